Context: an optimization exercise on an open-source flow, tuned for small area and a short achievable clock period. The choices shown serve that exercise and are no tape-out recipe.
Only simulation tests tie the RTL to the original design; equivalence was not proved.
Order is by start time. A run may have started before the one above it ended, and the first run may already hold edits.
Some runs may be left out. An edit can pass the tests and still lose a function that they never use.
No activity file was given, so power comes from the tool's default toggle rates.

<file path="flow/config.mk">
export PLATFORM = sky130hd
export DESIGN_NAME = rs_burst_dec
export DESIGN_NICKNAME = rs_burst_dec
export VERILOG_FILES = /design/flow/design.v
export SDC_FILE = /design/flow/constraint.sdc
export NUM_CORES = 4
export LEC_CHECK = 0
export CAP_MARGIN = 20
export CORE_MARGIN = 2
export CORE_UTILIZATION = 30
export PLACE_DENSITY = 0.4
export SLEW_MARGIN = 20
</file>
<file path="flow/constraint.sdc">
create_clock -name core_clock -period 25.0 [get_ports {clk}]
set_input_delay 5.0000 -clock core_clock [delete_from_list [all_inputs] [get_ports {clk}]]
set_output_delay 5.0000 -clock core_clock [all_outputs]
set_load 0.01 [all_outputs]
</file>
<file path="flow/design.v">
module rs_gf_mul (
    input  wire [7:0] a,
    input  wire [7:0] b,
    output reg  [7:0] p
);
    integer i;
    reg [7:0] aa;
    always @* begin
        p  = 8'h00;
        aa = a;
        for (i = 0; i < 8; i = i + 1) begin
            if (b[i])
                p = p ^ aa;
            aa = {aa[6:0], 1'b0} ^ (aa[7] ? 8'h1D : 8'h00);
        end
    end
endmodule
module rs_gf_inv (
    input  wire [7:0] a,
    output reg  [7:0] y
);
    always @* begin
        case (a)
      default: y = 8'h00;
      8'h01: y = 8'h01;
      8'h02: y = 8'h8e;
      8'h03: y = 8'hf4;
      8'h04: y = 8'h47;
      8'h05: y = 8'ha7;
      8'h06: y = 8'h7a;
      8'h07: y = 8'hba;
      8'h08: y = 8'had;
      8'h09: y = 8'h9d;
      8'h0a: y = 8'hdd;
      8'h0b: y = 8'h98;
      8'h0c: y = 8'h3d;
      8'h0d: y = 8'haa;
      8'h0e: y = 8'h5d;
      8'h0f: y = 8'h96;
      8'h10: y = 8'hd8;
      8'h11: y = 8'h72;
      8'h12: y = 8'hc0;
      8'h13: y = 8'h58;
      8'h14: y = 8'he0;
      8'h15: y = 8'h3e;
      8'h16: y = 8'h4c;
      8'h17: y = 8'h66;
      8'h18: y = 8'h90;
      8'h19: y = 8'hde;
      8'h1a: y = 8'h55;
      8'h1b: y = 8'h80;
      8'h1c: y = 8'ha0;
      8'h1d: y = 8'h83;
      8'h1e: y = 8'h4b;
      8'h1f: y = 8'h2a;
      8'h20: y = 8'h6c;
      8'h21: y = 8'hed;
      8'h22: y = 8'h39;
      8'h23: y = 8'h51;
      8'h24: y = 8'h60;
      8'h25: y = 8'h56;
      8'h26: y = 8'h2c;
      8'h27: y = 8'h8a;
      8'h28: y = 8'h70;
      8'h29: y = 8'hd0;
      8'h2a: y = 8'h1f;
      8'h2b: y = 8'h4a;
      8'h2c: y = 8'h26;
      8'h2d: y = 8'h8b;
      8'h2e: y = 8'h33;
      8'h2f: y = 8'h6e;
      8'h30: y = 8'h48;
      8'h31: y = 8'h89;
      8'h32: y = 8'h6f;
      8'h33: y = 8'h2e;
      8'h34: y = 8'ha4;
      8'h35: y = 8'hc3;
      8'h36: y = 8'h40;
      8'h37: y = 8'h5e;
      8'h38: y = 8'h50;
      8'h39: y = 8'h22;
      8'h3a: y = 8'hcf;
      8'h3b: y = 8'ha9;
      8'h3c: y = 8'hab;
      8'h3d: y = 8'h0c;
      8'h3e: y = 8'h15;
      8'h3f: y = 8'he1;
      8'h40: y = 8'h36;
      8'h41: y = 8'h5f;
      8'h42: y = 8'hf8;
      8'h43: y = 8'hd5;
      8'h44: y = 8'h92;
      8'h45: y = 8'h4e;
      8'h46: y = 8'ha6;
      8'h47: y = 8'h04;
      8'h48: y = 8'h30;
      8'h49: y = 8'h88;
      8'h4a: y = 8'h2b;
      8'h4b: y = 8'h1e;
      8'h4c: y = 8'h16;
      8'h4d: y = 8'h67;
      8'h4e: y = 8'h45;
      8'h4f: y = 8'h93;
      8'h50: y = 8'h38;
      8'h51: y = 8'h23;
      8'h52: y = 8'h68;
      8'h53: y = 8'h8c;
      8'h54: y = 8'h81;
      8'h55: y = 8'h1a;
      8'h56: y = 8'h25;
      8'h57: y = 8'h61;
      8'h58: y = 8'h13;
      8'h59: y = 8'hc1;
      8'h5a: y = 8'hcb;
      8'h5b: y = 8'h63;
      8'h5c: y = 8'h97;
      8'h5d: y = 8'h0e;
      8'h5e: y = 8'h37;
      8'h5f: y = 8'h41;
      8'h60: y = 8'h24;
      8'h61: y = 8'h57;
      8'h62: y = 8'hca;
      8'h63: y = 8'h5b;
      8'h64: y = 8'hb9;
      8'h65: y = 8'hc4;
      8'h66: y = 8'h17;
      8'h67: y = 8'h4d;
      8'h68: y = 8'h52;
      8'h69: y = 8'h8d;
      8'h6a: y = 8'hef;
      8'h6b: y = 8'hb3;
      8'h6c: y = 8'h20;
      8'h6d: y = 8'hec;
      8'h6e: y = 8'h2f;
      8'h6f: y = 8'h32;
      8'h70: y = 8'h28;
      8'h71: y = 8'hd1;
      8'h72: y = 8'h11;
      8'h73: y = 8'hd9;
      8'h74: y = 8'he9;
      8'h75: y = 8'hfb;
      8'h76: y = 8'hda;
      8'h77: y = 8'h79;
      8'h78: y = 8'hdb;
      8'h79: y = 8'h77;
      8'h7a: y = 8'h06;
      8'h7b: y = 8'hbb;
      8'h7c: y = 8'h84;
      8'h7d: y = 8'hcd;
      8'h7e: y = 8'hfe;
      8'h7f: y = 8'hfc;
      8'h80: y = 8'h1b;
      8'h81: y = 8'h54;
      8'h82: y = 8'ha1;
      8'h83: y = 8'h1d;
      8'h84: y = 8'h7c;
      8'h85: y = 8'hcc;
      8'h86: y = 8'he4;
      8'h87: y = 8'hb0;
      8'h88: y = 8'h49;
      8'h89: y = 8'h31;
      8'h8a: y = 8'h27;
      8'h8b: y = 8'h2d;
      8'h8c: y = 8'h53;
      8'h8d: y = 8'h69;
      8'h8e: y = 8'h02;
      8'h8f: y = 8'hf5;
      8'h90: y = 8'h18;
      8'h91: y = 8'hdf;
      8'h92: y = 8'h44;
      8'h93: y = 8'h4f;
      8'h94: y = 8'h9b;
      8'h95: y = 8'hbc;
      8'h96: y = 8'h0f;
      8'h97: y = 8'h5c;
      8'h98: y = 8'h0b;
      8'h99: y = 8'hdc;
      8'h9a: y = 8'hbd;
      8'h9b: y = 8'h94;
      8'h9c: y = 8'hac;
      8'h9d: y = 8'h09;
      8'h9e: y = 8'hc7;
      8'h9f: y = 8'ha2;
      8'ha0: y = 8'h1c;
      8'ha1: y = 8'h82;
      8'ha2: y = 8'h9f;
      8'ha3: y = 8'hc6;
      8'ha4: y = 8'h34;
      8'ha5: y = 8'hc2;
      8'ha6: y = 8'h46;
      8'ha7: y = 8'h05;
      8'ha8: y = 8'hce;
      8'ha9: y = 8'h3b;
      8'haa: y = 8'h0d;
      8'hab: y = 8'h3c;
      8'hac: y = 8'h9c;
      8'had: y = 8'h08;
      8'hae: y = 8'hbe;
      8'haf: y = 8'hb7;
      8'hb0: y = 8'h87;
      8'hb1: y = 8'he5;
      8'hb2: y = 8'hee;
      8'hb3: y = 8'h6b;
      8'hb4: y = 8'heb;
      8'hb5: y = 8'hf2;
      8'hb6: y = 8'hbf;
      8'hb7: y = 8'haf;
      8'hb8: y = 8'hc5;
      8'hb9: y = 8'h64;
      8'hba: y = 8'h07;
      8'hbb: y = 8'h7b;
      8'hbc: y = 8'h95;
      8'hbd: y = 8'h9a;
      8'hbe: y = 8'hae;
      8'hbf: y = 8'hb6;
      8'hc0: y = 8'h12;
      8'hc1: y = 8'h59;
      8'hc2: y = 8'ha5;
      8'hc3: y = 8'h35;
      8'hc4: y = 8'h65;
      8'hc5: y = 8'hb8;
      8'hc6: y = 8'ha3;
      8'hc7: y = 8'h9e;
      8'hc8: y = 8'hd2;
      8'hc9: y = 8'hf7;
      8'hca: y = 8'h62;
      8'hcb: y = 8'h5a;
      8'hcc: y = 8'h85;
      8'hcd: y = 8'h7d;
      8'hce: y = 8'ha8;
      8'hcf: y = 8'h3a;
      8'hd0: y = 8'h29;
      8'hd1: y = 8'h71;
      8'hd2: y = 8'hc8;
      8'hd3: y = 8'hf6;
      8'hd4: y = 8'hf9;
      8'hd5: y = 8'h43;
      8'hd6: y = 8'hd7;
      8'hd7: y = 8'hd6;
      8'hd8: y = 8'h10;
      8'hd9: y = 8'h73;
      8'hda: y = 8'h76;
      8'hdb: y = 8'h78;
      8'hdc: y = 8'h99;
      8'hdd: y = 8'h0a;
      8'hde: y = 8'h19;
      8'hdf: y = 8'h91;
      8'he0: y = 8'h14;
      8'he1: y = 8'h3f;
      8'he2: y = 8'he6;
      8'he3: y = 8'hf0;
      8'he4: y = 8'h86;
      8'he5: y = 8'hb1;
      8'he6: y = 8'he2;
      8'he7: y = 8'hf1;
      8'he8: y = 8'hfa;
      8'he9: y = 8'h74;
      8'hea: y = 8'hf3;
      8'heb: y = 8'hb4;
      8'hec: y = 8'h6d;
      8'hed: y = 8'h21;
      8'hee: y = 8'hb2;
      8'hef: y = 8'h6a;
      8'hf0: y = 8'he3;
      8'hf1: y = 8'he7;
      8'hf2: y = 8'hb5;
      8'hf3: y = 8'hea;
      8'hf4: y = 8'h03;
      8'hf5: y = 8'h8f;
      8'hf6: y = 8'hd3;
      8'hf7: y = 8'hc9;
      8'hf8: y = 8'h42;
      8'hf9: y = 8'hd4;
      8'hfa: y = 8'he8;
      8'hfb: y = 8'h75;
      8'hfc: y = 8'h7f;
      8'hfd: y = 8'hff;
      8'hfe: y = 8'h7e;
      8'hff: y = 8'hfd;
        endcase
    end
endmodule
module rs_syndrome (
    input  wire [159:0] cw,     
    output reg  [31:0]  syn     
);
    function automatic [7:0] gf_mul(input [7:0] a, input [7:0] b);
        integer i;
        reg [7:0] p, aa;
        begin
            p  = 8'h00;
            aa = a;
            for (i = 0; i < 8; i = i + 1) begin
                if (b[i])
                    p = p ^ aa;
                aa = {aa[6:0], 1'b0} ^ (aa[7] ? 8'h1D : 8'h00);
            end
            gf_mul = p;
        end
    endfunction
    function automatic [7:0] alpha_pow(input integer e);
        integer i;
        reg [7:0] x;
        begin
            x = 8'h01;
            for (i = 0; i < (e % 255); i = i + 1)
                x = {x[6:0], 1'b0} ^ (x[7] ? 8'h1D : 8'h00);
            alpha_pow = x;
        end
    endfunction
    integer j, p;
    always @* begin
        syn = 32'h0;
        for (j = 0; j < 4; j = j + 1)
            for (p = 0; p < 20; p = p + 1)
                syn[8*j +: 8] = syn[8*j +: 8] ^ gf_mul(cw[8*p +: 8], alpha_pow(j * (19 - p)));
    end
endmodule
module rs_cw_dec (
    input  wire [31:0]  syn,       
    output wire         fail,      
    output wire [1:0]   nerr,      
    output wire [19:0]  err_loc,   
    output wire [127:0] err_val    
);
    function automatic [7:0] gf_mul(input [7:0] a, input [7:0] b);
        integer i;
        reg [7:0] p, aa;
        begin
            p  = 8'h00;
            aa = a;
            for (i = 0; i < 8; i = i + 1) begin
                if (b[i])
                    p = p ^ aa;
                aa = {aa[6:0], 1'b0} ^ (aa[7] ? 8'h1D : 8'h00);
            end
            gf_mul = p;
        end
    endfunction
    function automatic [7:0] alpha_pow(input integer e);
        integer i;
        reg [7:0] x;
        begin
            x = 8'h01;
            for (i = 0; i < (e % 255); i = i + 1)
                x = {x[6:0], 1'b0} ^ (x[7] ? 8'h1D : 8'h00);
            alpha_pow = x;
        end
    endfunction
    wire [7:0] s0 = syn[7:0];
    wire [7:0] s1 = syn[15:8];
    wire [7:0] s2 = syn[23:16];
    wire [7:0] s3 = syn[31:24];
    wire [7:0] s1s1, s0s2, s0s3, s1s2, s2s2, s1s3;
    rs_gf_mul u_m0 (.a(s1), .b(s1), .p(s1s1));
    rs_gf_mul u_m1 (.a(s0), .b(s2), .p(s0s2));
    rs_gf_mul u_m2 (.a(s0), .b(s3), .p(s0s3));
    rs_gf_mul u_m3 (.a(s1), .b(s2), .p(s1s2));
    rs_gf_mul u_m4 (.a(s2), .b(s2), .p(s2s2));
    rs_gf_mul u_m5 (.a(s1), .b(s3), .p(s1s3));
    wire [7:0] det = s1s1 ^ s0s2;
    wire [7:0] det_inv;
    rs_gf_inv u_i0 (.a(det), .y(det_inv));
    wire [7:0] l1_two, l2_two;
    rs_gf_mul u_m6 (.a(s0s3 ^ s1s2), .b(det_inv), .p(l1_two));
    rs_gf_mul u_m7 (.a(s2s2 ^ s1s3), .b(det_inv), .p(l2_two));
    wire [7:0] s0_inv, l1_one, s1x, s2x;
    rs_gf_inv u_i1 (.a(s0), .y(s0_inv));
    rs_gf_mul u_m8 (.a(s1), .b(s0_inv), .p(l1_one));
    rs_gf_mul u_m9 (.a(s1), .b(l1_one), .p(s1x));
    rs_gf_mul u_m10 (.a(s2), .b(l1_one), .p(s2x));
    wire syn_zero = (syn == 32'h0);
    wire two      = (det != 8'h00);
    wire one_ok   = (s0 != 8'h00) && (s2 == s1x) && (s3 == s2x);
    wire [7:0] l1 = two ? l1_two : l1_one;
    wire [7:0] l2 = two ? l2_two : 8'h00;
    reg [19:0] root;
    integer p;
    always @* begin
        for (p = 0; p < 20; p = p + 1)
            root[p] = ((gf_mul(l1, alpha_pow(19 - p)) ^ l2) == alpha_pow(2 * (19 - p)));
    end
    reg [19:0] first;
    reg [7:0]  x_first;
    reg [4:0]  nroots;
    reg        seen;
    always @* begin
        seen    = 1'b0;
        x_first = 8'h00;
        nroots  = 5'd0;
        for (p = 0; p < 20; p = p + 1) begin
            first[p] = root[p] && !seen;
            if (root[p] && !seen)
                x_first = alpha_pow(19 - p);
            if (root[p])
                seen = 1'b1;
            nroots = nroots + {4'd0, root[p]};
        end
    end
    wire [7:0] l1_inv, s0_xo, y_first;
    rs_gf_inv u_i2 (.a(l1), .y(l1_inv));
    rs_gf_mul u_m11 (.a(s0), .b(l1 ^ x_first), .p(s0_xo));
    rs_gf_mul u_m12 (.a(s1 ^ s0_xo), .b(l1_inv), .p(y_first));
    wire [7:0] y_second = s0 ^ y_first;
    wire ok = syn_zero ||
              (two && nroots == 5'd2) ||
              (!two && one_ok && nroots == 5'd1);
    assign fail    = !ok;
    assign nerr    = syn_zero ? 2'd0 : (two ? 2'd2 : 2'd1);
    assign err_loc = syn_zero ? 20'h0 : root;
    genvar g;
    generate
        for (g = 0; g < 16; g = g + 1) begin : g_val
            assign err_val[8*g +: 8] = syn_zero  ? 8'h00 :
                                       first[g]  ? y_first :
                                       root[g]   ? y_second : 8'h00;
        end
    endgenerate
endmodule
module rs_burst_dec (
    input  wire         clk,
    input  wire         rst,
    input  wire         in_valid,
    input  wire [39:0]  in_beat,
    output reg          out_valid,
    output reg  [511:0] out_data,
    output reg          out_ue,
    output reg  [2:0]   out_ce_count,
    output reg  [3:0]   out_dev
);
    reg [3:0]   beat_cnt;
    reg         burst_full;
    reg [639:0] beats;        
    always @(posedge clk) begin
        if (rst) begin
            beat_cnt   <= 4'd0;
            burst_full <= 1'b0;
        end else begin
            burst_full <= in_valid && (beat_cnt == 4'd15);
            if (in_valid)
                beat_cnt <= beat_cnt + 4'd1;
        end
    end
    always @(posedge clk) begin
        if (in_valid)
            beats[40*beat_cnt +: 40] <= in_beat;
    end
    function automatic [7:0] dev_sym(input [639:0] bb, input integer d, input integer j);
        dev_sym = {bb[40*(2*j+1) + 4*d +: 4], bb[40*(2*j) + 4*d +: 4]};
    endfunction
    reg [159:0] cw [0:3];     
    integer c, d;
    always @* begin
        for (c = 0; c < 4; c = c + 1)
            for (d = 0; d < 10; d = d + 1) begin
                cw[c][8*(2*d)   +: 8] = dev_sym(beats, d, c);
                cw[c][8*(2*d+1) +: 8] = dev_sym(beats, d, c + 4);
            end
    end
    wire [31:0] syn [0:3];
    genvar g;
    generate
        for (g = 0; g < 4; g = g + 1) begin : g_syn
            rs_syndrome u_syn (.cw(cw[g]), .syn(syn[g]));
        end
    endgenerate
    reg         s1_valid;
    reg [127:0] s1_syn;       
    reg [511:0] s1_data;      
    always @(posedge clk) begin
        if (rst)
            s1_valid <= 1'b0;
        else
            s1_valid <= burst_full;
    end
    always @(posedge clk) begin
        if (burst_full) begin
            for (c = 0; c < 4; c = c + 1) begin
                s1_syn[32*c +: 32]   <= syn[c];
                s1_data[128*c +: 128] <= cw[c][127:0];
            end
        end
    end
    wire [3:0]   cw_fail;
    wire [1:0]   cw_nerr [0:3];
    wire [19:0]  cw_loc  [0:3];
    wire [127:0] cw_val  [0:3];
    generate
        for (g = 0; g < 4; g = g + 1) begin : g_dec
            rs_cw_dec u_dec (
                .syn     (s1_syn[32*g +: 32]),
                .fail    (cw_fail[g]),
                .nerr    (cw_nerr[g]),
                .err_loc (cw_loc[g]),
                .err_val (cw_val[g])
            );
        end
    endgenerate
    reg [9:0] dev_hit;
    reg       max_one;        
    reg [2:0] ncorr;          
    reg       ue;
    reg [3:0] dev;
    reg [3:0] ndev;
    always @* begin
        dev_hit = 10'h0;
        max_one = 1'b1;
        ncorr   = 3'd0;
        for (c = 0; c < 4; c = c + 1) begin
            for (d = 0; d < 10; d = d + 1)
                dev_hit[d] = dev_hit[d] | cw_loc[c][2*d] | cw_loc[c][2*d+1];
            if (cw_nerr[c] == 2'd2)
                max_one = 1'b0;
            if (cw_nerr[c] != 2'd0)
                ncorr = ncorr + 3'd1;
        end
        ndev = 4'd0;
        dev  = 4'hF;
        for (d = 0; d < 10; d = d + 1) begin
            ndev = ndev + {3'd0, dev_hit[d]};
            if (dev_hit[d])
                dev = d[3:0];
        end
        ue = (cw_fail != 4'h0) || !(max_one || ndev == 4'd1);
    end
    wire [511:0] err_all = {cw_val[3], cw_val[2], cw_val[1], cw_val[0]};
    always @(posedge clk) begin
        if (rst)
            out_valid <= 1'b0;
        else
            out_valid <= s1_valid;
    end
    always @(posedge clk) begin
        if (s1_valid) begin
            out_ue       <= ue;
            out_data     <= ue ? s1_data : (s1_data ^ err_all);
            out_ce_count <= ue ? 3'd0 : ncorr;
            out_dev      <= (!ue && ndev == 4'd1) ? dev : 4'hF;
        end
    end
endmodule
</file>
<file path="flow/run.sh">
#!/bin/bash
# synth_recipe.tcl (not shown) runs the flow's synth.tcl, then flattens the netlist and writes it again
# the make line also repeats each setting of config.mk as NAME=value (left out here)
make -C /OpenROAD-flow-scripts/flow DESIGN_CONFIG=/design/flow/config.mk WORK_HOME=/design/flow/orfs CLKGATE_MAP_FILE= SYNTH_SCRIPT=/design/flow/synth_recipe.tcl finish
</file>
==> insert_results.sql, run 1 <==
INSERT INTO impl_metrics (metric_group, metric, value, unit) VALUES
('worst_setup_path', 'critical_path.startpoint', 's1_syn[102]', ''),
('flow_run', 'max_cap_violations', '0', ''),
('timing', 'relSlewSlack', '14.50', '%'),
('timing', 'skew', '0.1288', 'ns'),
('global_route', 'grt_overflow_total', '0', ''),
('clock_tree', 'clock_tree.root_cell', 'sky130_fd_sc_hd__clkbuf_16', ''),
('die', 'placementRows', '324', ''),
('pwr', 'pwr-share-seq', '24.1', '%'),
('worst_setup_path', 'worstSetupStartpointType', 'register', ''),
('yosys', 'yosys.cell_types.count', '146', ''),
('clock_tree', 'cts_tree', 'done', ''),
('die', 'initial_utilization', '30.09', '%'),
('global_route', 'grt_util_all_layers', '33.60', '%'),
('pwr', 'pwr_density_cell', '64.13', 'nW/um2'),
('yosys', 'syn_inst', '28056', ''),
('global_route', 'first_global_vias', '205596', ''),
('worst_setup_path', 'worstReg2RegEnd', 'out_data[107]', ''),
('global_route', 'grt_first_pass_wirelength', '1865000', 'um'),
('pwr', 'power.clock.fraction', '20.3', '%'),
('clock_tree', 'cts_repair_resize_count', '0', ''),
('placed_design', 'place.port_buffers', '563', ''),
('timing', 'report.final.hold_viol_count', '0', ''),
('layout', 'share_of_the_core_filled_with_cells', '33.61', '%'),
('timing', 'clock.fmax', '0.04828', 'GHz'),
('run_status', 'status', 'complete, no violations', ''),
('die', 'die_area', '787200', 'um2'),
('worst_setup_path', 'worst_setup_endpoint', 'out_data[107]', ''),
('clock_tree', 'cts_setup_buffers', '0', ''),
('global_route', 'grt_antenna_before_repair', '126', ''),
('die', 'die_width', '887.3', 'um'),
('yosys', 'synth_ff_type', 'sky130_fd_sc_hd__edfxtp_1', ''),
('timing', 'setup_tns', '0', 'ns'),
('timing', 'timing.final.setup_violations', '0', ''),
('yosys', 'synth.ff_latch_count', '1839', ''),
('clock_tree', 'cts.path.max_buffers', '4', ''),
('yosys', 'combined_area_of_all_synthesized_cells', '234000', 'um2'),
('layout', 'layout-drive-gt1-share', '8.046', '%'),
('yosys', 'synth_fp_nets', '28392', ''),
('global_route', 'grt_start_max_net_pins', '156', ''),
('clock_tree', 'tritoncts.num_buffers', '229', ''),
('worst_setup_path', 'timing.setup.critical_path_class', 'reg -> reg', ''),
('layout', 'fin_nets', '28131', ''),
('clock_tree', 'worstSkewPairLatency', '1.05', 'ns'),
('worst_setup_path', 'cp_data_arrival_time', '21.47', 'ns'),
('die', 'coreArea', '777900', 'um2'),
('detailed_routing', 'drc_errors', '0', ''),
('timing', 'timing.final.crit_period', '20.71', 'ns'),
('worst_setup_path', 'crit_required', '25.76', 'ns'),
('worst_hold_path', 'hold-path-cell-count', '1', ''),
('detailed_routing', 'drt-wirelength-per-cell', '36.26', 'um'),
('yosys', 'synth_edf_count', '1800', ''),
('timing', 'fin_crit_sh', '82.86', '%'),
('worst_setup_path', 'slowest_delay', '0.90', 'ns'),
('pwr', 'power.switching', '7.282', 'mW'),
('timing', 'rsz0062_at_grt', 'no', ''),
('worst_hold_path', 'timing.hold.worst.class', 'reg -> reg', ''),
('yosys', 'synth.yosys.seq_area_share', '23.43', '%'),
('yosys', 'ys_async_sr_fraction', '0', '%'),
('placed_design', 'gpl.final_weighted_congestion', '1.064', ''),
('worst_setup_path', 'worst_path_most_repeated_cell', 'sky130_fd_sc_hd__fa_1', ''),
('detailed_routing', 'route.vias.total', '220660', ''),
('clock_tree', 'cts_sinks', '1839', ''),
('clock_tree', 'htree_num_levels', '4', ''),
('layout', 'final_cell_count_no_fill', '38310', ''),
('detailed_routing', 'routed_via_density', '5.760', ''),
('yosys', 'ys_warn_count', '7', ''),
('worst_setup_path', 'timing.critical_path.to_type', 'register', ''),
('worst_setup_path', 'rrSetupSlack', '4.29', 'ns'),
('placed_design', 'placed_cells', '37833', ''),
('placed_design', 'post_dp_hpwl', '1049000', 'um'),
('detailed_routing', 'postRouteWirelength', '1389000', 'um');
## per-layer routing
metal | vias up | global-route usage [%] | routed length, um
li1 | 95325 | - | -
met4 | 62 | 14.63 | 75220
met3 | 2200 | 5.439 | 111800
met2 | 12084 | 52.64 | 614500
met1 | 110989 | 45.66 | 587400
met5 | - | 0 | 397
## synth_stat cells (119+ instances only)
cell type	instances	share of area, %
sky130_fd_sc_hd__buf_2	313	0.67
sky130_fd_sc_hd__nand2b_1	125	0.33
sky130_fd_sc_hd__and3_1	144	0.38
sky130_fd_sc_hd__ha_1	234	1.3
sky130_fd_sc_hd__nand3_1	470	1.0
sky130_fd_sc_hd__edfxtp_1	1800	23
sky130_fd_sc_hd__xnor3_1	390	3.8
sky130_fd_sc_hd__o221ai_1	121	0.45
sky130_fd_sc_hd__a311oi_1	130	0.49
sky130_fd_sc_hd__o211ai_1	272	0.87
sky130_fd_sc_hd__nor2_1	2018	3.2
sky130_fd_sc_hd__xnor2_1	6638	25
sky130_fd_sc_hd__o22ai_1	145	0.39
sky130_fd_sc_hd__buf_1	264	0.42
sky130_fd_sc_hd__a22o_1	214	0.80
sky130_fd_sc_hd__clkbuf_1	1555	2.5
sky130_fd_sc_hd__a21oi_1	1140	2.4
sky130_fd_sc_hd__nor3_1	512	1.1
sky130_fd_sc_hd__o21ai_0	1308	2.8
sky130_fd_sc_hd__nand2_1	4251	6.8
sky130_fd_sc_hd__a31oi_1	214	0.57
sky130_fd_sc_hd__nor2b_1	123	0.33
sky130_fd_sc_hd__xor2_1	2016	7.5
sky130_fd_sc_hd__a211oi_1	272	0.87
sky130_fd_sc_hd__a22oi_1	119	0.38
sky130_fd_sc_hd__mux2i_1	272	1.2
sky130_fd_sc_hd__inv_1	402	0.64
## power groups by stage
stage | sequential (mW) | combinational (mW) | clock (mW)
global route | 4.03 | 9.52 | 3.56
floorplan | 3.97 | 5.96 | 0
CTS | 4.03 | 9.11 | 3.46
detailed placement | 4.10 | 9.04 | 0
global placement | 4.10 | 9.14 | 0
finish | 4.04 | 9.32 | 3.41
## flip-flops by register name (all words and copies together) (netlist names)
register,flops
beat_cnt,4
beats,640
burst_full,1
g_dec.u_dec.s0_inv,32
out_ce_count,3
out_data,512
out_dev,4
out_ue,1
out_valid,1
s1_data,512
s1_syn,128
s1_valid,1
## per-stage QoR
stage | area [um2] | setup slack, ns
2_1_floorplan | 234000 | 6.902
6_report | 261500 | 4.286
5_1_grt | 261300 | 3.654
4_1_cts | 261200 | 4.523
3_3_place_gp | 253900 | 4.264
3_5_place_dp | 254000 | 4.539
## cell families (layout without fill, tap and decap cells)
group / Yosys count / count (layout) / synth area share (%)
xor+xnor: 9267 / 9267 / 38.12
simple gates: 8363 / 8363 / 15.35
compound gates: 5188 / 5188 / 14.79
buf+inv: 2762 / 2683 / 4.947
flops: 1839 / 1839 / 23.43
mux: 343 / 343 / 1.599
fa+ha+maj: 294 / 294 / 1.760
other cells: 0 / 64 / 0
## final cells by class
type / count / area [um2] / share of cell area (%)
Timing Repair Buffer: 1807 / 15060 / 5.760
Antenna cell: 64 / 160.2 / 0.06125
Tap cell: 10269 / 12850 / 4.914
Clock buffer: 289 / 6030 / 2.306
Sequential cell: 1839 / 54840 / 20.97
Inverter: 463 / 1740 / 0.6656
Multi-Input combinational cell: 23455 / 169500 / 64.84
Clock inverter: 124 / 1260 / 0.4819
## cells in the final DEF, fill, tap and decap left out, types with 272 or more instances in the layout
cell type,instances
sky130_fd_sc_hd__xnor2_1,6571
sky130_fd_sc_hd__nand2_1,4250
sky130_fd_sc_hd__nor2_1,2007
sky130_fd_sc_hd__xor2_1,1996
sky130_fd_sc_hd__edfxtp_1,1800
sky130_fd_sc_hd__o21ai_0,1295
sky130_fd_sc_hd__buf_4,1238
sky130_fd_sc_hd__a21oi_1,1120
sky130_fd_sc_hd__clkdlybuf4s50_1,562
sky130_fd_sc_hd__nor3_1,500
sky130_fd_sc_hd__nand3_1,468
sky130_fd_sc_hd__inv_1,398
sky130_fd_sc_hd__xnor3_1,386
sky130_fd_sc_hd__o211ai_1,272
## worst max-delay path, delay by kind of cell, from the launching register on
family	cells	cell delay, ns
AND/OR/NAND/NOR	17	5.58
adder cells (fa/ha/maj)	8	4.22
buffers and inverters	14	3.95
AO/OA/AOI/OAI	9	2.87
XOR/XNOR	8	2.48
flip-flops	1	0.90
multiplexers	2	0.33
## how the worst min path moves through the flow
stage | to | slack [ns]
final | out_data[363] | 0.47
after global routing | out_data[363] | 0.51
after CTS | out_data[363] | 0.47
after detailed placement | burst_full | 0.53
after global placement | out_data[261] | 0.53
after floorplan | s1_data[0] | 0.42
==> run 2: changes to the inputs <==
==> flow/design.v (replaced) <==
module rs_cmul (
    input  wire [7:0] a,
    input  wire [7:0] b,
    output wire [7:0] p
);
    function automatic [3:0] m16(input [3:0] x, input [3:0] y);
        reg [6:0] t;
        integer i;
        begin
            t = 7'd0;
            for (i = 0; i < 4; i = i + 1)
                if (y[i]) t = t ^ ({3'd0, x} << i);
            m16 = t[3:0] ^ {t[6:4], 1'b0} ^ {1'b0, t[6:4]};
        end
    endfunction
    wire [3:0] hh = m16(a[7:4], b[7:4]);
    wire [3:0] ll = m16(a[3:0], b[3:0]);
    wire [3:0] mm = m16(a[7:4] ^ a[3:0], b[7:4] ^ b[3:0]);
    assign p = {mm ^ ll, ll ^ m16(hh, 4'd8)};
endmodule
module rs_cinv (
    input  wire [7:0] a,
    output wire [7:0] y
);
    function automatic [3:0] m16(input [3:0] x, input [3:0] y);
        reg [6:0] t;
        integer i;
        begin
            t = 7'd0;
            for (i = 0; i < 4; i = i + 1)
                if (y[i]) t = t ^ ({3'd0, x} << i);
            m16 = t[3:0] ^ {t[6:4], 1'b0} ^ {1'b0, t[6:4]};
        end
    endfunction
    function automatic [3:0] inv16(input [3:0] x);
        case (x)
            4'd0: inv16 = 4'd0;
            4'd1: inv16 = 4'd1;
            4'd2: inv16 = 4'd9;
            4'd3: inv16 = 4'd14;
            4'd4: inv16 = 4'd13;
            4'd5: inv16 = 4'd11;
            4'd6: inv16 = 4'd7;
            4'd7: inv16 = 4'd6;
            4'd8: inv16 = 4'd15;
            4'd9: inv16 = 4'd2;
            4'd10: inv16 = 4'd12;
            4'd11: inv16 = 4'd5;
            4'd12: inv16 = 4'd10;
            4'd13: inv16 = 4'd4;
            4'd14: inv16 = 4'd3;
            4'd15: inv16 = 4'd8;
            default: inv16 = 4'd0;
        endcase
    endfunction
    wire [3:0] a1 = a[7:4];
    wire [3:0] a0 = a[3:0];
    wire [3:0] n  = m16(m16(a1, a1), 4'd8) ^ m16(a1, a0) ^ m16(a0, a0);
    wire [3:0] ni = inv16(n);
    assign y = {m16(a1, ni), m16(a0 ^ a1, ni)};
endmodule
module rs_syndrome (
    input  wire [39:0] beat,
    input  wire        h,       
    input  wire        o,       
    output wire [31:0] t        
);
    function automatic [7:0] u1(input [39:0] a);
        begin
            u1[0] = a[2] ^ a[5] ^ a[11] ^ a[12] ^ a[13] ^ a[17] ^ a[18] ^ a[19] ^ a[23] ^ a[25] ^ a[31];
            u1[1] = a[0] ^ a[3] ^ a[6] ^ a[8] ^ a[12] ^ a[13] ^ a[14] ^ a[18] ^ a[19] ^ a[20] ^ a[26] ^ a[36];
            u1[2] = a[1] ^ a[2] ^ a[5] ^ a[7] ^ a[8] ^ a[9] ^ a[11] ^ a[12] ^ a[14] ^ a[15] ^ a[17] ^ a[18] ^ a[21] ^ a[23] ^ a[25] ^ a[27] ^ a[31] ^ a[37];
            u1[3] = a[0] ^ a[3] ^ a[4] ^ a[5] ^ a[6] ^ a[9] ^ a[10] ^ a[11] ^ a[15] ^ a[16] ^ a[17] ^ a[20] ^ a[22] ^ a[23] ^ a[25] ^ a[26] ^ a[31] ^ a[32] ^ a[38];
            u1[4] = a[0] ^ a[1] ^ a[2] ^ a[4] ^ a[6] ^ a[7] ^ a[10] ^ a[13] ^ a[19] ^ a[20] ^ a[21] ^ a[25] ^ a[26] ^ a[27] ^ a[31] ^ a[33] ^ a[39];
            u1[5] = a[1] ^ a[2] ^ a[3] ^ a[5] ^ a[7] ^ a[8] ^ a[11] ^ a[14] ^ a[16] ^ a[20] ^ a[21] ^ a[22] ^ a[26] ^ a[27] ^ a[28] ^ a[34];
            u1[6] = a[0] ^ a[2] ^ a[3] ^ a[6] ^ a[9] ^ a[15] ^ a[16] ^ a[17] ^ a[21] ^ a[22] ^ a[23] ^ a[27] ^ a[29] ^ a[35];
            u1[7] = a[1] ^ a[3] ^ a[4] ^ a[7] ^ a[10] ^ a[12] ^ a[16] ^ a[17] ^ a[18] ^ a[22] ^ a[23] ^ a[24] ^ a[30];
        end
    endfunction
    function automatic [7:0] u2(input [39:0] a);
        begin
            u2[0] = a[1] ^ a[6] ^ a[10] ^ a[11] ^ a[17] ^ a[18] ^ a[19] ^ a[20] ^ a[23] ^ a[24] ^ a[30] ^ a[31] ^ a[34];
            u2[1] = a[2] ^ a[4] ^ a[7] ^ a[11] ^ a[12] ^ a[16] ^ a[18] ^ a[19] ^ a[21] ^ a[24] ^ a[25] ^ a[31] ^ a[35];
            u2[2] = a[0] ^ a[1] ^ a[3] ^ a[4] ^ a[5] ^ a[6] ^ a[10] ^ a[11] ^ a[12] ^ a[13] ^ a[18] ^ a[20] ^ a[22] ^ a[23] ^ a[25] ^ a[26] ^ a[28] ^ a[30] ^ a[31] ^ a[34] ^ a[36];
            u2[3] = a[2] ^ a[4] ^ a[5] ^ a[7] ^ a[10] ^ a[13] ^ a[14] ^ a[16] ^ a[17] ^ a[18] ^ a[20] ^ a[21] ^ a[26] ^ a[27] ^ a[29] ^ a[30] ^ a[34] ^ a[35] ^ a[37];
            u2[4] = a[0] ^ a[1] ^ a[3] ^ a[5] ^ a[10] ^ a[14] ^ a[15] ^ a[21] ^ a[22] ^ a[23] ^ a[24] ^ a[27] ^ a[28] ^ a[34] ^ a[35] ^ a[38];
            u2[5] = a[1] ^ a[2] ^ a[6] ^ a[8] ^ a[11] ^ a[15] ^ a[16] ^ a[20] ^ a[22] ^ a[23] ^ a[25] ^ a[28] ^ a[29] ^ a[35] ^ a[39];
            u2[6] = a[2] ^ a[3] ^ a[4] ^ a[7] ^ a[8] ^ a[9] ^ a[16] ^ a[17] ^ a[21] ^ a[23] ^ a[26] ^ a[28] ^ a[29] ^ a[30] ^ a[32];
            u2[7] = a[0] ^ a[3] ^ a[5] ^ a[9] ^ a[10] ^ a[16] ^ a[17] ^ a[18] ^ a[22] ^ a[27] ^ a[29] ^ a[30] ^ a[31] ^ a[33];
        end
    endfunction
    function automatic [7:0] u3(input [39:0] a);
        begin
            u3[0] = a[1] ^ a[3] ^ a[8] ^ a[9] ^ a[10] ^ a[12] ^ a[15] ^ a[16] ^ a[19] ^ a[24] ^ a[26] ^ a[27] ^ a[31] ^ a[35];
            u3[1] = a[0] ^ a[2] ^ a[4] ^ a[9] ^ a[10] ^ a[11] ^ a[13] ^ a[16] ^ a[17] ^ a[25] ^ a[27] ^ a[28] ^ a[32];
            u3[2] = a[5] ^ a[9] ^ a[11] ^ a[12] ^ a[14] ^ a[15] ^ a[16] ^ a[17] ^ a[18] ^ a[19] ^ a[20] ^ a[24] ^ a[27] ^ a[28] ^ a[29] ^ a[31] ^ a[33] ^ a[35];
            u3[3] = a[0] ^ a[1] ^ a[3] ^ a[4] ^ a[6] ^ a[9] ^ a[13] ^ a[17] ^ a[18] ^ a[20] ^ a[21] ^ a[25] ^ a[26] ^ a[27] ^ a[29] ^ a[30] ^ a[31] ^ a[32] ^ a[34] ^ a[35] ^ a[36];
            u3[4] = a[0] ^ a[2] ^ a[3] ^ a[5] ^ a[7] ^ a[9] ^ a[12] ^ a[14] ^ a[15] ^ a[18] ^ a[21] ^ a[22] ^ a[24] ^ a[30] ^ a[32] ^ a[33] ^ a[37];
            u3[5] = a[0] ^ a[1] ^ a[3] ^ a[6] ^ a[10] ^ a[12] ^ a[13] ^ a[15] ^ a[16] ^ a[19] ^ a[22] ^ a[23] ^ a[24] ^ a[25] ^ a[28] ^ a[31] ^ a[32] ^ a[33] ^ a[34] ^ a[38];
            u3[6] = a[1] ^ a[2] ^ a[7] ^ a[8] ^ a[11] ^ a[13] ^ a[14] ^ a[17] ^ a[23] ^ a[24] ^ a[25] ^ a[26] ^ a[29] ^ a[33] ^ a[34] ^ a[35] ^ a[39];
            u3[7] = a[0] ^ a[2] ^ a[3] ^ a[8] ^ a[9] ^ a[14] ^ a[15] ^ a[18] ^ a[25] ^ a[26] ^ a[27] ^ a[30] ^ a[34] ^ a[35];
        end
    endfunction
    function automatic [7:0] so1(input [7:0] a);
        begin
            so1[0] = a[1];
            so1[1] = a[0] ^ a[2];
            so1[2] = a[0] ^ a[3];
            so1[3] = a[0] ^ a[4];
            so1[4] = a[5];
            so1[5] = a[6];
            so1[6] = a[7];
            so1[7] = a[0];
        end
    endfunction
    function automatic [7:0] tl1(input [7:0] a);
        begin
            tl1[0] = a[0] ^ a[1] ^ a[2] ^ a[3] ^ a[4] ^ a[6] ^ a[7];
            tl1[1] = a[2] ^ a[3] ^ a[6] ^ a[7];
            tl1[2] = a[2] ^ a[4] ^ a[6];
            tl1[3] = a[3] ^ a[4] ^ a[5] ^ a[6];
            tl1[4] = a[4] ^ a[7];
            tl1[5] = a[1] ^ a[3] ^ a[4];
            tl1[6] = a[2] ^ a[5] ^ a[6];
            tl1[7] = a[5];
        end
    endfunction
    function automatic [7:0] th1(input [7:0] a);
        begin
            th1[0] = a[0] ^ a[2] ^ a[3] ^ a[5] ^ a[6] ^ a[7];
            th1[1] = a[2] ^ a[3] ^ a[5] ^ a[7];
            th1[2] = a[0] ^ a[2] ^ a[5] ^ a[6] ^ a[7];
            th1[3] = a[0] ^ a[1] ^ a[2] ^ a[5] ^ a[6] ^ a[7];
            th1[4] = a[0] ^ a[3] ^ a[4] ^ a[5] ^ a[6] ^ a[7];
            th1[5] = a[0] ^ a[5] ^ a[6] ^ a[7];
            th1[6] = a[1] ^ a[2] ^ a[4] ^ a[5] ^ a[6];
            th1[7] = a[1] ^ a[5] ^ a[6] ^ a[7];
        end
    endfunction
    function automatic [7:0] so2(input [7:0] a);
        begin
            so2[0] = a[0] ^ a[2];
            so2[1] = a[0] ^ a[1] ^ a[3];
            so2[2] = a[0] ^ a[1] ^ a[4];
            so2[3] = a[1] ^ a[5];
            so2[4] = a[6];
            so2[5] = a[7];
            so2[6] = a[0];
            so2[7] = a[1];
        end
    endfunction
    function automatic [7:0] tl2(input [7:0] a);
        begin
            tl2[0] = a[0] ^ a[1] ^ a[2] ^ a[3] ^ a[4] ^ a[6] ^ a[7];
            tl2[1] = a[2] ^ a[3] ^ a[6] ^ a[7];
            tl2[2] = a[2] ^ a[4] ^ a[6];
            tl2[3] = a[3] ^ a[4] ^ a[5] ^ a[6];
            tl2[4] = a[4] ^ a[7];
            tl2[5] = a[1] ^ a[3] ^ a[4];
            tl2[6] = a[2] ^ a[5] ^ a[6];
            tl2[7] = a[5];
        end
    endfunction
    function automatic [7:0] th2(input [7:0] a);
        begin
            th2[0] = a[0] ^ a[2] ^ a[3] ^ a[5] ^ a[6] ^ a[7];
            th2[1] = a[2] ^ a[3] ^ a[5] ^ a[7];
            th2[2] = a[0] ^ a[2] ^ a[5] ^ a[6] ^ a[7];
            th2[3] = a[0] ^ a[1] ^ a[2] ^ a[5] ^ a[6] ^ a[7];
            th2[4] = a[0] ^ a[3] ^ a[4] ^ a[5] ^ a[6] ^ a[7];
            th2[5] = a[0] ^ a[5] ^ a[6] ^ a[7];
            th2[6] = a[1] ^ a[2] ^ a[4] ^ a[5] ^ a[6];
            th2[7] = a[1] ^ a[5] ^ a[6] ^ a[7];
        end
    endfunction
    function automatic [7:0] so3(input [7:0] a);
        begin
            so3[0] = a[0] ^ a[1] ^ a[3];
            so3[1] = a[1] ^ a[2] ^ a[4];
            so3[2] = a[0] ^ a[1] ^ a[2] ^ a[5];
            so3[3] = a[0] ^ a[2] ^ a[6];
            so3[4] = a[7];
            so3[5] = a[0];
            so3[6] = a[1];
            so3[7] = a[0] ^ a[2];
        end
    endfunction
    function automatic [7:0] tl3(input [7:0] a);
        begin
            tl3[0] = a[0] ^ a[1] ^ a[2] ^ a[3] ^ a[4] ^ a[6] ^ a[7];
            tl3[1] = a[2] ^ a[3] ^ a[6] ^ a[7];
            tl3[2] = a[2] ^ a[4] ^ a[6];
            tl3[3] = a[3] ^ a[4] ^ a[5] ^ a[6];
            tl3[4] = a[4] ^ a[7];
            tl3[5] = a[1] ^ a[3] ^ a[4];
            tl3[6] = a[2] ^ a[5] ^ a[6];
            tl3[7] = a[5];
        end
    endfunction
    function automatic [7:0] th3(input [7:0] a);
        begin
            th3[0] = a[0] ^ a[2] ^ a[3] ^ a[5] ^ a[6] ^ a[7];
            th3[1] = a[2] ^ a[3] ^ a[5] ^ a[7];
            th3[2] = a[0] ^ a[2] ^ a[5] ^ a[6] ^ a[7];
            th3[3] = a[0] ^ a[1] ^ a[2] ^ a[5] ^ a[6] ^ a[7];
            th3[4] = a[0] ^ a[3] ^ a[4] ^ a[5] ^ a[6] ^ a[7];
            th3[5] = a[0] ^ a[5] ^ a[6] ^ a[7];
            th3[6] = a[1] ^ a[2] ^ a[4] ^ a[5] ^ a[6];
            th3[7] = a[1] ^ a[5] ^ a[6] ^ a[7];
        end
    endfunction
    function automatic [7:0] c0l(input [3:0] a);
        begin
            c0l[0] = a[0] ^ a[1] ^ a[2] ^ a[3];
            c0l[1] = a[2] ^ a[3];
            c0l[2] = a[2];
            c0l[3] = a[3];
            c0l[4] = 1'b0;
            c0l[5] = a[1] ^ a[3];
            c0l[6] = a[2];
            c0l[7] = 1'b0;
        end
    endfunction
    function automatic [7:0] c0h(input [3:0] a);
        begin
            c0h[0] = a[0] ^ a[2] ^ a[3];
            c0h[1] = a[2] ^ a[3];
            c0h[2] = a[0] ^ a[2];
            c0h[3] = a[0] ^ a[1] ^ a[2];
            c0h[4] = a[0] ^ a[3];
            c0h[5] = a[0];
            c0h[6] = a[1] ^ a[2];
            c0h[7] = a[1];
        end
    endfunction
    wire [3:0] n0 = beat[3:0] ^ beat[7:4] ^ beat[11:8] ^ beat[15:12] ^ beat[19:16] ^
                    beat[23:20] ^ beat[27:24] ^ beat[31:28] ^ beat[35:32] ^ beat[39:36];
    assign t[7:0] = h ? c0h(n0) : c0l(n0);
    wire [7:0] u1v = u1(beat);
    wire [7:0] w1  = o ? so1(u1v) : u1v;
    assign t[15:8] = h ? th1(w1) : tl1(w1);
    wire [7:0] u2v = u2(beat);
    wire [7:0] w2  = o ? so2(u2v) : u2v;
    assign t[23:16] = h ? th2(w2) : tl2(w2);
    wire [7:0] u3v = u3(beat);
    wire [7:0] w3  = o ? so3(u3v) : u3v;
    assign t[31:24] = h ? th3(w3) : tl3(w3);
endmodule
module rs_cw_dec (
    input  wire        clk,
    input  wire        rst,
    input  wire        in_valid,
    input  wire [1:0]  in_cw,
    input  wire [31:0] syn,        
    output reg         d_valid,    
    output reg  [1:0]  d_cw,
    output wire        d_fail,
    output wire        d_two,      
    output wire        d_corr,     
    output wire [19:0] d_m1,       
    output wire [19:0] d_m2,       
    output wire [7:0]  d_y1,       
    output wire [7:0]  d_y2        
);
    function automatic [7:0] csq(input [7:0] a);
        begin
            csq[0] = a[0] ^ a[2] ^ a[6];
            csq[1] = a[2] ^ a[5] ^ a[6] ^ a[7];
            csq[2] = a[1] ^ a[3] ^ a[5];
            csq[3] = a[3] ^ a[4] ^ a[6] ^ a[7];
            csq[4] = a[4] ^ a[6];
            csq[5] = a[6];
            csq[6] = a[5] ^ a[7];
            csq[7] = a[7];
        end
    endfunction
    function automatic [7:0] mz(input [7:0] a);
        begin
            mz[0] = 1'b0;
            mz[1] = a[0] ^ a[1] ^ a[4] ^ a[6];
            mz[2] = a[0] ^ a[4];
            mz[3] = a[1] ^ a[2] ^ a[4] ^ a[5] ^ a[6];
            mz[4] = a[3] ^ a[4] ^ a[5] ^ a[6];
            mz[5] = a[4] ^ a[5];
            mz[6] = a[4];
            mz[7] = a[5] ^ a[6];
        end
    endfunction
    function automatic [7:0] fromc(input [7:0] a);
        begin
            fromc[0] = a[0] ^ a[2] ^ a[4] ^ a[5];
            fromc[1] = a[1] ^ a[4] ^ a[5] ^ a[6] ^ a[7];
            fromc[2] = a[1] ^ a[3] ^ a[4] ^ a[7];
            fromc[3] = a[1] ^ a[2] ^ a[4];
            fromc[4] = a[2] ^ a[6] ^ a[7];
            fromc[5] = a[7];
            fromc[6] = a[1] ^ a[3] ^ a[4] ^ a[6];
            fromc[7] = a[2] ^ a[4] ^ a[6] ^ a[7];
        end
    endfunction
    wire [7:0] s0 = syn[7:0];
    wire [7:0] s1 = syn[15:8];
    wire [7:0] s2 = syn[23:16];
    wire [7:0] s3 = syn[31:24];
    wire [7:0] p02, p13, pk;
    rs_cmul u_p02 (.a(s0), .b(s2), .p(p02));
    rs_cmul u_p13 (.a(s1), .b(s3), .p(p13));
    rs_cmul u_pk  (.a(s0 ^ s1), .b(s2 ^ s3), .p(pk));
    wire [7:0] det = csq(s1) ^ p02;
    wire [7:0] bb  = csq(s2) ^ p13;
    wire [7:0] aa  = pk ^ p02 ^ p13;
    wire       two = (det != 8'h00);
    wire [7:0] den  = two ? det : s0;
    wire [7:0] num1 = two ? aa  : s1;
    wire [7:0] num2 = two ? bb  : 8'h00;
    wire [7:0] dinv, ninv, n2d, s1d;
    rs_cinv u_id (.a(den),  .y(dinv));
    rs_cinv u_in (.a(num1), .y(ninv));
    rs_cmul u_n2d (.a(num2), .b(den), .p(n2d));
    rs_cmul u_s1d (.a(s1),   .b(den), .p(s1d));
    reg [7:0] r_num1, r_dinv, r_ninv, r_n2d, r_s1d, r_s0;
    reg       r_two, r_zero, r_one_ok;
    always @(posedge clk) begin
        if (rst)
            d_valid <= 1'b0;
        else
            d_valid <= in_valid;
    end
    always @(posedge clk) begin
        if (in_valid) begin
            d_cw     <= in_cw;
            r_num1   <= num1;
            r_dinv   <= dinv;
            r_ninv   <= ninv;
            r_n2d    <= n2d;
            r_s1d    <= s1d;
            r_s0     <= s0;
            r_two    <= two;
            r_zero   <= (syn == 32'h0);
            r_one_ok <= (s0 != 8'h00) && (aa == 8'h00);
        end
    end
    wire [7:0] l1, kk, ya;
    rs_cmul u_l1 (.a(r_num1), .b(r_dinv),        .p(l1));
    rs_cmul u_kk (.a(r_n2d),  .b(csq(r_ninv)),   .p(kk));
    rs_cmul u_ya (.a(r_s1d),  .b(r_ninv),        .p(ya));
    wire [7:0] z = mz(kk);
    wire       tr0 = kk[7] ? 1'b0 : 1'b1;
    wire [7:0] x1, s0z;
    rs_cmul u_x1  (.a(l1),   .b(z), .p(x1));
    rs_cmul u_s0z (.a(r_s0), .b(z), .p(s0z));
    wire [7:0] x2 = x1 ^ l1;
    wire [7:0] y2 = ya ^ s0z;
    assign d_m1[0] = (x1 == 8'h78);
    assign d_m1[1] = (x1 == 8'ha5);
    assign d_m1[2] = (x1 == 8'h05);
    assign d_m1[3] = (x1 == 8'h23);
    assign d_m1[4] = (x1 == 8'hae);
    assign d_m1[5] = (x1 == 8'h1d);
    assign d_m1[6] = (x1 == 8'h74);
    assign d_m1[7] = (x1 == 8'h31);
    assign d_m1[8] = (x1 == 8'hbf);
    assign d_m1[9] = (x1 == 8'hfd);
    assign d_m1[10] = (x1 == 8'hff);
    assign d_m1[11] = (x1 == 8'h50);
    assign d_m1[12] = (x1 == 8'h13);
    assign d_m1[13] = (x1 == 8'h4f);
    assign d_m1[14] = (x1 == 8'hc8);
    assign d_m1[15] = (x1 == 8'h3d);
    assign d_m1[16] = (x1 == 8'h2b);
    assign d_m1[17] = (x1 == 8'h47);
    assign d_m1[18] = (x1 == 8'h21);
    assign d_m1[19] = (x1 == 8'h01);
    assign d_m2[0] = (x2 == 8'h78);
    assign d_m2[1] = (x2 == 8'ha5);
    assign d_m2[2] = (x2 == 8'h05);
    assign d_m2[3] = (x2 == 8'h23);
    assign d_m2[4] = (x2 == 8'hae);
    assign d_m2[5] = (x2 == 8'h1d);
    assign d_m2[6] = (x2 == 8'h74);
    assign d_m2[7] = (x2 == 8'h31);
    assign d_m2[8] = (x2 == 8'hbf);
    assign d_m2[9] = (x2 == 8'hfd);
    assign d_m2[10] = (x2 == 8'hff);
    assign d_m2[11] = (x2 == 8'h50);
    assign d_m2[12] = (x2 == 8'h13);
    assign d_m2[13] = (x2 == 8'h4f);
    assign d_m2[14] = (x2 == 8'hc8);
    assign d_m2[15] = (x2 == 8'h3d);
    assign d_m2[16] = (x2 == 8'h2b);
    assign d_m2[17] = (x2 == 8'h47);
    assign d_m2[18] = (x2 == 8'h21);
    assign d_m2[19] = (x2 == 8'h01);
    wire a1 = |d_m1;
    wire a2 = |d_m2;
    assign d_fail = !r_zero && (r_two ? !(tr0 && a1 && a2) : !(r_one_ok && a2));
    assign d_two  = r_two;
    assign d_corr = !r_zero;
    assign d_y2   = fromc(y2);
    assign d_y1   = fromc(y2 ^ r_s0);
endmodule
module rs_burst_dec (
    input  wire         clk,
    input  wire         rst,
    input  wire         in_valid,
    input  wire [39:0]  in_beat,
    output reg          out_valid,
    output wire [511:0] out_data,
    output reg          out_ue,
    output reg  [2:0]   out_ce_count,
    output reg  [3:0]   out_dev
);
    reg [39:0] p0;
    reg [31:0] p1, p2;
    reg        v0, v1, v2;
    reg [3:0]  bc;             
    reg [511:0] sr;            
    always @(posedge clk) begin
        p0 <= in_beat;
        p1 <= p0[31:0];
        p2 <= p1;
        if (rst) begin
            v0 <= 1'b0;
            v1 <= 1'b0;
            v2 <= 1'b0;
            bc <= 4'd0;
        end else begin
            v0 <= in_valid;
            v1 <= v0;
            v2 <= v1;
            if (v0)
                bc <= bc + 4'd1;
        end
    end
    always @(posedge clk) begin
        if (v2)
            sr <= {sr[479:0], p2};
    end
    wire [31:0] t;
    rs_syndrome u_syn (.beat(p0), .h(bc[0]), .o(bc[3]), .t(t));
    reg [31:0] q0, q1, q2, q3;
    reg [31:0] s_syn;
    reg        s_valid;
    reg [1:0]  s_cw;
    wire       shift = bc[3] ? bc[0] : ~bc[0];
    always @(posedge clk) begin
        if (v0 && !bc[3])
            q0 <= bc[0] ? (q0 ^ t) : t;
        if (v0 && shift) begin
            q1 <= q0;
            q2 <= q1;
        end
        if (v0 && (shift || bc[3]))
            q3 <= (bc[3] && !bc[0]) ? (q3 ^ t) : q2;
        if (v0 && bc[3] && bc[0]) begin
            s_syn <= q3 ^ t;
            s_cw  <= bc[2:1];
        end
    end
    always @(posedge clk) begin
        if (rst)
            s_valid <= 1'b0;
        else
            s_valid <= v0 && bc[3] && bc[0];
    end
    wire        d_valid, d_fail, d_two, d_corr;
    wire [1:0]  d_cw;
    wire [19:0] d_m1, d_m2;
    wire [7:0]  d_y1, d_y2;
    rs_cw_dec u_dec (
        .clk(clk), .rst(rst), .in_valid(s_valid), .in_cw(s_cw), .syn(s_syn),
        .d_valid(d_valid), .d_cw(d_cw), .d_fail(d_fail), .d_two(d_two),
        .d_corr(d_corr), .d_m1(d_m1), .d_m2(d_m2), .d_y1(d_y1), .d_y2(d_y2)
    );
    reg  [3:0] pos1, pos2;
    reg  [9:0] hit;
    integer i;
    always @* begin
        pos1 = 4'd0;
        pos2 = 4'd0;
        for (i = 0; i < 16; i = i + 1) begin
            if (d_m1[i]) pos1 = pos1 | i[3:0];
            if (d_m2[i]) pos2 = pos2 | i[3:0];
        end
        for (i = 0; i < 10; i = i + 1)
            hit[i] = d_m1[2*i] | d_m1[2*i+1] | d_m2[2*i] | d_m2[2*i+1];
    end
    wire e1 = |d_m1[15:0];
    wire e2 = |d_m2[15:0];
    reg [3:0] c_p1 [0:3];
    reg [3:0] c_p2 [0:3];
    reg [7:0] c_y1 [0:3];
    reg [7:0] c_y2 [0:3];
    reg [3:0] c_e1, c_e2;
    always @(posedge clk) begin
        if (d_valid) begin
            c_p1[d_cw] <= pos1;
            c_p2[d_cw] <= pos2;
            c_y1[d_cw] <= d_y1;
            c_y2[d_cw] <= d_y2;
            c_e1[d_cw] <= e1;
            c_e2[d_cw] <= e2;
        end
    end
    reg        a_fail, a_two;
    reg [9:0]  a_hit;
    reg [2:0]  a_n;
    wire       first = (d_cw == 2'd0);
    wire       f_fail = d_fail | (!first & a_fail);
    wire       f_two  = d_two  | (!first & a_two);
    wire [9:0] f_hit  = hit    | (first ? 10'h0 : a_hit);
    wire [2:0] f_n    = (first ? 3'd0 : a_n) + {2'd0, d_corr};
    reg  [3:0] f_dev;
    reg  [3:0] f_cnt;
    always @* begin
        f_dev = 4'hF;
        f_cnt = 4'd0;
        for (i = 0; i < 10; i = i + 1) begin
            if (f_hit[i]) f_dev = i[3:0];
            f_cnt = f_cnt + {3'd0, f_hit[i]};
        end
    end
    wire f_ue = f_fail | (f_two & (f_cnt > 4'd1));
    always @(posedge clk) begin
        if (d_valid) begin
            a_fail <= f_fail;
            a_two  <= f_two;
            a_hit  <= f_hit;
            a_n    <= f_n;
        end
        if (d_valid && d_cw == 2'd3) begin
            out_ue       <= f_ue;
            out_ce_count <= f_ue ? 3'd0 : f_n;
            out_dev      <= (!f_ue && f_cnt == 4'd1) ? f_dev : 4'hF;
        end
    end
    always @(posedge clk) begin
        if (rst)
            out_valid <= 1'b0;
        else
            out_valid <= d_valid && (d_cw == 2'd3);
    end
    genvar gk, gd, gb;
    generate
        for (gk = 0; gk < 16; gk = gk + 1) begin : g_beat
            for (gd = 0; gd < 8; gd = gd + 1) begin : g_dev
                localparam integer J  = gk / 2;
                localparam integer H  = gk % 2;
                localparam integer CW = J % 4;
                localparam integer P  = 2 * gd + J / 4;
                wire h1 = !out_ue && c_e1[CW] && (c_p1[CW] == P);
                wire h2 = !out_ue && c_e2[CW] && (c_p2[CW] == P);
                for (gb = 0; gb < 4; gb = gb + 1) begin : g_bit
                    assign out_data[8 * (16 * CW + P) + 4 * H + gb] =
                        sr[32 * (15 - gk) + 4 * gd + gb] ^
                        ((h1 & c_y1[CW][4 * H + gb]) | (h2 & c_y2[CW][4 * H + gb]));
                end
            end
        end
    endgenerate
endmodule
==> insert_results.sql, run 2 <==
INSERT INTO impl_metrics (metric_group, metric, value, unit) VALUES
('run_status', 'status', 'complete, no violations', ''),
('worst_setup_path', 'rrSetupSlack', '14.90', 'ns'),
('worst_setup_path', 'reg2regPathDepth', '28', ''),
('clock_tree', 'worst_setup_hold_path_clk_slew', '0.06', 'ns'),
('clock_tree', 'tritoncts.num_buffers', '112', ''),
('detailed_routing', 'drt-wirelength-per-cell', '29.69', 'um'),
('layout', 'largest_register_ff_count', '512', ''),
('layout', 'top_register', 'sr', ''),
('yosys', 'ys_async_sr_fraction', '0', '%'),
('yosys', 'netlist.top_cell.by_area', 'sky130_fd_sc_hd__edfxtp_1', ''),
('layout', 'diodes', '0', ''),
('global_route', 'grt_util_all_layers', '23.80', '%'),
('worst_setup_path', 'worst_r2r_startpoint', 'u_dec.r_ninv[7]', ''),
('timing', 'timing.final.crit_period', '10.10', 'ns'),
('placed_design', 'place.port_buffers', '563', ''),
('global_route', 'first_global_vias', '40582', ''),
('worst_setup_path', 'slowest_delay', '0.90', 'ns'),
('placed_design', 'gpl.final_weighted_congestion', '0.8841', ''),
('clock_tree', 'cts_hold_buf', '0', ''),
('detailed_routing', 'antenna_left', '0', ''),
('die', 'die-height', '440.9', 'um'),
('die', 'initial_utilization', '30.14', '%'),
('worst_setup_path', 'worstReg2RegEnd', 'out_dev[3]', ''),
('pwr', 'vdd_drop_max', '78.92', 'uV'),
('global_route', 'grt_antenna_before_repair', '5', ''),
('global_route', 'grt_start_max_net_pins', '78', ''),
('detailed_routing', 'routed_via_density', '5.098', ''),
('yosys', 'synth_edf_count', '854', ''),
('timing', 'final_max_slew_viol_count', '0', ''),
('layout', 'final-seq-area', '27930', 'um2'),
('yosys', 'yosys.cell_types.count', '102', ''),
('yosys', 'ys_warn_count', '5', ''),
('layout', 'layout.filler_cells', '18693', ''),
('global_route', 'grt_first_pass_wirelength', '325900', 'um'),
('worst_setup_path', 'critical_path.startpoint', 'u_dec.r_ninv[7]', ''),
('die', 'placementRows', '160', ''),
('timing', 'relSlewSlack', '14.01', '%'),
('flow_run', 'max_cap_violations', '0', ''),
('timing', 'rsz0062_at_grt', 'no', ''),
('timing', 'finalHoldWorstSlack', '0.3155', 'ns'),
('detailed_routing', 'drc_errors', '0', ''),
('yosys', 'synth.yosys.seq_area_share', '48.77', '%'),
('layout', 'fin_nets', '5527', ''),
('yosys', 'combined_area_of_all_synthesized_cells', '57270', 'um2'),
('timing', 'report.final.hold_viol_count', '0', ''),
('timing', 'clock.fmax', '0.09899', 'GHz'),
('worst_setup_path', 'critPathMaxFanout', '22', ''),
('yosys', 'synth_fp_nets', '5032', ''),
('clock_tree', 'cts_repair_resize_count', '0', ''),
('timing', 'setup_tns', '0', 'ns'),
('detailed_routing', 'route.vias.total', '41057', ''),
('yosys', 'syn_inst', '4950', ''),
('yosys', 'synth.ff_latch_count', '968', ''),
('layout', 'most-common-layout-cells', 'sky130_fd_sc_hd__xnor2_1, sky130_fd_sc_hd__edfxtp_1, sky130_fd_sc_hd__clkdlybuf4s50_1', ''),
('worst_setup_path', 'timing.setup.critical_path_class', 'reg -> reg', ''),
('layout', 'area.growth.synth_to_final', '21.15', '%'),
('detailed_routing', 'drt-initial-drc-count', '3838', ''),
('clock_tree', 'clock_tree.root_cell', 'sky130_fd_sc_hd__clkbuf_16', ''),
('timing', 'tightestPinTransition', '1.290', 'ns'),
('clock_tree', 'cts.path.max_buffers', '3', ''),
('die', 'coreArea', '190000', 'um2'),
('global_route', 'grt_overflow_total', '0', ''),
('layout', 'area_of_the_multi_input_gates', '28060', 'um2'),
('timing', 'skew', '0.04419', 'ns'),
('clock_tree', 'cts_setup_buffers', '0', ''),
('pwr', 'leakagePower', '22.65', 'nW'),
('worst_setup_path', 'worst_setup_endpoint', 'out_dev[3]', ''),
('die', 'die_area', '194400', 'um2'),
('worst_setup_path', 'worstSetupStartpointType', 'register', ''),
('timing', 'fin_crit_sh', '40.41', '%'),
('die', 'die_width', '440.9', 'um'),
('clock_tree', 'cts_tree', 'done', ''),
('pwr', 'pwr_density_cell', '67.16', 'nW/um2'),
('worst_setup_path', 'cp_data_arrival_time', '10.59', 'ns'),
('worst_setup_path', 'worst_path_most_repeated_cell', 'sky130_fd_sc_hd__fa_1', ''),
('clock_tree', 'worstSkewPairLatency', '0.76', 'ns'),
('detailed_routing', 'detail_route.first_pass.iterations', '6', ''),
('yosys', 'synth_ff_type', 'sky130_fd_sc_hd__edfxtp_1', ''),
('clock_tree', 'cts_sinks', '968', ''),
('worst_setup_path', 'timing.critical_path.to_type', 'register', ''),
('layout', 'layout_commonest_cell', 'sky130_fd_sc_hd__xnor2_1', ''),
('yosys', 'synth.area.top_cells', 'sky130_fd_sc_hd__edfxtp_1, sky130_fd_sc_hd__xnor2_1, sky130_fd_sc_hd__a22oi_1', ''),
('yosys', 'synthDominantCellAreaShare', '44.78', '%'),
('worst_setup_path', 'crit_required', '25.48', 'ns'),
('yosys', 'avgSynthCellArea', '11.57', 'um2'),
('detailed_routing', 'postRouteWirelength', '239100', 'um'),
('worst_setup_path', 'slowest_stage', 'sky130_fd_sc_hd__xnor3_1', ''),
('layout', 'top_regs', 'sr x512, p0 x40', ''),
('placed_design', 'post_dp_hpwl', '183700', 'um'),
('clock_tree', 'htree_num_levels', '3', ''),
('layout', 'layout-drive-gt1-share', '7.091', '%'),
('die', 'number_of_primary_i_o_pins', '564', ''),
('yosys', 'synth_common_cells', 'sky130_fd_sc_hd__xnor2_1, sky130_fd_sc_hd__edfxtp_1, sky130_fd_sc_hd__a22oi_1', ''),
('worst_hold_path', 'timing.hold.worst.class', 'reg -> reg', ''),
('yosys', 'synth.most_common_cell', 'sky130_fd_sc_hd__xnor2_1', ''),
('timing', 'timing.final.setup_violations', '0', '');
run 2: kinds of logic (layout without fill, tap and decap cells):
group,after synthesis,count (layout),share of synthesized area (%)
xor+xnor,1613,1613,27.17
simple gates,1088,1088,8.661
flops,968,968,48.77
compound gates,812,812,10.26
buf+inv,331,923,2.320
mux,99,99,1.892
fa+ha+maj,39,39,0.9308
run 2: where the power goes:
part / total [mW] / switching, mW / leakage (nW) / internal [mW]
clock: 1.65 / 0.714 / 1.78 / 0.940
sequential: 1.91 / 0.0285 / 8.75 / 1.88
combinational: 1.10 / 0.642 / 12.1 / 0.456
run 2: how the worst min path moves through the flow:
stage,start,end,slack [ns],depth (start not counted)
after CTS,p1[27],p2[27],0.32,0
after floorplan,p1[0],p2[0],0.31,0
after global placement,p1[2],p2[2],0.31,0
after global routing,p1[15],p2[15],0.32,0
after detailed placement,p1[0],p2[0],0.31,0
final,p1[27],p2[27],0.32,0
run 2: final cells by class:
| cell class | instances | area share, % |
|---|---|---|
| Inverter | 69 | 0.3769 |
| Tap cell | 2511 | 4.528 |
| Sequential cell | 968 | 40.26 |
| Clock inverter | 76 | 1.051 |
| Multi-Input combinational cell | 3651 | 40.45 |
| Clock buffer | 135 | 4.254 |
| Timing Repair Buffer | 643 | 9.080 |
run 2: worst max-delay path: cells and delay by family (launching register included):
family	cells	cell delay, ns
DFF	1	0.87
AOI/OAI and AO/OA	3	0.61
and+or+nand+nor	9	2.07
buffers and inverters	2	0.12
adders and majority gates	5	1.79
xor gates and xnor gates	9	4.38
run 2: per-stage QoR:
step | area [um2] | std cells | util, % | setup WS [ns] | total power, mW
after global placement | 65580 | 7838 | 34.52 | 14.99 | 3.080
after detailed placement | 65600 | 7839 | 34.53 | 14.90 | 3.071
after CTS | 69290 | 8050 | 36.47 | 14.85 | 4.743
after global routing | 69380 | 8053 | 36.52 | 14.11 | 4.890
after floorplan | 57270 | 4950 | - | 12.57 | 2.791
final | 69380 | 8053 | 36.52 | 14.90 | 4.660
run 2: per-layer routing:
layer	share of wire, %	GRT usage (%)	vias up
met5	0.0054	0.1985	-
met4	6.9	14.06	2
met3	5.2	3.189	389
met2	48	39.62	1580
met1	40	29.40	20516
li1	-	-	18570
==> run 3: changes to the inputs <==
--- a/flow/design.v
+++ b/flow/design.v
@@ -248,19 +248,22 @@
 endmodule
 module rs_cw_dec (
     input  wire        clk,
-    input  wire        rst,
+    input  wire        rst,        
     input  wire        in_valid,
     input  wire [1:0]  in_cw,
     input  wire [31:0] syn,        
     output reg         d_valid,    
     output reg  [1:0]  d_cw,
-    output wire        d_fail,
-    output wire        d_two,      
-    output wire        d_corr,     
-    output wire [19:0] d_m1,       
-    output wire [19:0] d_m2,       
-    output wire [7:0]  d_y1,       
-    output wire [7:0]  d_y2        
+    output reg         d_fail,     
+    output reg         d_two,      
+    output reg         d_corr,     
+    output reg  [9:0]  d_hit,      
+    output reg         d_e1,       
+    output reg  [3:0]  d_p1,
+    output reg         d_e2,       
+    output reg  [3:0]  d_p2,
+    output reg  [7:0]  d_y1,       
+    output reg  [7:0]  d_y2        
 );
     function automatic [7:0] csq(input [7:0] a);
         begin
@@ -306,98 +309,144 @@
     rs_cmul u_p02 (.a(s0), .b(s2), .p(p02));
     rs_cmul u_p13 (.a(s1), .b(s3), .p(p13));
     rs_cmul u_pk  (.a(s0 ^ s1), .b(s2 ^ s3), .p(pk));
-    wire [7:0] det = csq(s1) ^ p02;
-    wire [7:0] bb  = csq(s2) ^ p13;
-    wire [7:0] aa  = pk ^ p02 ^ p13;
-    wire       two = (det != 8'h00);
-    wire [7:0] den  = two ? det : s0;
-    wire [7:0] num1 = two ? aa  : s1;
-    wire [7:0] num2 = two ? bb  : 8'h00;
+    reg       v1a, v1b, v2a;
+    reg [1:0] c1a, c1b, c2a;
+    reg [7:0] a_det, a_aa, a_bb, a_s0, a_s1;
+    reg       a_zero;
+    always @(posedge clk) begin
+        a_det  <= csq(s1) ^ p02;
+        a_bb   <= csq(s2) ^ p13;
+        a_aa   <= pk ^ p02 ^ p13;
+        a_s0   <= s0;
+        a_s1   <= s1;
+        a_zero <= (syn == 32'h0);
+        c1a    <= in_cw;
+    end
+    wire       two  = (a_det != 8'h00);
+    wire [7:0] den  = two ? a_det : a_s0;
+    wire [7:0] num1 = two ? a_aa  : a_s1;
+    wire [7:0] num2 = two ? a_bb  : 8'h00;
     wire [7:0] dinv, ninv, n2d, s1d;
-    rs_cinv u_id (.a(den),  .y(dinv));
-    rs_cinv u_in (.a(num1), .y(ninv));
+    rs_cinv u_id  (.a(den),  .y(dinv));
+    rs_cinv u_in  (.a(num1), .y(ninv));
     rs_cmul u_n2d (.a(num2), .b(den), .p(n2d));
-    rs_cmul u_s1d (.a(s1),   .b(den), .p(s1d));
-    reg [7:0] r_num1, r_dinv, r_ninv, r_n2d, r_s1d, r_s0;
-    reg       r_two, r_zero, r_one_ok;
+    rs_cmul u_s1d (.a(a_s1), .b(den), .p(s1d));
+    reg [7:0] b_num1, b_dinv, b_ninv, b_n2d, b_s1d, b_s0;
+    reg       b_two, b_zero, b_one_ok;
     always @(posedge clk) begin
-        if (rst)
-            d_valid <= 1'b0;
-        else
-            d_valid <= in_valid;
+        b_num1   <= num1;
+        b_dinv   <= dinv;
+        b_ninv   <= ninv;
+        b_n2d    <= n2d;
+        b_s1d    <= s1d;
+        b_s0     <= a_s0;
+        b_two    <= two;
+        b_zero   <= a_zero;
+        b_one_ok <= (a_s0 != 8'h00) && (a_aa == 8'h00);
+        c1b      <= c1a;
     end
+    wire [7:0] l1, kk, ya;
+    rs_cmul u_l1 (.a(b_num1), .b(b_dinv),      .p(l1));
+    rs_cmul u_kk (.a(b_n2d),  .b(csq(b_ninv)), .p(kk));
+    rs_cmul u_ya (.a(b_s1d),  .b(b_ninv),      .p(ya));
+    reg [7:0] c_l1, c_z, c_ya, c_s0;
+    reg       c_tr0, c_two, c_zero, c_one_ok;
     always @(posedge clk) begin
-        if (in_valid) begin
-            d_cw     <= in_cw;
-            r_num1   <= num1;
-            r_dinv   <= dinv;
-            r_ninv   <= ninv;
-            r_n2d    <= n2d;
-            r_s1d    <= s1d;
-            r_s0     <= s0;
-            r_two    <= two;
-            r_zero   <= (syn == 32'h0);
-            r_one_ok <= (s0 != 8'h00) && (aa == 8'h00);
-        end
+        c_l1     <= l1;
+        c_z      <= mz(kk);
+        c_ya     <= ya;
+        c_s0     <= b_s0;
+        c_tr0    <= !(kk[7]);
+        c_two    <= b_two;
+        c_zero   <= b_zero;
+        c_one_ok <= b_one_ok;
+        c2a      <= c1b;
     end
-    wire [7:0] l1, kk, ya;
-    rs_cmul u_l1 (.a(r_num1), .b(r_dinv),        .p(l1));
-    rs_cmul u_kk (.a(r_n2d),  .b(csq(r_ninv)),   .p(kk));
-    rs_cmul u_ya (.a(r_s1d),  .b(r_ninv),        .p(ya));
-    wire [7:0] z = mz(kk);
-    wire       tr0 = kk[7] ? 1'b0 : 1'b1;
     wire [7:0] x1, s0z;
-    rs_cmul u_x1  (.a(l1),   .b(z), .p(x1));
-    rs_cmul u_s0z (.a(r_s0), .b(z), .p(s0z));
-    wire [7:0] x2 = x1 ^ l1;
-    wire [7:0] y2 = ya ^ s0z;
-    assign d_m1[0] = (x1 == 8'h78);
-    assign d_m1[1] = (x1 == 8'ha5);
-    assign d_m1[2] = (x1 == 8'h05);
-    assign d_m1[3] = (x1 == 8'h23);
-    assign d_m1[4] = (x1 == 8'hae);
-    assign d_m1[5] = (x1 == 8'h1d);
-    assign d_m1[6] = (x1 == 8'h74);
-    assign d_m1[7] = (x1 == 8'h31);
-    assign d_m1[8] = (x1 == 8'hbf);
-    assign d_m1[9] = (x1 == 8'hfd);
-    assign d_m1[10] = (x1 == 8'hff);
-    assign d_m1[11] = (x1 == 8'h50);
-    assign d_m1[12] = (x1 == 8'h13);
-    assign d_m1[13] = (x1 == 8'h4f);
-    assign d_m1[14] = (x1 == 8'hc8);
-    assign d_m1[15] = (x1 == 8'h3d);
-    assign d_m1[16] = (x1 == 8'h2b);
-    assign d_m1[17] = (x1 == 8'h47);
-    assign d_m1[18] = (x1 == 8'h21);
-    assign d_m1[19] = (x1 == 8'h01);
-    assign d_m2[0] = (x2 == 8'h78);
-    assign d_m2[1] = (x2 == 8'ha5);
-    assign d_m2[2] = (x2 == 8'h05);
-    assign d_m2[3] = (x2 == 8'h23);
-    assign d_m2[4] = (x2 == 8'hae);
-    assign d_m2[5] = (x2 == 8'h1d);
-    assign d_m2[6] = (x2 == 8'h74);
-    assign d_m2[7] = (x2 == 8'h31);
-    assign d_m2[8] = (x2 == 8'hbf);
-    assign d_m2[9] = (x2 == 8'hfd);
-    assign d_m2[10] = (x2 == 8'hff);
-    assign d_m2[11] = (x2 == 8'h50);
-    assign d_m2[12] = (x2 == 8'h13);
-    assign d_m2[13] = (x2 == 8'h4f);
-    assign d_m2[14] = (x2 == 8'hc8);
-    assign d_m2[15] = (x2 == 8'h3d);
-    assign d_m2[16] = (x2 == 8'h2b);
-    assign d_m2[17] = (x2 == 8'h47);
-    assign d_m2[18] = (x2 == 8'h21);
-    assign d_m2[19] = (x2 == 8'h01);
-    wire a1 = |d_m1;
-    wire a2 = |d_m2;
-    assign d_fail = !r_zero && (r_two ? !(tr0 && a1 && a2) : !(r_one_ok && a2));
-    assign d_two  = r_two;
-    assign d_corr = !r_zero;
-    assign d_y2   = fromc(y2);
-    assign d_y1   = fromc(y2 ^ r_s0);
+    rs_cmul u_x1  (.a(c_l1), .b(c_z), .p(x1));
+    rs_cmul u_s0z (.a(c_s0), .b(c_z), .p(s0z));
+    wire [7:0] x2 = x1 ^ c_l1;
+    wire [7:0] y2 = c_ya ^ s0z;
+    wire [19:0] m1, m2;
+    assign m1[0] = (x1 == 8'h78);
+    assign m1[1] = (x1 == 8'ha5);
+    assign m1[2] = (x1 == 8'h05);
+    assign m1[3] = (x1 == 8'h23);
+    assign m1[4] = (x1 == 8'hae);
+    assign m1[5] = (x1 == 8'h1d);
+    assign m1[6] = (x1 == 8'h74);
+    assign m1[7] = (x1 == 8'h31);
+    assign m1[8] = (x1 == 8'hbf);
+    assign m1[9] = (x1 == 8'hfd);
+    assign m1[10] = (x1 == 8'hff);
+    assign m1[11] = (x1 == 8'h50);
+    assign m1[12] = (x1 == 8'h13);
+    assign m1[13] = (x1 == 8'h4f);
+    assign m1[14] = (x1 == 8'hc8);
+    assign m1[15] = (x1 == 8'h3d);
+    assign m1[16] = (x1 == 8'h2b);
+    assign m1[17] = (x1 == 8'h47);
+    assign m1[18] = (x1 == 8'h21);
+    assign m1[19] = (x1 == 8'h01);
+    assign m2[0] = (x2 == 8'h78);
+    assign m2[1] = (x2 == 8'ha5);
+    assign m2[2] = (x2 == 8'h05);
+    assign m2[3] = (x2 == 8'h23);
+    assign m2[4] = (x2 == 8'hae);
+    assign m2[5] = (x2 == 8'h1d);
+    assign m2[6] = (x2 == 8'h74);
+    assign m2[7] = (x2 == 8'h31);
+    assign m2[8] = (x2 == 8'hbf);
+    assign m2[9] = (x2 == 8'hfd);
+    assign m2[10] = (x2 == 8'hff);
+    assign m2[11] = (x2 == 8'h50);
+    assign m2[12] = (x2 == 8'h13);
+    assign m2[13] = (x2 == 8'h4f);
+    assign m2[14] = (x2 == 8'hc8);
+    assign m2[15] = (x2 == 8'h3d);
+    assign m2[16] = (x2 == 8'h2b);
+    assign m2[17] = (x2 == 8'h47);
+    assign m2[18] = (x2 == 8'h21);
+    assign m2[19] = (x2 == 8'h01);
+    reg [3:0] p1, p2;
+    reg [9:0] hit;
+    integer i;
+    always @* begin
+        p1 = 4'd0;
+        p2 = 4'd0;
+        for (i = 0; i < 16; i = i + 1) begin
+            if (m1[i]) p1 = p1 | i[3:0];
+            if (m2[i]) p2 = p2 | i[3:0];
+        end
+        for (i = 0; i < 10; i = i + 1)
+            hit[i] = m1[2*i] | m1[2*i+1] | m2[2*i] | m2[2*i+1];
+    end
+    always @(posedge clk) begin
+        d_fail <= !c_zero && (c_two ? !(c_tr0 && (|m1) && (|m2)) : !(c_one_ok && (|m2)));
+        d_two  <= c_two;
+        d_corr <= !c_zero;
+        d_hit  <= hit;
+        d_e1   <= |m1[15:0];
+        d_p1   <= p1;
+        d_e2   <= |m2[15:0];
+        d_p2   <= p2;
+        d_y2   <= fromc(y2);
+        d_y1   <= fromc(y2 ^ c_s0);
+        d_cw   <= c2a;
+    end
+    always @(posedge clk) begin
+        if (rst) begin
+            v1a     <= 1'b0;
+            v1b     <= 1'b0;
+            v2a     <= 1'b0;
+            d_valid <= 1'b0;
+        end else begin
+            v1a     <= in_valid;
+            v1b     <= v1a;
+            v2a     <= v1b;
+            d_valid <= v2a;
+        end
+    end
 endmodule
 module rs_burst_dec (
     input  wire         clk,
@@ -410,31 +459,44 @@
     output reg  [2:0]   out_ce_count,
     output reg  [3:0]   out_dev
 );
-    reg [39:0] p0;
-    reg [31:0] p1, p2;
-    reg        v0, v1, v2;
-    reg [3:0]  bc;             
-    reg [511:0] sr;            
+    reg         r_rst;         
+    reg  [39:0] p0;
+    reg         v0;
+    reg  [3:0]  bc;            
+    reg  [31:0] p1;
+    reg         v1;
+    reg  [31:0] p2;
+    reg         v2;
+    reg  [31:0] p3;
+    reg         v3;
+    reg  [31:0] p4;
+    reg         v4;
+    reg  [31:0] p5;
+    reg         v5;
+    reg  [511:0] sr;           
+    wire [511:0] fix;          
     always @(posedge clk) begin
-        p0 <= in_beat;
+        r_rst <= rst;
+        p0    <= in_beat;
+        v0    <= in_valid;
+        if (r_rst)
+            bc <= 4'd0;
+        else if (v0)
+            bc <= bc + 4'd1;
         p1 <= p0[31:0];
+        v1 <= v0;
         p2 <= p1;
-        if (rst) begin
-            v0 <= 1'b0;
-            v1 <= 1'b0;
-            v2 <= 1'b0;
-            bc <= 4'd0;
-        end else begin
-            v0 <= in_valid;
-            v1 <= v0;
-            v2 <= v1;
-            if (v0)
-                bc <= bc + 4'd1;
-        end
+        v2 <= v1;
+        p3 <= p2;
+        v3 <= v2;
+        p4 <= p3;
+        v4 <= v3;
+        p5 <= p4;
+        v5 <= v4;
     end
     always @(posedge clk) begin
-        if (v2)
-            sr <= {sr[479:0], p2};
+        if (v5)
+            sr <= {sr[479:0], p5} ^ fix;
     end
     wire [31:0] t;
     rs_syndrome u_syn (.beat(p0), .h(bc[0]), .o(bc[3]), .t(t));
@@ -452,94 +514,99 @@
         end
         if (v0 && (shift || bc[3]))
             q3 <= (bc[3] && !bc[0]) ? (q3 ^ t) : q2;
-        if (v0 && bc[3] && bc[0]) begin
-            s_syn <= q3 ^ t;
-            s_cw  <= bc[2:1];
-        end
-    end
-    always @(posedge clk) begin
-        if (rst)
+        s_syn <= q3 ^ t;
+        s_cw  <= bc[2:1];
+        if (r_rst)
             s_valid <= 1'b0;
         else
             s_valid <= v0 && bc[3] && bc[0];
     end
-    wire        d_valid, d_fail, d_two, d_corr;
+    wire        d_valid, d_fail, d_two, d_corr, d_e1, d_e2;
     wire [1:0]  d_cw;
-    wire [19:0] d_m1, d_m2;
+    wire [9:0]  d_hit;
+    wire [3:0]  d_p1, d_p2;
     wire [7:0]  d_y1, d_y2;
     rs_cw_dec u_dec (
-        .clk(clk), .rst(rst), .in_valid(s_valid), .in_cw(s_cw), .syn(s_syn),
+        .clk(clk), .rst(r_rst), .in_valid(s_valid), .in_cw(s_cw), .syn(s_syn),
         .d_valid(d_valid), .d_cw(d_cw), .d_fail(d_fail), .d_two(d_two),
-        .d_corr(d_corr), .d_m1(d_m1), .d_m2(d_m2), .d_y1(d_y1), .d_y2(d_y2)
+        .d_corr(d_corr), .d_hit(d_hit), .d_e1(d_e1), .d_p1(d_p1),
+        .d_e2(d_e2), .d_p2(d_p2), .d_y1(d_y1), .d_y2(d_y2)
     );
-    reg  [3:0] pos1, pos2;
-    reg  [9:0] hit;
-    integer i;
-    always @* begin
-        pos1 = 4'd0;
-        pos2 = 4'd0;
-        for (i = 0; i < 16; i = i + 1) begin
-            if (d_m1[i]) pos1 = pos1 | i[3:0];
-            if (d_m2[i]) pos2 = pos2 | i[3:0];
-        end
-        for (i = 0; i < 10; i = i + 1)
-            hit[i] = d_m1[2*i] | d_m1[2*i+1] | d_m2[2*i] | d_m2[2*i+1];
-    end
-    wire e1 = |d_m1[15:0];
-    wire e2 = |d_m2[15:0];
-    reg [3:0] c_p1 [0:3];
-    reg [3:0] c_p2 [0:3];
-    reg [7:0] c_y1 [0:3];
-    reg [7:0] c_y2 [0:3];
-    reg [3:0] c_e1, c_e2;
-    always @(posedge clk) begin
-        if (d_valid) begin
-            c_p1[d_cw] <= pos1;
-            c_p2[d_cw] <= pos2;
-            c_y1[d_cw] <= d_y1;
-            c_y2[d_cw] <= d_y2;
-            c_e1[d_cw] <= e1;
-            c_e2[d_cw] <= e2;
-        end
-    end
+    reg [3:0] k_p1 [0:2];
+    reg [3:0] k_p2 [0:2];
+    reg [7:0] k_y1 [0:2];
+    reg [7:0] k_y2 [0:2];
+    reg [2:0] k_e1, k_e2;
     reg        a_fail, a_two;
     reg [9:0]  a_hit;
     reg [2:0]  a_n;
-    wire       first = (d_cw == 2'd0);
+    wire       first  = (d_cw == 2'd0);
     wire       f_fail = d_fail | (!first & a_fail);
     wire       f_two  = d_two  | (!first & a_two);
-    wire [9:0] f_hit  = hit    | (first ? 10'h0 : a_hit);
+    wire [9:0] f_hit  = d_hit  | (first ? 10'h0 : a_hit);
     wire [2:0] f_n    = (first ? 3'd0 : a_n) + {2'd0, d_corr};
-    reg  [3:0] f_dev;
-    reg  [3:0] f_cnt;
-    always @* begin
-        f_dev = 4'hF;
-        f_cnt = 4'd0;
-        for (i = 0; i < 10; i = i + 1) begin
-            if (f_hit[i]) f_dev = i[3:0];
-            f_cnt = f_cnt + {3'd0, f_hit[i]};
-        end
-    end
-    wire f_ue = f_fail | (f_two & (f_cnt > 4'd1));
+    integer i;
     always @(posedge clk) begin
         if (d_valid) begin
+            for (i = 0; i < 3; i = i + 1)
+                if (d_cw == i) begin
+                    k_p1[i] <= d_p1;
+                    k_p2[i] <= d_p2;
+                    k_y1[i] <= d_y1;
+                    k_y2[i] <= d_y2;
+                    k_e1[i] <= d_e1;
+                    k_e2[i] <= d_e2;
+                end
             a_fail <= f_fail;
             a_two  <= f_two;
             a_hit  <= f_hit;
             a_n    <= f_n;
         end
-        if (d_valid && d_cw == 2'd3) begin
-            out_ue       <= f_ue;
-            out_ce_count <= f_ue ? 3'd0 : f_n;
-            out_dev      <= (!f_ue && f_cnt == 4'd1) ? f_dev : 4'hF;
+    end
+    reg  [3:0] f_dev;
+    reg        f_many;     
+    reg        f_any;
+    always @* begin
+        f_dev  = 4'hF;
+        f_many = 1'b0;
+        f_any  = 1'b0;
+        for (i = 0; i < 10; i = i + 1) begin
+            if (f_hit[i]) begin
+                f_many = f_many | f_any;
+                f_any  = 1'b1;
+                f_dev  = i[3:0];
+            end
         end
     end
+    wire f_ue  = f_fail | (f_two & f_many);
+    wire last  = d_valid && (d_cw == 2'd3);
+    wire apply = last && !f_ue;
     always @(posedge clk) begin
-        if (rst)
-            out_valid <= 1'b0;
-        else
-            out_valid <= d_valid && (d_cw == 2'd3);
-    end
+        out_ue       <= f_ue;
+        out_ce_count <= f_ue ? 3'd0 : f_n;
+        out_dev      <= (!f_ue && f_any && !f_many) ? f_dev : 4'hF;
+        out_valid    <= last && !rst && !r_rst;
+    end
+    wire [3:0] w_p1 [0:3];
+    wire [3:0] w_p2 [0:3];
+    wire [7:0] w_y1 [0:3];
+    wire [7:0] w_y2 [0:3];
+    wire [3:0] w_e1, w_e2;
+    genvar gc;
+    generate
+        for (gc = 0; gc < 3; gc = gc + 1) begin : g_k
+            assign w_p1[gc] = k_p1[gc];
+            assign w_p2[gc] = k_p2[gc];
+            assign w_y1[gc] = k_y1[gc];
+            assign w_y2[gc] = k_y2[gc];
+        end
+    endgenerate
+    assign w_p1[3] = d_p1;
+    assign w_p2[3] = d_p2;
+    assign w_y1[3] = d_y1;
+    assign w_y2[3] = d_y2;
+    assign w_e1 = {d_e1, k_e1};
+    assign w_e2 = {d_e2, k_e2};
     genvar gk, gd, gb;
     generate
         for (gk = 0; gk < 16; gk = gk + 1) begin : g_beat
@@ -548,12 +615,13 @@
                 localparam integer H  = gk % 2;
                 localparam integer CW = J % 4;
                 localparam integer P  = 2 * gd + J / 4;
-                wire h1 = !out_ue && c_e1[CW] && (c_p1[CW] == P);
-                wire h2 = !out_ue && c_e2[CW] && (c_p2[CW] == P);
+                wire h1 = apply && w_e1[CW] && (w_p1[CW] == P);
+                wire h2 = apply && w_e2[CW] && (w_p2[CW] == P);
                 for (gb = 0; gb < 4; gb = gb + 1) begin : g_bit
+                    assign fix[32 * (15 - gk) + 4 * gd + gb] =
+                        (h1 & w_y1[CW][4 * H + gb]) | (h2 & w_y2[CW][4 * H + gb]);
                     assign out_data[8 * (16 * CW + P) + 4 * H + gb] =
-                        sr[32 * (15 - gk) + 4 * gd + gb] ^
-                        ((h1 & c_y1[CW][4 * H + gb]) | (h2 & c_y2[CW][4 * H + gb]));
+                        sr[32 * (15 - gk) + 4 * gd + gb];
                 end
             end
         end
--- a/flow/config.mk
+++ b/flow/config.mk
@@ -7,6 +7,6 @@
 export LEC_CHECK = 0
 export CAP_MARGIN = 20
 export CORE_MARGIN = 2
-export CORE_UTILIZATION = 30
-export PLACE_DENSITY = 0.4
+export CORE_UTILIZATION = 50
+export PLACE_DENSITY = 0.6
 export SLEW_MARGIN = 20
==> insert_results.sql, run 3 <==
INSERT INTO impl_metrics (metric_group, metric, value, unit) VALUES
('detailed_routing', 'detail_route.first_pass.iterations', '8', ''),
('clock_tree', 'worstSkewPairLatency', '0.77', 'ns'),
('detailed_routing', 'drt-wirelength-per-cell', '28.02', 'um'),
('timing', 'timing.final.setup_violations', '0', ''),
('detailed_routing', 'met3WireLength', '17030', 'um'),
('layout', 'top_regs', 'sr x512, p0 x40', ''),
('yosys', 'synth.area.top_cells', 'sky130_fd_sc_hd__edfxtp_1, sky130_fd_sc_hd__xnor2_1, sky130_fd_sc_hd__dfxtp_1', ''),
('worst_setup_path', 'worst_r2r_startpoint', 'u_dec.a_det[2]', ''),
('worst_setup_path', 'slowest_delay', '0.67', 'ns'),
('clock_tree', 'worst_setup_hold_path_clk_slew', '0.06', 'ns'),
('global_route', 'grt_overflow_total', '0', ''),
('placed_design', 'gpl.final_weighted_congestion', '0.9652', ''),
('detailed_routing', 'maxUsedRoutingLayer', 'met5', ''),
('detailed_routing', 'antenna_left', '0', ''),
('placed_design', 'post_dp_hpwl', '158500', 'um'),
('clock_tree', 'htree_num_levels', '3', ''),
('worst_setup_path', 'critPathBufInv', '1', ''),
('global_route', 'grt_first_pass_wirelength', '294700', 'um'),
('layout', 'top_register', 'sr', ''),
('layout', 'final_cell_count_no_fill', '7390', ''),
('detailed_routing', 'wl_met1', '78770', 'um'),
('worst_setup_path', 'rrSetupSlack', '19.39', 'ns'),
('timing', 'skew', '0.05677', 'ns'),
('timing', 'setup_tns', '0', 'ns'),
('yosys', 'ys_async_sr_fraction', '0', '%'),
('worst_setup_path', 'timing.critical_path.to_type', 'primary output', ''),
('yosys', 'combined_area_of_all_synthesized_cells', '60710', 'um2'),
('layout', 'fin_nets', '5733', ''),
('timing', 'rsz0062_at_grt', 'no', ''),
('worst_hold_path', 'holdPathEnd', 'u_dec.c1a[1]', ''),
('die', 'die_width', '352.5', 'um'),
('clock_tree', 'clock_tree.root_cell', 'sky130_fd_sc_hd__clkbuf_16', ''),
('worst_setup_path', 'reg2regPathDepth', '15', ''),
('detailed_routing', 'routed_via_density', '5.781', ''),
('clock_tree', 'cts.path.max_buffers', '3', ''),
('layout', 'layout_commonest_cell', 'sky130_fd_sc_hd__xnor2_1', ''),
('yosys', 'avgSynthCellArea', '11.65', 'um2'),
('timing', 'relSlewSlack', '16.52', '%'),
('timing', 'fin_ws', '17.91', 'ns'),
('placed_design', 'postPlaceCellArea', '67990', 'um2'),
('timing', 'final_max_slew_viol_count', '0', ''),
('worst_hold_path', 'timing.hold.worst.class', 'reg -> reg', ''),
('clock_tree', 'cts_hold_buf', '0', ''),
('timing', 'report.final.hold_viol_count', '0', ''),
('worst_setup_path', 'crit_required', '20.00', 'ns'),
('yosys', 'netlist.top_cell.by_area', 'sky130_fd_sc_hd__edfxtp_1', ''),
('worst_setup_path', 'timing.setup.critical_path_class', 'reg -> out', ''),
('yosys', 'synth_edf_count', '733', ''),
('yosys', 'syn_inst', '5211', ''),
('timing', 'fin_crit_sh', '28.37', '%'),
('clock_tree', 'cts_repair_resize_count', '0', ''),
('placed_design', 'post-place-ws', '18.71', 'ns'),
('flow_run', 'max_cap_violations', '0', ''),
('die', 'coreArea', '120100', 'um2'),
('timing', 'clock.fmax', '0.1410', 'GHz'),
('detailed_routing', 'drc_errors', '0', ''),
('clock_tree', 'tritoncts.num_buffers', '121', ''),
('worst_setup_path', 'cp_top_family', 'flip-flops', ''),
('detailed_routing', 'routed-wl-met2', '100700', 'um'),
('worst_setup_path', 'critPathMaxFanout', '2', ''),
('yosys', 'yosys.cell_types.count', '101', ''),
('worst_setup_path', 'worstReg2RegEnd', 'u_dec.b_ninv[7]', ''),
('global_route', 'first_global_vias', '40771', ''),
('die', 'die-height', '352.5', 'um'),
('run_status', 'status', 'complete, no violations', ''),
('layout', 'most-common-layout-cells', 'sky130_fd_sc_hd__xnor2_1, sky130_fd_sc_hd__edfxtp_1, sky130_fd_sc_hd__clkdlybuf4s50_1', ''),
('layout', 'layout.filler_cells', '10003', ''),
('yosys', 'synth.yosys.seq_area_share', '50.54', '%'),
('yosys', 'synth_common_cells', 'sky130_fd_sc_hd__xnor2_1, sky130_fd_sc_hd__edfxtp_1, sky130_fd_sc_hd__a22oi_1', ''),
('yosys', 'synth_ff_type', 'sky130_fd_sc_hd__edfxtp_1', ''),
('worst_hold_path', 'hold-path-cell-count', '0', ''),
('detailed_routing', 'postRouteWirelength', '207100', 'um'),
('placed_design', 'placed_cells', '7155', ''),
('yosys', 'synth.most_common_cell', 'sky130_fd_sc_hd__xnor2_1', ''),
('layout', 'area.growth.synth_to_final', '19.17', '%'),
('die', 'placementRows', '127', ''),
('layout', 'largest_register_ff_count', '512', ''),
('detailed_routing', 'drt-initial-drc-count', '4627', ''),
('yosys', 'synth.ff_latch_count', '1166', ''),
('global_route', 'grt_start_max_net_pins', '195', ''),
('worst_setup_path', 'cp_cell_sequence', 'clkdlybuf4s50_1', ''),
('yosys', 'synth_fp_nets', '5275', ''),
('die', 'initial_utilization', '50.54', '%'),
('global_route', 'grt_util_all_layers', '32.42', '%'),
('worst_setup_path', 'slowest_stage', 'sky130_fd_sc_hd__edfxtp_1', ''),
('global_route', 'grt_antenna_before_repair', '4', ''),
('worst_hold_path', 'worstHoldStart', 's_cw[1]', ''),
('layout', 'layout-drive-gt1-share', '9.105', '%'),
('worst_setup_path', 'worstSetupStartpointType', 'register', ''),
('clock_tree', 'cts_sinks', '1166', ''),
('detailed_routing', 'route.vias.total', '42725', ''),
('die', 'die_area', '124200', 'um2'),
('layout', 'design_area', '72350', 'um2'),
('yosys', 'ys_warn_count', '9', ''),
('clock_tree', 'cts_setup_buffers', '0', ''),
('die', 'number_of_primary_i_o_pins', '564', ''),
('clock_tree', 'cts_tree', 'done', ''),
('timing', 'tightestPinTransition', '1.242', 'ns'),
('yosys', 'synthDominantCellAreaShare', '36.26', '%'),
('placed_design', 'place.port_buffers', '563', ''),
('timing', 'timing.final.crit_period', '7.093', 'ns'),
('worst_setup_path', 'cp_data_arrival_time', '2.09', 'ns');
## run 3: changes by cell type in the layout (fill, tap and decap cells not counted), moves of 18 or more
cell / delta
sky130_fd_sc_hd__nor4b_2: +19
sky130_fd_sc_hd__edfxtp_1: -121
sky130_fd_sc_hd__clkbuf_16: +18
sky130_fd_sc_hd__nor4_2: +53
sky130_fd_sc_hd__nor2_1: -118
sky130_fd_sc_hd__nand3b_1: +18
sky130_fd_sc_hd__nand2_1: +88
sky130_fd_sc_hd__dfxtp_1: +319
## run 3: layout make-up
type	count	area, um2	area share (%)
flip-flops and latches	1166	30690	42.41
repair buffers	658	6404	8.851
well taps	1612	2017	2.788
multi-input cells	3663	28770	39.76
clock buffers	165	3527	4.875
clock inverters	66	721.9	0.9979
diodes	1	2.502	0.003459
inverters	59	221.5	0.3061
## run 3: worst max-delay path by stage
stage / slack [ns] / startpoint / depth (start not counted) / to
after floorplan: 12.57 / v5 / 0 / sr[0]
after global placement: 18.70 / sr[249] / 1 / out_data[105]
after detailed placement: 18.71 / sr[249] / 1 / out_data[105]
after CTS: 17.88 / sr[249] / 1 / out_data[105]
after global routing: 17.90 / sr[249] / 1 / out_data[105]
final: 17.91 / sr[277] / 1 / out_data[469]
## run 3: kinds of logic (layout without fill, tap and decap cells)
logic type / count (synthesis) / after routing / share of synthesized area, %
xor+xnor: 1639 / 1639 / 25.86
flops: 1166 / 1166 / 50.54
simple gates: 1102 / 1102 / 9.221
compound gates: 806 / 806 / 9.726
buf+inv: 382 / 948 / 2.514
mux: 93 / 93 / 1.678
fa+ha+maj: 23 / 23 / 0.4658
other cells: 0 / 1 / 0
## run 3: stage by stage
step / hold WS [ns] / util [%]
detailed placement: 0.3121 / 56.60
floorplan: 0.3096 / -
finish: 0.3058 / 60.22
CTS: 0.3211 / 60.14
global route: 0.3211 / 60.22
global placement: 0.3095 / 56.54
## run 3: routing by layer
metal | vias up | GRT usage [%]
met5 | - | 0
met4 | 4 | 14.89
met3 | 466 | 6.313
met2 | 2164 | 54.98
met1 | 20847 | 39.92
li1 | 19244 | -
Power of run 3 is not shown: default switching activity piles up to over one toggle a cycle in this logic, so the estimate is an artifact.
==> run 4: changes to the inputs <==
==> flow/flow/run.sh (new file) <==
#!/bin/bash
# Layout: the standard flow (standard.sh, unchanged synthesis and steps),
# with every input and output port buffered by a sky130_fd_sc_hd__buf_1
# instead of the default delay-buffer cell.  Runs in the standard flow's work folder.
set -euo pipefail
export BUFFER_PORTS_ARGS="-buffer_cell sky130_fd_sc_hd__buf_1"
bash standard.sh > standard.log 2>&1
==> flow/standard.sh (new file) <==
#!/bin/bash
# synth_recipe.tcl (not shown) runs the flow's synth.tcl, then flattens the netlist and writes it again
# the make line also repeats each setting of config.mk as NAME=value (left out here)
make -C /OpenROAD-flow-scripts/flow DESIGN_CONFIG=/design/flow/config.mk WORK_HOME=/design/flow/orfs CLKGATE_MAP_FILE= SYNTH_SCRIPT=/design/flow/synth_recipe.tcl "${@:-finish}"
--- a/flow/config.mk
+++ b/flow/config.mk
@@ -8,5 +8,6 @@
 export CAP_MARGIN = 20
 export CORE_MARGIN = 2
 export CORE_UTILIZATION = 50
+export CTS_BUF_LIST = sky130_fd_sc_hd__clkbuf_8
 export PLACE_DENSITY = 0.6
 export SLEW_MARGIN = 20
removed: flow/run.sh
==> insert_results.sql, run 4 <==
INSERT INTO impl_metrics (metric_group, metric, value, unit) VALUES
('clock_tree', 'worst_setup_hold_path_clk_slew', '0.06', 'ns'),
('yosys', 'netlist.top_cell.by_area', 'sky130_fd_sc_hd__edfxtp_1', ''),
('clock_tree', 'htree_num_levels', '4', ''),
('yosys', 'synth.area.top_cells', 'sky130_fd_sc_hd__edfxtp_1, sky130_fd_sc_hd__xnor2_1, sky130_fd_sc_hd__dfxtp_1', ''),
('yosys', 'synth-xor-area-share', '25.86', '%'),
('global_route', 'grt_first_pass_wirelength', '285500', 'um'),
('global_route', 'grt_antenna_before_repair', '8', ''),
('detailed_routing', 'postRouteWirelength', '199300', 'um'),
('layout', 'layout_commonest_cell', 'sky130_fd_sc_hd__xnor2_1', ''),
('clock_tree', 'cts.path.max_buffers', '3', ''),
('worst_setup_path', 'reg2regPathDepth', '15', ''),
('die', 'die_area', '124200', 'um2'),
('layout', 'design_area', '68400', 'um2'),
('clock_tree', 'tritoncts.num_buffers', '188', ''),
('yosys', 'synth.most_common_cell', 'sky130_fd_sc_hd__xnor2_1', ''),
('die', 'die-height', '352.5', 'um'),
('worst_setup_path', 'timing.critical_path.to_type', 'primary output', ''),
('yosys', 'combined_area_of_all_synthesized_cells', '60710', 'um2'),
('global_route', 'grt_start_max_net_pins', '175', ''),
('die', 'initial_utilization', '50.54', '%'),
('worst_setup_path', 'worstSetupStartpointType', 'register', ''),
('detailed_routing', 'drt-wirelength-per-cell', '26.53', 'um'),
('clock_tree', 'cts_hold_buf', '0', ''),
('timing', 'final_max_slew_viol_count', '0', ''),
('layout', 'top_register', 'sr', ''),
('timing', 'clock.fmax', '0.1455', 'GHz'),
('detailed_routing', 'drt-initial-drc-count', '4943', ''),
('timing', 'timing.final.setup_violations', '0', ''),
('layout', 'layout.filler_cells', '10371', ''),
('yosys', 'synth.ff_latch_count', '1166', ''),
('clock_tree', 'cts_sinks', '1166', ''),
('worst_setup_path', 'slowest_delay', '0.74', 'ns'),
('die', 'placementRows', '127', ''),
('worst_setup_path', 'timing.setup.critical_path_class', 'reg -> out', ''),
('timing', 'skew', '0.07026', 'ns'),
('layout', 'final_cell_count_no_fill', '7514', ''),
('timing', 'rsz0062_at_grt', 'no', ''),
('yosys', 'synth_adder_area_share', '0.4658', '%'),
('yosys', 'syn_inst', '5211', ''),
('clock_tree', 'cts_repair_resize_count', '0', ''),
('yosys', 'synth_fp_nets', '5275', ''),
('yosys', 'ys_warn_count', '9', ''),
('yosys', 'yosys.cell_types.count', '101', ''),
('clock_tree', 'cts_tree', 'done', ''),
('timing', 'tightestPinTransition', '1.201', 'ns'),
('detailed_routing', 'antenna_left', '0', ''),
('worst_setup_path', 'cp_cell_sequence', 'buf_1', ''),
('die', 'number_of_primary_i_o_pins', '564', ''),
('clock_tree', 'cts_setup_buffers', '0', ''),
('placed_design', 'post_dp_hpwl', '151600', 'um'),
('flow_run', 'max_cap_violations', '0', ''),
('layout', 'largest_register_ff_count', '512', ''),
('placed_design', 'place.port_buffers', '563', ''),
('detailed_routing', 'routed_via_density', '5.660', ''),
('worst_setup_path', 'slowest_stage', 'sky130_fd_sc_hd__edfxtp_1', ''),
('layout', 'final-seq-area', '30680', 'um2'),
('yosys', 'synth_ff_type', 'sky130_fd_sc_hd__edfxtp_1', ''),
('timing', 'fin_crit_sh', '27.49', '%'),
('layout', 'fin_nets', '5808', ''),
('worst_setup_path', 'critPathBufInv', '1', ''),
('run_status', 'status', 'complete, no violations', ''),
('worst_hold_path', 'timing.hold.worst.class', 'reg -> reg', ''),
('detailed_routing', 'route.vias.total', '42530', ''),
('yosys', 'avgSynthCellArea', '11.65', 'um2'),
('yosys', 'ys_async_sr_fraction', '0', '%'),
('global_route', 'grt_util_all_layers', '31.29', '%'),
('clock_tree', 'clock_tree.root_cell', 'sky130_fd_sc_hd__clkbuf_8', ''),
('layout', 'most-common-layout-cells', 'sky130_fd_sc_hd__xnor2_1, sky130_fd_sc_hd__edfxtp_1, sky130_fd_sc_hd__buf_1', ''),
('layout', 'layout-drive-gt1-share', '10.05', '%'),
('worst_setup_path', 'cp_data_arrival_time', '1.87', 'ns'),
('yosys', 'synth.yosys.seq_area_share', '50.54', '%'),
('timing', 'setup_tns', '0', 'ns'),
('timing', 'report.final.hold_viol_count', '0', ''),
('worst_setup_path', 'cp_top_family', 'flip-flops', ''),
('yosys', 'synthDominantCellAreaShare', '36.26', '%'),
('worst_setup_path', 'critical_path_depth', '1', ''),
('yosys', 'synth_common_cells', 'sky130_fd_sc_hd__xnor2_1, sky130_fd_sc_hd__edfxtp_1, sky130_fd_sc_hd__a22oi_1', ''),
('worst_setup_path', 'rrSetupSlack', '19.40', 'ns'),
('detailed_routing', 'drc_errors', '0', ''),
('worst_setup_path', 'critPathMaxFanout', '2', ''),
('global_route', 'grt_overflow_total', '0', ''),
('placed_design', 'postPlaceCellArea', '64470', 'um2'),
('yosys', 'synthSimpleGateAreaFrac', '9.221', '%'),
('die', 'coreArea', '120100', 'um2'),
('yosys', 'synth.area.mux_share', '1.678', '%'),
('global_route', 'first_global_vias', '41245', ''),
('die', 'die_width', '352.5', 'um'),
('yosys', 'synth_comb_area_leader', 'XOR/XNOR gates', ''),
('layout', 'area_of_the_multi_input_gates', '28690', 'um2'),
('timing', 'relSlewSlack', '19.73', '%'),
('worst_setup_path', 'crit_required', '20.00', 'ns'),
('placed_design', 'gpl.final_weighted_congestion', '0.9568', ''),
('timing', 'timing.final.crit_period', '6.872', 'ns'),
('yosys', 'synth_edf_count', '733', ''),
('layout', 'top_regs', 'sr x512, p0 x40', ''),
('placed_design', 'placed_cells', '7166', ''),
('layout', 'area.growth.synth_to_final', '12.67', '%'),
('clock_tree', 'worstSkewPairLatency', '0.94', 'ns'),
('yosys', 'synth-compound-area-share', '9.726', '%'),
('detailed_routing', 'detail_route.first_pass.iterations', '7', ''),
('worst_hold_path', 'hold-path-cell-count', '0', '');
[run 4: per-layer routing]
| metal | GRT usage, % | share of wire, % |
|---|---|---|
| met1 | 37.38 | 37 |
| met2 | 53.73 | 49 |
| met3 | 6.608 | 8.2 |
| met4 | 14.94 | 5.1 |
| met5 | 0 | 0.014 |
[run 4: cell families (layout without fill, tap and decap cells)]
logic type | Yosys count | in the layout
other cells | 0 | 3
buf+inv | 382 | 1070
flops | 1166 | 1166
mux | 93 | 93
xor+xnor | 1639 | 1639
simple gates | 1102 | 1102
compound gates | 806 | 806
fa+ha+maj | 23 | 23
[run 4: area by class of cell]
class | count | area share (%)
inverter | 59 | 0.3238
antenna | 3 | 0.01098
tap | 1612 | 2.949
multi-input combinational | 3663 | 41.94
timing repair buffer | 666 | 4.235
clock inverter | 128 | 1.312
sequential | 1166 | 44.86
clock buffer | 217 | 4.366
[run 4: worst paths after layout]
| path | end | startpoint |
|---|---|---|
| worst max-delay path | out_data[433] | sr[301] |
| worst min-delay path | p5[5] | p4[5] |
| worst max register to register | u_dec.b_ninv[7] | u_dec.a_det[2] |
| worst min register to register | p5[5] | p4[5] |
[run 4: per-stage QoR]
stage          hold slack (ns)  setup WS [ns]  utilization, %
6_report                0.2766          18.13           56.94
5_1_grt                 0.3086          18.02           56.93
4_1_cts                 0.2972          18.03           56.90
3_5_place_dp            0.3121          19.07           53.67
3_3_place_gp            0.3098          19.04           53.65
2_1_floorplan           0.3096          12.57               -
Power of run 4 is left out for the same reason.
==> run 5: changes to the inputs <==
--- a/flow/design.v
+++ b/flow/design.v
@@ -305,68 +305,57 @@
     wire [7:0] s1 = syn[15:8];
     wire [7:0] s2 = syn[23:16];
     wire [7:0] s3 = syn[31:24];
-    wire [7:0] p02, p13, pk;
+    wire [7:0] p02, p13, pk, bdet;
     rs_cmul u_p02 (.a(s0), .b(s2), .p(p02));
     rs_cmul u_p13 (.a(s1), .b(s3), .p(p13));
     rs_cmul u_pk  (.a(s0 ^ s1), .b(s2 ^ s3), .p(pk));
-    reg       v1a, v1b, v2a;
-    reg [1:0] c1a, c1b, c2a;
-    reg [7:0] a_det, a_aa, a_bb, a_s0, a_s1;
-    reg       a_zero;
-    always @(posedge clk) begin
-        a_det  <= csq(s1) ^ p02;
-        a_bb   <= csq(s2) ^ p13;
-        a_aa   <= pk ^ p02 ^ p13;
-        a_s0   <= s0;
-        a_s1   <= s1;
-        a_zero <= (syn == 32'h0);
-        c1a    <= in_cw;
-    end
-    wire       two  = (a_det != 8'h00);
-    wire [7:0] den  = two ? a_det : a_s0;
-    wire [7:0] num1 = two ? a_aa  : a_s1;
-    wire [7:0] num2 = two ? a_bb  : 8'h00;
-    wire [7:0] dinv, ninv, n2d, s1d;
-    rs_cinv u_id  (.a(den),  .y(dinv));
-    rs_cinv u_in  (.a(num1), .y(ninv));
-    rs_cmul u_n2d (.a(num2), .b(den), .p(n2d));
-    rs_cmul u_s1d (.a(a_s1), .b(den), .p(s1d));
-    reg [7:0] b_num1, b_dinv, b_ninv, b_n2d, b_s1d, b_s0;
+    wire [7:0] det = csq(s1) ^ p02;
+    wire [7:0] bb  = csq(s2) ^ p13;
+    wire [7:0] aa  = pk ^ p02 ^ p13;
+    rs_cmul u_bd  (.a(bb), .b(det), .p(bdet));
+    wire       two = (det != 8'h00);
+    reg       v1, v2;
+    reg [1:0] c1, c2;
+    reg [7:0] a_den, a_num1, a_n2d, a_s0, a_s1;
+    reg       a_two, a_zero, a_one_ok;
+    always @(posedge clk) begin
+        a_den    <= two ? det  : s0;
+        a_num1   <= two ? aa   : s1;
+        a_n2d    <= two ? bdet : 8'h00;
+        a_s0     <= s0;
+        a_s1     <= s1;
+        a_two    <= two;
+        a_zero   <= (syn == 32'h0);
+        a_one_ok <= (s0 != 8'h00) && (aa == 8'h00);
+        c1       <= in_cw;
+    end
+    wire [7:0] dinv, ninv, l1, kk, il1;
+    rs_cinv u_id (.a(a_den),  .y(dinv));
+    rs_cinv u_in (.a(a_num1), .y(ninv));
+    rs_cmul u_l1 (.a(a_num1), .b(dinv),      .p(l1));
+    rs_cmul u_kk (.a(a_n2d),  .b(csq(ninv)), .p(kk));
+    rs_cmul u_il (.a(a_den),  .b(ninv),      .p(il1));
+    reg [7:0] b_l1, b_kk, b_il1, b_s0, b_s1;
     reg       b_two, b_zero, b_one_ok;
     always @(posedge clk) begin
-        b_num1   <= num1;
-        b_dinv   <= dinv;
-        b_ninv   <= ninv;
-        b_n2d    <= n2d;
-        b_s1d    <= s1d;
+        b_l1     <= l1;
+        b_kk     <= kk;
+        b_il1    <= il1;
         b_s0     <= a_s0;
-        b_two    <= two;
+        b_s1     <= a_s1;
+        b_two    <= a_two;
         b_zero   <= a_zero;
-        b_one_ok <= (a_s0 != 8'h00) && (a_aa == 8'h00);
-        c1b      <= c1a;
+        b_one_ok <= a_one_ok;
+        c2       <= c1;
     end
-    wire [7:0] l1, kk, ya;
-    rs_cmul u_l1 (.a(b_num1), .b(b_dinv),      .p(l1));
-    rs_cmul u_kk (.a(b_n2d),  .b(csq(b_ninv)), .p(kk));
-    rs_cmul u_ya (.a(b_s1d),  .b(b_ninv),      .p(ya));
-    reg [7:0] c_l1, c_z, c_ya, c_s0;
-    reg       c_tr0, c_two, c_zero, c_one_ok;
-    always @(posedge clk) begin
-        c_l1     <= l1;
-        c_z      <= mz(kk);
-        c_ya     <= ya;
-        c_s0     <= b_s0;
-        c_tr0    <= !(kk[7]);
-        c_two    <= b_two;
-        c_zero   <= b_zero;
-        c_one_ok <= b_one_ok;
-        c2a      <= c1b;
-    end
-    wire [7:0] x1, s0z;
-    rs_cmul u_x1  (.a(c_l1), .b(c_z), .p(x1));
-    rs_cmul u_s0z (.a(c_s0), .b(c_z), .p(s0z));
-    wire [7:0] x2 = x1 ^ c_l1;
-    wire [7:0] y2 = c_ya ^ s0z;
+    wire [7:0] z = mz(b_kk);
+    wire       tr0 = !(b_kk[7]);
+    wire [7:0] x1, s0z, ya;
+    rs_cmul u_x1  (.a(b_l1), .b(z), .p(x1));
+    rs_cmul u_s0z (.a(b_s0), .b(z), .p(s0z));
+    rs_cmul u_ya  (.a(b_s1), .b(b_il1), .p(ya));
+    wire [7:0] x2 = x1 ^ b_l1;
+    wire [7:0] y2 = ya ^ s0z;
     wire [19:0] m1, m2;
     assign m1[0] = (x1 == 8'h78);
     assign m1[1] = (x1 == 8'ha5);
@@ -422,29 +411,27 @@
             hit[i] = m1[2*i] | m1[2*i+1] | m2[2*i] | m2[2*i+1];
     end
     always @(posedge clk) begin
-        d_fail <= !c_zero && (c_two ? !(c_tr0 && (|m1) && (|m2)) : !(c_one_ok && (|m2)));
-        d_two  <= c_two;
-        d_corr <= !c_zero;
+        d_fail <= !b_zero && (b_two ? !(tr0 && (|m1) && (|m2)) : !(b_one_ok && (|m2)));
+        d_two  <= b_two;
+        d_corr <= !b_zero;
         d_hit  <= hit;
         d_e1   <= |m1[15:0];
         d_p1   <= p1;
         d_e2   <= |m2[15:0];
         d_p2   <= p2;
         d_y2   <= fromc(y2);
-        d_y1   <= fromc(y2 ^ c_s0);
-        d_cw   <= c2a;
+        d_y1   <= fromc(y2 ^ b_s0);
+        d_cw   <= c2;
     end
     always @(posedge clk) begin
         if (rst) begin
-            v1a     <= 1'b0;
-            v1b     <= 1'b0;
-            v2a     <= 1'b0;
+            v1      <= 1'b0;
+            v2      <= 1'b0;
             d_valid <= 1'b0;
         end else begin
-            v1a     <= in_valid;
-            v1b     <= v1a;
-            v2a     <= v1b;
-            d_valid <= v2a;
+            v1      <= in_valid;
+            v2      <= v1;
+            d_valid <= v2;
         end
     end
 endmodule
@@ -471,8 +458,6 @@
     reg         v3;
     reg  [31:0] p4;
     reg         v4;
-    reg  [31:0] p5;
-    reg         v5;
     reg  [511:0] sr;           
     wire [511:0] fix;          
     always @(posedge clk) begin
@@ -491,12 +476,10 @@
         v3 <= v2;
         p4 <= p3;
         v4 <= v3;
-        p5 <= p4;
-        v5 <= v4;
     end
     always @(posedge clk) begin
-        if (v5)
-            sr <= {sr[479:0], p5} ^ fix;
+        if (v4)
+            sr <= {sr[479:0], p4} ^ fix;
     end
     wire [31:0] t;
     rs_syndrome u_syn (.beat(p0), .h(bc[0]), .o(bc[3]), .t(t));
--- a/flow/config.mk
+++ b/flow/config.mk
@@ -7,7 +7,9 @@
 export LEC_CHECK = 0
 export CAP_MARGIN = 20
 export CORE_MARGIN = 2
-export CORE_UTILIZATION = 50
-export CTS_BUF_LIST = sky130_fd_sc_hd__clkbuf_8
-export PLACE_DENSITY = 0.6
+export CORE_UTILIZATION = 55
+export CTS_BUF_LIST = sky130_fd_sc_hd__clkbuf_16
+export CTS_CLUSTER_DIAMETER = 60
+export CTS_CLUSTER_SIZE = 20
+export PLACE_DENSITY = 0.65
 export SLEW_MARGIN = 20
==> insert_results.sql, run 5 <==
INSERT INTO impl_metrics (metric_group, metric, value, unit) VALUES
('run_status', 'status', 'complete, no violations', ''),
('global_route', 'first_global_vias', '39334', ''),
('yosys', 'yosys.cell_types.count', '88', ''),
('global_route', 'grt_first_pass_wirelength', '282900', 'um'),
('detailed_routing', 'drc_errors', '0', ''),
('clock_tree', 'worst_setup_hold_path_clk_slew', '0.09', 'ns'),
('layout', 'area.growth.synth_to_final', '10.88', '%'),
('clock_tree', 'cts.path.max_buffers', '3', ''),
('die', 'placementRows', '119', ''),
('yosys', 'synth-xor-area-share', '26.32', '%'),
('die', 'die-height', '329.2', 'um'),
('timing', 'relSlewSlack', '17.72', '%'),
('yosys', 'synth_comb_area_leader', 'XOR/XNOR gates', ''),
('worst_setup_path', 'slowest_delay', '0.77', 'ns'),
('global_route', 'grt_overflow_total', '0', ''),
('placed_design', 'gpl.final_weighted_congestion', '0.9981', ''),
('worst_setup_path', 'crit_required', '20.00', 'ns'),
('worst_setup_path', 'cp_data_arrival_time', '1.69', 'ns'),
('die', 'die_area', '108300', 'um2'),
('layout', 'fin_nets', '5646', ''),
('yosys', 'synth_fp_nets', '5217', ''),
('worst_setup_path', 'critPathBufInv', '1', ''),
('worst_setup_path', 'critPathMaxFanout', '2', ''),
('die', 'initial_utilization', '55.32', '%'),
('yosys', 'synth.area.top_cells', 'sky130_fd_sc_hd__edfxtp_1, sky130_fd_sc_hd__xnor2_1, sky130_fd_sc_hd__dfxtp_1', ''),
('placed_design', 'place.port_buffers', '563', ''),
('clock_tree', 'tritoncts.num_buffers', '89', ''),
('clock_tree', 'cts_repair_resize_count', '0', ''),
('timing', 'timing.final.setup_violations', '0', ''),
('detailed_routing', 'detail_route.first_pass.iterations', '9', ''),
('die', 'die_width', '329.2', 'um'),
('timing', 'setup_tns', '0', 'ns'),
('clock_tree', 'cts_setup_buffers', '0', ''),
('detailed_routing', 'routed_via_density', '6.086', ''),
('timing', 'tightestPinTransition', '1.234', 'ns'),
('yosys', 'synth_adder_area_share', '0.4476', '%'),
('global_route', 'grt_start_max_net_pins', '183', ''),
('die', 'coreArea', '105100', 'um2'),
('die', 'number_of_primary_i_o_pins', '564', ''),
('worst_hold_path', 'timing.hold.worst.class', 'reg -> reg', ''),
('worst_setup_path', 'cp_top_family', 'flip-flops', ''),
('layout', 'top_regs', 'sr x512, p0 x40', ''),
('yosys', 'ys_async_sr_fraction', '0', '%'),
('placed_design', 'postPlaceCellArea', '61390', 'um2'),
('yosys', 'synth.ff_latch_count', '1089', ''),
('worst_setup_path', 'cp_cell_sequence', 'buf_1', ''),
('yosys', 'synth_common_cells', 'sky130_fd_sc_hd__xnor2_1, sky130_fd_sc_hd__edfxtp_1, sky130_fd_sc_hd__a22oi_1', ''),
('detailed_routing', 'drt-initial-drc-count', '5616', ''),
('clock_tree', 'cts_hold_buf', '0', ''),
('detailed_routing', 'route.vias.total', '42901', ''),
('timing', 'skew', '0.04943', 'ns'),
('yosys', 'synthDominantCellAreaShare', '37.85', '%'),
('detailed_routing', 'antenna_left', '0', ''),
('layout', 'largest_register_ff_count', '512', ''),
('timing', 'final_max_slew_viol_count', '0', ''),
('yosys', 'synthSimpleGateAreaFrac', '8.403', '%'),
('worst_setup_path', 'slowest_stage', 'sky130_fd_sc_hd__edfxtp_1', ''),
('yosys', 'avgSynthCellArea', '11.28', 'um2'),
('global_route', 'grt_util_all_layers', '35.92', '%'),
('worst_setup_path', 'timing.setup.critical_path_class', 'reg -> out', ''),
('timing', 'finalHoldWorstSlack', '0.2795', 'ns'),
('layout', 'top_register', 'sr', ''),
('detailed_routing', 'drt-wirelength-per-cell', '28.47', 'um'),
('yosys', 'synth.area.mux_share', '2.102', '%'),
('layout', 'layout_commonest_cell', 'sky130_fd_sc_hd__xnor2_1', ''),
('yosys', 'synth_edf_count', '733', ''),
('yosys', 'synth.most_common_cell', 'sky130_fd_sc_hd__xnor2_1', ''),
('global_route', 'grt_antenna_before_repair', '8', ''),
('yosys', 'synth_ff_type', 'sky130_fd_sc_hd__edfxtp_1', ''),
('layout', 'design_area', '64470', 'um2'),
('timing', 'rsz0062_at_grt', 'no', ''),
('layout', 'most-common-layout-cells', 'sky130_fd_sc_hd__xnor2_1, sky130_fd_sc_hd__edfxtp_1, sky130_fd_sc_hd__buf_1', ''),
('layout', 'layout-drive-gt1-share', '6.010', '%'),
('timing', 'report.final.hold_viol_count', '0', ''),
('clock_tree', 'cts_sinks', '1089', ''),
('placed_design', 'post_dp_hpwl', '152100', 'um'),
('clock_tree', 'htree_num_levels', '3', ''),
('yosys', 'synth.yosys.seq_area_share', '50.11', '%'),
('timing', 'timing.final.crit_period', '6.687', 'ns'),
('yosys', 'syn_inst', '5154', ''),
('clock_tree', 'cts_tree', 'done', ''),
('yosys', 'netlist.top_cell.by_area', 'sky130_fd_sc_hd__edfxtp_1', ''),
('timing', 'fin_crit_sh', '26.75', '%'),
('detailed_routing', 'postRouteWirelength', '200700', 'um'),
('yosys', 'synth-compound-area-share', '10.45', '%'),
('yosys', 'ys_warn_count', '9', ''),
('worst_setup_path', 'worstSetupStartpointType', 'register', ''),
('clock_tree', 'worstSkewPairLatency', '0.70', 'ns'),
('timing', 'clock.fmax', '0.1495', 'GHz'),
('clock_tree', 'clock_tree.root_cell', 'sky130_fd_sc_hd__clkbuf_16', ''),
('worst_setup_path', 'timing.critical_path.to_type', 'primary output', ''),
('yosys', 'combined_area_of_all_synthesized_cells', '58150', 'um2'),
('flow_run', 'max_cap_violations', '0', '');
==> run 5: cell type report <==
cell class	instances	area, um2
antenna	1	2.502
inverter	50	187.7
multi-input combinational	3737	27790
clock inverter	74	789.5
clock buffer	91	2277
fill	8729	40650
tap	1391	1740
sequential	1089	29140
timing repair buffer	616	2536
==> run 5: path summary, 6_finish.rpt <==
check	from	to	slack, ns	cells after the start
hold / removal	p2[5]	p3[5]	0.28	0
hold reg to reg	p2[5]	p3[5]	0.28	0
setup / recovery	sr[248]	out_data[104]	18.31	1
setup reg to reg	u_dec.a_num1[6]	u_dec.b_kk[1]	18.60	18
==> run 5: metrics by stage <==
step	setup WS (ns)	instances	util (%)
final	18.31	7049	61.33
after global routing	18.14	7048	61.33
after CTS	18.31	7048	61.31
after detailed placement	18.65	6883	58.40
after global placement	18.71	6883	58.39
after floorplan	12.57	5154	-
==> run 5: cell families (layout without fill, tap and decap cells) <==
family,Yosys count,after routing
AO/OA/AOI/OAI,851,851
XOR/XNOR,1650,1650
adder cells (fa/ha/maj),21,21
buffers and inverters,328,831
flip-flops,1089,1089
multiplexers,113,113
other,0,1
AND/OR/NAND/NOR,1102,1102
==> run 5: layer usage <==
| layer | routed length [um] | global-route usage [%] | vias to the layer above |
|---|---|---|---|
| met1 | 75890 | 46.97 | 20853 |
| met3 | 21190 | 7.816 | 543 |
| met2 | 90220 | 55.81 | 2591 |
| met5 | 64 | 0 | - |
| met4 | 13320 | 19.69 | 10 |
| li1 | - | - | 18904 |
Power of run 5 is left out for the same reason.
==> run 6: changes to the inputs <==
==> flow/flow/run.sh (replaced) <==
#!/bin/bash
# Layout: the standard flow (standard.sh: unchanged synthesis and steps)
# with two changes: every input and output port is buffered by a
# sky130_fd_sc_hd__buf_1 instead of the default delay-buffer cell, and the
# pin placer keeps the 16 output pins fed by one chain of the burst shift
# register (one device bit over the 16 beats) together.  Runs in the standard flow's
# work folder.
set -euo pipefail
export BUFFER_PORTS_ARGS="-buffer_cell sky130_fd_sc_hd__buf_1"
export PLACE_PINS_ARGS="-group_pins {out_data[396] out_data[392] out_data[268] out_data[264] out_data[140] out_data[136] out_data[12] out_data[8] out_data[388] out_data[384] out_data[260] out_data[256] out_data[132] out_data[128] out_data[4] out_data[0]} -group_pins {out_data[397] out_data[393] out_data[269] out_data[265] out_data[141] out_data[137] out_data[13] out_data[9] out_data[389] out_data[385] out_data[261] out_data[257] out_data[133] out_data[129] out_data[5] out_data[1]} -group_pins {out_data[398] out_data[394] out_data[270] out_data[266] out_data[142] out_data[138] out_data[14] out_data[10] out_data[390] out_data[386] out_data[262] out_data[258] out_data[134] out_data[130] out_data[6] out_data[2]} -group_pins {out_data[399] out_data[395] out_data[271] out_data[267] out_data[143] out_data[139] out_data[15] out_data[11] out_data[391] out_data[387] out_data[263] out_data[259] out_data[135] out_data[131] out_data[7] out_data[3]} -group_pins {out_data[412] out_data[408] out_data[284] out_data[280] out_data[156] out_data[152] out_data[28] out_data[24] out_data[404] out_data[400] out_data[276] out_data[272] out_data[148] out_data[144] out_data[20] out_data[16]} -group_pins {out_data[413] out_data[409] out_data[285] out_data[281] out_data[157] out_data[153] out_data[29] out_data[25] out_data[405] out_data[401] out_data[277] out_data[273] out_data[149] out_data[145] out_data[21] out_data[17]} -group_pins {out_data[414] out_data[410] out_data[286] out_data[282] out_data[158] out_data[154] out_data[30] out_data[26] out_data[406] out_data[402] out_data[278] out_data[274] out_data[150] out_data[146] out_data[22] out_data[18]} -group_pins {out_data[415] out_data[411] out_data[287] out_data[283] out_data[159] out_data[155] out_data[31] out_data[27] out_data[407] out_data[403] out_data[279] out_data[275] out_data[151] out_data[147] out_data[23] out_data[19]} -group_pins {out_data[428] out_data[424] out_data[300] out_data[296] out_data[172] out_data[168] out_data[44] out_data[40] out_data[420] out_data[416] out_data[292] out_data[288] out_data[164] out_data[160] out_data[36] out_data[32]} -group_pins {out_data[429] out_data[425] out_data[301] out_data[297] out_data[173] out_data[169] out_data[45] out_data[41] out_data[421] out_data[417] out_data[293] out_data[289] out_data[165] out_data[161] out_data[37] out_data[33]} -group_pins {out_data[430] out_data[426] out_data[302] out_data[298] out_data[174] out_data[170] out_data[46] out_data[42] out_data[422] out_data[418] out_data[294] out_data[290] out_data[166] out_data[162] out_data[38] out_data[34]} -group_pins {out_data[431] out_data[427] out_data[303] out_data[299] out_data[175] out_data[171] out_data[47] out_data[43] out_data[423] out_data[419] out_data[295] out_data[291] out_data[167] out_data[163] out_data[39] out_data[35]} -group_pins {out_data[444] out_data[440] out_data[316] out_data[312] out_data[188] out_data[184] out_data[60] out_data[56] out_data[436] out_data[432] out_data[308] out_data[304] out_data[180] out_data[176] out_data[52] out_data[48]} -group_pins {out_data[445] out_data[441] out_data[317] out_data[313] out_data[189] out_data[185] out_data[61] out_data[57] out_data[437] out_data[433] out_data[309] out_data[305] out_data[181] out_data[177] out_data[53] out_data[49]} -group_pins {out_data[446] out_data[442] out_data[318] out_data[314] out_data[190] out_data[186] out_data[62] out_data[58] out_data[438] out_data[434] out_data[310] out_data[306] out_data[182] out_data[178] out_data[54] out_data[50]} -group_pins {out_data[447] out_data[443] out_data[319] out_data[315] out_data[191] out_data[187] out_data[63] out_data[59] out_data[439] out_data[435] out_data[311] out_data[307] out_data[183] out_data[179] out_data[55] out_data[51]} -group_pins {out_data[460] out_data[456] out_data[332] out_data[328] out_data[204] out_data[200] out_data[76] out_data[72] out_data[452] out_data[448] out_data[324] out_data[320] out_data[196] out_data[192] out_data[68] out_data[64]} -group_pins {out_data[461] out_data[457] out_data[333] out_data[329] out_data[205] out_data[201] out_data[77] out_data[73] out_data[453] out_data[449] out_data[325] out_data[321] out_data[197] out_data[193] out_data[69] out_data[65]} -group_pins {out_data[462] out_data[458] out_data[334] out_data[330] out_data[206] out_data[202] out_data[78] out_data[74] out_data[454] out_data[450] out_data[326] out_data[322] out_data[198] out_data[194] out_data[70] out_data[66]} -group_pins {out_data[463] out_data[459] out_data[335] out_data[331] out_data[207] out_data[203] out_data[79] out_data[75] out_data[455] out_data[451] out_data[327] out_data[323] out_data[199] out_data[195] out_data[71] out_data[67]} -group_pins {out_data[476] out_data[472] out_data[348] out_data[344] out_data[220] out_data[216] out_data[92] out_data[88] out_data[468] out_data[464] out_data[340] out_data[336] out_data[212] out_data[208] out_data[84] out_data[80]} -group_pins {out_data[477] out_data[473] out_data[349] out_data[345] out_data[221] out_data[217] out_data[93] out_data[89] out_data[469] out_data[465] out_data[341] out_data[337] out_data[213] out_data[209] out_data[85] out_data[81]} -group_pins {out_data[478] out_data[474] out_data[350] out_data[346] out_data[222] out_data[218] out_data[94] out_data[90] out_data[470] out_data[466] out_data[342] out_data[338] out_data[214] out_data[210] out_data[86] out_data[82]} -group_pins {out_data[479] out_data[475] out_data[351] out_data[347] out_data[223] out_data[219] out_data[95] out_data[91] out_data[471] out_data[467] out_data[343] out_data[339] out_data[215] out_data[211] out_data[87] out_data[83]} -group_pins {out_data[492] out_data[488] out_data[364] out_data[360] out_data[236] out_data[232] out_data[108] out_data[104] out_data[484] out_data[480] out_data[356] out_data[352] out_data[228] out_data[224] out_data[100] out_data[96]} -group_pins {out_data[493] out_data[489] out_data[365] out_data[361] out_data[237] out_data[233] out_data[109] out_data[105] out_data[485] out_data[481] out_data[357] out_data[353] out_data[229] out_data[225] out_data[101] out_data[97]} -group_pins {out_data[494] out_data[490] out_data[366] out_data[362] out_data[238] out_data[234] out_data[110] out_data[106] out_data[486] out_data[482] out_data[358] out_data[354] out_data[230] out_data[226] out_data[102] out_data[98]} -group_pins {out_data[495] out_data[491] out_data[367] out_data[363] out_data[239] out_data[235] out_data[111] out_data[107] out_data[487] out_data[483] out_data[359] out_data[355] out_data[231] out_data[227] out_data[103] out_data[99]} -group_pins {out_data[508] out_data[504] out_data[380] out_data[376] out_data[252] out_data[248] out_data[124] out_data[120] out_data[500] out_data[496] out_data[372] out_data[368] out_data[244] out_data[240] out_data[116] out_data[112]} -group_pins {out_data[509] out_data[505] out_data[381] out_data[377] out_data[253] out_data[249] out_data[125] out_data[121] out_data[501] out_data[497] out_data[373] out_data[369] out_data[245] out_data[241] out_data[117] out_data[113]} -group_pins {out_data[510] out_data[506] out_data[382] out_data[378] out_data[254] out_data[250] out_data[126] out_data[122] out_data[502] out_data[498] out_data[374] out_data[370] out_data[246] out_data[242] out_data[118] out_data[114]} -group_pins {out_data[511] out_data[507] out_data[383] out_data[379] out_data[255] out_data[251] out_data[127] out_data[123] out_data[503] out_data[499] out_data[375] out_data[371] out_data[247] out_data[243] out_data[119] out_data[115]}"
bash standard.sh > standard.log 2>&1
==> insert_results.sql, run 6 <==
INSERT INTO impl_metrics (metric_group, metric, value, unit) VALUES
('run_status', 'status', 'complete, no violations', ''),
('layout', 'final_cell_count_no_fill', '7082', ''),
('worst_setup_path', 'cp_data_arrival_time', '7.59', 'ns'),
('yosys', 'synth.most_common_cell', 'sky130_fd_sc_hd__xnor2_1', ''),
('yosys', 'synth_ff_type', 'sky130_fd_sc_hd__edfxtp_1', ''),
('global_route', 'grt_overflow_total', '0', ''),
('clock_tree', 'htree_num_levels', '3', ''),
('layout', 'top_regs', 'sr x512, p0 x40', ''),
('die', 'die_width', '329.2', 'um'),
('clock_tree', 'cts_sinks', '1089', ''),
('yosys', 'synth.ff_latch_count', '1089', ''),
('layout', 'layout-drive-gt1-share', '6.838', '%'),
('placed_design', 'placed_cells', '6915', ''),
('die', 'number_of_primary_i_o_pins', '564', ''),
('layout', 'top_register', 'sr', ''),
('layout', 'area.growth.synth_to_final', '11.48', '%'),
('detailed_routing', 'routed_via_density', '6.128', ''),
('yosys', 'avgSynthCellArea', '11.28', 'um2'),
('global_route', 'grt_antenna_before_repair', '4', ''),
('clock_tree', 'cts_hold_buf', '0', ''),
('detailed_routing', 'drt-wirelength-per-cell', '29.22', 'um'),
('yosys', 'combined_area_of_all_synthesized_cells', '58150', 'um2'),
('die', 'die-height', '329.2', 'um'),
('yosys', 'yosys.cell_types.count', '88', ''),
('detailed_routing', 'route.vias.total', '43398', ''),
('timing', 'report.final.hold_viol_count', '0', ''),
('worst_setup_path', 'reg2regPathDepth', '17', ''),
('yosys', 'synth.area.top_cells', 'sky130_fd_sc_hd__edfxtp_1, sky130_fd_sc_hd__xnor2_1, sky130_fd_sc_hd__dfxtp_1', ''),
('flow_run', 'max_cap_violations', '0', ''),
('worst_setup_path', 'timing.setup.critical_path_class', 'reg -> reg', ''),
('layout', 'fin_nets', '5678', ''),
('timing', 'skew', '0.03063', 'ns'),
('worst_hold_path', 'worstHoldStart', 'p3[30]', ''),
('layout', 'layout_commonest_cell', 'sky130_fd_sc_hd__xnor2_1', ''),
('detailed_routing', 'drc_errors', '0', ''),
('worst_setup_path', 'worstReg2RegEnd', 'u_dec.b_kk[1]', ''),
('layout', 'design_area', '64820', 'um2'),
('worst_hold_path', 'timing.hold.worst.class', 'reg -> reg', ''),
('detailed_routing', 'drt-initial-drc-count', '5573', ''),
('worst_hold_path', 'hold-path-cell-count', '0', ''),
('clock_tree', 'cts_setup_buffers', '0', ''),
('timing', 'tightestPinTransition', '1.321', 'ns'),
('layout', 'most-common-layout-cells', 'sky130_fd_sc_hd__xnor2_1, sky130_fd_sc_hd__edfxtp_1, sky130_fd_sc_hd__buf_1', ''),
('detailed_routing', 'postRouteWirelength', '206900', 'um'),
('worst_setup_path', 'worstSetupStartpointType', 'register', ''),
('global_route', 'grt_start_max_net_pins', '85', ''),
('timing', 'clock.fmax', '0.1425', 'GHz'),
('worst_setup_path', 'timing.critical_path.to_type', 'register', ''),
('die', 'initial_utilization', '55.32', '%'),
('placed_design', 'gpl.final_weighted_congestion', '1.092', ''),
('yosys', 'synth_fp_nets', '5217', ''),
('clock_tree', 'clock_tree.root_cell', 'sky130_fd_sc_hd__clkbuf_16', ''),
('layout', 'largest_register_ff_count', '512', ''),
('clock_tree', 'cts_tree', 'done', ''),
('global_route', 'first_global_vias', '40316', ''),
('clock_tree', 'cts.path.max_buffers', '3', ''),
('timing', 'final_max_slew_viol_count', '0', ''),
('clock_tree', 'worst_setup_hold_path_clk_slew', '0.08', 'ns'),
('yosys', 'synth_edf_count', '733', ''),
('worst_setup_path', 'crit_required', '25.57', 'ns'),
('die', 'die_area', '108300', 'um2'),
('placed_design', 'place.port_buffers', '563', ''),
('yosys', 'ys_async_sr_fraction', '0', '%'),
('timing', 'relSlewSlack', '11.59', '%'),
('yosys', 'synth_common_cells', 'sky130_fd_sc_hd__xnor2_1, sky130_fd_sc_hd__edfxtp_1, sky130_fd_sc_hd__a22oi_1', ''),
('detailed_routing', 'detail_route.first_pass.iterations', '6', ''),
('worst_hold_path', 'holdPathEnd', 'p4[30]', ''),
('timing', 'rsz0062_at_grt', 'no', ''),
('clock_tree', 'cts_repair_resize_count', '0', ''),
('placed_design', 'post_dp_hpwl', '154200', 'um'),
('yosys', 'ys_warn_count', '9', ''),
('detailed_routing', 'antenna_left', '0', ''),
('timing', 'setup_tns', '0', 'ns'),
('die', 'coreArea', '105100', 'um2'),
('placed_design', 'postPlaceCellArea', '61680', 'um2'),
('clock_tree', 'tritoncts.num_buffers', '88', ''),
('die', 'placementRows', '119', ''),
('global_route', 'grt_util_all_layers', '36.86', '%'),
('timing', 'timing.final.crit_period', '7.019', 'ns'),
('yosys', 'synth.yosys.seq_area_share', '50.11', '%'),
('worst_setup_path', 'worst_r2r_startpoint', 'u_dec.a_num1[6]', ''),
('yosys', 'syn_inst', '5154', ''),
('worst_setup_path', 'critPathMaxFanout', '22', ''),
('worst_setup_path', 'rrSetupSlack', '17.98', 'ns'),
('yosys', 'netlist.top_cell.by_area', 'sky130_fd_sc_hd__edfxtp_1', ''),
('yosys', 'synthDominantCellAreaShare', '37.85', '%'),
('global_route', 'grt_first_pass_wirelength', '287100', 'um'),
('timing', 'fin_crit_sh', '28.08', '%'),
('timing', 'timing.final.setup_violations', '0', ''),
('clock_tree', 'worstSkewPairLatency', '0.70', 'ns');
run 6: worst max-delay path by stage:
stage                         start       endpoint  slack (ns)  cells past startpoint
CTS                 u_dec.a_num1[6]  u_dec.b_kk[1]       18.02                     17
detailed placement  u_dec.a_num1[6]  u_dec.b_kk[1]       18.03                     17
global route        u_dec.a_num1[6]  u_dec.b_kk[1]       17.55                     17
finish              u_dec.a_num1[6]  u_dec.b_kk[1]       17.98                     17
global placement    u_dec.a_num1[6]  u_dec.b_kk[1]       18.17                     17
floorplan                        v4          sr[0]       12.57                      0
run 6: metrics by stage:
stage	hold WS (ns)	worst slack (ns)	utilization (%)
3_3_place_gp	0.3108	18.17	58.64
3_5_place_dp	0.3121	18.03	58.67
2_1_floorplan	0.3096	12.57	-
4_1_cts	0.3240	18.02	61.61
5_1_grt	0.3269	17.55	61.66
6_report	0.3214	17.98	61.67
run 6: cell type report:
class,instances,area (um2)
timing repair buffer,649,2766
multi-input combinational,3737,27890
clock buffer,92,2302
tap,1391,1740
fill,8688,40290
sequential,1089,29140
antenna,2,5.005
inverter,50,187.7
clock inverter,72,788.3
run 6: cell families after synthesis:
kind of cell / synth area share, %
flip-flops: 50.11
adder cells (fa/ha/maj): 0.4476
multiplexers: 2.102
buffers and inverters: 2.171
XOR/XNOR: 26.32
AND/OR/NAND/NOR: 8.403
AO/OA/AOI/OAI: 10.45
run 6: per-layer routing:
| metal | GRT usage, % | share of wire, % | up-vias |
|---|---|---|---|
| li1 | - | - | 18980 |
| met4 | 23.01 | 7.6 | 6 |
| met5 | 0.6087 | 0.056 | - |
| met1 | 45.37 | 36 | 20976 |
| met2 | 58.94 | 46 | 2723 |
| met3 | 8.274 | 10 | 713 |
run 6: worst max-delay path, stage by stage (launching register included):
cell                       delay (ns)
sky130_fd_sc_hd__dfxtp_1         0.80
sky130_fd_sc_hd__or2_1           0.23
sky130_fd_sc_hd__xor3_1          0.51
sky130_fd_sc_hd__xnor2_1         0.57
sky130_fd_sc_hd__inv_1           0.16
sky130_fd_sc_hd__ha_1            0.36
sky130_fd_sc_hd__xnor3_1         0.39
sky130_fd_sc_hd__nor2_1          0.08
sky130_fd_sc_hd__a21oi_1         0.31
sky130_fd_sc_hd__nor2_1          0.15
sky130_fd_sc_hd__a221oi_4        0.35
sky130_fd_sc_hd__xor2_2          0.75
sky130_fd_sc_hd__xnor3_2         0.67
sky130_fd_sc_hd__xor2_2          0.21
sky130_fd_sc_hd__nand2_1         0.10
sky130_fd_sc_hd__xor3_2          0.44
sky130_fd_sc_hd__xnor3_1         0.40
sky130_fd_sc_hd__xor3_1          0.39
Power of run 6 is left out for the same reason.
==> run 7: changes to the inputs <==
==> flow/design.v (replaced) <==
module rs_cmul (
    input  wire [7:0] a,
    input  wire [7:0] b,
    output wire [7:0] p
);
    function automatic [3:0] m16(input [3:0] x, input [3:0] y);
        reg [6:0] t;
        integer i;
        begin
            t = 7'd0;
            for (i = 0; i < 4; i = i + 1)
                if (y[i]) t = t ^ ({3'd0, x} << i);
            m16 = t[3:0] ^ {t[6:4], 1'b0} ^ {1'b0, t[6:4]};
        end
    endfunction
    wire [3:0] hh = m16(a[7:4], b[7:4]);
    wire [3:0] ll = m16(a[3:0], b[3:0]);
    wire [3:0] mm = m16(a[7:4] ^ a[3:0], b[7:4] ^ b[3:0]);
    assign p = {mm ^ ll, ll ^ m16(hh, 4'd9)};
endmodule
module rs_cinv (
    input  wire [7:0] a,
    output wire [7:0] y
);
    function automatic [3:0] m16(input [3:0] x, input [3:0] y);
        reg [6:0] t;
        integer i;
        begin
            t = 7'd0;
            for (i = 0; i < 4; i = i + 1)
                if (y[i]) t = t ^ ({3'd0, x} << i);
            m16 = t[3:0] ^ {t[6:4], 1'b0} ^ {1'b0, t[6:4]};
        end
    endfunction
    function automatic [3:0] inv16(input [3:0] x);
        case (x)
            4'd0: inv16 = 4'd0;
            4'd1: inv16 = 4'd1;
            4'd2: inv16 = 4'd9;
            4'd3: inv16 = 4'd14;
            4'd4: inv16 = 4'd13;
            4'd5: inv16 = 4'd11;
            4'd6: inv16 = 4'd7;
            4'd7: inv16 = 4'd6;
            4'd8: inv16 = 4'd15;
            4'd9: inv16 = 4'd2;
            4'd10: inv16 = 4'd12;
            4'd11: inv16 = 4'd5;
            4'd12: inv16 = 4'd10;
            4'd13: inv16 = 4'd4;
            4'd14: inv16 = 4'd3;
            4'd15: inv16 = 4'd8;
            default: inv16 = 4'd0;
        endcase
    endfunction
    wire [3:0] a1 = a[7:4];
    wire [3:0] a0 = a[3:0];
    wire [3:0] n  = m16(m16(a1, a1), 4'd9) ^ m16(a1, a0) ^ m16(a0, a0);
    wire [3:0] ni = inv16(n);
    assign y = {m16(a1, ni), m16(a0 ^ a1, ni)};
endmodule
module rs_cninv (
    input  wire [7:0] a,
    output wire [3:0] y
);
    function automatic [3:0] m16(input [3:0] x, input [3:0] y);
        reg [6:0] t;
        integer i;
        begin
            t = 7'd0;
            for (i = 0; i < 4; i = i + 1)
                if (y[i]) t = t ^ ({3'd0, x} << i);
            m16 = t[3:0] ^ {t[6:4], 1'b0} ^ {1'b0, t[6:4]};
        end
    endfunction
    function automatic [3:0] inv16(input [3:0] x);
        case (x)
            4'd0: inv16 = 4'd0;
            4'd1: inv16 = 4'd1;
            4'd2: inv16 = 4'd9;
            4'd3: inv16 = 4'd14;
            4'd4: inv16 = 4'd13;
            4'd5: inv16 = 4'd11;
            4'd6: inv16 = 4'd7;
            4'd7: inv16 = 4'd6;
            4'd8: inv16 = 4'd15;
            4'd9: inv16 = 4'd2;
            4'd10: inv16 = 4'd12;
            4'd11: inv16 = 4'd5;
            4'd12: inv16 = 4'd10;
            4'd13: inv16 = 4'd4;
            4'd14: inv16 = 4'd3;
            4'd15: inv16 = 4'd8;
            default: inv16 = 4'd0;
        endcase
    endfunction
    wire [3:0] a1 = a[7:4];
    wire [3:0] a0 = a[3:0];
    assign y = inv16(m16(m16(a1, a1), 4'd9) ^ m16(a1, a0) ^ m16(a0, a0));
endmodule
module rs_csmul (
    input  wire [3:0] s,
    input  wire [7:0] a,
    output wire [7:0] p
);
    function automatic [3:0] m16(input [3:0] x, input [3:0] y);
        reg [6:0] t;
        integer i;
        begin
            t = 7'd0;
            for (i = 0; i < 4; i = i + 1)
                if (y[i]) t = t ^ ({3'd0, x} << i);
            m16 = t[3:0] ^ {t[6:4], 1'b0} ^ {1'b0, t[6:4]};
        end
    endfunction
    assign p = {m16(s, a[7:4]), m16(s, a[3:0])};
endmodule
module rs_syndrome (
    input  wire [39:0] beat,
    input  wire        h,       
    input  wire        o,       
    output wire [31:0] t        
);
    function automatic [7:0] u1(input [39:0] a);
        begin
            u1[0] = a[1] ^ a[7] ^ a[8] ^ a[9] ^ a[13] ^ a[14] ^ a[15] ^ a[19] ^ a[21] ^ a[27] ^ a[37];
            u1[1] = a[0] ^ a[1] ^ a[4] ^ a[6] ^ a[7] ^ a[8] ^ a[10] ^ a[13] ^ a[14] ^ a[16] ^ a[17] ^ a[19] ^ a[20] ^ a[22] ^ a[23] ^ a[24] ^ a[26] ^ a[30] ^ a[36];
            u1[2] = a[5] ^ a[8] ^ a[11] ^ a[12] ^ a[13] ^ a[14] ^ a[16] ^ a[18] ^ a[19] ^ a[21] ^ a[22] ^ a[24] ^ a[27] ^ a[30] ^ a[33] ^ a[36] ^ a[39];
            u1[3] = a[2] ^ a[4] ^ a[5] ^ a[10] ^ a[11] ^ a[20] ^ a[21] ^ a[25] ^ a[26] ^ a[27] ^ a[29] ^ a[31] ^ a[32] ^ a[35] ^ a[38];
            u1[4] = a[9] ^ a[12] ^ a[13] ^ a[15] ^ a[18] ^ a[19] ^ a[20] ^ a[24] ^ a[25] ^ a[26] ^ a[29] ^ a[30] ^ a[31] ^ a[33] ^ a[35] ^ a[39];
            u1[5] = a[2] ^ a[8] ^ a[14] ^ a[16] ^ a[17] ^ a[21] ^ a[22] ^ a[23] ^ a[24] ^ a[25] ^ a[27] ^ a[30] ^ a[31] ^ a[33] ^ a[36] ^ a[39];
            u1[6] = a[2] ^ a[5] ^ a[8] ^ a[11] ^ a[13] ^ a[14] ^ a[19] ^ a[24] ^ a[28] ^ a[29] ^ a[30] ^ a[32] ^ a[34] ^ a[35] ^ a[38];
            u1[7] = a[1] ^ a[3] ^ a[4] ^ a[7] ^ a[10] ^ a[12] ^ a[16] ^ a[17] ^ a[18] ^ a[22] ^ a[23] ^ a[24] ^ a[30];
        end
    endfunction
    function automatic [7:0] so1(input [7:0] a);
        begin
            so1[0] = a[2] ^ a[3] ^ a[4];
            so1[1] = a[0] ^ a[2] ^ a[5];
            so1[2] = a[0] ^ a[1] ^ a[3] ^ a[6];
            so1[3] = a[1] ^ a[2] ^ a[7];
            so1[4] = a[3] ^ a[6];
            so1[5] = a[0] ^ a[3] ^ a[6] ^ a[7];
            so1[6] = a[1] ^ a[4] ^ a[7];
            so1[7] = a[2] ^ a[5];
        end
    endfunction
    function automatic [7:0] u2(input [39:0] a);
        begin
            u2[0] = a[2] ^ a[6] ^ a[7] ^ a[13] ^ a[14] ^ a[15] ^ a[16] ^ a[19] ^ a[20] ^ a[26] ^ a[27] ^ a[30] ^ a[36] ^ a[38];
            u2[1] = a[1] ^ a[2] ^ a[4] ^ a[5] ^ a[6] ^ a[7] ^ a[11] ^ a[13] ^ a[14] ^ a[16] ^ a[19] ^ a[21] ^ a[23] ^ a[24] ^ a[26] ^ a[27] ^ a[29] ^ a[31] ^ a[35] ^ a[37];
            u2[2] = a[0] ^ a[1] ^ a[4] ^ a[6] ^ a[8] ^ a[9] ^ a[11] ^ a[12] ^ a[14] ^ a[22] ^ a[25] ^ a[26] ^ a[27] ^ a[30] ^ a[31] ^ a[32] ^ a[35] ^ a[36] ^ a[37];
            u2[3] = a[4] ^ a[7] ^ a[8] ^ a[10] ^ a[11] ^ a[12] ^ a[15] ^ a[17] ^ a[21] ^ a[22] ^ a[28] ^ a[29] ^ a[30] ^ a[34] ^ a[39];
            u2[4] = a[1] ^ a[3] ^ a[6] ^ a[8] ^ a[9] ^ a[10] ^ a[12] ^ a[20] ^ a[25] ^ a[26] ^ a[28] ^ a[29] ^ a[32] ^ a[34] ^ a[35];
            u2[5] = a[1] ^ a[3] ^ a[5] ^ a[6] ^ a[8] ^ a[9] ^ a[11] ^ a[13] ^ a[14] ^ a[17] ^ a[19] ^ a[24] ^ a[27] ^ a[28] ^ a[30] ^ a[31] ^ a[32] ^ a[35] ^ a[37];
            u2[6] = a[2] ^ a[4] ^ a[8] ^ a[9] ^ a[12] ^ a[13] ^ a[15] ^ a[17] ^ a[22] ^ a[26] ^ a[27] ^ a[33] ^ a[34] ^ a[35] ^ a[36] ^ a[39];
            u2[7] = a[2] ^ a[4] ^ a[7] ^ a[11] ^ a[12] ^ a[16] ^ a[18] ^ a[19] ^ a[21] ^ a[24] ^ a[25] ^ a[31] ^ a[35];
        end
    endfunction
    function automatic [7:0] so2(input [7:0] a);
        begin
            so2[0] = a[0] ^ a[2] ^ a[7];
            so2[1] = a[1] ^ a[2] ^ a[3] ^ a[4] ^ a[7];
            so2[2] = a[0] ^ a[2] ^ a[3] ^ a[5];
            so2[3] = a[1] ^ a[3] ^ a[6];
            so2[4] = a[2] ^ a[4];
            so2[5] = a[2] ^ a[3] ^ a[5];
            so2[6] = a[0] ^ a[3] ^ a[6];
            so2[7] = a[1] ^ a[7];
        end
    endfunction
    function automatic [7:0] u3(input [39:0] a);
        begin
            u3[0] = a[4] ^ a[5] ^ a[6] ^ a[8] ^ a[11] ^ a[12] ^ a[15] ^ a[20] ^ a[22] ^ a[23] ^ a[27] ^ a[31] ^ a[36] ^ a[37] ^ a[39];
            u3[1] = a[2] ^ a[4] ^ a[5] ^ a[6] ^ a[8] ^ a[9] ^ a[10] ^ a[12] ^ a[14] ^ a[15] ^ a[18] ^ a[19] ^ a[20] ^ a[22] ^ a[23] ^ a[24] ^ a[26] ^ a[27] ^ a[28] ^ a[29] ^ a[31] ^ a[34] ^ a[38];
            u3[2] = a[1] ^ a[2] ^ a[5] ^ a[6] ^ a[7] ^ a[9] ^ a[10] ^ a[13] ^ a[14] ^ a[16] ^ a[18] ^ a[19] ^ a[21] ^ a[23] ^ a[25] ^ a[28] ^ a[30] ^ a[31] ^ a[34] ^ a[37] ^ a[38];
            u3[3] = a[0] ^ a[1] ^ a[5] ^ a[6] ^ a[8] ^ a[10] ^ a[12] ^ a[17] ^ a[18] ^ a[19] ^ a[21] ^ a[24] ^ a[25] ^ a[33] ^ a[35] ^ a[36];
            u3[4] = a[2] ^ a[5] ^ a[6] ^ a[8] ^ a[14] ^ a[16] ^ a[17] ^ a[21] ^ a[30] ^ a[31] ^ a[33] ^ a[34] ^ a[35] ^ a[36];
            u3[5] = a[1] ^ a[2] ^ a[3] ^ a[4] ^ a[5] ^ a[6] ^ a[14] ^ a[16] ^ a[18] ^ a[20] ^ a[22] ^ a[23] ^ a[28] ^ a[29] ^ a[34] ^ a[35] ^ a[38];
            u3[6] = a[1] ^ a[3] ^ a[5] ^ a[7] ^ a[9] ^ a[10] ^ a[15] ^ a[16] ^ a[19] ^ a[21] ^ a[22] ^ a[25] ^ a[31] ^ a[32] ^ a[33] ^ a[34] ^ a[37];
            u3[7] = a[2] ^ a[6] ^ a[8] ^ a[9] ^ a[11] ^ a[12] ^ a[15] ^ a[18] ^ a[19] ^ a[20] ^ a[21] ^ a[24] ^ a[27] ^ a[28] ^ a[29] ^ a[30] ^ a[34] ^ a[36];
        end
    endfunction
    function automatic [7:0] so3(input [7:0] a);
        begin
            so3[0] = a[0] ^ a[1] ^ a[4] ^ a[5] ^ a[6];
            so3[1] = a[2] ^ a[7];
            so3[2] = a[3] ^ a[4];
            so3[3] = a[0] ^ a[4] ^ a[5];
            so3[4] = a[0] ^ a[1];
            so3[5] = a[2];
            so3[6] = a[3];
            so3[7] = a[0];
        end
    endfunction
    function automatic [7:0] sh(input [7:0] a);
        begin
            sh[0] = a[1] ^ a[4] ^ a[5] ^ a[7];
            sh[1] = a[1] ^ a[2] ^ a[4] ^ a[6] ^ a[7];
            sh[2] = a[2] ^ a[3] ^ a[5] ^ a[7];
            sh[3] = a[0] ^ a[3] ^ a[4] ^ a[6];
            sh[4] = a[0] ^ a[2] ^ a[4] ^ a[5] ^ a[6];
            sh[5] = a[1] ^ a[2] ^ a[3] ^ a[7];
            sh[6] = a[0] ^ a[2] ^ a[3] ^ a[4];
            sh[7] = a[1] ^ a[3] ^ a[4] ^ a[5];
        end
    endfunction
    function automatic [7:0] c0l(input [3:0] a);
        begin
            c0l[0] = a[0];
            c0l[1] = 1'b0;
            c0l[2] = a[2];
            c0l[3] = a[1];
            c0l[4] = a[2];
            c0l[5] = a[2];
            c0l[6] = a[1] ^ a[3];
            c0l[7] = 1'b0;
        end
    endfunction
    function automatic [7:0] c0h(input [3:0] a);
        begin
            c0h[0] = 1'b0;
            c0h[1] = a[1] ^ a[3];
            c0h[2] = a[1];
            c0h[3] = a[0] ^ a[2] ^ a[3];
            c0h[4] = a[0] ^ a[1] ^ a[2] ^ a[3];
            c0h[5] = a[1] ^ a[2];
            c0h[6] = a[0] ^ a[1];
            c0h[7] = a[1];
        end
    endfunction
    wire [3:0] n0 = beat[3:0] ^ beat[7:4] ^ beat[11:8] ^ beat[15:12] ^ beat[19:16] ^
                    beat[23:20] ^ beat[27:24] ^ beat[31:28] ^ beat[35:32] ^ beat[39:36];
    assign t[7:0] = h ? c0h(n0) : c0l(n0);
    wire [7:0] u1v = u1(beat);
    wire [7:0] w1  = o ? so1(u1v) : u1v;
    assign t[15:8] = h ? sh(w1) : w1;
    wire [7:0] u2v = u2(beat);
    wire [7:0] w2  = o ? so2(u2v) : u2v;
    assign t[23:16] = h ? sh(w2) : w2;
    wire [7:0] u3v = u3(beat);
    wire [7:0] w3  = o ? so3(u3v) : u3v;
    assign t[31:24] = h ? sh(w3) : w3;
endmodule
module rs_cw_dec (
    input  wire        clk,
    input  wire        rst,        
    input  wire        in_valid,
    input  wire [1:0]  in_cw,
    input  wire [31:0] syn,        
    output reg         d_valid,    
    output reg  [1:0]  d_cw,
    output reg         d_fail,     
    output reg         d_two,      
    output reg         d_corr,     
    output reg  [9:0]  d_hit,      
    output reg         d_e1,       
    output reg  [3:0]  d_p1,
    output reg         d_e2,       
    output reg  [3:0]  d_p2,
    output reg  [7:0]  d_y1,       
    output reg  [7:0]  d_y2        
);
    function automatic [7:0] csq(input [7:0] a);
        begin
            csq[0] = a[0] ^ a[2] ^ a[4];
            csq[1] = a[2] ^ a[5] ^ a[7];
            csq[2] = a[1] ^ a[3] ^ a[7];
            csq[3] = a[3] ^ a[4] ^ a[6];
            csq[4] = a[4] ^ a[6];
            csq[5] = a[6];
            csq[6] = a[5] ^ a[7];
            csq[7] = a[7];
        end
    endfunction
    function automatic [7:0] mz(input [7:0] a);
        begin
            mz[0] = 1'b0;
            mz[1] = a[0] ^ a[1] ^ a[3] ^ a[6];
            mz[2] = a[0] ^ a[3] ^ a[4];
            mz[3] = a[1] ^ a[2] ^ a[4] ^ a[5];
            mz[4] = a[3] ^ a[4];
            mz[5] = a[4] ^ a[5];
            mz[6] = a[4];
            mz[7] = a[5] ^ a[6];
        end
    endfunction
    function automatic [7:0] fromc(input [7:0] a);
        begin
            fromc[0] = a[0];
            fromc[1] = a[2] ^ a[3] ^ a[4];
            fromc[2] = a[2] ^ a[7];
            fromc[3] = a[1] ^ a[2] ^ a[3] ^ a[5] ^ a[6];
            fromc[4] = a[1] ^ a[4] ^ a[5] ^ a[7];
            fromc[5] = a[7];
            fromc[6] = a[2] ^ a[5];
            fromc[7] = a[1] ^ a[7];
        end
    endfunction
    wire [7:0] s0 = syn[7:0];
    wire [7:0] s1 = syn[15:8];
    wire [7:0] s2 = syn[23:16];
    wire [7:0] s3 = syn[31:24];
    function automatic [7:0] conj(input [7:0] x);
        conj = {x[7:4], x[3:0] ^ x[7:4]};
    endfunction
    function automatic [3:0] sq16(input [3:0] x);    
        sq16 = {x[3], x[3] ^ x[1], x[2], x[2] ^ x[0]};
    endfunction
    wire [7:0] p02, p13, pk, bdet;
    rs_cmul u_p02 (.a(s0), .b(s2), .p(p02));
    rs_cmul u_p13 (.a(s1), .b(s3), .p(p13));
    rs_cmul u_pk  (.a(s0 ^ s1), .b(s2 ^ s3), .p(pk));
    wire [7:0] det = csq(s1) ^ p02;
    wire [7:0] bb  = csq(s2) ^ p13;
    wire [7:0] aa  = pk ^ p02 ^ p13;
    rs_cmul u_bd  (.a(bb), .b(det), .p(bdet));
    wire       two = (det != 8'h00);
    reg       v1, v2;
    reg [1:0] c1, c2;
    reg [7:0] a_den, a_num1, a_n2d, a_s0, a_s1;
    reg       a_two, a_zero, a_one_ok;
    always @(posedge clk) begin
        a_den    <= two ? det  : s0;
        a_num1   <= two ? aa   : s1;
        a_n2d    <= two ? bdet : 8'h00;
        a_s0     <= s0;
        a_s1     <= s1;
        a_two    <= two;
        a_zero   <= (syn == 32'h0);
        a_one_ok <= (s0 != 8'h00) && (aa == 8'h00);
        c1       <= in_cw;
    end
    reg  [7:0] b_l1, b_z, b_il1, b_s0, b_s1;
    wire [7:0] mx, my, mz_;
    rs_cmul u_mx (.a(v2 ? b_l1 : a_num1), .b(v2 ? b_z : conj(a_den)),        .p(mx));
    rs_cmul u_my (.a(v2 ? b_s0 : a_n2d),  .b(v2 ? b_z : csq(conj(a_num1))),  .p(my));
    rs_cmul u_mz (.a(v2 ? b_s1 : a_den),  .b(v2 ? b_il1 : conj(a_num1)),     .p(mz_));
    wire [3:0] nd, nn;       
    rs_cninv u_nd (.a(a_den),  .y(nd));
    rs_cninv u_nn (.a(a_num1), .y(nn));
    wire [7:0] l1, kk, il1;
    rs_csmul u_sl (.s(nd),           .a(mx),  .p(l1));
    rs_csmul u_sk (.s(sq16(nn)),      .a(my),  .p(kk));
    rs_csmul u_si (.s(nn),           .a(mz_), .p(il1));
    reg b_tr0, b_two, b_zero, b_one_ok;
    always @(posedge clk) begin
        b_l1     <= l1;
        b_z      <= mz(kk);
        b_tr0    <= !(kk[7]);
        b_il1    <= il1;
        b_s0     <= a_s0;
        b_s1     <= a_s1;
        b_two    <= a_two;
        b_zero   <= a_zero;
        b_one_ok <= a_one_ok;
        c2       <= c1;
    end
    wire [7:0] x1 = mx;
    wire [7:0] x2 = x1 ^ b_l1;
    wire [7:0] y2 = mz_ ^ my;
    wire [19:0] m1, m2;
    assign m1[0] = (x1 == 8'h02);
    assign m1[1] = (x1 == 8'h4c);
    assign m1[2] = (x1 == 8'h8a);
    assign m1[3] = (x1 == 8'h11);
    assign m1[4] = (x1 == 8'h67);
    assign m1[5] = (x1 == 8'h57);
    assign m1[6] = (x1 == 8'h94);
    assign m1[7] = (x1 == 8'ha2);
    assign m1[8] = (x1 == 8'ha6);
    assign m1[9] = (x1 == 8'h2d);
    assign m1[10] = (x1 == 8'h1a);
    assign m1[11] = (x1 == 8'h38);
    assign m1[12] = (x1 == 8'hf6);
    assign m1[13] = (x1 == 8'h58);
    assign m1[14] = (x1 == 8'h40);
    assign m1[15] = (x1 == 8'h34);
    assign m1[16] = (x1 == 8'h48);
    assign m1[17] = (x1 == 8'h01);
    assign m1[18] = (x1 == 8'h26);
    assign m1[19] = (x1 == 8'h45);
    assign m2[0] = (x2 == 8'h02);
    assign m2[1] = (x2 == 8'h4c);
    assign m2[2] = (x2 == 8'h8a);
    assign m2[3] = (x2 == 8'h11);
    assign m2[4] = (x2 == 8'h67);
    assign m2[5] = (x2 == 8'h57);
    assign m2[6] = (x2 == 8'h94);
    assign m2[7] = (x2 == 8'ha2);
    assign m2[8] = (x2 == 8'ha6);
    assign m2[9] = (x2 == 8'h2d);
    assign m2[10] = (x2 == 8'h1a);
    assign m2[11] = (x2 == 8'h38);
    assign m2[12] = (x2 == 8'hf6);
    assign m2[13] = (x2 == 8'h58);
    assign m2[14] = (x2 == 8'h40);
    assign m2[15] = (x2 == 8'h34);
    assign m2[16] = (x2 == 8'h48);
    assign m2[17] = (x2 == 8'h01);
    assign m2[18] = (x2 == 8'h26);
    assign m2[19] = (x2 == 8'h45);
    reg [3:0] p1, p2;
    reg [9:0] hit;
    integer i;
    always @* begin
        p1 = 4'd0;
        p2 = 4'd0;
        for (i = 0; i < 16; i = i + 1) begin
            if (m1[i]) p1 = p1 | i[3:0];
            if (m2[i]) p2 = p2 | i[3:0];
        end
        for (i = 0; i < 10; i = i + 1)
            hit[i] = m1[2*i] | m1[2*i+1] | m2[2*i] | m2[2*i+1];
    end
    always @(posedge clk) begin
        d_fail <= !b_zero && (b_two ? !(b_tr0 && (|m1) && (|m2)) : !(b_one_ok && (|m2)));
        d_two  <= b_two;
        d_corr <= !b_zero;
        d_hit  <= hit;
        d_e1   <= |m1[15:0];
        d_p1   <= p1;
        d_e2   <= |m2[15:0];
        d_p2   <= p2;
        d_y2   <= fromc(y2);
        d_y1   <= fromc(y2 ^ b_s0);
        d_cw   <= c2;
    end
    always @(posedge clk) begin
        if (rst) begin
            v1      <= 1'b0;
            v2      <= 1'b0;
            d_valid <= 1'b0;
        end else begin
            v1      <= in_valid;
            v2      <= v1;
            d_valid <= v2;
        end
    end
endmodule
module rs_burst_dec (
    input  wire         clk,
    input  wire         rst,
    input  wire         in_valid,
    input  wire [39:0]  in_beat,
    output reg          out_valid,
    output wire [511:0] out_data,
    output reg          out_ue,
    output reg  [2:0]   out_ce_count,
    output reg  [3:0]   out_dev
);
    reg         r_rst;         
    reg  [39:0] p0;
    reg         v0;
    reg  [3:0]  bc;            
    reg  [31:0] p1;
    reg         v1;
    reg  [31:0] p2;
    reg         v2;
    reg  [31:0] p3;
    reg         v3;
    reg  [31:0] p4;
    reg         v4;
    reg  [511:0] sr;           
    wire [511:0] fix;          
    always @(posedge clk) begin
        r_rst <= rst;
        p0    <= in_beat;
        v0    <= in_valid;
        if (r_rst)
            bc <= 4'd0;
        else if (v0)
            bc <= bc + 4'd1;
        p1 <= p0[31:0];
        v1 <= v0;
        p2 <= p1;
        v2 <= v1;
        p3 <= p2;
        v3 <= v2;
        p4 <= p3;
        v4 <= v3;
    end
    always @(posedge clk) begin
        if (v4)
            sr <= {sr[479:0], p4} ^ fix;
    end
    wire [31:0] t;
    rs_syndrome u_syn (.beat(p0), .h(bc[0]), .o(bc[3]), .t(t));
    reg [31:0] q0, q1, q2, q3;
    reg [31:0] s_syn;
    reg        s_valid;
    reg [1:0]  s_cw;
    wire       shift = bc[3] ? bc[0] : ~bc[0];
    always @(posedge clk) begin
        if (v0 && !bc[3])
            q0 <= bc[0] ? (q0 ^ t) : t;
        if (v0 && shift) begin
            q1 <= q0;
            q2 <= q1;
        end
        if (v0 && (shift || bc[3]))
            q3 <= (bc[3] && !bc[0]) ? (q3 ^ t) : q2;
        s_syn <= q3 ^ t;
        s_cw  <= bc[2:1];
        if (r_rst)
            s_valid <= 1'b0;
        else
            s_valid <= v0 && bc[3] && bc[0];
    end
    wire        d_valid, d_fail, d_two, d_corr, d_e1, d_e2;
    wire [1:0]  d_cw;
    wire [9:0]  d_hit;
    wire [3:0]  d_p1, d_p2;
    wire [7:0]  d_y1, d_y2;
    rs_cw_dec u_dec (
        .clk(clk), .rst(r_rst), .in_valid(s_valid), .in_cw(s_cw), .syn(s_syn),
        .d_valid(d_valid), .d_cw(d_cw), .d_fail(d_fail), .d_two(d_two),
        .d_corr(d_corr), .d_hit(d_hit), .d_e1(d_e1), .d_p1(d_p1),
        .d_e2(d_e2), .d_p2(d_p2), .d_y1(d_y1), .d_y2(d_y2)
    );
    reg [3:0] k_p1 [0:2];
    reg [3:0] k_p2 [0:2];
    reg [7:0] k_y1 [0:2];
    reg [7:0] k_y2 [0:2];
    reg [2:0] k_e1, k_e2;
    reg        a_fail, a_two;
    reg [9:0]  a_hit;
    reg [2:0]  a_n;
    wire       first  = (d_cw == 2'd0);
    wire       f_fail = d_fail | (!first & a_fail);
    wire       f_two  = d_two  | (!first & a_two);
    wire [9:0] f_hit  = d_hit  | (first ? 10'h0 : a_hit);
    wire [2:0] f_n    = (first ? 3'd0 : a_n) + {2'd0, d_corr};
    integer i;
    always @(posedge clk) begin
        if (d_valid) begin
            for (i = 0; i < 3; i = i + 1)
                if (d_cw == i) begin
                    k_p1[i] <= d_p1;
                    k_p2[i] <= d_p2;
                    k_y1[i] <= d_y1;
                    k_y2[i] <= d_y2;
                    k_e1[i] <= d_e1;
                    k_e2[i] <= d_e2;
                end
            a_fail <= f_fail;
            a_two  <= f_two;
            a_hit  <= f_hit;
            a_n    <= f_n;
        end
    end
    reg  [3:0] f_dev;
    reg        f_many;     
    reg        f_any;
    always @* begin
        f_dev  = 4'hF;
        f_many = 1'b0;
        f_any  = 1'b0;
        for (i = 0; i < 10; i = i + 1) begin
            if (f_hit[i]) begin
                f_many = f_many | f_any;
                f_any  = 1'b1;
                f_dev  = i[3:0];
            end
        end
    end
    wire f_ue  = f_fail | (f_two & f_many);
    wire last  = d_valid && (d_cw == 2'd3);
    wire apply = last && !f_ue;
    always @(posedge clk) begin
        out_ue       <= f_ue;
        out_ce_count <= f_ue ? 3'd0 : f_n;
        out_dev      <= (!f_ue && f_any && !f_many) ? f_dev : 4'hF;
        out_valid    <= last && !rst && !r_rst;
    end
    wire [3:0] w_p1 [0:3];
    wire [3:0] w_p2 [0:3];
    wire [7:0] w_y1 [0:3];
    wire [7:0] w_y2 [0:3];
    wire [3:0] w_e1, w_e2;
    genvar gc;
    generate
        for (gc = 0; gc < 3; gc = gc + 1) begin : g_k
            assign w_p1[gc] = k_p1[gc];
            assign w_p2[gc] = k_p2[gc];
            assign w_y1[gc] = k_y1[gc];
            assign w_y2[gc] = k_y2[gc];
        end
    endgenerate
    assign w_p1[3] = d_p1;
    assign w_p2[3] = d_p2;
    assign w_y1[3] = d_y1;
    assign w_y2[3] = d_y2;
    assign w_e1 = {d_e1, k_e1};
    assign w_e2 = {d_e2, k_e2};
    genvar gk, gd, gb;
    generate
        for (gk = 0; gk < 16; gk = gk + 1) begin : g_beat
            for (gd = 0; gd < 8; gd = gd + 1) begin : g_dev
                localparam integer J  = gk / 2;
                localparam integer H  = gk % 2;
                localparam integer CW = J % 4;
                localparam integer P  = 2 * gd + J / 4;
                wire h1 = apply && w_e1[CW] && (w_p1[CW] == P);
                wire h2 = apply && w_e2[CW] && (w_p2[CW] == P);
                for (gb = 0; gb < 4; gb = gb + 1) begin : g_bit
                    assign fix[32 * (15 - gk) + 4 * gd + gb] =
                        (h1 & w_y1[CW][4 * H + gb]) | (h2 & w_y2[CW][4 * H + gb]);
                    assign out_data[8 * (16 * CW + P) + 4 * H + gb] =
                        sr[32 * (15 - gk) + 4 * gd + gb];
                end
            end
        end
    endgenerate
endmodule
--- a/flow/config.mk
+++ b/flow/config.mk
@@ -5,11 +5,12 @@
 export SDC_FILE = /design/flow/constraint.sdc
 export NUM_CORES = 4
 export LEC_CHECK = 0
+export ABC_AREA = 1
 export CAP_MARGIN = 20
 export CORE_MARGIN = 2
 export CORE_UTILIZATION = 55
 export CTS_BUF_LIST = sky130_fd_sc_hd__clkbuf_16
-export CTS_CLUSTER_DIAMETER = 60
-export CTS_CLUSTER_SIZE = 20
+export CTS_CLUSTER_DIAMETER = 80
+export CTS_CLUSTER_SIZE = 25
 export PLACE_DENSITY = 0.65
 export SLEW_MARGIN = 20
==> insert_results.sql, run 7 <==
INSERT INTO impl_metrics (metric_group, metric, value, unit) VALUES
('run_status', 'status', 'complete, no violations', ''),
('yosys', 'synth.area.top_cells', 'sky130_fd_sc_hd__edfxtp_1, sky130_fd_sc_hd__nand2_1, sky130_fd_sc_hd__xor2_1', ''),
('yosys', 'combined_area_of_all_synthesized_cells', '60930', 'um2'),
('placed_design', 'gpl.final_weighted_congestion', '1.065', ''),
('yosys', 'synth.most_common_cell', 'sky130_fd_sc_hd__nand2_1', ''),
('layout', 'area.growth.synth_to_final', '8.493', '%'),
('placed_design', 'place.port_buffers', '563', ''),
('timing', 'relSlewSlack', '13.09', '%'),
('timing', 'final_max_slew_viol_count', '0', ''),
('timing', 'rsz0062_at_grt', 'no', ''),
('worst_setup_path', 'worstSetupStartpointType', 'register', ''),
('clock_tree', 'cts_setup_buffers', '0', ''),
('worst_setup_path', 'timing.setup.critical_path_class', 'reg -> out', ''),
('detailed_routing', 'drc_errors', '0', ''),
('detailed_routing', 'drt-initial-drc-count', '7323', ''),
('clock_tree', 'cts_tree', 'done', ''),
('timing', 'tightestPinTransition', '1.302', 'ns'),
('clock_tree', 'cts.path.max_buffers', '3', ''),
('layout', 'final-seq-area', '29140', 'um2'),
('die', 'number_of_primary_i_o_pins', '564', ''),
('timing', 'fin_ws', '18.33', 'ns'),
('timing', 'fin_crit_sh', '26.70', '%'),
('yosys', 'syn_inst', '7067', ''),
('placed_design', 'post-place-ws', '19.07', 'ns'),
('layout', 'layout.filler_cells', '9952', ''),
('yosys', 'synth.ff_latch_count', '1089', ''),
('yosys', 'synth_fp_nets', '7130', ''),
('yosys', 'synth_edf_count', '733', ''),
('layout', 'layout_commonest_cell', 'sky130_fd_sc_hd__nand2_1', ''),
('global_route', 'grt_start_max_net_pins', '171', ''),
('yosys', 'avgSynthCellArea', '8.622', 'um2'),
('detailed_routing', 'route.vias.total', '52843', ''),
('die', 'coreArea', '110200', 'um2'),
('worst_setup_path', 'timing.critical_path.to_type', 'primary output', ''),
('clock_tree', 'cts_hold_buf', '0', ''),
('yosys', 'ys_async_sr_fraction', '0', '%'),
('detailed_routing', 'postRouteWirelength', '233500', 'um'),
('clock_tree', 'worst_setup_hold_path_clk_slew', '0.11', 'ns'),
('global_route', 'first_global_vias', '47349', ''),
('die', 'die_width', '336.8', 'um'),
('die', 'placementRows', '122', ''),
('worst_setup_path', 'critPathBufInv', '1', ''),
('clock_tree', 'worstSkewPairLatency', '0.74', 'ns'),
('clock_tree', 'clock_tree.root_cell', 'sky130_fd_sc_hd__clkbuf_16', ''),
('timing', 'timing.final.crit_period', '6.675', 'ns'),
('placed_design', 'post_dp_hpwl', '175600', 'um'),
('clock_tree', 'htree_num_levels', '2', ''),
('global_route', 'grt_util_all_layers', '39.93', '%'),
('layout', 'fin_nets', '7596', ''),
('yosys', 'synth_ff_type', 'sky130_fd_sc_hd__edfxtp_1', ''),
('layout', 'top_regs', 'sr x512, p0 x40', ''),
('flow_run', 'max_cap_violations', '0', ''),
('timing', 'timing.final.setup_violations', '0', ''),
('worst_setup_path', 'critPathMaxFanout', '2', ''),
('yosys', 'yosys.cell_types.count', '54', ''),
('worst_setup_path', 'slowest_stage', 'sky130_fd_sc_hd__edfxtp_1', ''),
('clock_tree', 'tritoncts.num_buffers', '55', ''),
('clock_tree', 'cts_sinks', '1089', ''),
('layout', 'area_of_the_multi_input_gates', '28400', 'um2'),
('timing', 'report.final.hold_viol_count', '0', ''),
('worst_setup_path', 'crit_required', '20.00', 'ns'),
('yosys', 'ys_warn_count', '10', ''),
('timing', 'setup_tns', '0', 'ns'),
('timing', 'skew', '0.06611', 'ns'),
('die', 'die_area', '113500', 'um2'),
('detailed_routing', 'antenna_left', '0', ''),
('clock_tree', 'cts_repair_resize_count', '0', ''),
('die', 'initial_utilization', '55.29', '%'),
('layout', 'top_register', 'sr', ''),
('global_route', 'grt_overflow_total', '0', ''),
('yosys', 'synth.yosys.seq_area_share', '47.82', '%'),
('worst_setup_path', 'cp_cell_sequence', 'buf_1', ''),
('yosys', 'netlist.top_cell.by_area', 'sky130_fd_sc_hd__edfxtp_1', ''),
('global_route', 'grt_antenna_before_repair', '5', ''),
('yosys', 'synth_common_cells', 'sky130_fd_sc_hd__nand2_1, sky130_fd_sc_hd__xor2_1, sky130_fd_sc_hd__edfxtp_1', ''),
('layout', 'layout-drive-gt1-share', '3.632', '%'),
('detailed_routing', 'drt-wirelength-per-cell', '25.76', 'um'),
('worst_setup_path', 'cp_data_arrival_time', '1.67', 'ns'),
('detailed_routing', 'routed_via_density', '5.831', ''),
('global_route', 'grt_first_pass_wirelength', '326600', 'um'),
('die', 'die-height', '336.8', 'um'),
('yosys', 'synthDominantCellAreaShare', '36.12', '%'),
('layout', 'largest_register_ff_count', '512', ''),
('layout', 'most-common-layout-cells', 'sky130_fd_sc_hd__nand2_1, sky130_fd_sc_hd__xor2_1, sky130_fd_sc_hd__edfxtp_1', ''),
('worst_setup_path', 'slowest_delay', '0.56', 'ns'),
('worst_hold_path', 'timing.hold.worst.class', 'reg -> reg', ''),
('timing', 'clock.fmax', '0.1498', 'GHz'),
('detailed_routing', 'detail_route.first_pass.iterations', '10', ''),
('worst_setup_path', 'cp_top_family', 'flip-flops', '');
==> run 7: changes by cell type in the layout (fill, tap and decap cells not counted), sizes merged, moves of 63 or more <==
cell	previous run	this run
o22ai	25	467
a22oi	527	0
inv	88	688
nand2	407	2183
xor2	263	882
nand3	43	469
xnor2	1338	320
mux2	63	0
o21ai	73	155
==> run 7: kinds of logic after synthesis <==
kind of cell / Yosys count / share of synthesized area, %
simple gates: 3201 / 21.67
buf+inv: 856 / 5.606
flops: 1089 / 47.82
compound gates: 698 / 6.879
fa+ha+maj: 20 / 0.4107
xor+xnor: 1203 / 17.62
==> run 7: cell type report <==
class | count | area share [%]
Clock inverter | 40 | 0.5527
Inverter | 664 | 3.774
Timing Repair Buffer | 601 | 3.723
Multi-Input combinational cell | 5122 | 42.95
Tap cell | 1488 | 2.816
Sequential cell | 1089 | 44.09
Antenna cell | 3 | 0.01136
Clock buffer | 55 | 2.082
==> run 7: worst reg2reg max path: stages, from the launching register on <==
cell and delay, ns:
sky130_fd_sc_hd__dfxtp_1 0.35, sky130_fd_sc_hd__nor2_2 0.41, sky130_fd_sc_hd__inv_2 0.30, sky130_fd_sc_hd__a21oi_1 0.27, sky130_fd_sc_hd__inv_1 0.09, sky130_fd_sc_hd__nor2_1 0.16
sky130_fd_sc_hd__inv_1 0.11, sky130_fd_sc_hd__nor2_4 0.15, sky130_fd_sc_hd__nand3_2 0.09, sky130_fd_sc_hd__nor2_1 0.12, sky130_fd_sc_hd__inv_1 0.07, sky130_fd_sc_hd__nor2_1 0.12
sky130_fd_sc_hd__o211ai_1 0.16, sky130_fd_sc_hd__nand2_2 0.26, sky130_fd_sc_hd__nand2_4 0.18, sky130_fd_sc_hd__nor2_2 0.59, sky130_fd_sc_hd__nand2_1 0.39, sky130_fd_sc_hd__o21ai_0 0.93
sky130_fd_sc_hd__xor2_1 0.19
==> run 7: metal layers <==
| layer | vias up | GRT usage [%] | wire (um) |
|---|---|---|---|
| li1 | 23995 | - | - |
| met1 | 24761 | 49.23 | 85480 |
| met2 | 3258 | 62.29 | 102700 |
| met3 | 823 | 10.73 | 26700 |
| met4 | 6 | 25.09 | 18500 |
| met5 | - | 0 | 45 |
==> run 7: stage by stage <==
step	cells	instance area [um2]	utilization, %	hold slack (ns)
after global placement	8962	64310	58.35	0.3096
after floorplan	7067	60930	-	0.3096
after CTS	9057	66050	59.93	0.2926
after detailed placement	8962	64310	58.35	0.3121
final	9062	66110	59.98	0.2972
after global routing	9059	66100	59.98	0.2985
==> run 7: path summary, 6_finish.rpt <==
check | slack (ns) | startpoint | cells past startpoint | end
hold reg to reg | 0.30 | v2 | 0 | v3
setup reg to reg | 19.77 | u_dec.d_cw[1] | 18 | sr[57]
hold / removal | 0.30 | v2 | 0 | v3
setup / recovery | 18.33 | sr[13] | 1 | out_data[445]
Power of run 7 is left out for the same reason.
==> run 8: changes to the inputs <==
--- a/flow/config.mk
+++ b/flow/config.mk
@@ -5,7 +5,6 @@
 export SDC_FILE = /design/flow/constraint.sdc
 export NUM_CORES = 4
 export LEC_CHECK = 0
-export ABC_AREA = 1
 export CAP_MARGIN = 20
 export CORE_MARGIN = 2
 export CORE_UTILIZATION = 55
==> insert_results.sql, run 8 <==
INSERT INTO impl_metrics (metric_group, metric, value, unit) VALUES
('run_status', 'status', 'complete, no violations', ''),
('timing', 'clock.fmax', '0.1518', 'GHz'),
('flow_run', 'max_cap_violations', '0', ''),
('yosys', 'synth.area.top_cells', 'sky130_fd_sc_hd__edfxtp_1, sky130_fd_sc_hd__xnor2_1, sky130_fd_sc_hd__dfxtp_1', ''),
('timing', 'tightestPinTransition', '1.322', 'ns'),
('worst_setup_path', 'crit_required', '20.00', 'ns'),
('timing', 'report.final.hold_viol_count', '0', ''),
('yosys', 'ys_warn_count', '10', ''),
('detailed_routing', 'drt-initial-drc-count', '6517', ''),
('die', 'coreArea', '105000', 'um2'),
('placed_design', 'placed_cells', '6712', ''),
('timing', 'rsz0062_at_grt', 'no', ''),
('clock_tree', 'cts.path.max_buffers', '3', ''),
('die', 'initial_utilization', '55.22', '%'),
('clock_tree', 'htree_num_levels', '2', ''),
('layout', 'layout.filler_cells', '8705', ''),
('timing', 'fin_crit_sh', '26.34', '%'),
('timing', 'skew', '0.06736', 'ns'),
('timing', 'timing.final.crit_period', '6.586', 'ns'),
('placed_design', 'post_dp_hpwl', '158400', 'um'),
('placed_design', 'gpl.final_weighted_congestion', '1.059', ''),
('layout', 'most-common-layout-cells', 'sky130_fd_sc_hd__xnor2_1, sky130_fd_sc_hd__edfxtp_1, sky130_fd_sc_hd__buf_1', ''),
('yosys', 'synthDominantCellAreaShare', '37.97', '%'),
('layout', 'top_register', 'sr', ''),
('yosys', 'synth.most_common_cell', 'sky130_fd_sc_hd__xnor2_1', ''),
('detailed_routing', 'postRouteWirelength', '212200', 'um'),
('clock_tree', 'cts_repair_resize_count', '0', ''),
('layout', 'top_regs', 'sr x512, p0 x40', ''),
('global_route', 'grt_overflow_total', '0', ''),
('layout', 'final-seq-area', '29150', 'um2'),
('yosys', 'avgSynthCellArea', '11.83', 'um2'),
('worst_setup_path', 'critPathMaxFanout', '2', ''),
('layout', 'layout_commonest_cell', 'sky130_fd_sc_hd__xnor2_1', ''),
('clock_tree', 'cts_setup_buffers', '0', ''),
('global_route', 'grt_util_all_layers', '37.89', '%'),
('detailed_routing', 'antenna_left', '0', ''),
('global_route', 'grt_first_pass_wirelength', '292100', 'um'),
('clock_tree', 'cts_sinks', '1089', ''),
('die', 'die_area', '108000', 'um2'),
('worst_setup_path', 'cp_data_arrival_time', '1.59', 'ns'),
('worst_hold_path', 'timing.hold.worst.class', 'reg -> reg', ''),
('yosys', 'yosys.cell_types.count', '93', ''),
('clock_tree', 'tritoncts.num_buffers', '55', ''),
('detailed_routing', 'drc_errors', '0', ''),
('placed_design', 'place.port_buffers', '563', ''),
('worst_setup_path', 'cp_cell_sequence', 'buf_1', ''),
('clock_tree', 'cts_tree', 'done', ''),
('layout', 'fin_nets', '5446', ''),
('worst_setup_path', 'slowest_stage', 'sky130_fd_sc_hd__edfxtp_1', ''),
('layout', 'final_cell_count_no_fill', '6823', ''),
('timing', 'final_max_slew_viol_count', '0', ''),
('worst_setup_path', 'worstSetupStartpointType', 'register', ''),
('worst_setup_path', 'timing.setup.critical_path_class', 'reg -> out', ''),
('clock_tree', 'cts_hold_buf', '0', ''),
('clock_tree', 'worst_setup_hold_path_clk_slew', '0.10', 'ns'),
('global_route', 'grt_antenna_before_repair', '7', ''),
('layout', 'layout-drive-gt1-share', '9.265', '%'),
('yosys', 'netlist.top_cell.by_area', 'sky130_fd_sc_hd__edfxtp_1', ''),
('detailed_routing', 'drt-wirelength-per-cell', '31.10', 'um'),
('timing', 'timing.final.setup_violations', '0', ''),
('clock_tree', 'worstSkewPairLatency', '0.74', 'ns'),
('layout', 'largest_register_ff_count', '512', ''),
('yosys', 'syn_inst', '4901', ''),
('layout', 'area.growth.synth_to_final', '10.57', '%'),
('die', 'die_width', '328.7', 'um'),
('detailed_routing', 'detail_route.first_pass.iterations', '10', ''),
('worst_setup_path', 'slowest_delay', '0.49', 'ns'),
('timing', 'relSlewSlack', '11.88', '%'),
('clock_tree', 'clock_tree.root_cell', 'sky130_fd_sc_hd__clkbuf_16', ''),
('yosys', 'synth.yosys.seq_area_share', '50.26', '%'),
('timing', 'setup_tns', '0', 'ns'),
('die', 'placementRows', '119', ''),
('die', 'number_of_primary_i_o_pins', '564', ''),
('layout', 'area_of_the_multi_input_gates', '27830', 'um2'),
('global_route', 'grt_start_max_net_pins', '161', ''),
('detailed_routing', 'route.vias.total', '42787', ''),
('worst_setup_path', 'timing.critical_path.to_type', 'primary output', ''),
('yosys', 'synth_fp_nets', '4964', ''),
('yosys', 'synth_ff_type', 'sky130_fd_sc_hd__edfxtp_1', ''),
('detailed_routing', 'routed_via_density', '6.271', ''),
('die', 'die-height', '328.7', 'um'),
('worst_setup_path', 'critPathBufInv', '1', ''),
('worst_setup_path', 'cp_top_family', 'flip-flops', ''),
('yosys', 'synth.ff_latch_count', '1089', ''),
('global_route', 'first_global_vias', '39192', ''),
('yosys', 'combined_area_of_all_synthesized_cells', '57970', 'um2'),
('yosys', 'synth_common_cells', 'sky130_fd_sc_hd__xnor2_1, sky130_fd_sc_hd__edfxtp_1, sky130_fd_sc_hd__a22oi_1', ''),
('yosys', 'ys_async_sr_fraction', '0', '%'),
('yosys', 'synth_edf_count', '733', '');
## run 8: cell count changes after synthesis, moves of 63 or more
cell,previous run,this run
sky130_fd_sc_hd__nor3_1,18,94
sky130_fd_sc_hd__buf_1,7,78
sky130_fd_sc_hd__mux2i_1,0,63
sky130_fd_sc_hd__nand2_1,2128,295
sky130_fd_sc_hd__nand3_1,467,38
sky130_fd_sc_hd__xnor2_1,313,1140
sky130_fd_sc_hd__inv_1,645,40
sky130_fd_sc_hd__xor2_1,869,227
sky130_fd_sc_hd__a22oi_1,0,525
sky130_fd_sc_hd__o22ai_1,467,15
## run 8: cells by family (layout without fill, tap and decap cells)
logic type      count (synthesis)  in the layout  synth area share [%]
compound gates                812            812                 10.08
xor+xnor                     1502           1502                 25.46
fa+ha+maj                      22             22                0.4662
buf+inv                       335            863                 2.417
flops                        1089           1089                 50.26
mux                           137            137                 2.711
other cells                     0              3                     0
simple gates                 1004           1004                 8.599
## run 8: final timing paths
| path | startpoint | slack (ns) | endpoint | cells after the start |
|---|---|---|---|---|
| worst max-delay path | sr[4] | 18.41 | out_data[412] | 1 |
| worst min-delay path | u_dec.a_s1[2] | 0.31 | u_dec.b_s1[2] | 0 |
| worst max register to register | u_dec.d_cw[1] | 19.22 | sr[6] | 12 |
| worst min register to register | u_dec.a_s1[2] | 0.31 | u_dec.b_s1[2] | 0 |
## run 8: through the flow
stage | util [%] | hold WS (ns) | setup WS (ns) | cell area, um2
after floorplan | - | 0.3096 | 12.57 | 57970
after global placement | 59.00 | 0.3099 | 19.22 | 61930
after detailed placement | 59.12 | 0.3118 | 19.23 | 62060
after CTS | 60.86 | 0.3158 | 18.45 | 63890
after global routing | 61.05 | 0.3269 | 18.44 | 64090
final | 61.06 | 0.3131 | 18.41 | 64100
## run 8: final cells by class
| class | count | area share (%) |
|---|---|---|
| Inverter | 43 | 0.2518 |
| Sequential cell | 1089 | 45.47 |
| Antenna cell | 3 | 0.01171 |
| Multi-Input combinational cell | 3477 | 43.41 |
| Timing Repair Buffer | 717 | 5.280 |
| Tap cell | 1391 | 2.715 |
| Clock inverter | 46 | 0.6305 |
| Clock buffer | 57 | 2.225 |
## run 8: worst reg2reg max path: stages (launching register included)
cell                       delay (ns)
sky130_fd_sc_hd__dfxtp_1         0.37
sky130_fd_sc_hd__nor2_1          0.35
sky130_fd_sc_hd__o21ai_1         0.22
sky130_fd_sc_hd__or2_2           0.35
sky130_fd_sc_hd__nor3_1          0.38
sky130_fd_sc_hd__maj3_1          0.23
sky130_fd_sc_hd__and4bb_2        0.28
sky130_fd_sc_hd__nor2_1          0.25
sky130_fd_sc_hd__nor2_1          0.66
sky130_fd_sc_hd__nand2_1         0.51
sky130_fd_sc_hd__nor3_2          1.05
sky130_fd_sc_hd__a22oi_1         0.25
sky130_fd_sc_hd__xnor2_1         0.59
## run 8: per-layer routing
metal	vias up	routed length [um]	GRT usage (%)
li1	18322	-	-
met1	20894	78380	49.16
met2	2919	92460	57.08
met3	640	26630	10.51
met4	12	14540	21.73
met5	-	163	0.6211
Power of run 8 is left out for the same reason.
==> run 9: changes to the inputs <==
==> flow/flow/run.sh (replaced) <==
#!/bin/bash
# Layout: the standard flow (standard.sh) with three changes:
#  - synthesis runs the standard flow's synthesis script unchanged, but with ORFS's
#    scripts taken from a copy in which abc_speed.script (flow/abc_speed.script
#    here) maps the logic in one pass and skips abc's buffering and gate
#    up/down-sizing, which only add area at this design's clock period;
#  - every input and output port is buffered by a sky130_fd_sc_hd__buf_1
#    instead of the default delay-buffer cell;
#  - the pin placer keeps the 16 output pins fed by one chain of the burst
#    shift register (one device bit over the 16 beats) together.
# Runs in the standard flow's work folder; each step's full log is in orfs/logs/, and
# make's own output in synth.log and standard.log.
set -euo pipefail
W=$(pwd)
rm -rf "$W/scripts_own"
cp -r "$FLOW_HOME/scripts" "$W/scripts_own"
cp "$W/flow/abc_speed.script" "$W/scripts_own/abc_speed.script"
export BUFFER_PORTS_ARGS="-buffer_cell sky130_fd_sc_hd__buf_1"
export PLACE_PINS_ARGS="-group_pins {out_data[396] out_data[392] out_data[268] out_data[264] out_data[140] out_data[136] out_data[12] out_data[8] out_data[388] out_data[384] out_data[260] out_data[256] out_data[132] out_data[128] out_data[4] out_data[0]} -group_pins {out_data[397] out_data[393] out_data[269] out_data[265] out_data[141] out_data[137] out_data[13] out_data[9] out_data[389] out_data[385] out_data[261] out_data[257] out_data[133] out_data[129] out_data[5] out_data[1]} -group_pins {out_data[398] out_data[394] out_data[270] out_data[266] out_data[142] out_data[138] out_data[14] out_data[10] out_data[390] out_data[386] out_data[262] out_data[258] out_data[134] out_data[130] out_data[6] out_data[2]} -group_pins {out_data[399] out_data[395] out_data[271] out_data[267] out_data[143] out_data[139] out_data[15] out_data[11] out_data[391] out_data[387] out_data[263] out_data[259] out_data[135] out_data[131] out_data[7] out_data[3]} -group_pins {out_data[412] out_data[408] out_data[284] out_data[280] out_data[156] out_data[152] out_data[28] out_data[24] out_data[404] out_data[400] out_data[276] out_data[272] out_data[148] out_data[144] out_data[20] out_data[16]} -group_pins {out_data[413] out_data[409] out_data[285] out_data[281] out_data[157] out_data[153] out_data[29] out_data[25] out_data[405] out_data[401] out_data[277] out_data[273] out_data[149] out_data[145] out_data[21] out_data[17]} -group_pins {out_data[414] out_data[410] out_data[286] out_data[282] out_data[158] out_data[154] out_data[30] out_data[26] out_data[406] out_data[402] out_data[278] out_data[274] out_data[150] out_data[146] out_data[22] out_data[18]} -group_pins {out_data[415] out_data[411] out_data[287] out_data[283] out_data[159] out_data[155] out_data[31] out_data[27] out_data[407] out_data[403] out_data[279] out_data[275] out_data[151] out_data[147] out_data[23] out_data[19]} -group_pins {out_data[428] out_data[424] out_data[300] out_data[296] out_data[172] out_data[168] out_data[44] out_data[40] out_data[420] out_data[416] out_data[292] out_data[288] out_data[164] out_data[160] out_data[36] out_data[32]} -group_pins {out_data[429] out_data[425] out_data[301] out_data[297] out_data[173] out_data[169] out_data[45] out_data[41] out_data[421] out_data[417] out_data[293] out_data[289] out_data[165] out_data[161] out_data[37] out_data[33]} -group_pins {out_data[430] out_data[426] out_data[302] out_data[298] out_data[174] out_data[170] out_data[46] out_data[42] out_data[422] out_data[418] out_data[294] out_data[290] out_data[166] out_data[162] out_data[38] out_data[34]} -group_pins {out_data[431] out_data[427] out_data[303] out_data[299] out_data[175] out_data[171] out_data[47] out_data[43] out_data[423] out_data[419] out_data[295] out_data[291] out_data[167] out_data[163] out_data[39] out_data[35]} -group_pins {out_data[444] out_data[440] out_data[316] out_data[312] out_data[188] out_data[184] out_data[60] out_data[56] out_data[436] out_data[432] out_data[308] out_data[304] out_data[180] out_data[176] out_data[52] out_data[48]} -group_pins {out_data[445] out_data[441] out_data[317] out_data[313] out_data[189] out_data[185] out_data[61] out_data[57] out_data[437] out_data[433] out_data[309] out_data[305] out_data[181] out_data[177] out_data[53] out_data[49]} -group_pins {out_data[446] out_data[442] out_data[318] out_data[314] out_data[190] out_data[186] out_data[62] out_data[58] out_data[438] out_data[434] out_data[310] out_data[306] out_data[182] out_data[178] out_data[54] out_data[50]} -group_pins {out_data[447] out_data[443] out_data[319] out_data[315] out_data[191] out_data[187] out_data[63] out_data[59] out_data[439] out_data[435] out_data[311] out_data[307] out_data[183] out_data[179] out_data[55] out_data[51]} -group_pins {out_data[460] out_data[456] out_data[332] out_data[328] out_data[204] out_data[200] out_data[76] out_data[72] out_data[452] out_data[448] out_data[324] out_data[320] out_data[196] out_data[192] out_data[68] out_data[64]} -group_pins {out_data[461] out_data[457] out_data[333] out_data[329] out_data[205] out_data[201] out_data[77] out_data[73] out_data[453] out_data[449] out_data[325] out_data[321] out_data[197] out_data[193] out_data[69] out_data[65]} -group_pins {out_data[462] out_data[458] out_data[334] out_data[330] out_data[206] out_data[202] out_data[78] out_data[74] out_data[454] out_data[450] out_data[326] out_data[322] out_data[198] out_data[194] out_data[70] out_data[66]} -group_pins {out_data[463] out_data[459] out_data[335] out_data[331] out_data[207] out_data[203] out_data[79] out_data[75] out_data[455] out_data[451] out_data[327] out_data[323] out_data[199] out_data[195] out_data[71] out_data[67]} -group_pins {out_data[476] out_data[472] out_data[348] out_data[344] out_data[220] out_data[216] out_data[92] out_data[88] out_data[468] out_data[464] out_data[340] out_data[336] out_data[212] out_data[208] out_data[84] out_data[80]} -group_pins {out_data[477] out_data[473] out_data[349] out_data[345] out_data[221] out_data[217] out_data[93] out_data[89] out_data[469] out_data[465] out_data[341] out_data[337] out_data[213] out_data[209] out_data[85] out_data[81]} -group_pins {out_data[478] out_data[474] out_data[350] out_data[346] out_data[222] out_data[218] out_data[94] out_data[90] out_data[470] out_data[466] out_data[342] out_data[338] out_data[214] out_data[210] out_data[86] out_data[82]} -group_pins {out_data[479] out_data[475] out_data[351] out_data[347] out_data[223] out_data[219] out_data[95] out_data[91] out_data[471] out_data[467] out_data[343] out_data[339] out_data[215] out_data[211] out_data[87] out_data[83]} -group_pins {out_data[492] out_data[488] out_data[364] out_data[360] out_data[236] out_data[232] out_data[108] out_data[104] out_data[484] out_data[480] out_data[356] out_data[352] out_data[228] out_data[224] out_data[100] out_data[96]} -group_pins {out_data[493] out_data[489] out_data[365] out_data[361] out_data[237] out_data[233] out_data[109] out_data[105] out_data[485] out_data[481] out_data[357] out_data[353] out_data[229] out_data[225] out_data[101] out_data[97]} -group_pins {out_data[494] out_data[490] out_data[366] out_data[362] out_data[238] out_data[234] out_data[110] out_data[106] out_data[486] out_data[482] out_data[358] out_data[354] out_data[230] out_data[226] out_data[102] out_data[98]} -group_pins {out_data[495] out_data[491] out_data[367] out_data[363] out_data[239] out_data[235] out_data[111] out_data[107] out_data[487] out_data[483] out_data[359] out_data[355] out_data[231] out_data[227] out_data[103] out_data[99]} -group_pins {out_data[508] out_data[504] out_data[380] out_data[376] out_data[252] out_data[248] out_data[124] out_data[120] out_data[500] out_data[496] out_data[372] out_data[368] out_data[244] out_data[240] out_data[116] out_data[112]} -group_pins {out_data[509] out_data[505] out_data[381] out_data[377] out_data[253] out_data[249] out_data[125] out_data[121] out_data[501] out_data[497] out_data[373] out_data[369] out_data[245] out_data[241] out_data[117] out_data[113]} -group_pins {out_data[510] out_data[506] out_data[382] out_data[378] out_data[254] out_data[250] out_data[126] out_data[122] out_data[502] out_data[498] out_data[374] out_data[370] out_data[246] out_data[242] out_data[118] out_data[114]} -group_pins {out_data[511] out_data[507] out_data[383] out_data[379] out_data[255] out_data[251] out_data[127] out_data[123] out_data[503] out_data[499] out_data[375] out_data[371] out_data[247] out_data[243] out_data[119] out_data[115]}"
bash standard.sh SCRIPTS_DIR="$W/scripts_own" synth > synth.log 2>&1
bash standard.sh > standard.log 2>&1
==> flow/flow/abc_speed.script (new file) <==
&get -n
&st
&dch
&nf
&st
&syn2
&if -g -K 6
&synch2
&nf
&put
topo
stime -c
--- a/flow/config.mk
+++ b/flow/config.mk
@@ -7,9 +7,9 @@
 export LEC_CHECK = 0
 export CAP_MARGIN = 20
 export CORE_MARGIN = 2
-export CORE_UTILIZATION = 55
+export CORE_UTILIZATION = 65
 export CTS_BUF_LIST = sky130_fd_sc_hd__clkbuf_16
-export CTS_CLUSTER_DIAMETER = 80
-export CTS_CLUSTER_SIZE = 25
-export PLACE_DENSITY = 0.65
+export CTS_CLUSTER_DIAMETER = 90
+export CTS_CLUSTER_SIZE = 28
+export PLACE_DENSITY = 0.75
 export SLEW_MARGIN = 20
==> insert_results.sql, run 9 <==
INSERT INTO impl_metrics (metric_group, metric, value, unit) VALUES
('worst_setup_path', 'slowest_stage', 'sky130_fd_sc_hd__edfxtp_1', ''),
('flow_run', 'max_cap_violations', '0', ''),
('run_status', 'status', 'complete, no violations', ''),
('clock_tree', 'cts_tree', 'done', ''),
('yosys', 'syn_inst', '4432', ''),
('placed_design', 'post-place-ws', '19.29', 'ns'),
('die', 'die_area', '86430', 'um2'),
('worst_hold_path', 'timing.hold.worst.class', 'reg -> reg', ''),
('yosys', 'yosys.cell_types.count', '58', ''),
('global_route', 'grt_first_pass_wirelength', '275800', 'um'),
('yosys', 'synth.yosys.seq_area_share', '53.31', '%'),
('layout', 'area_of_the_multi_input_gates', '25460', 'um2'),
('worst_setup_path', 'critical_path_depth', '1', ''),
('yosys', 'synth.most_common_cell', 'sky130_fd_sc_hd__xnor2_1', ''),
('clock_tree', 'worst_setup_hold_path_clk_slew', '0.11', 'ns'),
('global_route', 'grt_start_max_net_pins', '82', ''),
('clock_tree', 'clock_tree.root_cell', 'sky130_fd_sc_hd__clkbuf_16', ''),
('yosys', 'ys_warn_count', '10', ''),
('yosys', 'avgSynthCellArea', '12.33', 'um2'),
('layout', 'most-common-layout-cells', 'sky130_fd_sc_hd__xnor2_1, sky130_fd_sc_hd__edfxtp_1, sky130_fd_sc_hd__buf_1', ''),
('yosys', 'combined_area_of_all_synthesized_cells', '54660', 'um2'),
('detailed_routing', 'postRouteWirelength', '197900', 'um'),
('timing', 'fin_crit_sh', '26.71', '%'),
('placed_design', 'place.port_buffers', '563', ''),
('global_route', 'grt_antenna_before_repair', '5', ''),
('timing', 'report.final.hold_viol_count', '0', ''),
('detailed_routing', 'drt-wirelength-per-cell', '31.70', 'um'),
('layout', 'top_register', 'sr', ''),
('detailed_routing', 'detail_route.first_pass.iterations', '22', ''),
('die', 'coreArea', '83420', 'um2'),
('clock_tree', 'cts.path.max_buffers', '3', ''),
('global_route', 'grt_overflow_total', '0', ''),
('clock_tree', 'cts_hold_buf', '0', ''),
('timing', 'rsz0062_at_grt', 'no', ''),
('layout', 'layout_commonest_cell', 'sky130_fd_sc_hd__xnor2_1', ''),
('detailed_routing', 'antenna_left', '0', ''),
('clock_tree', 'worstSkewPairLatency', '0.70', 'ns'),
('timing', 'final_max_slew_viol_count', '0', ''),
('worst_setup_path', 'timing.setup.critical_path_class', 'reg -> out', ''),
('layout', 'area.growth.synth_to_final', '10.48', '%'),
('global_route', 'grt_util_all_layers', '44.60', '%'),
('yosys', 'synth.area.top_cells', 'sky130_fd_sc_hd__edfxtp_1, sky130_fd_sc_hd__xnor2_1, sky130_fd_sc_hd__dfxtp_1', ''),
('timing', 'relSlewSlack', '7.616', '%'),
('worst_setup_path', 'worstSetupStartpointType', 'register', ''),
('yosys', 'ys_async_sr_fraction', '0', '%'),
('worst_setup_path', 'critPathBufInv', '1', ''),
('timing', 'timing.final.crit_period', '6.677', 'ns'),
('detailed_routing', 'drc_errors', '0', ''),
('worst_setup_path', 'cp_top_family', 'flip-flops', ''),
('die', 'number_of_primary_i_o_pins', '564', ''),
('yosys', 'synth_ff_type', 'sky130_fd_sc_hd__edfxtp_1', ''),
('timing', 'clock.fmax', '0.1498', 'GHz'),
('yosys', 'netlist.top_cell.by_area', 'sky130_fd_sc_hd__edfxtp_1', ''),
('layout', 'layout-drive-gt1-share', '3.023', '%'),
('worst_setup_path', 'reg2regPathDepth', '13', ''),
('placed_design', 'gpl.final_weighted_congestion', '1.068', ''),
('clock_tree', 'tritoncts.num_buffers', '50', ''),
('die', 'die_width', '294.0', 'um'),
('worst_setup_path', 'critPathMaxFanout', '2', ''),
('placed_design', 'post_dp_hpwl', '144200', 'um'),
('yosys', 'synth_edf_count', '733', ''),
('timing', 'skew', '0.07015', 'ns'),
('layout', 'top_regs', 'sr x512, p0 x40', ''),
('worst_setup_path', 'cp_cell_sequence', 'buf_1', ''),
('worst_setup_path', 'timing.critical_path.to_type', 'primary output', ''),
('clock_tree', 'htree_num_levels', '2', ''),
('layout', 'largest_register_ff_count', '512', ''),
('timing', 'setup_tns', '0', 'ns'),
('worst_setup_path', 'cp_data_arrival_time', '1.68', 'ns'),
('clock_tree', 'cts_sinks', '1089', ''),
('clock_tree', 'cts_repair_resize_count', '0', ''),
('worst_hold_path', 'hold-path-cell-count', '0', ''),
('layout', 'layout.filler_cells', '5925', ''),
('detailed_routing', 'routed_via_density', '6.687', ''),
('detailed_routing', 'drt-initial-drc-count', '6855', ''),
('global_route', 'first_global_vias', '39245', ''),
('yosys', 'synth_common_cells', 'sky130_fd_sc_hd__xnor2_1, sky130_fd_sc_hd__edfxtp_1, sky130_fd_sc_hd__a22oi_1', ''),
('die', 'placementRows', '106', ''),
('detailed_routing', 'route.vias.total', '41747', ''),
('timing', 'fin_ws', '18.32', 'ns'),
('worst_setup_path', 'slowest_delay', '0.56', 'ns'),
('timing', 'tightestPinTransition', '1.386', 'ns'),
('worst_setup_path', 'crit_required', '20.00', 'ns'),
('yosys', 'synth.ff_latch_count', '1089', ''),
('yosys', 'synth_fp_nets', '4495', ''),
('die', 'initial_utilization', '65.52', '%'),
('die', 'die-height', '294.0', 'um'),
('timing', 'timing.final.setup_violations', '0', ''),
('clock_tree', 'cts_setup_buffers', '0', ''),
('layout', 'fin_nets', '5182', ''),
('layout', 'final-seq-area', '29140', 'um2'),
('yosys', 'synthDominantCellAreaShare', '40.27', '%');
run 9: cell types whose count changed in the layout (fill, tap and decap cells not counted), moves of 38 or more:
cell / delta
sky130_fd_sc_hd__inv_1: -39
sky130_fd_sc_hd__nor2_1: +71
sky130_fd_sc_hd__buf_4: -79
sky130_fd_sc_hd__mux2_1: +59
sky130_fd_sc_hd__mux2_2: -58
sky130_fd_sc_hd__nor4_2: -38
sky130_fd_sc_hd__xnor2_1: +47
run 9: worst paths after layout:
kind,slack (ns),startpoint,endpoint
setup / recovery,18.32,sr[17],out_data[461]
hold reg to reg,0.32,p2[15],p3[15]
setup reg to reg,19.23,u_dec.v2,u_dec.d_fail
hold / removal,0.32,p2[15],p3[15]
run 9: cell families (layout without fill, tap and decap cells):
family / Yosys count / after routing / share of synthesized area (%)
flops: 1089 / 1089 / 53.31
mux: 124 / 124 / 2.431
buf+inv: 29 / 758 / 0.1991
fa+ha+maj: 23 / 23 / 0.5128
xor+xnor: 1508 / 1508 / 26.43
other cells: 0 / 2 / 0
compound gates: 713 / 713 / 9.369
simple gates: 946 / 946 / 7.753
run 9: layer usage:
layer  GRT usage [%]  routed length [um]  up-vias
li1                -                   -    17308
met1           57.09               69570    20164
met2           65.36               83710     3367
met3           15.63               29150      898
met4           26.73               15330       10
met5          0.5105                 152        -
run 9: final cells by class:
cell class | count | share of cell area [%]
repair buffers | 635 | 4.490
inverters | 29 | 0.1803
well taps | 1080 | 2.238
diodes | 2 | 0.008288
clock buffers | 51 | 2.113
flip-flops and latches | 1089 | 48.26
clock inverters | 43 | 0.5470
multi-input cells | 3314 | 42.16
run 9: metrics by stage:
step / utilization [%] / instances / cell area (um2) / hold WS [ns]
finish: 72.39 / 6243 / 60390 / 0.3199
floorplan: - / 4432 / 54660 / 0.3096
global route: 72.38 / 6241 / 60380 / 0.3252
CTS: 72.24 / 6234 / 60260 / 0.3193
detailed placement: 70.31 / 6140 / 58660 / 0.3121
global placement: 70.31 / 6140 / 58650 / 0.3096
Power of run 9 is left out for the same reason.
==> run 10: changes to the inputs <==
--- a/flow/design.v
+++ b/flow/design.v
@@ -119,7 +119,8 @@
     input  wire [39:0] beat,
     input  wire        h,       
     input  wire        o,       
-    output wire [31:0] t        
+    output wire [3:0]  n0,      
+    output wire [31:8] t        
 );
     function automatic [7:0] u1(input [39:0] a);
         begin
@@ -205,33 +206,8 @@
             sh[7] = a[1] ^ a[3] ^ a[4] ^ a[5];
         end
     endfunction
-    function automatic [7:0] c0l(input [3:0] a);
-        begin
-            c0l[0] = a[0];
-            c0l[1] = 1'b0;
-            c0l[2] = a[2];
-            c0l[3] = a[1];
-            c0l[4] = a[2];
-            c0l[5] = a[2];
-            c0l[6] = a[1] ^ a[3];
-            c0l[7] = 1'b0;
-        end
-    endfunction
-    function automatic [7:0] c0h(input [3:0] a);
-        begin
-            c0h[0] = 1'b0;
-            c0h[1] = a[1] ^ a[3];
-            c0h[2] = a[1];
-            c0h[3] = a[0] ^ a[2] ^ a[3];
-            c0h[4] = a[0] ^ a[1] ^ a[2] ^ a[3];
-            c0h[5] = a[1] ^ a[2];
-            c0h[6] = a[0] ^ a[1];
-            c0h[7] = a[1];
-        end
-    endfunction
-    wire [3:0] n0 = beat[3:0] ^ beat[7:4] ^ beat[11:8] ^ beat[15:12] ^ beat[19:16] ^
-                    beat[23:20] ^ beat[27:24] ^ beat[31:28] ^ beat[35:32] ^ beat[39:36];
-    assign t[7:0] = h ? c0h(n0) : c0l(n0);
+    assign n0 = beat[3:0] ^ beat[7:4] ^ beat[11:8] ^ beat[15:12] ^ beat[19:16] ^
+                beat[23:20] ^ beat[27:24] ^ beat[31:28] ^ beat[35:32] ^ beat[39:36];
     wire [7:0] u1v = u1(beat);
     wire [7:0] w1  = o ? so1(u1v) : u1v;
     assign t[15:8] = h ? sh(w1) : w1;
@@ -449,6 +425,18 @@
     output reg  [2:0]   out_ce_count,
     output reg  [3:0]   out_dev
 );
+    function automatic [7:0] toc(input [7:0] a);
+        begin
+            toc[0] = a[0];
+            toc[1] = a[5] ^ a[7];
+            toc[2] = a[2] ^ a[5];
+            toc[3] = a[1] ^ a[4] ^ a[6] ^ a[7];
+            toc[4] = a[2] ^ a[4] ^ a[5] ^ a[6] ^ a[7];
+            toc[5] = a[2] ^ a[5] ^ a[6];
+            toc[6] = a[1] ^ a[3] ^ a[4] ^ a[5];
+            toc[7] = a[5];
+        end
+    endfunction
     reg         r_rst;         
     reg  [39:0] p0;
     reg         v0;
@@ -484,23 +472,37 @@
         if (v4)
             sr <= {sr[479:0], p4} ^ fix;
     end
-    wire [31:0] t;
-    rs_syndrome u_syn (.beat(p0), .h(bc[0]), .o(bc[3]), .t(t));
-    reg [31:0] q0, q1, q2, q3;
+    wire [31:8] t;
+    wire [3:0]  n0;
+    rs_syndrome u_syn (.beat(p0), .h(bc[0]), .o(bc[3]), .n0(n0), .t(t));
+    reg [31:8] q0, q1, q2, q3;
+    reg [3:0]  q0l, q0h, q1l, q1h, q2l, q2h, q3l, q3h;
     reg [31:0] s_syn;
     reg        s_valid;
     reg [1:0]  s_cw;
     wire       shift = bc[3] ? bc[0] : ~bc[0];
+    wire       acc3  = bc[3] && !bc[0];
     always @(posedge clk) begin
         if (v0 && !bc[3])
             q0 <= bc[0] ? (q0 ^ t) : t;
+        if (v0 && !bc[3] && !bc[0])
+            q0l <= n0;
+        if (v0 && !bc[3] && bc[0])
+            q0h <= n0;
         if (v0 && shift) begin
-            q1 <= q0;
-            q2 <= q1;
+            q1  <= q0;
+            q1l <= q0l;
+            q1h <= q0h;
+            q2  <= q1;
+            q2l <= q1l;
+            q2h <= q1h;
+            q3h <= q2h;
+        end
+        if (v0 && (shift || bc[3])) begin
+            q3  <= acc3 ? (q3 ^ t) : q2;
+            q3l <= acc3 ? (q3l ^ n0) : q2l;
         end
-        if (v0 && (shift || bc[3]))
-            q3 <= (bc[3] && !bc[0]) ? (q3 ^ t) : q2;
-        s_syn <= q3 ^ t;
+        s_syn <= {q3 ^ t, toc({q3h ^ n0, q3l})};
         s_cw  <= bc[2:1];
         if (r_rst)
             s_valid <= 1'b0;
--- a/flow/config.mk
+++ b/flow/config.mk
@@ -7,9 +7,9 @@
 export LEC_CHECK = 0
 export CAP_MARGIN = 20
 export CORE_MARGIN = 2
-export CORE_UTILIZATION = 65
+export CORE_UTILIZATION = 55
 export CTS_BUF_LIST = sky130_fd_sc_hd__clkbuf_16
-export CTS_CLUSTER_DIAMETER = 90
-export CTS_CLUSTER_SIZE = 28
-export PLACE_DENSITY = 0.75
+export CTS_CLUSTER_DIAMETER = 80
+export CTS_CLUSTER_SIZE = 25
+export PLACE_DENSITY = 0.65
 export SLEW_MARGIN = 20
==> insert_results.sql, run 10 <==
INSERT INTO impl_metrics (metric_group, metric, value, unit) VALUES
('run_status', 'status', 'complete, no violations', ''),
('timing', 'final_max_slew_viol_count', '0', ''),
('yosys', 'synth-compound-area-share', '9.201', '%'),
('yosys', 'synth_edf_count', '733', ''),
('yosys', 'synth_fp_nets', '4483', ''),
('worst_setup_path', 'worstReg2RegEnd', 'u_dec.d_fail', ''),
('placed_design', 'post_dp_hpwl', '153500', 'um'),
('yosys', 'synth.most_common_cell', 'sky130_fd_sc_hd__xnor2_1', ''),
('timing', 'skew', '0.06679', 'ns'),
('detailed_routing', 'drc_errors', '0', ''),
('worst_setup_path', 'critical_path_depth', '1', ''),
('die', 'number_of_primary_i_o_pins', '564', ''),
('yosys', 'synth.area.mux_share', '2.209', '%'),
('worst_setup_path', 'timing.critical_path.to_type', 'primary output', ''),
('yosys', 'synth_common_cells', 'sky130_fd_sc_hd__xnor2_1, sky130_fd_sc_hd__edfxtp_1, sky130_fd_sc_hd__a22oi_1', ''),
('clock_tree', 'tritoncts.num_buffers', '56', ''),
('global_route', 'grt_overflow_total', '0', ''),
('worst_hold_path', 'timing.hold.worst.class', 'reg -> reg', ''),
('die', 'die-height', '319.4', 'um'),
('die', 'die_width', '319.4', 'um'),
('yosys', 'combined_area_of_all_synthesized_cells', '54720', 'um2'),
('yosys', 'synth.yosys.seq_area_share', '53.25', '%'),
('layout', 'layout_commonest_cell', 'sky130_fd_sc_hd__xnor2_1', ''),
('global_route', 'grt_antenna_before_repair', '7', ''),
('timing', 'timing.final.setup_violations', '0', ''),
('detailed_routing', 'route.vias.total', '41364', ''),
('worst_setup_path', 'critPathBufInv', '1', ''),
('layout', 'top_regs', 'sr x512, p0 x40', ''),
('global_route', 'first_global_vias', '38741', ''),
('timing', 'relSlewSlack', '16.00', '%'),
('timing', 'clock.fmax', '0.1536', 'GHz'),
('yosys', 'synth_ff_type', 'sky130_fd_sc_hd__edfxtp_1', ''),
('global_route', 'grt_start_max_net_pins', '87', ''),
('worst_setup_path', 'cp_top_family', 'buffers and inverters', ''),
('timing', 'fin_ws', '18.49', 'ns'),
('yosys', 'ys_async_sr_fraction', '0', '%'),
('yosys', 'synth-xor-area-share', '26.48', '%'),
('timing', 'fin_crit_sh', '26.04', '%'),
('worst_hold_path', 'worstHoldStart', 'p3[21]', ''),
('detailed_routing', 'detail_route.first_pass.iterations', '11', ''),
('timing', 'tightestPinTransition', '1.251', 'ns'),
('worst_setup_path', 'reg2regPathDepth', '13', ''),
('yosys', 'synthSimpleGateAreaFrac', '8.074', '%'),
('timing', 'rsz0062_at_grt', 'no', ''),
('layout', 'largest_register_ff_count', '512', ''),
('layout', 'fin_nets', '5296', ''),
('yosys', 'ys_warn_count', '10', ''),
('detailed_routing', 'drt-wirelength-per-cell', '31.43', 'um'),
('yosys', 'synth_comb_area_leader', 'XOR/XNOR gates', ''),
('clock_tree', 'clock_tree.root_cell', 'sky130_fd_sc_hd__clkbuf_16', ''),
('clock_tree', 'cts_repair_resize_count', '0', ''),
('global_route', 'grt_first_pass_wirelength', '286500', 'um'),
('clock_tree', 'cts_hold_buf', '0', ''),
('yosys', 'syn_inst', '4420', ''),
('global_route', 'grt_util_all_layers', '39.40', '%'),
('die', 'die_area', '102000', 'um2'),
('worst_setup_path', 'worst_r2r_startpoint', 'u_dec.v2', ''),
('worst_setup_path', 'rrSetupSlack', '19.37', 'ns'),
('die', 'coreArea', '98560', 'um2'),
('timing', 'setup_tns', '0', 'ns'),
('clock_tree', 'cts_setup_buffers', '0', ''),
('yosys', 'synth.area.top_cells', 'sky130_fd_sc_hd__edfxtp_1, sky130_fd_sc_hd__xnor2_1, sky130_fd_sc_hd__dfxtp_1', ''),
('worst_setup_path', 'worst_setup_endpoint', 'out_data[461]', ''),
('detailed_routing', 'antenna_left', '0', ''),
('clock_tree', 'htree_num_levels', '2', ''),
('yosys', 'synth_adder_area_share', '0.5305', '%'),
('flow_run', 'max_cap_violations', '0', ''),
('worst_setup_path', 'worstSetupStartpointType', 'register', ''),
('yosys', 'netlist.top_cell.by_area', 'sky130_fd_sc_hd__edfxtp_1', ''),
('layout', 'layout-drive-gt1-share', '5.891', '%'),
('clock_tree', 'cts_sinks', '1089', ''),
('timing', 'timing.final.crit_period', '6.511', 'ns'),
('worst_setup_path', 'cp_data_arrival_time', '1.51', 'ns'),
('layout', 'most-common-layout-cells', 'sky130_fd_sc_hd__xnor2_1, sky130_fd_sc_hd__edfxtp_1, sky130_fd_sc_hd__buf_1', ''),
('clock_tree', 'worstSkewPairLatency', '0.74', 'ns'),
('clock_tree', 'cts_tree', 'done', ''),
('worst_setup_path', 'critPathMaxFanout', '2', ''),
('yosys', 'avgSynthCellArea', '12.38', 'um2'),
('placed_design', 'gpl.final_weighted_congestion', '1.017', ''),
('placed_design', 'place.port_buffers', '563', ''),
('worst_setup_path', 'timing.setup.critical_path_class', 'reg -> out', ''),
('worst_setup_path', 'slowest_delay', '0.41', 'ns'),
('die', 'initial_utilization', '55.52', '%'),
('worst_setup_path', 'slowest_stage', 'sky130_fd_sc_hd__buf_1', ''),
('clock_tree', 'cts.path.max_buffers', '3', ''),
('layout', 'top_register', 'sr', ''),
('worst_setup_path', 'cp_cell_sequence', 'buf_1', ''),
('detailed_routing', 'drt-initial-drc-count', '6333', ''),
('yosys', 'synth.ff_latch_count', '1089', ''),
('yosys', 'synthDominantCellAreaShare', '40.22', '%'),
('detailed_routing', 'postRouteWirelength', '206400', 'um'),
('placed_design', 'post-place-ws', '19.26', 'ns'),
('detailed_routing', 'routed_via_density', '6.299', ''),
('layout', 'area.growth.synth_to_final', '13.37', '%'),
('worst_setup_path', 'crit_required', '20.00', 'ns'),
('die', 'placementRows', '115', ''),
('clock_tree', 'worst_setup_hold_path_clk_slew', '0.10', 'ns'),
('timing', 'report.final.hold_viol_count', '0', ''),
('yosys', 'yosys.cell_types.count', '55', ''),
('worst_setup_path', 'critical_path.startpoint', 'sr[17]', '');
-- run 10: changes by cell type in the layout (fill, tap and decap cells not counted), moves of 16 or more --
| cell | previous run | this run |
|---|---|---|
| sky130_fd_sc_hd__nor3_1 | 43 | 63 |
| sky130_fd_sc_hd__buf_4 | 66 | 189 |
| sky130_fd_sc_hd__nand3_1 | 25 | 48 |
| sky130_fd_sc_hd__nor2_1 | 401 | 317 |
| sky130_fd_sc_hd__nor4_1 | 11 | 57 |
| sky130_fd_sc_hd__o21ai_0 | 41 | 57 |
| sky130_fd_sc_hd__xnor2_1 | 1187 | 1147 |
-- run 10: cell type report --
class / instances / area, um2
fillers: 7963 / 36530
flip-flops and latches: 1089 / 29150
multi-input cells: 3293 / 25730
repair buffers: 755 / 3586
well taps: 1287 / 1610
clock buffers: 58 / 1451
clock inverters: 46 / 370.4
inverters: 38 / 142.6
diodes: 1 / 2.502
-- run 10: stage by stage --
stage,cell area (um2),hold slack (ns),std cells,util [%]
2_1_floorplan,54720,0.3096,4420,-
3_3_place_gp,60140,0.3098,6459,61.02
3_5_place_dp,60190,0.3121,6461,61.07
4_1_cts,62010,0.3045,6565,62.91
5_1_grt,62040,0.3132,6566,62.94
6_report,62040,0.2936,6567,62.94
-- run 10: cell families after synthesis --
kind of cell             Yosys count
XOR/XNOR                        1490
flip-flops                      1089
AND/OR/NAND/NOR                  959
AO/OA/AOI/OAI                    705
multiplexers                     115
buffers and inverters             38
adder cells (fa/ha/maj)           24
-- run 10: worst min path at each step --
stage                   to  slack, ns  cells past startpoint
floorplan            p2[0]       0.31                      0
global placement    p2[19]       0.31                      0
detailed placement  p2[30]       0.31                      0
CTS                 p4[21]       0.30                      0
global route        p4[21]       0.31                      0
finish              p4[21]       0.29                      0
-- run 10: worst reg2reg max path: cells and delay by family (launching register included) --
family                 cells  cell delay, ns
AO/OA/AOI/OAI              3            0.97
XOR/XNOR                   4            1.60
buffers and inverters      1            0.60
flip-flops                 1            0.75
AND/OR/NAND/NOR            5            1.61
-- run 10: metal layers --
| layer | share of wire, % | track usage [%] |
|---|---|---|
| met1 | 38 | 52.49 |
| met2 | 42 | 57.93 |
| met5 | 0.0063 | 0.4728 |
| met3 | 13 | 11.78 |
| met4 | 6.7 | 21.15 |
Power of run 10 is left out for the same reason.
==> run 11: changes to the inputs <==
--- a/flow/flow/run.sh
+++ b/flow/flow/run.sh
@@ -2,7 +2,7 @@
 # Layout: the standard flow (standard.sh) with three changes:
 #  - synthesis runs the standard flow's synthesis script unchanged, but with ORFS's
 #    scripts taken from a copy in which abc_speed.script (flow/abc_speed.script
-#    here) maps the logic in one pass and skips abc's buffering and gate
+#    here) maps the logic in one pass (after &syn3) and skips abc's buffering and gate
 #    up/down-sizing, which only add area at this design's clock period;
 #  - every input and output port is buffered by a sky130_fd_sc_hd__buf_1
 #    instead of the default delay-buffer cell;
==> flow/flow/abc_speed.script (replaced) <==
&get -n
&st
&syn3
&dch
&nf
&put
topo
stime -c
==> insert_results.sql, run 11 <==
INSERT INTO impl_metrics (metric_group, metric, value, unit) VALUES
('worst_setup_path', 'critPathBufInv', '1', ''),
('clock_tree', 'worst_setup_hold_path_clk_slew', '0.11', 'ns'),
('timing', 'finalHoldWorstSlack', '0.2741', 'ns'),
('yosys', 'synth.area.top_cells', 'sky130_fd_sc_hd__edfxtp_1, sky130_fd_sc_hd__xnor2_1, sky130_fd_sc_hd__dfxtp_1', ''),
('worst_setup_path', 'slowest_delay', '0.57', 'ns'),
('yosys', 'synth_edf_count', '733', ''),
('worst_setup_path', 'worst_r2r_startpoint', 'u_dec.d_cw[1]', ''),
('die', 'number_of_primary_i_o_pins', '564', ''),
('yosys', 'yosys.cell_types.count', '53', ''),
('yosys', 'synth_common_cells', 'sky130_fd_sc_hd__xnor2_1, sky130_fd_sc_hd__edfxtp_1, sky130_fd_sc_hd__a22oi_1', ''),
('global_route', 'm2_gr_usage', '56.03', '%'),
('timing', 'relSlewSlack', '19.05', '%'),
('detailed_routing', 'postRouteWirelength', '190500', 'um'),
('timing', 'rsz0062_at_grt', 'no', ''),
('clock_tree', 'clock_tree.root_cell', 'sky130_fd_sc_hd__clkbuf_16', ''),
('clock_tree', 'cts_sinks', '1089', ''),
('global_route', 'grt_start_max_net_pins', '189', ''),
('timing', 'final_max_slew_viol_count', '0', ''),
('worst_setup_path', 'reg2regPathDepth', '14', ''),
('layout', 'most-common-layout-cells', 'sky130_fd_sc_hd__xnor2_1, sky130_fd_sc_hd__edfxtp_1, sky130_fd_sc_hd__buf_1', ''),
('worst_setup_path', 'critPathMaxFanout', '2', ''),
('yosys', 'synth.yosys.seq_area_share', '54.19', '%'),
('layout', 'fin_nets', '5132', ''),
('detailed_routing', 'drc_errors', '0', ''),
('layout', 'layout_commonest_cell', 'sky130_fd_sc_hd__xnor2_1', ''),
('detailed_routing', 'route.vias.total', '39263', ''),
('layout', 'layout-drive-gt1-share', '3.851', '%'),
('yosys', 'avgSynthCellArea', '12.33', 'um2'),
('placed_design', 'post_dp_hpwl', '143900', 'um'),
('global_route', 'gr-usage-met3', '10.93', '%'),
('detailed_routing', 'drt-wirelength-per-cell', '29.81', 'um'),
('layout', 'area.growth.synth_to_final', '11.94', '%'),
('worst_hold_path', 'hold-path-cell-count', '0', ''),
('worst_setup_path', 'timing.setup.critical_path_class', 'reg -> out', ''),
('worst_hold_path', 'worstHoldStart', 'u_dec.a_s0[6]', ''),
('yosys', 'synth_ff_type', 'sky130_fd_sc_hd__edfxtp_1', ''),
('layout', 'diodes', '0', ''),
('timing', 'fin_ws', '18.49', 'ns'),
('timing', 'fin_crit_sh', '26.05', '%'),
('detailed_routing', 'detail_route.first_pass.iterations', '6', ''),
('layout', 'largest_register_ff_count', '512', ''),
('timing', 'setup_tns', '0', 'ns'),
('die', 'die_area', '100300', 'um2'),
('global_route', 'grt_antenna_before_repair', '8', ''),
('yosys', 'synth.most_common_cell', 'sky130_fd_sc_hd__xnor2_1', ''),
('worst_setup_path', 'cp_cell_sequence', 'buf_1', ''),
('global_route', 'grt_first_pass_wirelength', '261800', 'um'),
('yosys', 'synth_fp_nets', '4424', ''),
('run_status', 'status', 'complete, no violations', ''),
('timing', 'timing.final.crit_period', '6.512', 'ns'),
('worst_setup_path', 'critical_path.startpoint', 'sr[49]', ''),
('yosys', 'ys_warn_count', '10', ''),
('yosys', 'netlist.top_cell.by_area', 'sky130_fd_sc_hd__edfxtp_1', ''),
('timing', 'clock.fmax', '0.1536', 'GHz'),
('clock_tree', 'cts_tree', 'done', ''),
('clock_tree', 'tritoncts.num_buffers', '55', ''),
('die', 'initial_utilization', '55.52', '%'),
('clock_tree', 'cts.path.max_buffers', '3', ''),
('timing', 'skew', '0.08133', 'ns'),
('layout', 'layout.filler_cells', '7936', ''),
('clock_tree', 'cts_hold_buf', '0', ''),
('placed_design', 'gpl.final_weighted_congestion', '1.035', ''),
('placed_design', 'place.port_buffers', '563', ''),
('clock_tree', 'cts_repair_resize_count', '0', ''),
('die', 'die-height', '316.7', 'um'),
('global_route', 'grt_busiest_layer', 'met2', ''),
('global_route', 'groute.layer.met1.usage', '45.84', '%'),
('worst_setup_path', 'cp_data_arrival_time', '1.51', 'ns'),
('layout', 'top_register', 'sr', ''),
('die', 'die_width', '316.7', 'um'),
('yosys', 'combined_area_of_all_synthesized_cells', '53770', 'um2'),
('worst_setup_path', 'timing.critical_path.to_type', 'primary output', ''),
('layout', 'top_regs', 'sr x512, p0 x40', ''),
('layout', 'share_of_the_core_filled_with_cells', '62.15', '%'),
('yosys', 'synthDominantCellAreaShare', '40.94', '%'),
('detailed_routing', 'antenna_left', '0', ''),
('worst_setup_path', 'worstSetupStartpointType', 'register', ''),
('global_route', 'grt_util_all_layers', '36.56', '%'),
('global_route', 'first_global_vias', '36526', ''),
('worst_hold_path', 'timing.hold.worst.class', 'reg -> reg', ''),
('clock_tree', 'cts_setup_buffers', '0', ''),
('yosys', 'synth.ff_latch_count', '1089', ''),
('global_route', 'grt_overflow_total', '0', ''),
('yosys', 'ys_async_sr_fraction', '0', '%'),
('clock_tree', 'htree_num_levels', '2', ''),
('placed_design', 'post-place-ws', '18.81', 'ns'),
('clock_tree', 'worstSkewPairLatency', '0.74', 'ns'),
('worst_setup_path', 'critical_path_depth', '1', ''),
('yosys', 'syn_inst', '4361', ''),
('detailed_routing', 'routed_via_density', '6.143', ''),
('detailed_routing', 'drt-initial-drc-count', '5645', ''),
('worst_setup_path', 'slowest_stage', 'sky130_fd_sc_hd__edfxtp_1', ''),
('timing', 'report.final.hold_viol_count', '0', ''),
('die', 'placementRows', '114', ''),
('timing', 'timing.final.setup_violations', '0', ''),
('flow_run', 'max_cap_violations', '0', ''),
('worst_setup_path', 'crit_required', '20.00', 'ns'),
('timing', 'tightestPinTransition', '1.214', 'ns'),
('die', 'coreArea', '96850', 'um2'),
('worst_setup_path', 'cp_top_family', 'flip-flops', '');
run 11: cell types whose count changed after synthesis, sizes merged, moves of 21 or more:
cell / before / now
nor2: 320 / 415
nor4: 81 / 18
xor2: 240 / 266
nor3: 69 / 44
nand3: 48 / 24
mux2i: 69 / 48
run 11: layer usage:
layer	vias to the layer above	routed length (um)
met2	2586	84680
met3	599	23560
met1	19038	68710
li1	17026	-
met4	14	13370
met5	-	201
run 11: path summary, 6_finish.rpt:
| kind | endpoint | slack [ns] |
|---|---|---|
| max reg2reg | sr[233] | 18.77 |
| max | out_data[457] | 18.49 |
| min reg2reg | u_dec.b_s0[6] | 0.27 |
| min | u_dec.b_s0[6] | 0.27 |
run 11: metrics by stage:
stage                     cell area, um2  instances
after floorplan                    53770       4361
after global placement             58090       6273
after detailed placement           58270       6284
after CTS                          60050       6388
after global routing               60190       6392
final                              60190       6392
run 11: cell type report:
class | count | area [um2] | share of cell area [%]
Tap cell | 1276 | 1597 | 2.652
Clock buffer | 55 | 1376 | 2.287
Multi-Input combinational cell | 3234 | 24650 | 40.95
Inverter | 38 | 142.6 | 0.2370
Clock inverter | 49 | 404.1 | 0.6714
Timing Repair Buffer | 651 | 2879 | 4.783
Sequential cell | 1089 | 29140 | 48.42
run 11: kinds of logic after synthesis:
group / synth area share (%)
flops: 54.19
simple gates: 7.684
mux: 1.731
buf+inv: 0.2653
fa+ha+maj: 0.4654
xor+xnor: 26.38
compound gates: 9.282
Power of run 11 is left out for the same reason.
==> run 12: changes to the inputs <==
--- a/flow/config.mk
+++ b/flow/config.mk
@@ -7,9 +7,9 @@
 export LEC_CHECK = 0
 export CAP_MARGIN = 20
 export CORE_MARGIN = 2
-export CORE_UTILIZATION = 55
+export CORE_UTILIZATION = 60
 export CTS_BUF_LIST = sky130_fd_sc_hd__clkbuf_16
 export CTS_CLUSTER_DIAMETER = 80
 export CTS_CLUSTER_SIZE = 25
-export PLACE_DENSITY = 0.65
+export PLACE_DENSITY = 0.7
 export SLEW_MARGIN = 20
==> insert_results.sql, run 12 <==
INSERT INTO impl_metrics (metric_group, metric, value, unit) VALUES
('timing', 'clock.fmax', '0.1517', 'GHz'),
('die', 'placementRows', '109', ''),
('yosys', 'synth_ff_type', 'sky130_fd_sc_hd__edfxtp_1', ''),
('timing', 'rsz0062_at_grt', 'no', ''),
('placed_design', 'postPlaceCellArea', '58110', 'um2'),
('worst_setup_path', 'crit_required', '20.00', 'ns'),
('timing', 'relSlewSlack', '9.755', '%'),
('layout', 'design_area', '59930', 'um2'),
('yosys', 'synth.most_common_cell', 'sky130_fd_sc_hd__xnor2_1', ''),
('detailed_routing', 'routed-wl-met2', '83470', 'um'),
('yosys', 'synth.ff_latch_count', '1089', ''),
('detailed_routing', 'maxUsedRoutingLayer', 'met5', ''),
('clock_tree', 'cts_hold_buf', '0', ''),
('yosys', 'synth.area.top_cells', 'sky130_fd_sc_hd__edfxtp_1, sky130_fd_sc_hd__xnor2_1, sky130_fd_sc_hd__dfxtp_1', ''),
('timing', 'tightestPinTransition', '1.354', 'ns'),
('detailed_routing', 'wl_met1', '66830', 'um'),
('yosys', 'netlist.top_cell.by_area', 'sky130_fd_sc_hd__edfxtp_1', ''),
('clock_tree', 'htree_num_levels', '2', ''),
('clock_tree', 'cts_setup_buffers', '0', ''),
('layout', 'largest_register_ff_count', '512', ''),
('worst_setup_path', 'timing.critical_path.to_type', 'primary output', ''),
('layout', 'layout-drive-gt1-share', '3.671', '%'),
('die', 'die-height', '303.4', 'um'),
('yosys', 'ys_warn_count', '10', ''),
('worst_setup_path', 'cp_cell_sequence', 'buf_1', ''),
('yosys', 'synth.yosys.seq_area_share', '54.19', '%'),
('worst_setup_path', 'slowest_stage', 'sky130_fd_sc_hd__edfxtp_1', ''),
('worst_setup_path', 'critPathMaxFanout', '2', ''),
('global_route', 'grt_util_all_layers', '39.81', '%'),
('worst_setup_path', 'timing.setup.critical_path_class', 'reg -> out', ''),
('global_route', 'grt_first_pass_wirelength', '261800', 'um'),
('detailed_routing', 'detail_route.first_pass.iterations', '10', ''),
('detailed_routing', 'drc_errors', '0', ''),
('timing', 'timing.final.setup_violations', '0', ''),
('timing', 'setup_tns', '0', 'ns'),
('timing', 'final_max_slew_viol_count', '0', ''),
('yosys', 'avgSynthCellArea', '12.33', 'um2'),
('detailed_routing', 'drt-wirelength-per-cell', '30.13', 'um'),
('clock_tree', 'cts_sinks', '1089', ''),
('worst_hold_path', 'timing.hold.worst.class', 'reg -> reg', ''),
('yosys', 'ys_async_sr_fraction', '0', '%'),
('placed_design', 'place.port_buffers', '563', ''),
('detailed_routing', 'met3WireLength', '25470', 'um'),
('yosys', 'yosys.cell_types.count', '53', ''),
('layout', 'layout_commonest_cell', 'sky130_fd_sc_hd__xnor2_1', ''),
('clock_tree', 'tritoncts.num_buffers', '54', ''),
('yosys', 'synth_fp_nets', '4424', ''),
('layout', 'top_register', 'sr', ''),
('timing', 'skew', '0.05948', 'ns'),
('timing', 'fin_crit_sh', '26.37', '%'),
('placed_design', 'placed_cells', '6178', ''),
('layout', 'layout.filler_cells', '6859', ''),
('clock_tree', 'worst_setup_hold_path_clk_slew', '0.10', 'ns'),
('clock_tree', 'clock_tree.root_cell', 'sky130_fd_sc_hd__clkbuf_16', ''),
('layout', 'area_of_the_multi_input_gates', '24570', 'um2'),
('timing', 'timing.final.crit_period', '6.593', 'ns'),
('placed_design', 'gpl.final_weighted_congestion', '1.082', ''),
('worst_setup_path', 'cp_top_family', 'flip-flops', ''),
('detailed_routing', 'antenna_left', '0', ''),
('layout', 'most-common-layout-cells', 'sky130_fd_sc_hd__xnor2_1, sky130_fd_sc_hd__edfxtp_1, sky130_fd_sc_hd__buf_1', ''),
('clock_tree', 'cts.path.max_buffers', '3', ''),
('yosys', 'synth_edf_count', '733', ''),
('layout', 'final-seq-area', '29140', 'um2'),
('global_route', 'grt_start_max_net_pins', '170', ''),
('global_route', 'grt_overflow_total', '0', ''),
('yosys', 'syn_inst', '4361', ''),
('die', 'die_width', '303.4', 'um'),
('die', 'number_of_primary_i_o_pins', '564', ''),
('layout', 'area.growth.synth_to_final', '11.46', '%'),
('clock_tree', 'cts_tree', 'done', ''),
('layout', 'fin_nets', '5138', ''),
('clock_tree', 'worstSkewPairLatency', '0.70', 'ns'),
('run_status', 'status', 'complete, no violations', ''),
('yosys', 'combined_area_of_all_synthesized_cells', '53770', 'um2'),
('yosys', 'synth_common_cells', 'sky130_fd_sc_hd__xnor2_1, sky130_fd_sc_hd__edfxtp_1, sky130_fd_sc_hd__a22oi_1', ''),
('worst_setup_path', 'cp_data_arrival_time', '1.59', 'ns'),
('die', 'initial_utilization', '60.66', '%'),
('worst_setup_path', 'critPathBufInv', '1', ''),
('detailed_routing', 'routed_via_density', '6.315', ''),
('worst_setup_path', 'worstSetupStartpointType', 'register', ''),
('detailed_routing', 'route.vias.total', '39707', ''),
('die', 'coreArea', '88650', 'um2'),
('global_route', 'first_global_vias', '37085', ''),
('die', 'die_area', '92030', 'um2'),
('placed_design', 'post_dp_hpwl', '141800', 'um'),
('flow_run', 'max_cap_violations', '0', ''),
('clock_tree', 'cts_repair_resize_count', '0', ''),
('detailed_routing', 'postRouteWirelength', '189500', 'um'),
('timing', 'report.final.hold_viol_count', '0', ''),
('yosys', 'synthDominantCellAreaShare', '40.94', '%'),
('global_route', 'grt_antenna_before_repair', '9', ''),
('worst_setup_path', 'slowest_delay', '0.60', 'ns'),
('layout', 'top_regs', 'sr x512, p0 x40', ''),
('layout', 'final_cell_count_no_fill', '6288', ''),
('detailed_routing', 'drt-initial-drc-count', '5985', '');
-- run 12: changes by cell type in the layout (fill, tap and decap cells not counted), sizes merged --
cell / previous run / this run
diode: 0 / 2
buf: 651 / 658
clkbuf: 55 / 54
inv: 42 / 39
clkinvlp: 1 / 0
clkinv: 43 / 46
-- run 12: logic make-up (layout without fill, tap and decap cells) --
logic type      after synthesis  after routing  share of synthesized area, %
compound gates              704            704                         9.282
xor+xnor                   1494           1494                         26.38
fa+ha+maj                    20             20                        0.4654
buf+inv                      38            798                        0.2653
flops                      1089           1089                         54.19
mux                          88             88                         1.731
other cells                   0              2                             0
simple gates                928            928                         7.684
-- run 12: path summary, 6_finish.rpt --
| kind | from | endpoint | cells past startpoint | slack [ns] |
|---|---|---|---|---|
| max | sr[56] | out_data[488] | 1 | 18.41 |
| min | p1[1] | p2[1] | 0 | 0.30 |
| max reg2reg | u_dec.d_cw[1] | sr[5] | 14 | 18.71 |
| min reg2reg | p1[1] | p2[1] | 0 | 0.30 |
-- run 12: per-stage QoR --
| stage | utilization, % | hold slack (ns) | setup slack, ns |
|---|---|---|---|
| after floorplan | - | 0.3096 | 12.57 |
| after global placement | 65.45 | 0.3100 | 18.21 |
| after detailed placement | 65.55 | 0.3121 | 18.94 |
| after CTS | 67.51 | 0.3240 | 18.46 |
| after global routing | 67.60 | 0.3305 | 18.45 |
| final | 67.61 | 0.3041 | 18.41 |
-- run 12: cell type report --
cell class                      count  area share (%)
Sequential cell                  1089           48.63
Multi-Input combinational cell   3234           41.00
Timing Repair Buffer              658           4.804
Tap cell                         1165           2.432
Clock buffer                       54           2.255
Clock inverter                     48          0.6347
Inverter                           38          0.2380
Antenna cell                        2        0.008351
-- run 12: per-layer routing --
layer  vias to the layer above  GRT usage (%)
met5                         -              0
met4                         8          22.83
met3                       713          13.29
met2                      2825          60.92
met1                     19131          49.62
li1                      17030              -
Power of run 12 is left out for the same reason.
==> run 13: changes to the inputs <==
--- a/flow/flow/run.sh
+++ b/flow/flow/run.sh
@@ -2,7 +2,7 @@
 # Layout: the standard flow (standard.sh) with three changes:
 #  - synthesis runs the standard flow's synthesis script unchanged, but with ORFS's
 #    scripts taken from a copy in which abc_speed.script (flow/abc_speed.script
-#    here) maps the logic in one pass (after &syn3) and skips abc's buffering and gate
+#    here) maps the logic once (after &syn3, &dc2 and &dch, with area recovery) and skips abc's buffering and gate
 #    up/down-sizing, which only add area at this design's clock period;
 #  - every input and output port is buffered by a sky130_fd_sc_hd__buf_1
 #    instead of the default delay-buffer cell;
==> flow/flow/abc_speed.script (replaced) <==
&get -n
&st
&syn3
&dc2
&dch
&nf -R 1000
&put
topo
stime -c
--- a/flow/config.mk
+++ b/flow/config.mk
@@ -7,9 +7,9 @@
 export LEC_CHECK = 0
 export CAP_MARGIN = 20
 export CORE_MARGIN = 2
-export CORE_UTILIZATION = 60
+export CORE_UTILIZATION = 55
 export CTS_BUF_LIST = sky130_fd_sc_hd__clkbuf_16
 export CTS_CLUSTER_DIAMETER = 80
 export CTS_CLUSTER_SIZE = 25
-export PLACE_DENSITY = 0.7
+export PLACE_DENSITY = 0.65
 export SLEW_MARGIN = 20
==> insert_results.sql, run 13 <==
INSERT INTO impl_metrics (metric_group, metric, value, unit) VALUES
('detailed_routing', 'detail_route.first_pass.iterations', '10', ''),
('global_route', 'grt_util_all_layers', '37.80', '%'),
('worst_setup_path', 'critPathBufInv', '1', ''),
('yosys', 'synth.area.top_cells', 'sky130_fd_sc_hd__edfxtp_1, sky130_fd_sc_hd__xnor2_1, sky130_fd_sc_hd__dfxtp_1', ''),
('worst_setup_path', 'cp_data_arrival_time', '1.57', 'ns'),
('timing', 'clock.fmax', '0.1522', 'GHz'),
('die', 'die_width', '313.6', 'um'),
('worst_setup_path', 'timing.setup.critical_path_class', 'reg -> out', ''),
('die', 'number_of_primary_i_o_pins', '564', ''),
('yosys', 'combined_area_of_all_synthesized_cells', '52720', 'um2'),
('layout', 'layout-drive-gt1-share', '3.810', '%'),
('detailed_routing', 'route.vias.total', '39691', ''),
('layout', 'most-common-layout-cells', 'sky130_fd_sc_hd__xnor2_1, sky130_fd_sc_hd__edfxtp_1, sky130_fd_sc_hd__buf_1', ''),
('timing', 'timing.final.setup_violations', '0', ''),
('clock_tree', 'cts_hold_buf', '0', ''),
('global_route', 'grt_antenna_before_repair', '7', ''),
('detailed_routing', 'drt-initial-drc-count', '6510', ''),
('timing', 'skew', '0.07124', 'ns'),
('global_route', 'grt_first_pass_wirelength', '266200', 'um'),
('timing', 'final_max_slew_viol_count', '0', ''),
('yosys', 'synth_fp_nets', '4480', ''),
('detailed_routing', 'postRouteWirelength', '192400', 'um'),
('clock_tree', 'tritoncts.num_buffers', '56', ''),
('worst_hold_path', 'timing.hold.worst.class', 'reg -> reg', ''),
('worst_setup_path', 'worstSetupStartpointType', 'register', ''),
('placed_design', 'gpl.final_weighted_congestion', '1.085', ''),
('placed_design', 'post_dp_hpwl', '144300', 'um'),
('yosys', 'ys_warn_count', '10', ''),
('layout', 'largest_register_ff_count', '512', ''),
('worst_setup_path', 'cp_cell_sequence', 'buf_1', ''),
('worst_setup_path', 'cp_top_family', 'flip-flops', ''),
('layout', 'top_register', 'sr', ''),
('timing', 'setup_tns', '0', 'ns'),
('die', 'die_area', '98350', 'um2'),
('global_route', 'grt_start_max_net_pins', '170', ''),
('placed_design', 'post-place-ws', '19.26', 'ns'),
('layout', 'layout_commonest_cell', 'sky130_fd_sc_hd__xnor2_1', ''),
('yosys', 'synth_common_cells', 'sky130_fd_sc_hd__xnor2_1, sky130_fd_sc_hd__edfxtp_1, sky130_fd_sc_hd__a22oi_1', ''),
('placed_design', 'postPlaceCellArea', '57180', 'um2'),
('worst_setup_path', 'timing.critical_path.to_type', 'primary output', ''),
('yosys', 'avgSynthCellArea', '11.94', 'um2'),
('layout', 'fin_nets', '5186', ''),
('worst_setup_path', 'slowest_delay', '0.57', 'ns'),
('die', 'coreArea', '95010', 'um2'),
('timing', 'timing.final.crit_period', '6.569', 'ns'),
('detailed_routing', 'routed_via_density', '6.164', ''),
('timing', 'fin_crit_sh', '26.28', '%'),
('timing', 'tightestPinTransition', '1.373', 'ns'),
('die', 'initial_utilization', '55.49', '%'),
('timing', 'fin_ws', '18.43', 'ns'),
('yosys', 'synth_edf_count', '733', ''),
('detailed_routing', 'antenna_left', '0', ''),
('detailed_routing', 'drc_errors', '0', ''),
('yosys', 'synth_ff_type', 'sky130_fd_sc_hd__edfxtp_1', ''),
('clock_tree', 'worstSkewPairLatency', '0.76', 'ns'),
('clock_tree', 'worst_setup_hold_path_clk_slew', '0.12', 'ns'),
('timing', 'rsz0062_at_grt', 'no', ''),
('worst_setup_path', 'crit_required', '20.00', 'ns'),
('timing', 'report.final.hold_viol_count', '0', ''),
('global_route', 'grt_overflow_total', '0', ''),
('layout', 'design_area', '59120', 'um2'),
('yosys', 'synth.most_common_cell', 'sky130_fd_sc_hd__xnor2_1', ''),
('yosys', 'synth.yosys.seq_area_share', '55.26', '%'),
('layout', 'layout.filler_cells', '7753', ''),
('detailed_routing', 'drt-wirelength-per-cell', '29.88', 'um'),
('clock_tree', 'cts_setup_buffers', '0', ''),
('yosys', 'syn_inst', '4417', ''),
('run_status', 'status', 'complete, no violations', ''),
('clock_tree', 'htree_num_levels', '2', ''),
('layout', 'top_regs', 'sr x512, p0 x40', ''),
('global_route', 'first_global_vias', '36620', ''),
('die', 'placementRows', '113', ''),
('worst_setup_path', 'critPathMaxFanout', '2', ''),
('layout', 'area.growth.synth_to_final', '12.14', '%'),
('clock_tree', 'cts.path.max_buffers', '3', ''),
('timing', 'relSlewSlack', '8.479', '%'),
('yosys', 'ys_async_sr_fraction', '0', '%'),
('yosys', 'synthDominantCellAreaShare', '41.75', '%'),
('flow_run', 'max_cap_violations', '0', ''),
('clock_tree', 'cts_repair_resize_count', '0', ''),
('yosys', 'synth.ff_latch_count', '1089', ''),
('yosys', 'netlist.top_cell.by_area', 'sky130_fd_sc_hd__edfxtp_1', ''),
('die', 'die-height', '313.6', 'um'),
('placed_design', 'place.port_buffers', '563', ''),
('yosys', 'yosys.cell_types.count', '50', ''),
('worst_setup_path', 'slowest_stage', 'sky130_fd_sc_hd__edfxtp_1', ''),
('clock_tree', 'cts_sinks', '1089', ''),
('clock_tree', 'cts_tree', 'done', ''),
('clock_tree', 'clock_tree.root_cell', 'sky130_fd_sc_hd__clkbuf_16', '');
==> run 13: changes by cell type after synthesis, sizes merged, moves of 11 or more <==
cell   delta
a21oi    +43
nand2    +33
nor2     -11
nor2b    +15
o21ai    +16
xnor2   +106
xnor3    -68
xor2     -26
xor3     -11
==> run 13: area by class of cell <==
type                            count  area, um2  area share (%)
Tap cell                         1265       1583           2.677
Antenna cell                        3      7.507         0.01270
Clock inverter                     48      394.1          0.6666
Timing Repair Buffer              648       2821           4.772
Sequential cell                  1089      29140           49.29
Multi-Input combinational cell   3284      23560           39.84
Inverter                           44      165.2          0.2793
Clock buffer                       58       1451           2.455
==> run 13: final timing paths <==
path / start / to / slack, ns / depth (start not counted)
setup / recovery: sr[56] / out_data[488] / 18.43 / 1
hold reg to reg: s_cw[1] / u_dec.c1[1] / 0.29 / 0
hold / removal: s_cw[1] / u_dec.c1[1] / 0.29 / 0
setup reg to reg: u_dec.v2 / u_dec.d_fail / 19.41 / 20
==> run 13: logic make-up after synthesis <==
kind of cell	Yosys count	synth area share, %
buffers and inverters	44	0.3133
AND/OR/NAND/NOR	931	7.599
flip-flops	1089	55.26
multiplexers	75	1.500
AO/OA/AOI/OAI	763	10.01
adder cells (fa/ha/maj)	20	0.4746
XOR/XNOR	1495	24.83
==> run 13: routing by layer <==
metal / GRT usage [%] / part of all wire, % / vias to the layer above
li1: - / - / 17098
met1: 48.11 / 36 / 19101
met2: 56.78 / 43 / 2822
met3: 12.75 / 13 / 658
met4: 20.93 / 6.9 / 12
met5: 0 / 0.069 / -
==> run 13: metrics by stage <==
step | utilization (%) | instances | hold WS [ns]
floorplan | - | 4417 | 0.3096
global placement | 60.14 | 6323 | 0.3101
detailed placement | 60.18 | 6325 | 0.3118
CTS | 62.13 | 6431 | 0.3022
global route | 62.22 | 6436 | 0.3117
finish | 62.23 | 6439 | 0.2910
Power of run 13 is left out for the same reason.
==> run 14: changes to the inputs <==
--- a/flow/config.mk
+++ b/flow/config.mk
@@ -9,7 +9,7 @@
 export CORE_MARGIN = 2
 export CORE_UTILIZATION = 55
 export CTS_BUF_LIST = sky130_fd_sc_hd__clkbuf_16
-export CTS_CLUSTER_DIAMETER = 80
+export CTS_CLUSTER_DIAMETER = 150
 export CTS_CLUSTER_SIZE = 25
 export PLACE_DENSITY = 0.65
 export SLEW_MARGIN = 20
==> insert_results.sql, run 14 <==
INSERT INTO impl_metrics (metric_group, metric, value, unit) VALUES
('run_status', 'status', 'complete, no violations', ''),
('global_route', 'grt_start_max_net_pins', '170', ''),
('yosys', 'synth.most_common_cell', 'sky130_fd_sc_hd__xnor2_1', ''),
('detailed_routing', 'routed-wl-met2', '83370', 'um'),
('die', 'placementRows', '113', ''),
('global_route', 'grt_overflow_total', '0', ''),
('clock_tree', 'tritoncts.num_buffers', '49', ''),
('detailed_routing', 'routed_via_density', '6.166', ''),
('worst_setup_path', 'cp_data_arrival_time', '1.58', 'ns'),
('worst_setup_path', 'timing.setup.critical_path_class', 'reg -> out', ''),
('timing', 'timing.final.crit_period', '6.584', 'ns'),
('yosys', 'yosys.cell_types.count', '50', ''),
('layout', 'layout_commonest_cell', 'sky130_fd_sc_hd__xnor2_1', ''),
('global_route', 'grt_util_all_layers', '37.68', '%'),
('timing', 'rsz0062_at_grt', 'no', ''),
('detailed_routing', 'postRouteWirelength', '192100', 'um'),
('die', 'die_area', '98350', 'um2'),
('timing', 'fin_crit_sh', '26.34', '%'),
('yosys', 'avgSynthCellArea', '11.94', 'um2'),
('worst_setup_path', 'critPathBufInv', '1', ''),
('yosys', 'synth.ff_latch_count', '1089', ''),
('timing', 'skew', '0.05607', 'ns'),
('worst_setup_path', 'worstReg2RegEnd', 'u_dec.d_fail', ''),
('yosys', 'synthDominantCellAreaShare', '41.75', '%'),
('timing', 'clock.fmax', '0.1519', 'GHz'),
('layout', 'largest_register_ff_count', '512', ''),
('clock_tree', 'clock_tree.root_cell', 'sky130_fd_sc_hd__clkbuf_16', ''),
('yosys', 'synth_edf_count', '733', ''),
('worst_hold_path', 'timing.hold.worst.class', 'reg -> reg', ''),
('worst_setup_path', 'timing.critical_path.to_type', 'primary output', ''),
('yosys', 'netlist.top_cell.by_area', 'sky130_fd_sc_hd__edfxtp_1', ''),
('detailed_routing', 'route.vias.total', '39608', ''),
('detailed_routing', 'wl_met1', '69440', 'um'),
('layout', 'layout.filler_cells', '7802', ''),
('detailed_routing', 'antenna_left', '0', ''),
('yosys', 'synth.yosys.seq_area_share', '55.26', '%'),
('timing', 'relSlewSlack', '9.637', '%'),
('worst_hold_path', 'hold-path-cell-count', '0', ''),
('detailed_routing', 'drc_errors', '0', ''),
('timing', 'timing.final.setup_violations', '0', ''),
('die', 'number_of_primary_i_o_pins', '564', ''),
('timing', 'setup_tns', '0', 'ns'),
('worst_setup_path', 'cp_cell_sequence', 'buf_1', ''),
('detailed_routing', 'detail_route.first_pass.iterations', '11', ''),
('worst_setup_path', 'slowest_stage', 'sky130_fd_sc_hd__edfxtp_1', ''),
('clock_tree', 'cts_repair_resize_count', '0', ''),
('clock_tree', 'cts_tree', 'done', ''),
('worst_setup_path', 'rrSetupSlack', '19.33', 'ns'),
('worst_setup_path', 'worstSetupStartpointType', 'register', ''),
('layout', 'layout-drive-gt1-share', '3.298', '%'),
('clock_tree', 'worstSkewPairLatency', '0.72', 'ns'),
('clock_tree', 'worst_setup_hold_path_clk_slew', '0.12', 'ns'),
('detailed_routing', 'drt-initial-drc-count', '6649', ''),
('detailed_routing', 'maxUsedRoutingLayer', 'met5', ''),
('yosys', 'synth.area.top_cells', 'sky130_fd_sc_hd__edfxtp_1, sky130_fd_sc_hd__xnor2_1, sky130_fd_sc_hd__dfxtp_1', ''),
('global_route', 'first_global_vias', '36459', ''),
('die', 'coreArea', '95010', 'um2'),
('layout', 'most-common-layout-cells', 'sky130_fd_sc_hd__xnor2_1, sky130_fd_sc_hd__edfxtp_1, sky130_fd_sc_hd__buf_1', ''),
('layout', 'area.growth.synth_to_final', '11.30', '%'),
('worst_setup_path', 'crit_required', '20.00', 'ns'),
('worst_hold_path', 'worstHoldStart', 'p1[9]', ''),
('detailed_routing', 'drt-wirelength-per-cell', '29.91', 'um'),
('clock_tree', 'cts_sinks', '1089', ''),
('die', 'initial_utilization', '55.49', '%'),
('global_route', 'grt_first_pass_wirelength', '265200', 'um'),
('yosys', 'ys_async_sr_fraction', '0', '%'),
('global_route', 'grt_antenna_before_repair', '6', ''),
('yosys', 'synth_fp_nets', '4480', ''),
('placed_design', 'post_dp_hpwl', '144300', 'um'),
('yosys', 'syn_inst', '4417', ''),
('worst_setup_path', 'slowest_delay', '0.56', 'ns'),
('yosys', 'synth_ff_type', 'sky130_fd_sc_hd__edfxtp_1', ''),
('worst_setup_path', 'worst_r2r_startpoint', 'u_dec.v2', ''),
('yosys', 'synth_common_cells', 'sky130_fd_sc_hd__xnor2_1, sky130_fd_sc_hd__edfxtp_1, sky130_fd_sc_hd__a22oi_1', ''),
('yosys', 'combined_area_of_all_synthesized_cells', '52720', 'um2'),
('worst_setup_path', 'cp_top_family', 'flip-flops', ''),
('die', 'die-height', '313.6', 'um'),
('die', 'die_width', '313.6', 'um'),
('layout', 'top_register', 'sr', ''),
('clock_tree', 'cts.path.max_buffers', '3', ''),
('yosys', 'ys_warn_count', '10', ''),
('timing', 'tightestPinTransition', '1.355', 'ns'),
('placed_design', 'gpl.final_weighted_congestion', '1.085', ''),
('placed_design', 'place.port_buffers', '563', ''),
('worst_setup_path', 'reg2regPathDepth', '20', ''),
('detailed_routing', 'met3WireLength', '25890', 'um'),
('worst_hold_path', 'holdPathEnd', 'p2[9]', ''),
('layout', 'fin_nets', '5179', ''),
('worst_setup_path', 'critPathMaxFanout', '2', ''),
('clock_tree', 'cts_hold_buf', '0', ''),
('layout', 'top_regs', 'sr x512, p0 x40', ''),
('clock_tree', 'htree_num_levels', '2', ''),
('clock_tree', 'cts_setup_buffers', '0', ''),
('timing', 'report.final.hold_viol_count', '0', ''),
('flow_run', 'max_cap_violations', '0', ''),
('timing', 'final_max_slew_viol_count', '0', '');
run 14: per-layer routing:
layer  GRT usage (%)  vias up
met5               0        -
met4           20.62        6
met3           12.88      688
met2           56.89     2821
met1           47.69    19010
li1                -    17083
run 14: stage by stage:
step	cells	utilization (%)	setup slack, ns	hold slack, ns	instance area [um2]
CTS	6414	61.67	18.50	0.3175	58590
floorplan	4417	-	12.57	0.3096	52720
global route	6420	61.75	18.48	0.3192	58670
finish	6424	61.76	18.42	0.3179	58680
detailed placement	6325	60.18	19.26	0.3118	57180
global placement	6323	60.14	19.26	0.3101	57140
run 14: cell families after synthesis:
group / after synthesis / synth area share (%)
simple gates: 931 / 7.599
buf+inv: 44 / 0.3133
fa+ha+maj: 20 / 0.4746
mux: 75 / 1.500
compound gates: 763 / 10.01
xor+xnor: 1495 / 24.83
flops: 1089 / 55.26
run 14: area by class of cell:
cell class,count,area (um2),share of cell area (%)
Antenna cell,5,12.51,0.02132
Clock buffer,49,1226,2.090
Clock inverter,40,183.9,0.3134
Inverter,44,165.2,0.2815
Multi-Input combinational cell,3284,23560,40.14
Sequential cell,1089,29140,49.67
Tap cell,1265,1583,2.697
Timing Repair Buffer,648,2809,4.787
run 14: worst max-delay path by stage:
stage | end | depth (start not counted) | slack, ns | startpoint
after floorplan | sr[0] | 0 | 12.57 | v4
after global placement | out_data[463] | 1 | 19.26 | sr[19]
after detailed placement | out_data[463] | 1 | 19.26 | sr[19]
after CTS | out_data[463] | 1 | 18.50 | sr[19]
after global routing | out_data[492] | 1 | 18.48 | sr[24]
final | out_data[492] | 1 | 18.42 | sr[24]
Power of run 14 is left out for the same reason.
==> run 15: changes to the inputs <==
--- a/flow/config.mk
+++ b/flow/config.mk
@@ -7,9 +7,9 @@
 export LEC_CHECK = 0
 export CAP_MARGIN = 20
 export CORE_MARGIN = 2
-export CORE_UTILIZATION = 55
+export CORE_UTILIZATION = 52
 export CTS_BUF_LIST = sky130_fd_sc_hd__clkbuf_16
 export CTS_CLUSTER_DIAMETER = 150
 export CTS_CLUSTER_SIZE = 25
-export PLACE_DENSITY = 0.65
+export PLACE_DENSITY = 0.6
 export SLEW_MARGIN = 20
==> insert_results.sql, run 15 <==
INSERT INTO impl_metrics (metric_group, metric, value, unit) VALUES
('flow_run', 'max_cap_violations', '0', ''),
('yosys', 'ys_async_sr_fraction', '0', '%'),
('timing', 'relSlewSlack', '8.687', '%'),
('yosys', 'synth_ff_type', 'sky130_fd_sc_hd__edfxtp_1', ''),
('die', 'initial_utilization', '52.57', '%'),
('timing', 'final_max_slew_viol_count', '0', ''),
('yosys', 'synth_common_cells', 'sky130_fd_sc_hd__xnor2_1, sky130_fd_sc_hd__edfxtp_1, sky130_fd_sc_hd__a22oi_1', ''),
('clock_tree', 'cts_setup_buffers', '0', ''),
('die', 'coreArea', '100300', 'um2'),
('timing', 'rsz0062_at_grt', 'no', ''),
('yosys', 'synth.yosys.seq_area_share', '55.26', '%'),
('worst_setup_path', 'worstSetupStartpointType', 'register', ''),
('worst_setup_path', 'timing.setup.critical_path_class', 'reg -> out', ''),
('worst_setup_path', 'critPathMaxFanout', '2', ''),
('die', 'number_of_primary_i_o_pins', '564', ''),
('layout', 'layout.filler_cells', '8604', ''),
('timing', 'timing.final.crit_period', '6.483', 'ns'),
('global_route', 'grt_antenna_before_repair', '11', ''),
('worst_setup_path', 'slowest_stage', 'sky130_fd_sc_hd__edfxtp_1', ''),
('yosys', 'synth.most_common_cell', 'sky130_fd_sc_hd__xnor2_1', ''),
('yosys', 'synthDominantCellAreaShare', '41.75', '%'),
('layout', 'area_of_the_multi_input_gates', '23590', 'um2'),
('timing', 'skew', '0.04217', 'ns'),
('yosys', 'netlist.top_cell.by_area', 'sky130_fd_sc_hd__edfxtp_1', ''),
('yosys', 'synth.ff_latch_count', '1089', ''),
('worst_setup_path', 'critPathBufInv', '1', ''),
('worst_hold_path', 'timing.hold.worst.class', 'reg -> reg', ''),
('detailed_routing', 'postRouteWirelength', '201100', 'um'),
('timing', 'timing.final.setup_violations', '0', ''),
('worst_setup_path', 'cp_top_family', 'flip-flops', ''),
('clock_tree', 'worst_setup_hold_path_clk_slew', '0.12', 'ns'),
('clock_tree', 'htree_num_levels', '2', ''),
('detailed_routing', 'drc_errors', '0', ''),
('timing', 'tightestPinTransition', '1.370', 'ns'),
('layout', 'area.growth.synth_to_final', '11.72', '%'),
('global_route', 'first_global_vias', '36025', ''),
('yosys', 'synth_edf_count', '733', ''),
('clock_tree', 'cts_hold_buf', '0', ''),
('timing', 'fin_crit_sh', '25.93', '%'),
('timing', 'report.final.hold_viol_count', '0', ''),
('clock_tree', 'cts_sinks', '1089', ''),
('layout', 'layout_commonest_cell', 'sky130_fd_sc_hd__xnor2_1', ''),
('yosys', 'combined_area_of_all_synthesized_cells', '52720', 'um2'),
('yosys', 'synth_comb_area_leader', 'XOR/XNOR gates', ''),
('layout', 'final-seq-area', '29140', 'um2'),
('clock_tree', 'cts.path.max_buffers', '3', ''),
('yosys', 'yosys.cell_types.count', '50', ''),
('timing', 'setup_tns', '0', 'ns'),
('detailed_routing', 'drt-wirelength-per-cell', '30.82', 'um'),
('yosys', 'synthSimpleGateAreaFrac', '7.599', '%'),
('global_route', 'grt_util_all_layers', '37.44', '%'),
('yosys', 'synth_fp_nets', '4480', ''),
('yosys', 'synth-compound-area-share', '10.01', '%'),
('global_route', 'grt_start_max_net_pins', '182', ''),
('clock_tree', 'worstSkewPairLatency', '0.69', 'ns'),
('placed_design', 'post_dp_hpwl', '149600', 'um'),
('detailed_routing', 'antenna_left', '0', ''),
('layout', 'most-common-layout-cells', 'sky130_fd_sc_hd__xnor2_1, sky130_fd_sc_hd__edfxtp_1, sky130_fd_sc_hd__buf_1', ''),
('run_status', 'status', 'complete, no violations', ''),
('die', 'die_area', '104000', 'um2'),
('yosys', 'ys_warn_count', '10', ''),
('detailed_routing', 'drt-initial-drc-count', '5542', ''),
('die', 'die_width', '322.4', 'um'),
('clock_tree', 'clock_tree.root_cell', 'sky130_fd_sc_hd__clkbuf_16', ''),
('worst_setup_path', 'cp_data_arrival_time', '1.48', 'ns'),
('worst_setup_path', 'cp_cell_sequence', 'buf_1', ''),
('yosys', 'syn_inst', '4417', ''),
('detailed_routing', 'routed_via_density', '6.027', ''),
('yosys', 'synth-xor-area-share', '24.83', '%'),
('yosys', 'synth_adder_area_share', '0.4746', '%'),
('layout', 'top_register', 'sr', ''),
('layout', 'fin_nets', '5190', ''),
('die', 'placementRows', '116', ''),
('global_route', 'grt_overflow_total', '0', ''),
('global_route', 'grt_first_pass_wirelength', '274000', 'um'),
('clock_tree', 'tritoncts.num_buffers', '49', ''),
('layout', 'layout-drive-gt1-share', '3.503', '%'),
('placed_design', 'place.port_buffers', '563', ''),
('die', 'die-height', '322.4', 'um'),
('yosys', 'avgSynthCellArea', '11.94', 'um2'),
('layout', 'largest_register_ff_count', '512', ''),
('clock_tree', 'cts_tree', 'done', ''),
('placed_design', 'gpl.final_weighted_congestion', '1.022', ''),
('clock_tree', 'cts_repair_resize_count', '0', ''),
('worst_setup_path', 'slowest_delay', '0.47', 'ns'),
('timing', 'clock.fmax', '0.1542', 'GHz'),
('detailed_routing', 'route.vias.total', '39329', ''),
('yosys', 'synth.area.mux_share', '1.500', '%'),
('worst_setup_path', 'timing.critical_path.to_type', 'primary output', ''),
('detailed_routing', 'detail_route.first_pass.iterations', '9', ''),
('worst_setup_path', 'crit_required', '20.00', 'ns'),
('layout', 'top_regs', 'sr x512, p0 x40', ''),
('yosys', 'synth.area.top_cells', 'sky130_fd_sc_hd__edfxtp_1, sky130_fd_sc_hd__xnor2_1, sky130_fd_sc_hd__dfxtp_1', '');
[run 15: cell counts after synthesis]
Identical to the previous run, type by type.
[run 15: final cells by class]
type,count,share of cell area (%)
repair buffers,659,4.926
inverters,44,0.2804
well taps,1357,2.882
diodes,2,0.008496
clock inverters,42,0.2974
clock buffers,49,2.082
flip-flops and latches,1089,49.48
multi-input cells,3284,40.05
[run 15: final timing paths]
check / from / to / slack (ns) / cells past startpoint
worst max-delay path: sr[14] / out_data[446] / 18.52 / 1
worst min-delay path: p1[16] / p2[16] / 0.32 / 0
worst max register to register: u_dec.v2 / u_dec.d_fail / 19.41 / 17
worst min register to register: p1[16] / p2[16] / 0.32 / 0
[run 15: cell families (layout without fill, tap and decap cells)]
logic type	Yosys count	after routing
buf+inv	44	794
mux	75	75
xor+xnor	1495	1495
fa+ha+maj	20	20
compound gates	763	763
simple gates	931	931
other cells	0	2
flops	1089	1089
[run 15: stage by stage]
| step | setup slack (ns) | hold WS [ns] | util (%) | cell area (um2) | cells |
|---|---|---|---|---|---|
| final | 18.52 | 0.3166 | 58.73 | 58910 | 6526 |
| after CTS | 18.53 | 0.3210 | 58.64 | 58810 | 6521 |
| after global routing | 18.53 | 0.3306 | 58.73 | 58900 | 6524 |
| after global placement | 19.28 | 0.3100 | 57.20 | 57370 | 6427 |
| after floorplan | 12.57 | 0.3096 | - | 52720 | 4417 |
| after detailed placement | 19.28 | 0.3118 | 57.24 | 57410 | 6430 |
[run 15: metal layers]
metal  track usage, %  part of all wire (%)  vias to the layer above
met5                0                  0.15                        -
met4            21.78                   7.1                       10
met3            12.28                    13                      597
met2            56.35                    43                     2594
met1            47.22                    37                    19037
li1                 -                     -                    17091
Power of run 15 is left out for the same reason.

-- afterwards: timing with drivers on the ports --
Ports are ideal in the flow. The routed layouts listed here were re-timed in OpenROAD.
Step 1 sets driving cells, clkbuf_16 on the clock port and buf_2 on the other inputs (assumed; they add their load-dependent delay and slew).
Step 2, shift: input delay + t, output delay - t, t = (earliest + latest rising clock arrival at the registers) / 2. This alone moves slack from input paths to output paths.
Slacks: no drivers / after step 1 / after step 2; pairs: no drivers / after step 1.
run	shift t [ns]	setup WS [ns]	hold slack, ns	worst setup path at the end	pins driven straight from the clock port
run 1	1.127	4.286 / 4.286 / 4.286	0.473 / 0.473 / 0.473	register to register	1
run 2	0.819	14.898 / 14.898 / 14.898	0.315 / 0.315 / 0.315	register to register	1
run 3	0.820	17.907 / 17.829 / 18.649	0.306 / 0.306 / 0.306	register to output	1
run 4	0.975	18.128 / 18.058 / 19.033	0.277 / 0.277 / 0.277	register to output	1
run 5	0.753	18.313 / 18.240 / 18.597	0.280 / 0.280 / 0.280	register to register	1
run 6	0.759	17.981 / 17.981 / 17.981	0.321 / 0.321 / 0.321	register to register	1
run 7	0.796	18.325 / 18.252 / 19.049	0.297 / 0.297 / 0.297	register to output	1
run 8	0.789	18.414 / 18.338 / 19.127	0.313 / 0.313 / 0.313	register to output	1
run 9	0.738	18.323 / 18.249 / 18.987	0.320 / 0.320 / 0.320	register to output	1
run 10	0.786	18.489 / 18.411 / 19.197	0.294 / 0.294 / 0.294	register to output	1
run 11	0.760	18.488 / 18.423 / 18.775	0.274 / 0.274 / 0.274	register to register	1
run 12	0.738	18.407 / 18.338 / 18.712	0.304 / 0.304 / 0.304	register to register	1
run 13	0.783	18.431 / 18.365 / 19.148	0.291 / 0.291 / 0.291	register to output	1
run 14	0.763	18.416 / 18.348 / 19.111	0.318 / 0.318 / 0.318	register to output	1
run 15	0.742	18.517 / 18.445 / 19.187	0.317 / 0.317 / 0.317	register to output	1
After both steps every run listed still meets setup and hold.
